What follows belongs to an exercise in optimizing a design on an open flow for small area, a short achievable clock period and few clock cycles per item; a production flow would make more cautious choices.
Function was checked by simulation only, so behaviour that the tests miss may differ from the original.
Order is by start time. A run may have started before the one above it ended, and the first run may already hold edits.
Not every run is shown, and edits may drop behaviour that the tests do not exercise.

==> design/flow/design.v <==
module aes_sbox (input wire [7:0] a, output wire [7:0] y);
    wire U0, U1, U2, U3, U4, U5, U6, U7;
    assign {U0, U1, U2, U3, U4, U5, U6, U7} = a;
    wire T1, T2, T3, T4, T5, T6, T7, T8, T9, T10, T11, T12, T13, T14, T15, T16, T17, T18, T19, T20, T21, T22, T23, T24, T25, T26, T27, M1, M2, M3, M4, M5, M6, M7, M8, M9, M10, M11, M12, M13, M14, M15, M16, M17, M18, M19, M20, M21, M22, M23, M24, M25, M26, M27, M28, M29, M30, M31, M32, M33, M34, M35, M36, M37, M38, M39, M40, M41, M42, M43, M44, M45, M46, M47, M48, M49, M50, M51, M52, M53, M54, M55, M56, M57, M58, M59, M60, M61, M62, M63, L0, L1, L2, L3, L4, L5, L6, L7, L8, L9, L10, L11, L12, L13, L14, L15, L16, L17, L18, L19, L20, L21, L22, L23, L24, L25, L26, L27, L28, L29, S0, S1, S2, S3, S4, S5, S6, S7;
    assign T1 = U0 ^ U3;
    assign T2 = U0 ^ U5;
    assign T3 = U0 ^ U6;
    assign T4 = U3 ^ U5;
    assign T5 = U4 ^ U6;
    assign T6 = T1 ^ T5;
    assign T7 = U1 ^ U2;
    assign T8 = U7 ^ T6;
    assign T9 = U7 ^ T7;
    assign T10 = T6 ^ T7;
    assign T11 = U1 ^ U5;
    assign T12 = U2 ^ U5;
    assign T13 = T3 ^ T4;
    assign T14 = T6 ^ T11;
    assign T15 = T5 ^ T11;
    assign T16 = T5 ^ T12;
    assign T17 = T9 ^ T16;
    assign T18 = U3 ^ U7;
    assign T19 = T7 ^ T18;
    assign T20 = T1 ^ T19;
    assign T21 = U6 ^ U7;
    assign T22 = T7 ^ T21;
    assign T23 = T2 ^ T22;
    assign T24 = T2 ^ T10;
    assign T25 = T20 ^ T17;
    assign T26 = T3 ^ T16;
    assign T27 = T1 ^ T12;
    assign M1 = T13 & T6;
    assign M2 = T23 & T8;
    assign M3 = T14 ^ M1;
    assign M4 = T19 & U7;
    assign M5 = M4 ^ M1;
    assign M6 = T3 & T16;
    assign M7 = T22 & T9;
    assign M8 = T26 ^ M6;
    assign M9 = T20 & T17;
    assign M10 = M9 ^ M6;
    assign M11 = T1 & T15;
    assign M12 = T4 & T27;
    assign M13 = M12 ^ M11;
    assign M14 = T2 & T10;
    assign M15 = M14 ^ M11;
    assign M16 = M3 ^ M2;
    assign M17 = M5 ^ T24;
    assign M18 = M8 ^ M7;
    assign M19 = M10 ^ M15;
    assign M20 = M16 ^ M13;
    assign M21 = M17 ^ M15;
    assign M22 = M18 ^ M13;
    assign M23 = M19 ^ T25;
    assign M24 = M22 ^ M23;
    assign M25 = M22 & M20;
    assign M26 = M21 ^ M25;
    assign M27 = M20 ^ M21;
    assign M28 = M23 ^ M25;
    assign M29 = M28 & M27;
    assign M30 = M26 & M24;
    assign M31 = M20 & M23;
    assign M32 = M27 & M31;
    assign M33 = M27 ^ M25;
    assign M34 = M21 & M22;
    assign M35 = M24 & M34;
    assign M36 = M24 ^ M25;
    assign M37 = M21 ^ M29;
    assign M38 = M32 ^ M33;
    assign M39 = M23 ^ M30;
    assign M40 = M35 ^ M36;
    assign M41 = M38 ^ M40;
    assign M42 = M37 ^ M39;
    assign M43 = M37 ^ M38;
    assign M44 = M39 ^ M40;
    assign M45 = M42 ^ M41;
    assign M46 = M44 & T6;
    assign M47 = M40 & T8;
    assign M48 = M39 & U7;
    assign M49 = M43 & T16;
    assign M50 = M38 & T9;
    assign M51 = M37 & T17;
    assign M52 = M42 & T15;
    assign M53 = M45 & T27;
    assign M54 = M41 & T10;
    assign M55 = M44 & T13;
    assign M56 = M40 & T23;
    assign M57 = M39 & T19;
    assign M58 = M43 & T3;
    assign M59 = M38 & T22;
    assign M60 = M37 & T20;
    assign M61 = M42 & T1;
    assign M62 = M45 & T4;
    assign M63 = M41 & T2;
    assign L0 = M61 ^ M62;
    assign L1 = M50 ^ M56;
    assign L2 = M46 ^ M48;
    assign L3 = M47 ^ M55;
    assign L4 = M54 ^ M58;
    assign L5 = M49 ^ M61;
    assign L6 = M62 ^ L5;
    assign L7 = M46 ^ L3;
    assign L8 = M51 ^ M59;
    assign L9 = M52 ^ M53;
    assign L10 = M53 ^ L4;
    assign L11 = M60 ^ L2;
    assign L12 = M48 ^ M51;
    assign L13 = M50 ^ L0;
    assign L14 = M52 ^ M61;
    assign L15 = M55 ^ L1;
    assign L16 = M56 ^ L0;
    assign L17 = M57 ^ L1;
    assign L18 = M58 ^ L8;
    assign L19 = M63 ^ L4;
    assign L20 = L0 ^ L1;
    assign L21 = L1 ^ L7;
    assign L22 = L3 ^ L12;
    assign L23 = L18 ^ L2;
    assign L24 = L15 ^ L9;
    assign L25 = L6 ^ L10;
    assign L26 = L7 ^ L9;
    assign L27 = L8 ^ L10;
    assign L28 = L11 ^ L14;
    assign L29 = L11 ^ L17;
    assign S0 = L6 ^ L24;
    assign S1 = ~(L16 ^ L26);
    assign S2 = ~(L19 ^ L28);
    assign S3 = L6 ^ L21;
    assign S4 = L20 ^ L22;
    assign S5 = L25 ^ L29;
    assign S6 = ~(L13 ^ L27);
    assign S7 = ~(L6 ^ L23);
    assign y = {S0, S1, S2, S3, S4, S5, S6, S7};
endmodule
module aes256_enc (
    input  wire         clk,
    input  wire         rst,         
    input  wire         in_valid,
    output wire         in_ready,
    input  wire [255:0] key,
    input  wire [127:0] block_in,
    output wire         out_valid,
    input  wire         out_ready,
    output wire [127:0] block_out
);
    reg  [127:0] state;      
    reg  [255:0] kreg;       
    reg  [7:0]   rcon;       
    reg  [3:0]   rnd;        
    reg          busy;
    reg          done;
    assign in_ready  = !busy && (!done || out_ready);
    assign out_valid = done;
    assign block_out = state;
    wire start = in_valid && in_ready;
    wire [127:0] sub;        
    wire [127:0] sr;         
    wire [127:0] round_key = kreg[127:0];
    wire         last_round = (rnd == 4'd14);
    wire [127:0] round_out;
    genvar i;
    generate
        for (i = 0; i < 16; i = i + 1) begin : g_sbox
            aes_sbox u_sbox (
                .a(state[127 - 8*i -: 8]),
                .y(sub[127 - 8*i -: 8])
            );
            assign sr[127 - 8*i -: 8] =
                sub[127 - 8*((i % 4) + 4*(((i / 4) + (i % 4)) % 4)) -: 8];
        end
    endgenerate
    function [7:0] xtime;
        input [7:0] b;
        xtime = {b[6:0], 1'b0} ^ (b[7] ? 8'h1b : 8'h00);
    endfunction
    generate
        for (i = 0; i < 4; i = i + 1) begin : g_mix
            wire [7:0] a0 = sr[127 - 32*i      -: 8];
            wire [7:0] a1 = sr[127 - 32*i -  8 -: 8];
            wire [7:0] a2 = sr[127 - 32*i - 16 -: 8];
            wire [7:0] a3 = sr[127 - 32*i - 24 -: 8];
            wire [7:0] k0 = round_key[127 - 32*i      -: 8];
            wire [7:0] k1 = round_key[127 - 32*i -  8 -: 8];
            wire [7:0] k2 = round_key[127 - 32*i - 16 -: 8];
            wire [7:0] k3 = round_key[127 - 32*i - 24 -: 8];
            wire [7:0] p01 = a0 ^ a1;
            wire [7:0] p12 = a1 ^ a2;
            wire [7:0] p23 = a2 ^ a3;
            wire [7:0] p30 = a3 ^ a0;
            wire [7:0] m0 = xtime(p01) ^ (a1 ^ k0) ^ p23;
            wire [7:0] m1 = xtime(p12) ^ (a2 ^ k1) ^ p30;
            wire [7:0] m2 = xtime(p23) ^ (a3 ^ k2) ^ p01;
            wire [7:0] m3 = xtime(p30) ^ (a0 ^ k3) ^ p12;
            assign round_out[127 - 32*i      -: 8] = last_round ? a0 ^ k0 : m0;
            assign round_out[127 - 32*i -  8 -: 8] = last_round ? a1 ^ k1 : m1;
            assign round_out[127 - 32*i - 16 -: 8] = last_round ? a2 ^ k2 : m2;
            assign round_out[127 - 32*i - 24 -: 8] = last_round ? a3 ^ k3 : m3;
        end
    endgenerate
    wire [31:0] w_last = kreg[31:0];
    wire        rot_step = rnd[0];
    wire [31:0] ks_in    = rot_step ? {w_last[23:0], w_last[31:24]} : w_last;
    wire [31:0] ks_sub;
    generate
        for (i = 0; i < 4; i = i + 1) begin : g_ksbox
            aes_sbox u_sbox (
                .a(ks_in[31 - 8*i -: 8]),
                .y(ks_sub[31 - 8*i -: 8])
            );
        end
    endgenerate
    wire [31:0] ks_t = ks_sub ^ (rot_step ? {rcon, 24'h000000} : 32'h00000000);
    wire [31:0] q0  = kreg[255:224];
    wire [31:0] q1  = q0 ^ kreg[223:192];
    wire [31:0] q2  = q1 ^ kreg[191:160];
    wire [31:0] q3  = q2 ^ kreg[159:128];
    wire [31:0] nw0 = q0 ^ ks_t;
    wire [31:0] nw1 = q1 ^ ks_t;
    wire [31:0] nw2 = q2 ^ ks_t;
    wire [31:0] nw3 = q3 ^ ks_t;
    always @(posedge clk) begin
        if (rst) begin
            busy <= 1'b0;
            done <= 1'b0;
        end else begin
            if (done && out_ready)
                done <= 1'b0;
            if (start)
                busy <= 1'b1;
            else if (busy && last_round) begin
                busy <= 1'b0;
                done <= 1'b1;
            end
        end
    end
    always @(posedge clk) begin
        if (busy) begin
            state <= round_out;
            kreg  <= {kreg[127:0], nw0, nw1, nw2, nw3};
            rnd   <= rnd + 4'd1;
            if (rot_step)
                rcon <= xtime(rcon);
        end else begin
            if (in_ready)
                state <= block_in ^ key[255:128];
            kreg  <= key;
            rnd   <= 4'd1;
            rcon  <= 8'h01;
        end
    end
endmodule
==> design/flow/run.sh <==
#!/bin/bash
# synth_recipe.tcl (not shown) runs the flow's synth.tcl, then flattens the netlist and writes it again
# the make line also repeats each setting of config.mk as NAME=value (left out here)
make -C /OpenROAD-flow-scripts/flow DESIGN_CONFIG=/design/flow/config.mk WORK_HOME=/design/flow/orfs CLKGATE_MAP_FILE= SYNTH_SCRIPT=/design/flow/synth_recipe.tcl finish
==> design/flow/config.mk <==
export PLATFORM = sky130hd
export DESIGN_NAME = aes256_enc
export DESIGN_NICKNAME = aes256_enc
export VERILOG_FILES = /design/flow/design.v
export SDC_FILE = /design/flow/constraint.sdc
export NUM_CORES = 4
export LEC_CHECK = 0
export CAP_MARGIN = 20
export CORE_MARGIN = 2
export CORE_UTILIZATION = 25
export SLEW_MARGIN = 20
==> design/flow/constraint.sdc <==
create_clock -name core_clock -period 6.0 [get_ports {clk}]
set_input_delay 1.2000 -clock core_clock [delete_from_list [all_inputs] [get_ports {clk}]]
set_output_delay 1.2000 -clock core_clock [all_outputs]
set_load 0.01 [all_outputs]
==> results of run 1 <==
-- cells in the mapped netlist, types with 25 or more instances --
| cell type | instances | area (sq um) |
|---|---|---|
| a31oi_1 | 66 | 413 |
| nor2b_1 | 60 | 375 |
| nand4_1 | 34 | 213 |
| and2_1 | 63 | 394 |
| a21o_1 | 27 | 203 |
| or3_1 | 38 | 238 |
| nand2b_1 | 47 | 294 |
| ha_1 | 42 | 526 |
| o2111ai_1 | 30 | 263 |
| nand2_1 | 542 | 2030 |
| buf_2 | 133 | 666 |
| xor3_1 | 41 | 975 |
| o221ai_1 | 37 | 324 |
| inv_1 | 67 | 251 |
| o211ai_1 | 77 | 578 |
| mux2i_1 | 178 | 1780 |
| o21ai_0 | 368 | 1840 |
| xnor3_1 | 233 | 5250 |
| xnor2_2 | 59 | 960 |
| edfxtp_1 | 128 | 3840 |
| xor2_1 | 600 | 5260 |
| nor4_1 | 55 | 344 |
| and3_1 | 27 | 169 |
| mux2_2 | 229 | 2580 |
| a221oi_1 | 37 | 324 |
| o32ai_1 | 29 | 254 |
| dfxtp_1 | 270 | 5410 |
| xnor2_1 | 1260 | 11000 |
| o22ai_1 | 112 | 701 |
| nand3_1 | 202 | 1010 |
| a21boi_0 | 25 | 188 |
| nor3_1 | 176 | 881 |
| o31ai_1 | 37 | 278 |
| a211oi_1 | 85 | 638 |
| clkbuf_1 | 291 | 1090 |
| a311oi_1 | 25 | 219 |
| a21oi_1 | 479 | 2400 |
| nor2_1 | 579 | 2170 |
| or2_2 | 31 | 194 |
-- cell families (layout without fill, tap and decap cells) --
logic type / count (synthesis) / count (layout) / synth area share (%)
xor gates and xnor gates: 2228 / 2228 / 39.4
other: 0 / 10 / 0
AOI/OAI and AO/OA: 1766 / 1766 / 19.0
muxes: 411 / 411 / 7.20
adders and majority gates: 52 / 52 / 1.02
DFF: 398 / 398 / 15.1
and+or+nand+nor: 1928 / 1928 / 14.6
buffers and inverters: 540 / 1993 / 3.73
-- final timing paths --
| kind | to | slack [ps] | cells past startpoint |
|---|---|---|---|
| worst min-delay path | rcon[5] | 470 | 2 |
| worst min register to register | rcon[5] | 470 | 2 |
| worst max register to register | state[36] | 90 | 20 |
| worst max-delay path | state[36] | 90 | 20 |
-- sequential cells by signal, summed over array words and instances, names as in the netlist --
signal,flops
busy,1
kreg,256
rcon,8
done,1
rnd,4
state,128
-- cell type report --
cell class | instances | area, sq um | area share (%)
well taps | 3202 | 4010 | 4.87
flip-flops and latches | 398 | 9260 | 11.3
inverters | 68 | 260 | 0.317
clock buffers | 64 | 1410 | 1.71
repair buffers | 1831 | 15300 | 18.6
multi-input cells | 6385 | 51600 | 62.8
diodes | 10 | 25.0 | 0.0304
clock inverters | 30 | 299 | 0.364
-- routing by layer --
metal	wire (um)	share of wire, %	track usage (%)	up-vias
li1	-	-	-	29000
met1	121000	39	28.2	30800
met2	140000	45	37.9	2713
met3	20600	6.6	3.89	656
met4	31600	10	19.9	8
met5	55	0.018	0	-
-- tightest hold or removal path, delay by kind of cell (launching register included) --
kind | cells | cell delay [ps]
compound gates | 1 | 60
flops | 1 | 310
simple gates | 1 | 60
-- stage by stage --
step                instances  utilization, %  instance area (sq um)  hold WS, ps  setup TNS [ps]
global placement        11800            32.1                  78200          456           -4780
finish                  12000            33.7                  82200          470               0
detailed placement      11800            32.1                  78200          463           -5450
CTS                     11900            32.9                  80200          474               0
global route            12000            33.7                  82200          492            -741
floorplan                7323               -                  61400          444               0
-- what timing repair did --
item | in CTS | in global routing
cloned | 0 | 0
resized for setup | 48 | 265
setup buffers | 4 | 62
setup endpoints to repair | 44 | 150
pin swaps | 8 | 66
==> impl_metrics.yaml, run 1 <==
outcome:
  outcome: "timing/DRC/antenna clean"
routing:
  drc: 0
  via_count: 63200
  routed_wl_mm: 313
  drt-initial-drc-count: 6039
  ant_nets: 0
  via_per_inst: 5.28
  wire_per_inst_um: 26.1
  dr.pass1.iters: 6
timing:
  hold_viol: 0
  fmax_ghz: 0.169
  slew_viol_final: 0
  slew_headroom_pct: 16.0
  skew_ps: 39.7
  rsz0062_at_grt: "yes"
  post-route-period-util_pct: 98.4
  worstMarginPinSlew_ps: 1260
  fin_crit_ps: 5910
  finalSetupViolCount: 0
  worst_slack_ps: 93.3
placed_design:
  port_buffers: 517
  pre_cts_ws_ps: -602
  finalWeightedCongestion: 1.02
  dpl.hpwl_mm: 259
hold_path:
  hold_class: "flip-flop to flip-flop"
  hp-start: "rcon[5]"
finish:
  final_cell_mix: "1290 x buf_4, 1155 x xnor2_1, 572 x nor2_1, 570 x xor2_1, 536 x nand2_1"
  final_common_cell: "buf_4"
  final_nets: 9164
  n_fill_cell: 25200
  drive_above_1_share_pct: 23.7
  syn_to_final_growth_pct: 33.9
setup_path:
  critical_path_buf_inv_count: 3
  endpoint_kind: "flip-flop"
  crit_fanout: 12
  cpMostUsedCell: "buf_4"
  crit_required_ps: 6410
  cp.arrival_ps: 6320
  r2r-start: "state[20]"
  path_cells: "xnor3_2 -> xor2_2 -> xor2_1 -> ha_1 -> xnor3_1 -> buf_4 -> nor4_4 -> o211ai_1 -> a221oi_1 -> a21o_1 -> nor3_2 -> buf_4 -> xnor2_4 -> xnor3_2 -> xor2_2 -> buf_4 -> xor2_1 -> xnor2_1 -> xnor2_1 -> a222oi_1"
  cp_slowest_cell: "xnor3_2"
  cp-startpoint: "state[20]"
  cp-start-kind: "flip-flop"
  crit_type: "flip-flop to flip-flop"
  critPathTopFamily: "XOR/XNOR gates"
  cpPeakStageDelay_ps: 510
clocking:
  clock_latency_ps: 710
  cts_buffers: 50
  clock-sinks: 398
  holdBufCountCts: 0
  clockBufferDepth: 3
  cts-root-buf: "clkbuf_16"
  cts_tree: "done"
  cts_max_level: 2
  clk_pin_slew_ps: 70
die:
  core_sq_um: 244000
  pin_count: 518
  initial_core_util_pct: 25.2
  die_area_sq_um: 250000
  dieWidth_um: 500
  fp-row-count: 181
  chipHeight_um: 500
global_route:
  grt_pass1_wl_mm: 439
  antenna_found_initial: 26
  grt_pass1_vias: 60700
  overflow: 0
  grt.total_usage_pct: 23.9
  grt_start_max_net_pins: 147
logic_synthesis:
  synth_ff_type: "dfxtp_1"
  synth_edf_count: 128
  synth.cell_area_sq_um: 61400
  yosysUniqueCellTypes: 124
  syn_nets: 7753
  ys_ff_latch: 398
  synth-seq-area-share_pct: 15.1
  avgSynthCellArea_sq_um: 8.38
  syn_inst: 7323
  yosys_warnings: 1
  async_flop_share_pct: 0
job:
  drv_cap: 0
Testbench counts, summed over its fixed seeds: cycles 30,728, items 2,048.
Power of run 1 is left out: the tool's default activity adds up to more than one toggle a clock period on the data nets, which glitch-free logic cannot reach.
==> run 2: changes to the inputs <==
--- a/design/flow/design.v
+++ b/design/flow/design.v
@@ -1,5 +1,16 @@
-module aes_sbox (input wire [7:0] a, output wire [7:0] y);
+module aes_sbox (
+    input  wire [7:0] a,
+    output wire [7:0] y
+);
+    wire [17:0] p;
+    aes_sbox_a u_a (.a(a), .p(p));
+    aes_sbox_b u_b (.p(p), .y(y));
+endmodule
+module aes_sbox_a (
+    input  wire [7:0]  a,
+    output wire [17:0] p
+);
     wire U0, U1, U2, U3, U4, U5, U6, U7;
     assign {U0, U1, U2, U3, U4, U5, U6, U7} = a;
-    wire T1, T2, T3, T4, T5, T6, T7, T8, T9, T10, T11, T12, T13, T14, T15, T16, T17, T18, T19, T20, T21, T22, T23, T24, T25, T26, T27, M1, M2, M3, M4, M5, M6, M7, M8, M9, M10, M11, M12, M13, M14, M15, M16, M17, M18, M19, M20, M21, M22, M23, M24, M25, M26, M27, M28, M29, M30, M31, M32, M33, M34, M35, M36, M37, M38, M39, M40, M41, M42, M43, M44, M45, M46, M47, M48, M49, M50, M51, M52, M53, M54, M55, M56, M57, M58, M59, M60, M61, M62, M63, L0, L1, L2, L3, L4, L5, L6, L7, L8, L9, L10, L11, L12, L13, L14, L15, L16, L17, L18, L19, L20, L21, L22, L23, L24, L25, L26, L27, L28, L29, S0, S1, S2, S3, S4, S5, S6, S7;
+    wire T1, T2, T3, T4, T5, T6, T7, T8, T9, T10, T11, T12, T13, T14, T15, T16, T17, T18, T19, T20, T21, T22, T23, T24, T25, T26, T27, M1, M2, M3, M4, M5, M6, M7, M8, M9, M10, M11, M12, M13, M14, M15, M16, M17, M18, M19, M20, M21, M22, M23, M24, M25, M26, M27, M28, M29, M30, M31, M32, M33, M34, M35, M36, M37, M38, M39, M40, M41, M42, M43, M44, M45, M46, M47, M48, M49, M50, M51, M52, M53, M54, M55, M56, M57, M58, M59, M60, M61, M62, M63;
     assign T1 = U0 ^ U3;
@@ -94,2 +105,11 @@
     assign M63 = M41 & T2;
+    assign p = {M63, M62, M61, M60, M59, M58, M57, M56, M55, M54, M53, M52, M51, M50, M49, M48, M47, M46};
+endmodule
+module aes_sbox_b (
+    input  wire [17:0] p,
+    output wire [7:0]  y
+);
+    wire M46, M47, M48, M49, M50, M51, M52, M53, M54, M55, M56, M57, M58, M59, M60, M61, M62, M63;
+    assign {M63, M62, M61, M60, M59, M58, M57, M56, M55, M54, M53, M52, M51, M50, M49, M48, M47, M46} = p;
+    wire L0, L1, L2, L3, L4, L5, L6, L7, L8, L9, L10, L11, L12, L13, L14, L15, L16, L17, L18, L19, L20, L21, L22, L23, L24, L25, L26, L27, L28, L29, S0, S1, S2, S3, S4, S5, S6, S7;
     assign L0 = M61 ^ M62;
@@ -145,22 +165,48 @@
 );
-    reg  [127:0] state;      
-    reg  [255:0] kreg;       
-    reg  [7:0]   rcon;       
-    reg  [3:0]   rnd;        
-    reg          busy;
-    reg          done;
-    assign in_ready  = !busy && (!done || out_ready);
-    assign out_valid = done;
-    assign block_out = state;
-    wire start = in_valid && in_ready;
+    localparam [1:0] EMPTY = 2'd0, ACTIVE = 2'd1, DONE = 2'd2;
+    reg  [127:0] s0;         
+    reg  [255:0] k0;         
+    reg  [1:0]   st0;
+    reg  [3:0]   rnd0;       
+    reg          old0;       
+    reg  [287:0] p1;         
+    reg  [255:0] k1;
+    reg  [71:0]  kp1;        
+    reg  [1:0]   st1;
+    reg  [3:0]   rnd1;
+    reg          old1;
+    wire out0 = (st0 == DONE) && old0;       
+    wire out1 = (st1 == DONE) && old1;       
+    assign out_valid = out0 || out1;
+    assign block_out = out0 ? s0 : p1[127:0];
+    assign in_ready  = (st1 == EMPTY);
+    wire take0 = out0 && out_ready;          
+    wire take1 = out1 && out_ready;          
+    wire [287:0] prod;
+    genvar i;
+    generate
+        for (i = 0; i < 16; i = i + 1) begin : g_sa
+            aes_sbox_a u_sa (
+                .a(s0[127 - 8*i -: 8]),
+                .p(prod[287 - 18*i -: 18])
+            );
+        end
+    endgenerate
+    wire [31:0] w_last = k0[31:0];
+    wire [31:0] ks_in  = rnd0[0] ? {w_last[23:0], w_last[31:24]} : w_last;
+    wire [71:0] kprod;
+    generate
+        for (i = 0; i < 4; i = i + 1) begin : g_ka
+            aes_sbox_a u_ka (
+                .a(ks_in[31 - 8*i -: 8]),
+                .p(kprod[71 - 18*i -: 18])
+            );
+        end
+    endgenerate
     wire [127:0] sub;        
     wire [127:0] sr;         
-    wire [127:0] round_key = kreg[127:0];
-    wire         last_round = (rnd == 4'd14);
-    wire [127:0] round_out;
-    genvar i;
-    generate
-        for (i = 0; i < 16; i = i + 1) begin : g_sbox
-            aes_sbox u_sbox (
-                .a(state[127 - 8*i -: 8]),
+    generate
+        for (i = 0; i < 16; i = i + 1) begin : g_sb
+            aes_sbox_b u_sb (
+                .p(p1[287 - 18*i -: 18]),
                 .y(sub[127 - 8*i -: 8])
@@ -175,2 +221,5 @@
     endfunction
+    wire [127:0] round_key = k1[127:0];
+    wire         last_round = (rnd1 == 4'd14);
+    wire [127:0] round_out;
     generate
@@ -181,6 +230,6 @@
             wire [7:0] a3 = sr[127 - 32*i - 24 -: 8];
-            wire [7:0] k0 = round_key[127 - 32*i      -: 8];
-            wire [7:0] k1 = round_key[127 - 32*i -  8 -: 8];
-            wire [7:0] k2 = round_key[127 - 32*i - 16 -: 8];
-            wire [7:0] k3 = round_key[127 - 32*i - 24 -: 8];
+            wire [7:0] c0 = round_key[127 - 32*i      -: 8];
+            wire [7:0] c1 = round_key[127 - 32*i -  8 -: 8];
+            wire [7:0] c2 = round_key[127 - 32*i - 16 -: 8];
+            wire [7:0] c3 = round_key[127 - 32*i - 24 -: 8];
             wire [7:0] p01 = a0 ^ a1;
@@ -189,20 +238,17 @@
             wire [7:0] p30 = a3 ^ a0;
-            wire [7:0] m0 = xtime(p01) ^ (a1 ^ k0) ^ p23;
-            wire [7:0] m1 = xtime(p12) ^ (a2 ^ k1) ^ p30;
-            wire [7:0] m2 = xtime(p23) ^ (a3 ^ k2) ^ p01;
-            wire [7:0] m3 = xtime(p30) ^ (a0 ^ k3) ^ p12;
-            assign round_out[127 - 32*i      -: 8] = last_round ? a0 ^ k0 : m0;
-            assign round_out[127 - 32*i -  8 -: 8] = last_round ? a1 ^ k1 : m1;
-            assign round_out[127 - 32*i - 16 -: 8] = last_round ? a2 ^ k2 : m2;
-            assign round_out[127 - 32*i - 24 -: 8] = last_round ? a3 ^ k3 : m3;
-        end
-    endgenerate
-    wire [31:0] w_last = kreg[31:0];
-    wire        rot_step = rnd[0];
-    wire [31:0] ks_in    = rot_step ? {w_last[23:0], w_last[31:24]} : w_last;
+            wire [7:0] m0 = xtime(p01) ^ (a1 ^ c0) ^ p23;
+            wire [7:0] m1 = xtime(p12) ^ (a2 ^ c1) ^ p30;
+            wire [7:0] m2 = xtime(p23) ^ (a3 ^ c2) ^ p01;
+            wire [7:0] m3 = xtime(p30) ^ (a0 ^ c3) ^ p12;
+            assign round_out[127 - 32*i      -: 8] = last_round ? a0 ^ c0 : m0;
+            assign round_out[127 - 32*i -  8 -: 8] = last_round ? a1 ^ c1 : m1;
+            assign round_out[127 - 32*i - 16 -: 8] = last_round ? a2 ^ c2 : m2;
+            assign round_out[127 - 32*i - 24 -: 8] = last_round ? a3 ^ c3 : m3;
+        end
+    endgenerate
     wire [31:0] ks_sub;
     generate
-        for (i = 0; i < 4; i = i + 1) begin : g_ksbox
-            aes_sbox u_sbox (
-                .a(ks_in[31 - 8*i -: 8]),
+        for (i = 0; i < 4; i = i + 1) begin : g_kb
+            aes_sbox_b u_kb (
+                .p(kp1[71 - 18*i -: 18]),
                 .y(ks_sub[31 - 8*i -: 8])
@@ -211,7 +257,19 @@
     endgenerate
-    wire [31:0] ks_t = ks_sub ^ (rot_step ? {rcon, 24'h000000} : 32'h00000000);
-    wire [31:0] q0  = kreg[255:224];
-    wire [31:0] q1  = q0 ^ kreg[223:192];
-    wire [31:0] q2  = q1 ^ kreg[191:160];
-    wire [31:0] q3  = q2 ^ kreg[159:128];
+    reg [7:0] rcon;
+    always @* begin
+        case (rnd1[3:1])
+            3'd0:    rcon = 8'h01;
+            3'd1:    rcon = 8'h02;
+            3'd2:    rcon = 8'h04;
+            3'd3:    rcon = 8'h08;
+            3'd4:    rcon = 8'h10;
+            3'd5:    rcon = 8'h20;
+            default: rcon = 8'h40;
+        endcase
+    end
+    wire [31:0] ks_t = ks_sub ^ (rnd1[0] ? {rcon, 24'h000000} : 32'h00000000);
+    wire [31:0] q0  = k1[255:224];
+    wire [31:0] q1  = q0 ^ k1[223:192];
+    wire [31:0] q2  = q1 ^ k1[191:160];
+    wire [31:0] q3  = q2 ^ k1[159:128];
     wire [31:0] nw0 = q0 ^ ks_t;
@@ -222,13 +280,11 @@
         if (rst) begin
-            busy <= 1'b0;
-            done <= 1'b0;
+            st0 <= EMPTY;
+            st1 <= EMPTY;
         end else begin
-            if (done && out_ready)
-                done <= 1'b0;
-            if (start)
-                busy <= 1'b1;
-            else if (busy && last_round) begin
-                busy <= 1'b0;
-                done <= 1'b1;
-            end
+            st1 <= take0 ? EMPTY : st0;
+            case (st1)
+                EMPTY:   st0 <= in_valid ? ACTIVE : EMPTY;
+                ACTIVE:  st0 <= last_round ? DONE : ACTIVE;
+                default: st0 <= take1 ? EMPTY : DONE;
+            endcase
         end
@@ -236,15 +292,25 @@
     always @(posedge clk) begin
-        if (busy) begin
-            state <= round_out;
-            kreg  <= {kreg[127:0], nw0, nw1, nw2, nw3};
-            rnd   <= rnd + 4'd1;
-            if (rot_step)
-                rcon <= xtime(rcon);
-        end else begin
-            if (in_ready)
-                state <= block_in ^ key[255:128];
-            kreg  <= key;
-            rnd   <= 4'd1;
-            rcon  <= 8'h01;
-        end
+        old1 <= old0 || take1;
+        old0 <= (st1 == EMPTY) ? (st0 == EMPTY) || take0 : old1 || take0;
+        rnd1 <= rnd0;
+        rnd0 <= (st1 == EMPTY) ? 4'd1 : rnd1 + 4'd1;
+    end
+    always @(posedge clk) begin
+        if (st0 == DONE)
+            p1[127:0] <= s0;
+        else
+            p1[127:0] <= prod[127:0];
+        p1[287:128] <= prod[287:128];
+        k1  <= k0;
+        kp1 <= kprod;
+        if (st1 == EMPTY)
+            s0 <= block_in ^ key[255:128];
+        else if (st1 == ACTIVE)
+            s0 <= round_out;
+        else
+            s0 <= p1[127:0];
+        if (st1 == EMPTY)
+            k0 <= key;
+        else
+            k0 <= {k1[127:0], nw0, nw1, nw2, nw3};
     end
--- a/design/flow/config.mk
+++ b/design/flow/config.mk
@@ -9,3 +9,5 @@
 export CORE_MARGIN = 2
-export CORE_UTILIZATION = 25
+export CORE_UTILIZATION = 35
+export SETUP_SLACK_MARGIN = 2.8
 export SLEW_MARGIN = 20
+export TNS_END_PERCENT = 5
==> run 2 against run 1 <==
Critical path type is now flip-flop to primary output. Via count is 18% lower. Final cell count is 17% lower. Critical endpoint is now block_out[69]. First-iteration DRC count is 7.0% lower. Critical path depth is 12 lower. Flip-flop and latch count is 616 higher. Worst setup slack better by 2300 ps. Die area is 28% lower. Maximum frequency is 64% higher. Register-to-register slack better by 2300 ps. Cell area is 3.5% lower.
==> impl_metrics.yaml, run 2 <==
setup_path:
  critPathTopFamily: "buffers and inverters"
  crit_type: "flip-flop to primary output"
  ff2ff_path_depth: 9
  ff2ff_setup_slack_ps: 2430
  critical_path_buf_inv_count: 5
  r2r-start: "p1[261]"
  crit_required_ps: 4800
  cp_slowest_cell: "mux2_2"
  regToRegEndpoint: "s0[14]"
  path_cells: "inv_2 -> nor2_4 -> buf_12 -> nand2_8 -> buf_6 -> buf_16 -> mux2_2 -> dlymetal6s2s_1"
  cp-start-kind: "flip-flop"
  cpPeakStageDelay_ps: 350
  endpoint_kind: "primary output"
  cp.arrival_ps: 2400
  crit_fanout: 13
die:
  die_area_sq_um: 179000
  dieWidth_um: 423
  initial_core_util_pct: 35.3
  chipHeight_um: 423
  fp-row-count: 153
  core_sq_um: 174000
  pin_count: 518
logic_synthesis:
  synthAdderAreaFrac_pct: 0.888
  yosys_warnings: 1
  syn_nets: 7292
  yosysTopAreaCell: "dfxtp_1"
  synth_simple_gate_area_share_pct: 12.4
  synth_ff_type: "dfxtp_1"
  ys_ff_latch: 1014
  synth_mux_area_share_pct: 3.81
  synth-seq-area-share_pct: 33.0
  synth_xor_area_share_pct: 36.7
  synth_compound_area_share_pct: 10.4
  synth.top_cells.by_area: "dfxtp_1 33%, xnor2_1 20%, xor2_1 9.3%"
  synth_commonest_cells: "1405 x xnor2_1, 1014 x dfxtp_1, 930 x nand2_1"
  avgSynthCellArea_sq_um: 8.95
  synth.cell_area_sq_um: 61400
  synth_edf_count: 0
  synth_comb_area_leader: "XOR/XNOR gates"
  syn_inst: 6862
  yosysUniqueCellTypes: 87
  synth.most_common_cell: "xnor2_1"
  async_flop_share_pct: 0
  yosysTopAreaCellShare_pct: 33.0
global_route:
  grt_pass1_wl_mm: 380
  grt.total_usage_pct: 30.0
  antenna_found_initial: 20
  overflow: 0
  grt_pass1_vias: 48600
  grt_start_max_net_pins: 168
finish:
  drive_above_1_share_pct: 17.4
  final_common_cell: "xnor2_1"
  largest_reg_flops: 288
  design_area_sq_um: 79300
  largest-register: "p1"
  final_nets: 7917
  final_cell_mix: "1253 x xnor2_1, 923 x nand2_1, 898 x dfxtp_1, 580 x nor2_1, 557 x xor2_1"
  syn_to_final_growth_pct: 29.1
  top_regs: "p1: 288 flops, k0: 256 flops, k1: 256 flops"
clocking:
  cts_tree: "done"
  cts_max_level: 3
  clock-sinks: 1014
  clock_latency_ps: 770
  holdBufCountCts: 0
  cts_buffers: 113
  cts-root-buf: "clkbuf_16"
  clockBufferDepth: 3
  clk_pin_slew_ps: 60
hold_path:
  hp-start: "k0[109]"
  hold_class: "flip-flop to flip-flop"
  holdPathStages: 0
  holdPathEnd: "k1[109]"
placed_design:
  postPlaceCellArea_sq_um: 68700
  finalWeightedCongestion: 1.03
  dpl.hpwl_mm: 226
  port_buffers: 517
routing:
  drc: 0
  via_count: 52100
  dr.pass1.iters: 9
  via_per_inst: 5.26
  routed_wl_mm: 285
  wire_per_inst_um: 28.7
  ant_nets: 0
  drt-initial-drc-count: 5617
timing:
  slew_headroom_pct: 20.8
  post-route-period-util_pct: 60.0
  finalSetupViolCount: 0
  hold_viol: 0
  skew_ps: 56.1
  worstMarginPinSlew_ps: 1180
  fmax_ghz: 0.278
  fin_crit_ps: 3600
  slew_viol_final: 0
  rsz0062_at_grt: "yes"
  finalSetupTns_ps: 0
job:
  drv_cap: 0
outcome:
  outcome: "timing/DRC/antenna clean"
==> run 2: cell types whose count changed in the layout (fill, tap and decap cells not counted), moves of 68 or more <==
cell / before / now
a211oi_1: 78 / 10
a21oi_1: 471 / 305
buf_4: 1290 / 287
clkdlybuf4s50_1: 517 / 388
dfxtp_1: 266 / 898
dlymetal6s2s_1: 0 / 88
edfxtp_1: 128 / 0
mux2_2: 230 / 95
mux2i_1: 173 / 54
nand2_1: 536 / 923
nand3_1: 199 / 42
nor3_1: 171 / 37
xnor2_1: 1155 / 1253
xnor3_1: 202 / 82
==> run 2: per-layer routing <==
layer  GRT usage [%]  routed length (um)
met1            38.2              114000
met2            47.7              128000
met3            4.35               20300
met4            18.7               21700
met5               0                  78
==> run 2: logic make-up (layout without fill, tap and decap cells) <==
logic type	count (synthesis)	after routing
adder cells (fa/ha/maj)	44	44
buffers and inverters	425	1138
multiplexers	209	209
AND/OR/NAND/NOR	1835	1838
XOR/XNOR	2266	2274
other	0	9
flip-flops	1014	1014
AO/OA/AOI/OAI	1069	1069
==> run 2: worst max-delay path by stage <==
| stage | from | end | slack (ps) | cells after the start |
|---|---|---|---|---|
| 2_1_floorplan | rnd0[0] | kp1[26] | 2720 | 13 |
| 3_3_place_gp | s0[39] | p1[79] | 1310 | 10 |
| 3_5_place_dp | s0[23] | p1[45] | 1260 | 11 |
| 4_1_cts | k0[31] | kp1[67] | 2050 | 11 |
| 5_1_grt | s0[75] | p1[163] | 2390 | 13 |
| 6_report | st0[1] | block_out[69] | 2400 | 8 |
==> run 2: what timing repair did <==
item                       4_1_cts  5_1_grt
gates resized for setup        196      749
pin swaps                       20      105
gates cloned                     6       16
setup buffers                   40      220
setup endpoints to repair      611      627
==> run 2: through the flow <==
step / utilization, % / hold WS, ps / setup WS (ps) / std cells
2_1_floorplan: - / 310 / 2720 / 6862
6_report: 45.5 / 304 / 2400 / 9920
4_1_cts: 42.5 / 293 / 2050 / 9675
5_1_grt: 45.5 / 305 / 2390 / 9912
3_5_place_dp: 39.5 / 312 / 1260 / 9415
3_3_place_gp: 39.4 / 310 / 1310 / 9415
==> run 2: final cells by class <==
class | count | area (sq um)
Timing Repair Buffer | 849 | 8270
Clock inverter | 61 | 913
Multi-Input combinational cell | 5434 | 43200
Tap cell | 2325 | 2910
Inverter | 74 | 310
Fill cell | 16700 | 94900
Timing Repair inverter | 1 | 8.76
Clock buffer | 153 | 3160
Sequential cell | 1014 | 20600
Antenna cell | 9 | 22.5
Testbench counts for the RTL of run 2, summed over its fixed seeds: cycles 30,728, items 2,048.
Power of run 2 is left out for the same reason.
==> run 3: changes to the inputs <==
--- a/design/flow/design.v
+++ b/design/flow/design.v
@@ -165,22 +165,30 @@
 );
+    localparam W1 = 18;              
     localparam [1:0] EMPTY = 2'd0, ACTIVE = 2'd1, DONE = 2'd2;
-    reg  [127:0] s0;         
-    reg  [255:0] k0;         
-    reg  [1:0]   st0;
-    reg  [3:0]   rnd0;       
-    reg          old0;       
-    reg  [287:0] p1;         
-    reg  [255:0] k1;
-    reg  [71:0]  kp1;        
-    reg  [1:0]   st1;
-    reg  [3:0]   rnd1;
-    reg          old1;
-    wire out0 = (st0 == DONE) && old0;       
-    wire out1 = (st1 == DONE) && old1;       
-    assign out_valid = out0 || out1;
-    assign block_out = out0 ? s0 : p1[127:0];
-    assign in_ready  = (st1 == EMPTY);
-    wire take0 = out0 && out_ready;          
-    wire take1 = out1 && out_ready;          
-    wire [287:0] prod;
+    reg  [127:0]     s0;     
+    reg  [255:0]     k0;     
+    reg  [1:0]       st0;
+    reg  [3:0]       rnd0;   
+    reg  [1:0]       tk0;    
+    reg  [16*W1-1:0] c1;     
+    reg  [255:0]     k1;
+    reg  [4*W1-1:0]  kc1;
+    reg  [1:0]       st1;
+    reg  [3:0]       rnd1;
+    reg  [1:0]       tk1;
+    reg              last1;      
+    reg              act1;       
+    reg              fin1;       
+    reg              done1;      
+    reg              to_obuf;    
+    reg              free1;      
+    reg  [127:0]     obuf;   
+    reg              ovalid;
+    reg  [1:0]       in_tk;  
+    reg  [1:0]       o_tk;   
+    assign in_ready  = free1;
+    assign out_valid = ovalid;
+    assign block_out = obuf;
+    wire start = in_valid && free1;
+    wire [16*W1-1:0] da;
     genvar i;
@@ -190,3 +198,3 @@
                 .a(s0[127 - 8*i -: 8]),
-                .p(prod[287 - 18*i -: 18])
+                .p(da[16*W1-1 - W1*i -: W1])
             );
@@ -194,5 +202,4 @@
     endgenerate
-    wire [31:0] w_last = k0[31:0];
-    wire [31:0] ks_in  = rnd0[0] ? {w_last[23:0], w_last[31:24]} : w_last;
-    wire [71:0] kprod;
+    wire [31:0]     w_last = k0[31:0];
+    wire [4*W1-1:0] ka;
     generate
@@ -200,4 +207,4 @@
             aes_sbox_a u_ka (
-                .a(ks_in[31 - 8*i -: 8]),
-                .p(kprod[71 - 18*i -: 18])
+                .a(w_last[31 - 8*i -: 8]),
+                .p(ka[4*W1-1 - W1*i -: W1])
             );
@@ -210,3 +217,3 @@
             aes_sbox_b u_sb (
-                .p(p1[287 - 18*i -: 18]),
+                .p(c1[16*W1-1 - W1*i -: W1]),
                 .y(sub[127 - 8*i -: 8])
@@ -222,3 +229,2 @@
     wire [127:0] round_key = k1[127:0];
-    wire         last_round = (rnd1 == 4'd14);
     wire [127:0] round_out;
@@ -230,6 +236,6 @@
             wire [7:0] a3 = sr[127 - 32*i - 24 -: 8];
-            wire [7:0] c0 = round_key[127 - 32*i      -: 8];
-            wire [7:0] c1 = round_key[127 - 32*i -  8 -: 8];
-            wire [7:0] c2 = round_key[127 - 32*i - 16 -: 8];
-            wire [7:0] c3 = round_key[127 - 32*i - 24 -: 8];
+            wire [7:0] r0 = round_key[127 - 32*i      -: 8];
+            wire [7:0] r1 = round_key[127 - 32*i -  8 -: 8];
+            wire [7:0] r2 = round_key[127 - 32*i - 16 -: 8];
+            wire [7:0] r3 = round_key[127 - 32*i - 24 -: 8];
             wire [7:0] p01 = a0 ^ a1;
@@ -238,10 +244,10 @@
             wire [7:0] p30 = a3 ^ a0;
-            wire [7:0] m0 = xtime(p01) ^ (a1 ^ c0) ^ p23;
-            wire [7:0] m1 = xtime(p12) ^ (a2 ^ c1) ^ p30;
-            wire [7:0] m2 = xtime(p23) ^ (a3 ^ c2) ^ p01;
-            wire [7:0] m3 = xtime(p30) ^ (a0 ^ c3) ^ p12;
-            assign round_out[127 - 32*i      -: 8] = last_round ? a0 ^ c0 : m0;
-            assign round_out[127 - 32*i -  8 -: 8] = last_round ? a1 ^ c1 : m1;
-            assign round_out[127 - 32*i - 16 -: 8] = last_round ? a2 ^ c2 : m2;
-            assign round_out[127 - 32*i - 24 -: 8] = last_round ? a3 ^ c3 : m3;
+            wire [7:0] m0 = xtime(p01) ^ (a1 ^ r0) ^ p23;
+            wire [7:0] m1 = xtime(p12) ^ (a2 ^ r1) ^ p30;
+            wire [7:0] m2 = xtime(p23) ^ (a3 ^ r2) ^ p01;
+            wire [7:0] m3 = xtime(p30) ^ (a0 ^ r3) ^ p12;
+            assign round_out[127 - 32*i      -: 8] = last1 ? a0 ^ r0 : m0;
+            assign round_out[127 - 32*i -  8 -: 8] = last1 ? a1 ^ r1 : m1;
+            assign round_out[127 - 32*i - 16 -: 8] = last1 ? a2 ^ r2 : m2;
+            assign round_out[127 - 32*i - 24 -: 8] = last1 ? a3 ^ r3 : m3;
         end
@@ -252,3 +258,3 @@
             aes_sbox_b u_kb (
-                .p(kp1[71 - 18*i -: 18]),
+                .p(kc1[4*W1-1 - W1*i -: W1]),
                 .y(ks_sub[31 - 8*i -: 8])
@@ -269,3 +275,4 @@
     end
-    wire [31:0] ks_t = ks_sub ^ (rnd1[0] ? {rcon, 24'h000000} : 32'h00000000);
+    wire [31:0] ks_t = rnd1[0] ? {ks_sub[23:16] ^ rcon, ks_sub[15:0], ks_sub[31:24]}
+                               : ks_sub;
     wire [31:0] q0  = k1[255:224];
@@ -278,13 +285,36 @@
     wire [31:0] nw3 = q3 ^ ks_t;
+    wire       ovalid_n  = to_obuf || (ovalid && !out_ready);
+    wire [1:0] o_tk_n    = to_obuf ? o_tk + 2'd1 : o_tk;
+    wire       last_n    = (rnd0 == 4'd14);
+    wire       fin_n     = (st0 == ACTIVE) && last_n;
+    wire       to_obuf_n = ((st0 == DONE) || fin_n) && !ovalid_n && (tk0 == o_tk_n);
     always @(posedge clk) begin
         if (rst) begin
-            st0 <= EMPTY;
-            st1 <= EMPTY;
+            st0     <= EMPTY;
+            st1     <= EMPTY;
+            act1    <= 1'b0;
+            fin1    <= 1'b0;
+            done1   <= 1'b0;
+            to_obuf <= 1'b0;
+            free1   <= 1'b1;
+            ovalid  <= 1'b0;
+            in_tk   <= 2'd0;
+            o_tk    <= 2'd0;
         end else begin
-            st1 <= take0 ? EMPTY : st0;
-            case (st1)
-                EMPTY:   st0 <= in_valid ? ACTIVE : EMPTY;
-                ACTIVE:  st0 <= last_round ? DONE : ACTIVE;
-                default: st0 <= take1 ? EMPTY : DONE;
-            endcase
+            st1     <= st0;
+            act1    <= (st0 == ACTIVE) && !last_n;
+            fin1    <= fin_n;
+            done1   <= (st0 == DONE);
+            to_obuf <= to_obuf_n;
+            free1   <= (st0 == EMPTY) || to_obuf_n;
+            ovalid  <= ovalid_n;
+            o_tk    <= o_tk_n;
+            if (free1)
+                st0 <= in_valid ? ACTIVE : EMPTY;
+            else if (act1)
+                st0 <= ACTIVE;
+            else
+                st0 <= DONE;
+            if (start)
+                in_tk <= in_tk + 2'd1;
         end
@@ -292,25 +322,31 @@
     always @(posedge clk) begin
-        old1 <= old0 || take1;
-        old0 <= (st1 == EMPTY) ? (st0 == EMPTY) || take0 : old1 || take0;
-        rnd1 <= rnd0;
-        rnd0 <= (st1 == EMPTY) ? 4'd1 : rnd1 + 4'd1;
+        last1 <= last_n;
+        rnd1  <= rnd0;
+        tk1   <= tk0;
+        if (free1) begin
+            rnd0 <= 4'd1;
+            tk0  <= in_tk;
+        end else begin
+            rnd0 <= rnd1 + 4'd1;
+            tk0  <= tk1;
+        end
     end
     always @(posedge clk) begin
-        if (st0 == DONE)
-            p1[127:0] <= s0;
-        else
-            p1[127:0] <= prod[127:0];
-        p1[287:128] <= prod[287:128];
+        c1  <= da;
         k1  <= k0;
-        kp1 <= kprod;
-        if (st1 == EMPTY)
+        kc1 <= ka;
+        if (free1)
             s0 <= block_in ^ key[255:128];
-        else if (st1 == ACTIVE)
-            s0 <= round_out;
         else
-            s0 <= p1[127:0];
-        if (st1 == EMPTY)
+            s0 <= round_out;
+        if (free1)
             k0 <= key;
-        else
+        else if (act1)
             k0 <= {k1[127:0], nw0, nw1, nw2, nw3};
+        else if (fin1)
+            k0 <= {k1[127:0], round_out};
+        else
+            k0 <= {k1[127:0], k1[127:0]};
+        if (to_obuf)
+            obuf <= done1 ? k1[127:0] : round_out;
     end
==> design/flow/flow/run.sh (new file) <==
#!/bin/bash
# Layout flow: the standard flow (standard.sh: the standard synthesis,
# floorplan, placement, CTS, routing and finish), with one change: the
# buffer that global placement puts on every input and output port is the
# platform's smallest buffer, sky130_fd_sc_hd__buf_1, instead of the
# resizer's default choice. Later repair may still resize it.
# The make output goes to standard.log; each ORFS step keeps its own log
# under orfs/logs/.
set -euo pipefail
cd "$(dirname "$0")/.."
export BUFFER_PORTS_ARGS="-buffer_cell sky130_fd_sc_hd__buf_1"
bash standard.sh finish > standard.log 2>&1
==> design/flow/standard.sh (new file) <==
#!/bin/bash
# synth_recipe.tcl (not shown) runs the flow's synth.tcl, then flattens the netlist and writes it again
# the make line also repeats each setting of config.mk as NAME=value (left out here)
make -C /OpenROAD-flow-scripts/flow DESIGN_CONFIG=/design/flow/config.mk WORK_HOME=/design/flow/orfs CLKGATE_MAP_FILE= SYNTH_SCRIPT=/design/flow/synth_recipe.tcl "${@:-finish}"
removed: design/flow/run.sh
==> run 3 against run 2 <==
Still clean. Die area up 14%. Non-clock buffer count down 35. Sequential share of layout area up 3.0 points. Via count up 3.8%. Cell area up 7.6%.
==> impl_metrics.yaml, run 3 <==
logic_synthesis:
  synth_commonest_cells: "1152 x xnor2_1, 1025 x dfxtp_1, 717 x xor2_1"
  synth.top_cells.by_area: "dfxtp_1 29%, xnor2_1 14%, xor2_1 9.0%"
  yosysTopAreaCellShare_pct: 29.2
  async_flop_share_pct: 0
  synth_xor_area_share_pct: 36.6
  synth_compound_area_share_pct: 10.2
  ys_ff_latch: 1153
  syn_nets: 7397
  synthAdderAreaFrac_pct: 0.774
  synth_mux_area_share_pct: 4.75
  synth_simple_gate_area_share_pct: 10.4
  yosysTopAreaCell: "dfxtp_1"
  syn_inst: 6968
  avgSynthCellArea_sq_um: 10.1
  synth_comb_area_leader: "XOR/XNOR gates"
  yosys_warnings: 1
  synth-seq-area-share_pct: 34.7
  synth_edf_count: 128
  yosysUniqueCellTypes: 94
  synth.cell_area_sq_um: 70200
  synth.most_common_cell: "xnor2_1"
  synth_ff_type: "dfxtp_1"
placed_design:
  dp_cells: 9842
  port_buffers: 517
  postPlaceCellArea_sq_um: 74600
  dpl.hpwl_mm: 212
  finalWeightedCongestion: 0.996
finish:
  largest-register: "c1"
  design_area_sq_um: 85400
  top_regs: "c1: 288 flops, k0: 256 flops, k1: 256 flops"
  largest_reg_flops: 288
  final_nets: 7978
  final_cell_mix: "985 x xnor2_1, 890 x dfxtp_1, 632 x nor2_1, 598 x xor2_1, 517 x buf_1"
  n_fill_cell: 19100
  syn_to_final_growth_pct: 21.7
  final_common_cell: "xnor2_1"
  drive_above_1_share_pct: 19.6
  fin_cells: 10300
setup_path:
  cp.arrival_ps: 4000
  crit_required_ps: 6570
  cpMostUsedCell: "xnor2_1"
  cpPeakStageDelay_ps: 530
  path_cells: "xnor3_1 -> xor2_2 -> xnor2_2 -> xor2_1 -> xnor2_1 -> xnor2_1 -> mux2i_1 -> nand2_1 -> xnor2_1"
  critPathTopFamily: "XOR/XNOR gates"
  endpoint_kind: "flip-flop"
  critical_path_buf_inv_count: 0
  crit_fanout: 4
  crit_type: "flip-flop to flip-flop"
  ff2ff_setup_slack_ps: 2570
  cp_slowest_cell: "xnor3_1"
  cp-start-kind: "flip-flop"
global_route:
  grt_pass1_vias: 51900
  grt_start_max_net_pins: 126
  grt_pass1_wl_mm: 377
  antenna_found_initial: 23
  grt.total_usage_pct: 25.7
  overflow: 0
clocking:
  cts-root-buf: "clkbuf_16"
  cts_tree: "done"
  clk_pin_slew_ps: 60
  cts_max_level: 4
  cts_buffers: 134
  clock-sinks: 1153
  clock_latency_ps: 820
  clockBufferDepth: 3
die:
  die_area_sq_um: 204000
  core_sq_um: 199000
  pin_count: 518
  chipHeight_um: 452
  dieWidth_um: 452
  fp-row-count: 164
  initial_core_util_pct: 35.2
routing:
  dr.pass1.iters: 6
  routed_wl_mm: 275
  wire_per_inst_um: 26.6
  via_per_inst: 5.24
  via_count: 54100
  drc: 0
  drt-initial-drc-count: 4598
  ant_nets: 0
timing:
  hold_viol: 0
  worstMarginPinSlew_ps: 1180
  rsz0062_at_grt: "yes"
  skew_ps: 41.0
  slew_viol_final: 0
  fin_crit_ps: 3430
  fmax_ghz: 0.291
  holdWs_ps: 298
  slew_headroom_pct: 21.3
  finalSetupTns_ps: 0
  post-route-period-util_pct: 57.2
  finalSetupViolCount: 0
outcome:
  outcome: "timing/DRC/antenna clean"
job:
  drv_cap: 0
hold_path:
  hold_class: "flip-flop to flip-flop"
==> run 3: final timing paths <==
kind                start       end  depth (start not counted)
hold reg to reg    k0[86]    k1[86]                          0
setup reg to reg  c1[285]  obuf[98]                          9
hold / removal     k0[86]    k1[86]                          0
setup / recovery  c1[285]  obuf[98]                          9
==> run 3: logic make-up (layout without fill, tap and decap cells) <==
group | count (synthesis) | after routing
and+or+nand+nor | 1611 | 1611
buffers and inverters | 441 | 1130
muxes | 312 | 312
adders and majority gates | 44 | 44
xor gates and xnor gates | 2296 | 2300
AOI/OAI and AO/OA | 1111 | 1111
DFF | 1153 | 1153
other | 0 | 14
==> run 3: stage by stage <==
step                      worst slack, ps  utilization, %
after global routing                 2480            42.8
after global placement               1550            37.4
after CTS                            2490            40.9
after detailed placement             1550            37.4
after floorplan                      2710               -
final                                2570            42.8
==> run 3: final cells by class <==
type,instances,area [sq um],share of cell area (%)
diodes,14,35.0,0.0410
clock buffers,180,3770,4.42
clock inverters,68,977,1.14
inverters,68,265,0.311
multi-input cells,5378,48000,56.2
flip-flops and latches,1153,24700,28.9
well taps,2656,3320,3.89
repair buffers,814,4320,5.06
==> run 3: routing by layer <==
metal | global-route usage, % | up-vias | wire, um
met1 | 30.5 | 26600 | 105000
met5 | 0 | - | 50
met2 | 41.0 | 2071 | 126000
met4 | 22.6 | 8 | 28300
met3 | 3.40 | 676 | 14800
li1 | - | 24800 | -
==> run 3: what timing repair did <==
item / in CTS / in global routing
setup buffers: 54 / 168
endpoints found under the setup margin: 618 / 667
gates cloned: 1 / 3
pin swaps: 26 / 119
gates resized for setup: 306 / 469
hold buffers: 0 / 0
==> run 3: worst register-to-register path: cells and delay by family (launching register included) <==
| family | cells | cell delay (ps) |
|---|---|---|
| XOR/XNOR | 7 | 2260 |
| multiplexers | 1 | 380 |
| flip-flops | 1 | 430 |
| AND/OR/NAND/NOR | 1 | 120 |
Testbench counts for the RTL of run 3, summed over its fixed seeds: cycles 28,712, items 2,048.
Power of run 3 is left out for the same reason.
==> run 4: changes to the inputs <==
==> design/flow/flow/run.sh (replaced) <==
#!/bin/bash
# Layout flow: the standard flow (standard.sh: ORFS synthesis,
# floorplan, placement, CTS, routing and finish) with two changes:
#  1. Synthesis is the standard flow's own (synth_recipe.tcl), except that ABC maps the
#     logic with flow/abc.script, which recovers area after delay-oriented
#     mapping, instead of ORFS's abc_speed.script (see flow/synth.tcl).
#  2. Global placement gives every input and output port a buffer of the
#     platform's smallest buffer cell, sky130_fd_sc_hd__buf_1, instead of the
#     resizer's default choice. Later repair may resize it.
# make's output goes to standard.log; each ORFS step keeps its own log under
# orfs/logs/.
set -euo pipefail
cd "$(dirname "$0")/.."
W=$PWD
export MY_ABC_SCRIPT=$W/flow/abc.script
export FLOW_SYNTH_TCL=$W/synth_recipe.tcl
export BUFFER_PORTS_ARGS="-buffer_cell sky130_fd_sc_hd__buf_1"
sed -E "s#'?SYNTH_SCRIPT=[^ ']*'?#SYNTH_SCRIPT=$W/flow/synth.tcl#" standard.sh > own_standard.sh
grep -q "SYNTH_SCRIPT=$W/flow/synth.tcl" own_standard.sh
bash own_standard.sh finish > standard.log 2>&1
==> design/flow/flow/abc.script (new file) <==
&get -n
&st
&dch
&nf -R 1000 -p
&put
buffer -c
topo
stime -c
upsize -c
dnsize -c
==> design/flow/flow/synth.tcl (new file) <==
# The standard flow's own synthesis (synth_recipe.tcl in the work folder, which sources
# ORFS's synth.tcl), with one change: ABC maps the logic with the script
# named by MY_ABC_SCRIPT (flow/abc.script) in place of ORFS's
# abc_speed.script. Flip-flops are mapped before ABC runs, so the registers
# are those of the standard synthesis.
proc abc {args} {
  set i [lsearch -exact $args -script]
  if {$i >= 0} {
    lset args [expr {$i + 1}] $::env(MY_ABC_SCRIPT)
  }
  yosys abc {*}$args
}
source $::env(FLOW_SYNTH_TCL)
==> run 4 against run 3 <==
Synthesized cell count fell by 8.9%. Critical path depth rose by 2. Largest cell class unchanged. Still clean. Synthesized area fell by 13%. Critical endpoint is now s0[9]. Cell area fell by 8.1%. Core utilization rose by 2.8 points. First-iteration DRC count fell by 31%. Sequential share of layout area rose by 2.4 points. Hold slack improved by 3.3 ps. Wire length fell by 17%. Final cell count fell by 8.2%. Register-to-register slack barely moved. Maximum frequency rose by 0.17%.
==> impl_metrics.yaml, run 4 <==
logic_synthesis:
  yosysTopAreaCell: "dfxtp_1"
  synth-seq-area-share_pct: 40.1
  avgSynthCellArea_sq_um: 9.58
  syn_inst: 6345
  synth_commonest_cells: "1586 x xnor2_1, 1025 x dfxtp_1, 777 x xor2_1"
  yosys_warnings: 1
  synth.top_cells.by_area: "dfxtp_1 34%, xnor2_1 23%, xor2_1 11%"
  synth.most_common_cell: "xnor2_1"
  synth_ff_type: "dfxtp_1"
  yosysTopAreaCellShare_pct: 33.8
  ys_ff_latch: 1153
  synth_edf_count: 128
  syn_nets: 6774
  async_flop_share_pct: 0
  yosysUniqueCellTypes: 51
  synth.cell_area_sq_um: 60800
global_route:
  gr-usage-met3_pct: 3.31
  grt_use_met1_pct: 29.0
  grt_pass1_wl_mm: 313
  antenna_found_initial: 10
  grt.total_usage_pct: 24.7
  grt_pass1_vias: 44600
  overflow: 0
  grt_util_met2_pct: 41.2
  gr-max-usage-layer: "met2"
  grt_start_max_net_pins: 181
finish:
  syn_to_final_growth_pct: 29.1
  final_nets: 7482
  fin_cells: 9486
  top_regs: "c1: 288 flops, k0: 256 flops, k1: 256 flops"
  drive_above_1_share_pct: 21.4
  final_common_cell: "xnor2_1"
  multi_input_area_sq_um: 42100
  largest-register: "c1"
  final_cell_mix: "1195 x xnor2_1, 920 x dfxtp_1, 617 x xor2_1, 588 x nand2_1, 517 x buf_1"
  final_util_pct: 45.6
  n_fill_cell: 16100
  ff_latch_area_sq_um: 24600
  largest_reg_flops: 288
die:
  die_area_sq_um: 177000
  initial_core_util_pct: 35.3
  dieWidth_um: 421
  fp-row-count: 152
  chipHeight_um: 421
  core_sq_um: 172000
  pin_count: 518
placed_design:
  port_buffers: 517
  dp_cells: 9001
  dpl.hpwl_mm: 178
  finalWeightedCongestion: 0.968
routing:
  via_count: 46100
  via_per_inst: 4.86
  drt-initial-drc-count: 3157
  dr.pass1.iters: 5
  ant_nets: 0
  wire_per_inst_um: 24.1
  drc: 0
  routed_wl_mm: 228
timing:
  hold_viol: 0
  fmax_ghz: 0.292
  skew_ps: 30.6
  slew_viol_final: 0
  finalSetupViolCount: 0
  fin_crit_ps: 3430
  rsz0062_at_grt: "yes"
  worstMarginPinSlew_ps: 1160
  post-route-period-util_pct: 57.1
  finalSetupTns_ps: 0
  slew_headroom_pct: 22.7
hold_path:
  hold_class: "flip-flop to flip-flop"
  holdPathStages: 0
clocking:
  cts_max_level: 4
  clock-sinks: 1153
  clock_latency_ps: 780
  clockBufferDepth: 3
  cts_tree: "done"
  cts-root-buf: "clkbuf_16"
  holdBufCountCts: 0
  cts_buffers: 132
  clk_pin_slew_ps: 70
setup_path:
  crit_required_ps: 6580
  endpoint_kind: "flip-flop"
  crit_type: "flip-flop to flip-flop"
  crit_fanout: 5
  cp.arrival_ps: 4010
  cp-start-kind: "flip-flop"
  ff2ff_path_depth: 11
outcome:
  outcome: "timing/DRC/antenna clean"
job:
  drv_cap: 0
[run 4: cell types whose count changed after synthesis, sizes merged, moves of 67 or more]
cell   delta
nor2    -147
buf     -142
mux2i   -123
nand3    -73
nand2   +154
nor2b   +108
a21oi   -100
o21ai   +148
xnor3   -251
xor3     -67
xnor2   +417
[run 4: critical path, cell delays in order (launching register included)]
cell,delay (ps)
dfxtp_1,410
xor2_2,370
xnor2_2,270
xor2_4,330
xnor2_4,100
buf_12,160
xnor2_4,300
xor2_1,220
xnor2_1,90
nor2_1,90
a21oi_1,90
o21ai_1,790
[run 4: worst paths after layout]
path	slack, ps	end	from
hold reg to reg	300	k1[60]	k0[60]
setup / recovery	2570	s0[9]	c1[177]
hold / removal	300	k1[60]	k0[60]
setup reg to reg	2570	s0[9]	c1[177]
[run 4: cell type report]
cell class                 instances  share of cell area (%)
timing repair buffer             785                    5.36
clock buffer                     181                    4.77
sequential                      1153                    31.3
multi-input combinational       4945                    53.6
inverter                          36                   0.172
clock inverter                    63                    1.02
antenna                           13                  0.0415
tap                             2310                    3.68
[run 4: kinds of logic after synthesis]
kind of cell | share of synthesized area [%]
mux | 2.91
compound gates | 8.13
fa+ha+maj | 0.844
flops | 40.1
xor+xnor | 36.6
buf+inv | 1.53
simple gates | 9.85
[run 4: routing by layer]
layer | vias up | part of all wire (%)
li1 | 21800 | -
met1 | 22400 | 39
met2 | 1384 | 48
met3 | 495 | 4.4
met4 | 4 | 8.7
met5 | - | 0.010
[run 4: timing repair]
action,CTS,global route
gates resized for setup,367,664
pin swaps,34,175
endpoints found under the setup margin,553,605
setup buffers,51,176
[run 4: stage by stage]
step                setup WS (ps)  hold slack, ps  instance area, sq um
finish                       2570             301                 78500
global route                 2500             297                 78400
CTS                          2550             290                 72700
detailed placement           1180             312                 65200
global placement             1220             310                 65200
floorplan                    2900             310                 60800
Power of run 4 is left out for the same reason.
==> run 5: changes to the inputs <==
--- a/design/flow/design.v
+++ b/design/flow/design.v
@@ -183,2 +183,3 @@
     reg              to_obuf;    
+    reg              fresh0;     
     reg              free1;      
@@ -308,2 +309,3 @@
             to_obuf <= to_obuf_n;
+            fresh0  <= fin1 && !to_obuf;
             free1   <= (st0 == EMPTY) || to_obuf_n;
@@ -335,3 +337,3 @@
         c1  <= da;
-        k1  <= k0;
+        k1  <= {k0[255:128], fresh0 ? s0 : k0[127:0]};
         kc1 <= ka;
@@ -345,4 +347,2 @@
             k0 <= {k1[127:0], nw0, nw1, nw2, nw3};
-        else if (fin1)
-            k0 <= {k1[127:0], round_out};
         else
--- a/design/flow/config.mk
+++ b/design/flow/config.mk
@@ -10,3 +10,3 @@
 export CORE_UTILIZATION = 35
-export SETUP_SLACK_MARGIN = 2.8
+export SETUP_SLACK_MARGIN = 2.6
 export SLEW_MARGIN = 20
==> run 5 against run 4 <==
Still clean on timing, DRC and antenna. Clock-buffer cell count unchanged. Core utilization is 4.5 points lower. First-iteration DRC count grew 14%. Worst setup slack worse by 280 ps. Non-clock buffer count shrank 187. Wire length fell by 3.7%. Critical path depth fell by 1. Synthesized cell count down 3.2%. Final cell count decreased by 3.9%. Synthesized area increased by 3.2%. Sequential share of layout area grew 2.1 points. Via count shrank 5.6%. Critical endpoint is now k0[13]. Highest routed layer unchanged.
==> impl_metrics.yaml, run 5 <==
setup_path:
  cp_slowest_cell: "xnor2_1"
  crit_required_ps: 6650
  cp.arrival_ps: 4350
  cp-start-kind: "flip-flop"
  critPathTopFamily: "XOR/XNOR gates"
  crit_type: "flip-flop to flip-flop"
  path_cells: "xor2_1 -> xnor2_1 -> xnor2_1 -> xnor2_1 -> a21oi_1 -> xnor2_1 -> xnor2_1 -> xnor2_1 -> xnor2_1 -> o21ai_0"
  endpoint_kind: "flip-flop"
  cpMostUsedCell: "xnor2_1"
  crit_fanout: 2
  critical_path_buf_inv_count: 0
  cpPeakStageDelay_ps: 830
  ff2ff_path_depth: 10
  crit_cells: 10
timing:
  fin_crit_ps: 3710
  rsz0062_at_grt: "yes"
  worstMarginPinSlew_ps: 1220
  skew_ps: 31.6
  post-route-period-util_pct: 61.8
  hold_viol: 0
  finalSetupTns_ps: 0
  slew_headroom_pct: 18.4
  finalSetupViolCount: 0
  fmax_ghz: 0.270
  slew_viol_final: 0
global_route:
  gr-usage-met3_pct: 3.64
  grt.total_usage_pct: 23.6
  grt_start_max_net_pins: 142
  antenna_found_initial: 20
  grt_util_met2_pct: 39.9
  overflow: 0
  grt_pass1_vias: 43500
  grt_use_met1_pct: 27.7
  gr-max-usage-layer: "met2"
  grt_pass1_wl_mm: 308
logic_synthesis:
  yosysTopAreaCellShare_pct: 32.7
  avgSynthCellArea_sq_um: 10.2
  synth.cell_area_sq_um: 62700
  async_flop_share_pct: 0
  synth-seq-area-share_pct: 38.9
  yosysTopAreaCell: "dfxtp_1"
  yosys_warnings: 1
  syn_nets: 6574
  yosysUniqueCellTypes: 52
  synth.top_cells.by_area: "dfxtp_1 33%, xnor2_1 21%, xor2_1 10%"
  synth_ff_type: "dfxtp_1"
  synth_edf_count: 129
  synth.most_common_cell: "xnor2_1"
  synth_commonest_cells: "1529 x xnor2_1, 1025 x dfxtp_1, 726 x xor2_1"
  syn_inst: 6145
  ys_ff_latch: 1154
job:
  drv_cap: 0
finish:
  syn_to_final_growth_pct: 16.8
  top_regs: "c1: 288 flops, k0: 256 flops, k1: 256 flops"
  n_fill_cell: 17300
  drive_above_1_share_pct: 15.5
  final_cell_mix: "1476 x xnor2_1, 962 x dfxtp_1, 675 x xor2_1, 517 x buf_1, 443 x nand2_1"
  largest_reg_flops: 288
  final_nets: 7077
  final_common_cell: "xnor2_1"
  largest-register: "c1"
routing:
  wire_per_inst_um: 24.1
  drt-initial-drc-count: 3614
  routed_wl_mm: 220
  via_count: 43500
  ant_nets: 0
  dr.pass1.iters: 7
  via_per_inst: 4.77
  drc: 0
die:
  chipHeight_um: 427
  pin_count: 518
  fp-row-count: 155
  die_area_sq_um: 182000
  core_sq_um: 178000
  dieWidth_um: 427
  initial_core_util_pct: 35.2
clocking:
  clockBufferDepth: 3
  clock_latency_ps: 790
  clock-sinks: 1154
  holdBufCountCts: 0
  clk_pin_slew_ps: 60
  cts_max_level: 4
  cts_buffers: 130
  cts-root-buf: "clkbuf_16"
  cts_tree: "done"
outcome:
  outcome: "timing/DRC/antenna clean"
placed_design:
  finalWeightedCongestion: 0.962
  dpl.hpwl_mm: 177
  port_buffers: 517
hold_path:
  holdPathStages: 0
  hold_class: "flip-flop to flip-flop"
==> run 5: cell types whose count changed after synthesis, moves of 57 or more <==
cell | previous run | this run
a211oi_1 | 103 | 3
mux2_2 | 135 | 261
xnor2_1 | 1586 | 1529
a22oi_1 | 20 | 88
o21ai_0 | 463 | 372
xnor2_2 | 69 | 176
nand2_1 | 595 | 443
nor2_1 | 505 | 410
==> run 5: repair_timing <==
action / 4_1_cts / 5_1_grt
setup buffers: 2 / 39
pin swaps: 2 / 34
resized for setup: 27 / 187
setup endpoints to repair: 171 / 419
==> run 5: stage by stage <==
stage               cells  hold WS [ps]  util, %  setup slack, ps  area [sq um]
floorplan            6145           310        -             2940         62700
global placement     8830           310     37.6             1670         67000
detailed placement   8830           312     37.6             1620         67100
CTS                  9072           305     40.3             2300         71800
global route         9114           321     41.1             2280         73200
finish               9118           318     41.1             2290         73200
==> run 5: worst paths after layout <==
check	start	endpoint	slack (ps)
worst max-delay path	kc1[2]	k0[13]	2290
worst min-delay path	k0[136]	k1[136]	320
worst max register to register	kc1[2]	k0[13]	2290
worst min register to register	k0[136]	k1[136]	320
==> run 5: layout make-up <==
type	instances	area, sq um	share of cell area (%)
multi-input combinational	4678	38300	52.3
clock buffer	181	3760	5.13
tap	2355	2950	4.02
inverter	86	323	0.441
timing repair buffer	598	2700	3.69
clock inverter	59	697	0.952
sequential	1154	24500	33.5
antenna	7	17.5	0.0239
==> run 5: cells by family (layout without fill, tap and decap cells) <==
| kind of cell | Yosys count | after routing | share of synthesized area [%] |
|---|---|---|---|
| fa+ha+maj | 41 | 41 | 0.819 |
| mux | 286 | 286 | 5.20 |
| compound gates | 737 | 737 | 6.69 |
| other cells | 0 | 7 | 0 |
| buf+inv | 313 | 924 | 2.07 |
| xor+xnor | 2523 | 2523 | 38.7 |
| flops | 1154 | 1154 | 38.9 |
| simple gates | 1091 | 1091 | 7.56 |
==> run 5: per-layer routing <==
| metal | vias to the layer above | routed length [um] | share of wire [%] |
|---|---|---|---|
| li1 | 20800 | - | - |
| met1 | 21000 | 87200 | 40 |
| met2 | 1352 | 106000 | 48 |
| met3 | 414 | 11000 | 5.0 |
| met4 | 8 | 16100 | 7.3 |
| met5 | - | 50 | 0.023 |
Testbench counts for the RTL of run 5, summed over its fixed seeds: cycles 28,712, items 2,048.
Power of run 5 is left out for the same reason.
==> run 6: changes to the inputs <==
--- a/design/flow/flow/run.sh
+++ b/design/flow/flow/run.sh
@@ -4,4 +4,5 @@
 #  1. Synthesis is the standard flow's own (synth_recipe.tcl), except that ABC maps the
-#     logic with flow/abc.script, which recovers area after delay-oriented
-#     mapping, instead of ORFS's abc_speed.script (see flow/synth.tcl).
+#     logic with flow/abc.script, an area-oriented mapping (&nf with the
+#     delay constraint relaxed), instead of ORFS's abc_speed.script, which
+#     maps for the least delay (see flow/synth.tcl).
 #  2. Global placement gives every input and output port a buffer of the
==> design/flow/flow/abc.script (replaced) <==
&get -n
&st
&dch
&nf -R 1000 -p
&put
buffer -c
topo
dnsize -c
--- a/design/flow/config.mk
+++ b/design/flow/config.mk
@@ -10,2 +10,4 @@
 export CORE_UTILIZATION = 35
+export CTS_CLUSTER_DIAMETER = 60
+export CTS_CLUSTER_SIZE = 20
 export SETUP_SLACK_MARGIN = 2.6
==> run 6 against run 5 <==
Critical path depth shrank 1. First-iteration DRC count shrank 6.1%. Still clean on timing, DRC and antenna. Die area decreased by 3.9%. Largest cell class unchanged.
==> impl_metrics.yaml, run 6 <==
routing:
  via_per_inst: 4.89
  drt-initial-drc-count: 3392
  wire_per_inst_um: 24.6
  ant_nets: 0
  dr.pass1.iters: 7
  routed_wl_mm: 221
  via_count: 43800
  drc: 0
setup_path:
  regToRegEndpoint: "obuf[30]"
  cpMostUsedCell: "xnor2_1"
  crit_fanout: 4
  ff2ff_path_depth: 9
  crit_required_ps: 6470
  cp_slowest_cell: "xnor2_1"
  endpoint_kind: "flip-flop"
  r2r-start: "c1[252]"
  crit_type: "flip-flop to flip-flop"
  path_cells: "xor2_1 -> xnor2_1 -> xnor2_1 -> xnor2_1 -> xnor2_1 -> xnor2_1 -> xnor2_1 -> o21ai_0 -> o21ai_0"
  cp-start-kind: "flip-flop"
  cpPeakStageDelay_ps: 890
  cp.arrival_ps: 4180
  cp-startpoint: "c1[252]"
  ff2ff_setup_slack_ps: 2290
finish:
  final_nets: 7067
  largest-register: "c1"
  fin_cells: 8961
  final_cell_mix: "1544 x xnor2_1, 938 x dfxtp_1, 700 x xor2_1, 517 x buf_1, 450 x nand2_1"
  largest_reg_flops: 288
  top_regs: "c1: 288 flops, k0: 256 flops, k1: 256 flops"
  syn_to_final_growth_pct: 18.8
  final_common_cell: "xnor2_1"
  drive_above_1_share_pct: 14.0
  n_fill_cell: 16700
  final_util_pct: 41.8
clocking:
  cts_buffers: 96
  clock_latency_ps: 760
  cts-root-buf: "clkbuf_16"
  cts_tree: "done"
  clockBufferDepth: 3
  cts_max_level: 3
  clk_pin_slew_ps: 80
  clock-sinks: 1154
  holdBufCountCts: 0
timing:
  fmax_ghz: 0.270
  fin_crit_ps: 3710
  post-route-period-util_pct: 61.8
  slew_viol_final: 0
  rsz0062_at_grt: "yes"
  hold_viol: 0
  finalSetupTns_ps: 0
  finalSetupViolCount: 0
  skew_ps: 42.0
  slew_headroom_pct: 22.9
  worstMarginPinSlew_ps: 1150
logic_synthesis:
  yosysTopAreaCell: "dfxtp_1"
  yosysTopAreaCellShare_pct: 34.1
  synth_comb_area_leader: "XOR/XNOR gates"
  avgSynthCellArea_sq_um: 9.79
  syn_inst: 6145
  synth-seq-area-share_pct: 40.5
  synth_xor_area_share_pct: 36.7
  synth_edf_count: 129
  yosysUniqueCellTypes: 34
  synth.top_cells.by_area: "dfxtp_1 34%, xnor2_1 25%, xor2_1 12%"
  syn_nets: 6574
  synth_ff_type: "dfxtp_1"
  synthAdderAreaFrac_pct: 0.852
  synth_compound_area_share_pct: 6.95
  synth.cell_area_sq_um: 60200
  synth_mux_area_share_pct: 5.30
  async_flop_share_pct: 0
  synth_simple_gate_area_share_pct: 7.70
  synth.most_common_cell: "xnor2_1"
  yosys_warnings: 1
  synth_commonest_cells: "1719 x xnor2_1, 1025 x dfxtp_1, 804 x xor2_1"
  ys_ff_latch: 1154
placed_design:
  port_buffers: 517
  finalWeightedCongestion: 0.968
  dp_cells: 8713
  dpl.hpwl_mm: 177
die:
  chipHeight_um: 419
  pin_count: 518
  dieWidth_um: 419
  core_sq_um: 171000
  fp-row-count: 152
  initial_core_util_pct: 35.2
  die_area_sq_um: 175000
global_route:
  grt_use_met1_pct: 29.8
  gr-max-usage-layer: "met2"
  grt_util_met2_pct: 41.5
  overflow: 0
  gr-usage-met3_pct: 2.69
  grt_pass1_vias: 42700
  grt.total_usage_pct: 24.2
  grt_start_max_net_pins: 144
  grt_pass1_wl_mm: 306
  antenna_found_initial: 13
hold_path:
  hp-start: "k0[243]"
  holdPathEnd: "k1[243]"
  holdPathStages: 0
  hold_class: "flip-flop to flip-flop"
job:
  drv_cap: 0
outcome:
  outcome: "timing/DRC/antenna clean"
run 6: cell type report:
class,count,area [sq um],area share [%]
Multi-Input combinational cell,4678,37500,52.4
Sequential cell,1154,24500,34.3
Timing Repair Buffer,622,2820,3.94
Tap cell,2233,2790,3.91
Clock buffer,116,2760,3.86
Clock inverter,63,793,1.11
Inverter,86,323,0.451
Antenna cell,9,22.5,0.0315
run 6: what timing repair did:
item                       4_1_cts  5_1_grt
pin swaps                        3       37
setup buffers                    6       54
resized for setup              108      342
setup endpoints to repair      414      513
run 6: kinds of logic (layout without fill, tap and decap cells):
kind of cell | after synthesis | count (layout)
muxes | 286 | 286
buffers and inverters | 313 | 887
and+or+nand+nor | 1091 | 1091
DFF | 1154 | 1154
adders and majority gates | 41 | 41
xor gates and xnor gates | 2523 | 2523
AOI/OAI and AO/OA | 737 | 737
other | 0 | 9
run 6: worst max path at each step:
| stage | endpoint | slack [ps] | cells past startpoint |
|---|---|---|---|
| 2_1_floorplan | c1[160] | 2740 | 13 |
| 3_3_place_gp | obuf[115] | 2020 | 10 |
| 3_5_place_dp | obuf[115] | 1900 | 10 |
| 4_1_cts | obuf[109] | 2250 | 10 |
| 5_1_grt | c1[43] | 2200 | 13 |
| 6_report | obuf[30] | 2290 | 9 |
run 6: critical path, delay by kind of cell (launching register included):
kind | cells | cell delay, ps
compound gates | 2 | 810
xor+xnor | 7 | 2250
flops | 1 | 380
run 6: layer usage:
metal | vias up | wire length, um
li1 | 20800 | -
met1 | 21400 | 89300
met2 | 1341 | 107000
met3 | 337 | 10900
met4 | 4 | 12900
met5 | - | 31
run 6: through the flow:
stage	cell area (sq um)	hold slack [ps]	worst slack (ps)
3_5_place_dp	64500	312	1900
6_report	71500	313	2290
3_3_place_gp	64500	310	2020
2_1_floorplan	60200	310	2740
4_1_cts	68800	313	2250
5_1_grt	71500	319	2200
Power of run 6 is left out for the same reason.
==> run 7: changes to the inputs <==
==> design/flow/flow/abc.script (replaced) <==
&get -n
&st
&dch
&nf -R 1000 -p
&put
buffer -c
topo
stime -c
upsize -c
dnsize -c
--- a/design/flow/config.mk
+++ b/design/flow/config.mk
@@ -14,2 +14,2 @@
 export SLEW_MARGIN = 20
-export TNS_END_PERCENT = 5
+export TNS_END_PERCENT = 0
==> run 7 against run 6 <==
Still clean on timing, DRC and antenna. Core utilization down 1.8 points. Clock-buffer cell count is 1 lower. Critical path depth is 1 higher. Sequential share of layout area is essentially flat. Maximum frequency up 1.3%. Non-clock buffer count decreased by 62. Synthesized area increased by 4.1%. Global-route usage is 0.86 points lower. Critical path type unchanged.
==> impl_metrics.yaml, run 7 <==
outcome:
  outcome: "timing/DRC/antenna clean"
finish:
  fin_cells: 9029
  syn_to_final_growth_pct: 13.9
  drive_above_1_share_pct: 13.6
  final_common_cell: "xnor2_1"
  largest_reg_flops: 288
  final_cell_mix: "1499 x xnor2_1, 988 x dfxtp_1, 689 x xor2_1, 517 x buf_1, 443 x nand2_1"
  final_nets: 7008
  largest-register: "c1"
  top_regs: "c1: 288 flops, k0: 256 flops, k1: 256 flops"
  final_util_pct: 40.0
global_route:
  grt.total_usage_pct: 23.4
  overflow: 0
  grt_pass1_wl_mm: 305
  antenna_found_initial: 21
  grt_pass1_vias: 43000
  grt_start_max_net_pins: 142
die:
  chipHeight_um: 427
  initial_core_util_pct: 35.2
  fp-row-count: 155
  core_sq_um: 178000
  dieWidth_um: 427
  pin_count: 518
  die_area_sq_um: 182000
logic_synthesis:
  async_flop_share_pct: 0
  syn_nets: 6574
  synth_edf_count: 129
  synth_ff_type: "dfxtp_1"
  synth.top_cells.by_area: "dfxtp_1 33%, xnor2_1 21%, xor2_1 10%"
  syn_inst: 6145
  avgSynthCellArea_sq_um: 10.2
  synth-seq-area-share_pct: 38.9
  synth.most_common_cell: "xnor2_1"
  ys_ff_latch: 1154
  yosysTopAreaCell: "dfxtp_1"
  synth.cell_area_sq_um: 62700
  yosysTopAreaCellShare_pct: 32.7
  synth_commonest_cells: "1529 x xnor2_1, 1025 x dfxtp_1, 726 x xor2_1"
  yosys_warnings: 1
  yosysUniqueCellTypes: 52
hold_path:
  hold_class: "flip-flop to flip-flop"
setup_path:
  path_cells: "xor2_1 -> xnor2_1 -> xnor2_1 -> xnor2_1 -> a21oi_1 -> xnor2_1 -> xnor2_1 -> xnor2_1 -> xnor2_1 -> o21ai_0"
  endpoint_kind: "flip-flop"
  cp-startpoint: "kc1[2]"
  regToRegEndpoint: "k0[13]"
  cp.arrival_ps: 4300
  ff2ff_setup_slack_ps: 2340
  cpPeakStageDelay_ps: 790
  ff2ff_path_depth: 10
  r2r-start: "kc1[2]"
  cpMostUsedCell: "xnor2_1"
  cp_slowest_cell: "xnor2_1"
  crit_required_ps: 6640
  crit_fanout: 2
  endpoint: "k0[13]"
  cp-start-kind: "flip-flop"
  crit_type: "flip-flop to flip-flop"
timing:
  rsz0062_at_grt: "yes"
  slew_viol_final: 0
  skew_ps: 33.3
  finalSetupTns_ps: 0
  finalSetupViolCount: 0
  fmax_ghz: 0.273
  hold_viol: 0
  holdWs_ps: 318
  post-route-period-util_pct: 61.0
  worstMarginPinSlew_ps: 1150
  fin_crit_ps: 3660
  slew_headroom_pct: 22.8
clocking:
  clk_pin_slew_ps: 80
  cts_max_level: 3
  clockBufferDepth: 3
  holdBufCountCts: 0
  cts_buffers: 99
  clock-sinks: 1154
  cts_tree: "done"
  clock_latency_ps: 760
  cts-root-buf: "clkbuf_16"
routing:
  via_per_inst: 4.77
  routed_wl_mm: 218
  wire_per_inst_um: 24.1
  drc: 0
  ant_nets: 0
  drt-initial-drc-count: 3361
  dr.pass1.iters: 8
  via_count: 43000
placed_design:
  port_buffers: 517
  dp_cells: 8830
  finalWeightedCongestion: 0.962
  dpl.hpwl_mm: 177
job:
  drv_cap: 0
==> run 7: worst max-delay path, delay by kind of cell, from the launching register on <==
kind | cells | cell delay, ps
flops | 1 | 370
xor+xnor | 8 | 2970
compound gates | 2 | 210
==> run 7: cells by family after synthesis <==
kind of cell               share of synthesized area [%]
AOI/OAI and AO/OA                                   6.69
xor gates and xnor gates                            38.7
adders and majority gates                          0.819
buffers and inverters                               2.07
DFF                                                 38.9
muxes                                               5.20
and+or+nand+nor                                     7.56
==> run 7: stage by stage <==
stage | instance area [sq um] | setup WS (ps)
2_1_floorplan | 62700 | 2940
3_3_place_gp | 67000 | 1670
3_5_place_dp | 67100 | 1620
4_1_cts | 70800 | 2310
5_1_grt | 71300 | 2280
6_report | 71400 | 2340
==> run 7: layout make-up <==
cell class / count / area (sq um)
diodes: 10 / 25.0
clock buffers: 115 / 2610
clock inverters: 71 / 996
fillers: 17500 / 107000
inverters: 86 / 323
multi-input cells: 4678 / 37600
flip-flops and latches: 1154 / 24400
well taps: 2355 / 2950
repair buffers: 560 / 2370
==> run 7: per-layer routing <==
layer  vias up  share of wire (%)  routed length, um  global-route usage [%]
met5         -              0.023                 51                       0
met4         8                7.0              15200                    14.4
met3       357                4.6              10100                    3.16
met2      1213                 48             105000                    39.9
met1     20800                 40              87200                    27.7
li1      20700                  -                  -                       -
==> run 7: worst min-delay path by stage <==
stage / startpoint / endpoint / cells past startpoint
final: k0[175] / k1[175] / 0
after global routing: k0[175] / k1[175] / 0
after CTS: k0[175] / k1[175] / 0
after detailed placement: k0[224] / k1[224] / 0
after global placement: k0[190] / k1[190] / 0
after floorplan: k0[128] / k1[128] / 0
==> run 7: repair_timing <==
action,in CTS,in global routing
endpoints found under the setup margin,179,427
pin swaps,1,1
setup buffers,1,2
cloned,0,0
resized for setup,20,86
Power of run 7 is left out for the same reason.
==> run 8: changes to the inputs <==
--- a/design/flow/design.v
+++ b/design/flow/design.v
@@ -173,3 +173,3 @@
     reg  [16*W1-1:0] c1;     
-    reg  [255:0]     k1;
+    reg  [255:0]     k1;     
     reg  [4*W1-1:0]  kc1;
@@ -279,5 +279,5 @@
     wire [31:0] q0  = k1[255:224];
-    wire [31:0] q1  = q0 ^ k1[223:192];
-    wire [31:0] q2  = q1 ^ k1[191:160];
-    wire [31:0] q3  = q2 ^ k1[159:128];
+    wire [31:0] q1  = k1[223:192];
+    wire [31:0] q2  = k1[191:160];
+    wire [31:0] q3  = k1[159:128];
     wire [31:0] nw0 = q0 ^ ks_t;
@@ -337,3 +337,7 @@
         c1  <= da;
-        k1  <= {k0[255:128], fresh0 ? s0 : k0[127:0]};
+        k1  <= {k0[255:224],
+                k0[255:224] ^ k0[223:192],
+                k0[255:224] ^ k0[223:192] ^ k0[191:160],
+                k0[255:224] ^ k0[223:192] ^ k0[191:160] ^ k0[159:128],
+                fresh0 ? s0 : k0[127:0]};
         kc1 <= ka;
--- a/design/flow/config.mk
+++ b/design/flow/config.mk
@@ -10,6 +10,4 @@
 export CORE_UTILIZATION = 35
-export CTS_CLUSTER_DIAMETER = 60
-export CTS_CLUSTER_SIZE = 20
 export SETUP_SLACK_MARGIN = 2.6
 export SLEW_MARGIN = 20
-export TNS_END_PERCENT = 0
+export TNS_END_PERCENT = 5
==> run 8 against run 7 <==
Clock-buffer cell count grew 67. Worst setup slack gained 120 ps. Critical path depth is the same. Sequential share of layout area shrank 0.93 points. Synthesized area shrank 0.16%. Wire length grew 6.9%. Maximum frequency grew 3.3%. Still clean on timing, DRC and antenna.
==> impl_metrics.yaml, run 8 <==
outcome:
  outcome: "timing/DRC/antenna clean"
setup_path:
  cp.arrival_ps: 4000
  crit_required_ps: 6450
  endpoint_kind: "flip-flop"
  crit_type: "flip-flop to flip-flop"
  cp-startpoint: "c1[33]"
  crit_fanout: 5
  r2r-start: "c1[33]"
  cp-start-kind: "flip-flop"
routing:
  routed_wl_mm: 233
  via_count: 44600
  via_per_inst: 4.85
  wire_per_inst_um: 25.3
  dr.pass1.iters: 5
  drc: 0
  ant_nets: 0
  drt-initial-drc-count: 3865
logic_synthesis:
  async_flop_share_pct: 0
  synth-seq-area-share_pct: 39.0
  avgSynthCellArea_sq_um: 10.0
  yosysUniqueCellTypes: 45
  synth.top_cells.by_area: "dfxtp_1 33%, xnor2_1 22%, xor2_1 12%"
  syn_inst: 6234
  synth_ff_type: "dfxtp_1"
  synth_commonest_cells: "1587 x xnor2_1, 1025 x dfxtp_1, 846 x xor2_1"
  syn_nets: 6663
  synth_edf_count: 129
  synth.most_common_cell: "xnor2_1"
  yosysTopAreaCell: "dfxtp_1"
  yosys_warnings: 1
  yosysTopAreaCellShare_pct: 32.8
  ys_ff_latch: 1154
  synth.cell_area_sq_um: 62600
global_route:
  grt_start_max_net_pins: 161
  grt.total_usage_pct: 24.9
  grt_pass1_vias: 44000
  grt_pass1_wl_mm: 321
  overflow: 0
  antenna_found_initial: 9
job:
  drv_cap: 0
clocking:
  clock-sinks: 1154
  clockBufferDepth: 3
  clock_latency_ps: 800
  cts_buffers: 131
  cts_tree: "done"
  clk_pin_slew_ps: 60
  holdBufCountCts: 0
  cts_max_level: 4
  cts-root-buf: "clkbuf_16"
die:
  initial_core_util_pct: 35.1
  core_sq_um: 178000
  chipHeight_um: 427
  pin_count: 518
  die_area_sq_um: 182000
  fp-row-count: 155
  dieWidth_um: 427
timing:
  hold_viol: 0
  post-route-period-util_pct: 59.1
  finalSetupTns_ps: 0
  fin_crit_ps: 3550
  finalSetupViolCount: 0
  fmax_ghz: 0.282
  slew_viol_final: 0
  skew_ps: 34.1
  rsz0062_at_grt: "yes"
  worstMarginPinSlew_ps: 1190
  slew_headroom_pct: 19.2
finish:
  largest_reg_flops: 288
  final_cell_mix: "1535 x xnor2_1, 967 x dfxtp_1, 791 x xor2_1, 517 x buf_1, 446 x nand2_1"
  syn_to_final_growth_pct: 17.4
  final_nets: 7167
  drive_above_1_share_pct: 14.1
  ff_latch_area_sq_um: 24500
  largest-register: "c1"
  top_regs: "c1: 288 flops, k0: 256 flops, k1: 256 flops"
  final_common_cell: "xnor2_1"
  multi_input_area_sq_um: 38500
  n_fill_cell: 17400
placed_design:
  dpl.hpwl_mm: 187
  finalWeightedCongestion: 0.987
  port_buffers: 517
hold_path:
  hp-start: "rnd0[2]"
  hold_class: "flip-flop to flip-flop"
-- run 8: cell families (layout without fill, tap and decap cells) --
kind of cell | after synthesis | count (layout) | share of synthesized area, %
mux | 284 | 284 | 5.13
fa+ha+maj | 41 | 41 | 0.820
other cells | 0 | 5 | 0
flops | 1154 | 1154 | 39.0
simple gates | 1090 | 1090 | 7.49
buf+inv | 264 | 873 | 1.69
compound gates | 784 | 784 | 6.91
xor+xnor | 2617 | 2617 | 39.0
-- run 8: worst paths after layout --
path | endpoint | slack, ps | cells past startpoint
worst max-delay path | obuf[72] | 2450 | 10
worst min-delay path | rnd1[2] | 350 | 0
worst max register to register | obuf[72] | 2450 | 10
worst min register to register | rnd1[2] | 350 | 0
-- run 8: layout make-up --
type	instances	share of cell area, %
multi-input cells	4816	52.4
flip-flops and latches	1154	33.3
clock buffers	182	5.31
well taps	2355	4.01
repair buffers	596	3.60
clock inverters	56	1.08
inverters	39	0.199
diodes	5	0.0170
-- run 8: stage by stage --
step | setup slack, ps | area, sq um | utilization (%) | hold slack, ps | cells
final | 2450 | 73500 | 41.3 | 350 | 9203
after detailed placement | 2250 | 67100 | 37.7 | 335 | 8922
after global placement | 2280 | 67100 | 37.7 | 329 | 8922
after CTS | 2410 | 72000 | 40.4 | 352 | 9160
after global routing | 2320 | 73500 | 41.3 | 353 | 9200
after floorplan | 2880 | 62600 | - | 324 | 6234
-- run 8: per-layer routing --
metal  track usage, %  share of wire, %  vias up  routed length, um
li1                 -                 -    21100                  -
met1             29.3                39    21600              90900
met2             41.4                48     1410             111000
met3             2.96               4.4      504              10300
met4             19.0               8.8        2              20600
met5                0            0.0034        -                  8
-- run 8: worst max-delay path: stages (launching register included) --
cell	delay (ps)
dfxtp_1	350
xor2_1	550
xnor2_2	220
xor2_1	380
xnor2_2	220
xnor2_2	440
xnor2_1	190
xnor2_1	150
nor2_1	60
a21oi_1	370
o21ai_0	280
-- run 8: repair_timing --
item,CTS,global route
resized for setup,26,189
setup buffers,0,38
pin swaps,0,28
setup endpoints to repair,120,344
Testbench counts for the RTL of run 8, summed over its fixed seeds: cycles 28,712, items 2,048.
Power of run 8 is left out for the same reason.
==> run 9: changes to the inputs <==
--- a/design/flow/design.v
+++ b/design/flow/design.v
@@ -173,3 +173,3 @@
     reg  [16*W1-1:0] c1;     
-    reg  [255:0]     k1;     
+    reg  [255:0]     k1;
     reg  [4*W1-1:0]  kc1;
@@ -279,5 +279,5 @@
     wire [31:0] q0  = k1[255:224];
-    wire [31:0] q1  = k1[223:192];
-    wire [31:0] q2  = k1[191:160];
-    wire [31:0] q3  = k1[159:128];
+    wire [31:0] q1  = q0 ^ k1[223:192];
+    wire [31:0] q2  = q1 ^ k1[191:160];
+    wire [31:0] q3  = q2 ^ k1[159:128];
     wire [31:0] nw0 = q0 ^ ks_t;
@@ -337,7 +337,3 @@
         c1  <= da;
-        k1  <= {k0[255:224],
-                k0[255:224] ^ k0[223:192],
-                k0[255:224] ^ k0[223:192] ^ k0[191:160],
-                k0[255:224] ^ k0[223:192] ^ k0[191:160] ^ k0[159:128],
-                fresh0 ? s0 : k0[127:0]};
+        k1  <= {k0[255:128], fresh0 ? s0 : k0[127:0]};
         kc1 <= ka;
--- a/design/flow/config.mk
+++ b/design/flow/config.mk
@@ -10,4 +10,7 @@
 export CORE_UTILIZATION = 35
+export CTS_CLUSTER_DIAMETER = 60
+export CTS_CLUSTER_SIZE = 20
+export PLACE_DENSITY = 0.75
 export SETUP_SLACK_MARGIN = 2.6
 export SLEW_MARGIN = 20
-export TNS_END_PERCENT = 5
+export TNS_END_PERCENT = 0
==> run 9 against run 8 <==
First-iteration DRC count is 7.5% lower. Register-to-register slack worse by 30 ps. Die area is 0.16% higher. Flip-flop and latch count stayed put. Critical path type unchanged.
==> impl_metrics.yaml, run 9 <==
logic_synthesis:
  synth.cell_area_sq_um: 62700
  async_flop_share_pct: 0
  synth.top_cells.by_area: "dfxtp_1 33%, xnor2_1 21%, xor2_1 10%"
  avgSynthCellArea_sq_um: 10.2
  yosysUniqueCellTypes: 52
  synth_ff_type: "dfxtp_1"
  syn_nets: 6574
  yosysTopAreaCell: "dfxtp_1"
  synth_commonest_cells: "1529 x xnor2_1, 1025 x dfxtp_1, 726 x xor2_1"
  synth.most_common_cell: "xnor2_1"
  synth-seq-area-share_pct: 38.9
  yosys_warnings: 1
  ys_ff_latch: 1154
  syn_inst: 6145
  yosysTopAreaCellShare_pct: 32.7
  synth_edf_count: 129
setup_path:
  ff2ff_path_depth: 11
  r2r-start: "c1[221]"
  crit_required_ps: 6500
  crit_type: "flip-flop to flip-flop"
  cp.arrival_ps: 4070
  regToRegEndpoint: "obuf[73]"
  endpoint: "obuf[73]"
  cp-startpoint: "c1[221]"
  endpoint_kind: "flip-flop"
  crit_fanout: 4
  ff2ff_setup_slack_ps: 2430
  cp-start-kind: "flip-flop"
timing:
  finalSetupTns_ps: 0
  hold_viol: 0
  skew_ps: 37.2
  slew_headroom_pct: 23.7
  fmax_ghz: 0.280
  post-route-period-util_pct: 59.6
  fin_crit_ps: 3570
  rsz0062_at_grt: "yes"
  worst_slack_ps: 2430
  slew_viol_final: 0
  finalSetupViolCount: 0
  worstMarginPinSlew_ps: 1140
placed_design:
  pre_cts_ws_ps: 1650
  port_buffers: 517
  finalWeightedCongestion: 0.982
  dpl.hpwl_mm: 181
  dp_cells: 8834
finish:
  syn_to_final_growth_pct: 14.5
  final_cell_mix: "1457 x xnor2_1, 970 x dfxtp_1, 674 x xor2_1, 517 x buf_1, 443 x nand2_1"
  largest_reg_flops: 288
  top_regs: "c1: 288 flops, k0: 256 flops, k1: 256 flops"
  largest-register: "c1"
  drive_above_1_share_pct: 14.7
  fin_cells: 9019
  final_nets: 7010
  final_common_cell: "xnor2_1"
job:
  drv_cap: 0
global_route:
  grt_pass1_vias: 43900
  antenna_found_initial: 21
  overflow: 0
  grt.total_usage_pct: 23.7
  grt_pass1_wl_mm: 310
  grt_start_max_net_pins: 140
routing:
  ant_nets: 0
  via_per_inst: 4.87
  drc: 0
  routed_wl_mm: 224
  drt-initial-drc-count: 3577
  via_count: 44000
  wire_per_inst_um: 24.8
  dr.pass1.iters: 7
clocking:
  cts_buffers: 90
  holdBufCountCts: 0
  clock_latency_ps: 750
  clockBufferDepth: 3
  cts_max_level: 3
  cts-root-buf: "clkbuf_16"
  cts_tree: "done"
  clock-sinks: 1154
  clk_pin_slew_ps: 90
die:
  dieWidth_um: 427
  pin_count: 518
  die_area_sq_um: 182000
  fp-row-count: 155
  chipHeight_um: 427
  core_sq_um: 178000
  initial_core_util_pct: 35.2
hold_path:
  hold_class: "flip-flop to flip-flop"
outcome:
  outcome: "timing/DRC/antenna clean"
run 9: changes by cell type after synthesis, sizes merged, moves of 3 or more:
cell	previous run	this run
o21ai	449	399
a222oi	0	40
buf	59	51
and2b	0	14
inv	39	86
clkbuf	166	176
xnor2	1730	1719
a21oi	169	172
and2	4	0
a211oi	0	3
xor2	887	804
a22oi	128	88
nor2	421	428
nor2b	192	179
run 9: repair_timing:
| item | in CTS | in global routing |
|---|---|---|
| pin swaps | 1 | 10 |
| hold endpoints to repair | 0 | 0 |
| resized for setup | 32 | 191 |
| setup buffers | 1 | 9 |
| endpoints found under the setup margin | 165 | 404 |
run 9: metrics by stage:
step,utilization [%],instance area (sq um),hold slack (ps)
4_1_cts,39.6,70500,314
3_3_place_gp,37.6,67000,311
6_report,40.3,71800,316
3_5_place_dp,37.6,67000,312
5_1_grt,40.3,71800,319
2_1_floorplan,-,62700,310
run 9: routing by layer:
layer / wire length (um) / up-vias / global-route usage (%)
met5: 142 / - / 0
met2: 105000 / 1529 / 39.3
met1: 81800 / 21200 / 26.0
li1: - / 20600 / -
met3: 12000 / 587 / 3.58
met4: 24400 / 24 / 22.2
run 9: final cells by class:
| cell class | count | area [sq um] |
|---|---|---|
| tap | 2355 | 2950 |
| clock inverter | 52 | 676 |
| antenna | 8 | 20.0 |
| multi-input combinational | 4678 | 38400 |
| clock buffer | 115 | 2540 |
| timing repair buffer | 571 | 2420 |
| sequential | 1154 | 24500 |
| inverter | 86 | 323 |
| fill | 17100 | 106000 |
run 9: worst min path at each step:
stage	cells after the start	end	start	slack, ps
after CTS	0	k1[197]	k0[197]	310
after detailed placement	0	k1[229]	k0[229]	310
after global routing	0	k1[147]	k0[147]	320
after floorplan	0	k1[128]	k0[128]	310
final	0	k1[212]	k0[212]	320
after global placement	0	k1[190]	k0[190]	310
run 9: logic make-up (layout without fill, tap and decap cells):
group / after synthesis / after routing / share of synthesized area [%]
DFF: 1154 / 1154 / 38.9
and+or+nand+nor: 1091 / 1091 / 7.56
adders and majority gates: 41 / 41 / 0.819
xor gates and xnor gates: 2523 / 2523 / 38.7
AOI/OAI and AO/OA: 737 / 737 / 6.69
buffers and inverters: 313 / 824 / 2.07
other: 0 / 8 / 0
muxes: 286 / 286 / 5.20
run 9: critical path, cell delays in order (launching register included):
cell and delay (ps):
dfxtp_1 340, xnor2_1 300, xor2_1 230, xnor2_1 120, xnor2_1 860, xnor2_1 360
xnor2_1 270, xnor2_1 160, xnor2_1 80, nor2_1 100, a21oi_1 70, o21ai_0 420
Testbench counts for the RTL of run 9, summed over its fixed seeds: cycles 28,712, items 2,048.
Power of run 9 is left out for the same reason.
==> run 10: changes to the inputs <==
--- a/design/flow/design.v
+++ b/design/flow/design.v
@@ -173,3 +173,3 @@
     reg  [16*W1-1:0] c1;     
-    reg  [255:0]     k1;
+    reg  [255:0]     k1;     
     reg  [4*W1-1:0]  kc1;
@@ -279,5 +279,5 @@
     wire [31:0] q0  = k1[255:224];
-    wire [31:0] q1  = q0 ^ k1[223:192];
-    wire [31:0] q2  = q1 ^ k1[191:160];
-    wire [31:0] q3  = q2 ^ k1[159:128];
+    wire [31:0] q1  = k1[223:192];
+    wire [31:0] q2  = k1[191:160];
+    wire [31:0] q3  = k1[159:128];
     wire [31:0] nw0 = q0 ^ ks_t;
@@ -337,3 +337,7 @@
         c1  <= da;
-        k1  <= {k0[255:128], fresh0 ? s0 : k0[127:0]};
+        k1  <= {k0[255:224],
+                k0[255:224] ^ k0[223:192],
+                k0[255:224] ^ k0[223:192] ^ k0[191:160],
+                k0[255:224] ^ k0[223:192] ^ k0[191:160] ^ k0[159:128],
+                fresh0 ? s0 : k0[127:0]};
         kc1 <= ka;
--- a/design/flow/config.mk
+++ b/design/flow/config.mk
@@ -13,3 +13,3 @@
 export PLACE_DENSITY = 0.75
-export SETUP_SLACK_MARGIN = 2.6
+export SETUP_SLACK_MARGIN = 2.9
 export SLEW_MARGIN = 20
==> run 10 against run 9 <==
Via count rose by 4.2%. Largest cell class unchanged. Global-route usage grew 0.96 points. Die area shrank 0.16%.
==> impl_metrics.yaml, run 10 <==
routing:
  drc: 0
  ant_nets: 0
  dr.pass1.iters: 6
  routed_wl_mm: 234
  drt-initial-drc-count: 4091
  via_count: 45800
  wire_per_inst_um: 25.3
  via_per_inst: 4.94
global_route:
  grt_start_max_net_pins: 196
  grt_pass1_wl_mm: 320
  antenna_found_initial: 2
  overflow: 0
  grt_pass1_vias: 44400
  grt.total_usage_pct: 24.7
setup_path:
  cp_slowest_cell: "xnor2_2"
  critical_path_buf_inv_count: 0
  cpMostUsedCell: "xnor2_1"
  ff2ff_path_depth: 9
  crit_cells: 9
  cp-start-kind: "flip-flop"
  critPathTopFamily: "XOR/XNOR gates"
  cp.arrival_ps: 3760
  cpPeakStageDelay_ps: 530
  crit_fanout: 4
  crit_required_ps: 6410
  endpoint_kind: "flip-flop"
  path_cells: "xor2_1 -> xnor2_1 -> xor2_1 -> xnor2_2 -> xnor2_1 -> xnor2_1 -> xnor2_1 -> o21ai_0 -> o21ai_0"
  crit_type: "flip-flop to flip-flop"
logic_synthesis:
  synth_ff_type: "dfxtp_1"
  syn_inst: 6234
  async_flop_share_pct: 0
  synth-seq-area-share_pct: 39.0
  avgSynthCellArea_sq_um: 10.0
  synth.top_cells.by_area: "dfxtp_1 33%, xnor2_1 22%, xor2_1 12%"
  yosysTopAreaCell: "dfxtp_1"
  synth_edf_count: 129
  yosysTopAreaCellShare_pct: 32.8
  yosys_warnings: 1
  synth.cell_area_sq_um: 62600
  synth_commonest_cells: "1587 x xnor2_1, 1025 x dfxtp_1, 846 x xor2_1"
  yosysUniqueCellTypes: 45
  synth.most_common_cell: "xnor2_1"
  syn_nets: 6663
  ys_ff_latch: 1154
hold_path:
  holdPathStages: 0
  hold_class: "flip-flop to flip-flop"
timing:
  rsz0062_at_grt: "yes"
  skew_ps: 41.8
  fin_crit_ps: 3350
  slew_viol_final: 0
  slew_headroom_pct: 14.3
  post-route-period-util_pct: 55.8
  finalSetupTns_ps: 0
  worstMarginPinSlew_ps: 1280
  hold_viol: 0
  finalSetupViolCount: 0
  fmax_ghz: 0.299
job:
  drv_cap: 0
clocking:
  cts_max_level: 3
  clockBufferDepth: 3
  clock-sinks: 1154
  clk_pin_slew_ps: 80
  cts-root-buf: "clkbuf_16"
  cts_buffers: 96
  holdBufCountCts: 0
  clock_latency_ps: 760
  cts_tree: "done"
finish:
  drive_above_1_share_pct: 19.0
  n_fill_cell: 17000
  syn_to_final_growth_pct: 20.7
  final_nets: 7261
  top_regs: "c1: 288 flops, k0: 256 flops, k1: 256 flops"
  largest_reg_flops: 288
  final_cell_mix: "1402 x xnor2_1, 903 x dfxtp_1, 744 x xor2_1, 517 x buf_1, 446 x nand2_1"
  final_common_cell: "xnor2_1"
  largest-register: "c1"
die:
  initial_core_util_pct: 35.1
  core_sq_um: 178000
  dieWidth_um: 427
  chipHeight_um: 427
  die_area_sq_um: 182000
  pin_count: 518
  fp-row-count: 155
outcome:
  outcome: "timing/DRC/antenna clean"
placed_design:
  dpl.hpwl_mm: 187
  port_buffers: 517
  finalWeightedCongestion: 0.994
==> run 10: cell types whose count changed in the layout (fill, tap and decap cells not counted), sizes merged, moves of 13 or more <==
cell	change
nor2b	+13
xor2	+83
o21ai	+50
a222oi	-40
buf	+154
inv	-39
and2b	-14
a22oi	+40
==> run 10: worst register-to-register path, stage by stage, from the launching register on <==
cell     delay [ps]
dfxtp_1         340
xor2_1          200
xnor2_1         520
xor2_1          200
xnor2_2         530
xnor2_1         240
xnor2_1         240
xnor2_1         110
o21ai_0         370
o21ai_0         260
==> run 10: stage by stage <==
stage | hold WS, ps | cells | setup WS, ps | util, % | area, sq um
6_report | 349 | 9272 | 2650 | 42.4 | 75500
5_1_grt | 352 | 9266 | 2610 | 42.4 | 75500
4_1_cts | 350 | 9123 | 2680 | 40.4 | 72000
3_5_place_dp | 335 | 8930 | 2260 | 37.7 | 67100
3_3_place_gp | 328 | 8929 | 2190 | 37.7 | 67100
2_1_floorplan | 324 | 6234 | 2880 | - | 62600
==> run 10: cell type report <==
class | instances | area [sq um] | share of cell area (%)
Multi-Input combinational cell | 4816 | 40800 | 54.0
Clock inverter | 68 | 790 | 1.05
Sequential cell | 1154 | 24600 | 32.6
Inverter | 39 | 146 | 0.194
Tap cell | 2355 | 2950 | 3.90
Clock buffer | 109 | 2590 | 3.43
Timing Repair Buffer | 725 | 3670 | 4.86
Antenna cell | 6 | 15.0 | 0.0199
==> run 10: per-layer routing <==
layer	vias to the layer above	GRT usage [%]	wire, um
met5	-	0	0
met4	0	22.1	24700
met1	22200	27.5	86200
li1	21200	-	-
met3	583	3.26	11900
met2	1779	41.1	112000
==> run 10: worst paths after layout <==
kind,from,endpoint,slack [ps]
worst min register to register,rnd0[3],rnd1[3],350
worst max register to register,c1[99],obuf[119],2650
worst max-delay path,c1[99],obuf[119],2650
worst min-delay path,rnd0[3],rnd1[3],350
==> run 10: cell families (layout without fill, tap and decap cells) <==
family	after synthesis	after routing	share of synthesized area [%]
fa+ha+maj	41	41	0.820
mux	284	284	5.13
buf+inv	264	941	1.69
flops	1154	1154	39.0
compound gates	784	784	6.91
other cells	0	6	0
simple gates	1090	1090	7.49
xor+xnor	2617	2617	39.0
==> run 10: repair_timing <==
| item | CTS | global route |
|---|---|---|
| pin swaps | 13 | 100 |
| setup buffers | 16 | 142 |
| setup endpoints to repair | 467 | 507 |
| cloned | 0 | 0 |
| resized for setup | 208 | 364 |
Testbench counts for the RTL of run 10, summed over its fixed seeds: cycles 28,712, items 2,048.
Power of run 10 is left out for the same reason.
==> run 11: changes to the inputs <==
--- a/design/flow/config.mk
+++ b/design/flow/config.mk
@@ -12,4 +12,3 @@
 export CTS_CLUSTER_SIZE = 20
-export PLACE_DENSITY = 0.75
-export SETUP_SLACK_MARGIN = 2.9
+export SETUP_SLACK_MARGIN = 2.6
 export SLEW_MARGIN = 20
==> run 11 against run 10 <==
Clock skew grew 13 ps. Synthesized cell count is the same. Synthesized area is the same. Die area is the same. Non-clock buffer count shrank 152. Hold slack gained 7.7 ps. Critical path depth is the same. Critical endpoint is now obuf[49].
==> impl_metrics.yaml, run 11 <==
setup_path:
  endpoint_kind: "flip-flop"
  crit_type: "flip-flop to flip-flop"
  cp.arrival_ps: 3930
  path_cells: "xor2_1 -> xnor2_1 -> xnor2_1 -> xnor2_1 -> xor2_1 -> a21oi_1 -> o21a_1 -> a21oi_1 -> o21ai_0"
  cp-start-kind: "flip-flop"
  cpMostUsedCell: "xnor2_1"
  cpPeakStageDelay_ps: 800
  crit_required_ps: 6470
  critPathTopFamily: "XOR/XNOR gates"
  regToRegEndpoint: "obuf[49]"
  crit_fanout: 4
  ff2ff_setup_slack_ps: 2540
  critical_path_buf_inv_count: 0
  ff2ff_path_depth: 9
  cp_slowest_cell: "xnor2_1"
  r2r-start: "c1[51]"
clocking:
  holdBufCountCts: 0
  clock-sinks: 1154
  clockBufferDepth: 3
  cts_buffers: 102
  cts_max_level: 3
  cts-root-buf: "clkbuf_16"
  clk_pin_slew_ps: 80
  cts_tree: "done"
  clock_latency_ps: 780
logic_synthesis:
  yosysTopAreaCellShare_pct: 32.8
  synth_simple_gate_area_share_pct: 7.49
  yosysUniqueCellTypes: 45
  synth_edf_count: 129
  avgSynthCellArea_sq_um: 10.0
  syn_inst: 6234
  synthAdderAreaFrac_pct: 0.820
  synth.top_cells.by_area: "dfxtp_1 33%, xnor2_1 22%, xor2_1 12%"
  synth_mux_area_share_pct: 5.13
  synth_commonest_cells: "1587 x xnor2_1, 1025 x dfxtp_1, 846 x xor2_1"
  synth_comb_area_leader: "XOR/XNOR gates"
  async_flop_share_pct: 0
  synth.cell_area_sq_um: 62600
  yosys_warnings: 1
  syn_nets: 6663
  synth-seq-area-share_pct: 39.0
  synth_compound_area_share_pct: 6.91
  yosysTopAreaCell: "dfxtp_1"
  synth.most_common_cell: "xnor2_1"
  ys_ff_latch: 1154
  synth_xor_area_share_pct: 39.0
  synth_ff_type: "dfxtp_1"
timing:
  finalSetupViolCount: 0
  worstMarginPinSlew_ps: 1210
  post-route-period-util_pct: 57.7
  slew_headroom_pct: 17.5
  skew_ps: 55.2
  finalSetupTns_ps: 0
  fmax_ghz: 0.289
  rsz0062_at_grt: "yes"
  fin_crit_ps: 3460
  hold_viol: 0
  slew_viol_final: 0
placed_design:
  dpl.hpwl_mm: 187
  finalWeightedCongestion: 0.987
  port_buffers: 517
global_route:
  grt_pass1_vias: 43700
  overflow: 0
  grt_start_max_net_pins: 161
  grt.total_usage_pct: 24.7
  antenna_found_initial: 7
  grt_pass1_wl_mm: 320
finish:
  final_util_pct: 40.6
  final_common_cell: "xnor2_1"
  largest_reg_flops: 288
  largest-register: "c1"
  syn_to_final_growth_pct: 15.5
  final_nets: 7115
  n_fill_cell: 17400
  multi_input_area_sq_um: 38500
  top_regs: "c1: 288 flops, k0: 256 flops, k1: 256 flops"
  ff_latch_area_sq_um: 24500
  drive_above_1_share_pct: 13.4
  final_cell_mix: "1528 x xnor2_1, 975 x dfxtp_1, 787 x xor2_1, 517 x buf_1, 446 x nand2_1"
die:
  chipHeight_um: 427
  fp-row-count: 155
  die_area_sq_um: 182000
  pin_count: 518
  dieWidth_um: 427
  core_sq_um: 178000
  initial_core_util_pct: 35.1
routing:
  dr.pass1.iters: 5
  ant_nets: 0
  via_per_inst: 4.85
  routed_wl_mm: 232
  drc: 0
  wire_per_inst_um: 25.4
  drt-initial-drc-count: 3622
  via_count: 44300
hold_path:
  holdPathEnd: "rnd1[2]"
  hp-start: "rnd0[2]"
  hold_class: "flip-flop to flip-flop"
  holdPathStages: 0
outcome:
  outcome: "timing/DRC/antenna clean"
job:
  drv_cap: 0
## run 11: cell counts after synthesis
Identical to the previous run, type by type.
## run 11: what timing repair did
item	4_1_cts	5_1_grt
pin swaps	0	10
gates resized for setup	12	192
setup endpoints to repair	119	363
setup buffers	0	15
## run 11: per-stage QoR
stage                     hold WS, ps  cells  setup slack [ps]  cell area [sq um]
after floorplan                   324   6234              2880              62600
after global placement            329   8922              2280              67100
after detailed placement          335   8922              2250              67100
after CTS                         353   9112              2400              70900
after global routing              357   9129              2400              72300
final                             357   9132              2540              72300
## run 11: layer usage
metal  vias up  part of all wire [%]  global-route usage [%]  wire length [um]
met5         -                0.0034                       0                 8
li1      21000                     -                       -                 -
met4         2                   8.8                    19.1             20400
met1     21500                    39                    29.2             90800
met2      1413                    48                    41.2            111000
met3       473                   4.2                    2.52              9840
## run 11: kinds of logic after synthesis
family,after synthesis
AOI/OAI and AO/OA,784
adders and majority gates,41
DFF,1154
xor gates and xnor gates,2617
muxes,284
and+or+nand+nor,1090
buffers and inverters,264
## run 11: worst register-to-register path: stages, from the launching register on
cell and delay, ps:
dfxtp_1 370, xor2_1 430, xnor2_1 310, xnor2_1 800, xnor2_1 380, xor2_1 300, a21oi_1 100, o21a_1 130
a21oi_1 210, o21ai_0 120
## run 11: final cells by class
cell class                      count  share of cell area, %
Tap cell                         2355                   4.08
Clock inverter                     76                   1.42
Timing Repair Buffer              573                   3.42
Clock buffer                      114                   3.67
Sequential cell                  1154                   33.9
Antenna cell                        5                 0.0173
Multi-Input combinational cell   4816                   53.3
Inverter                           39                  0.203
## run 11: how the worst max path moves through the flow
stage / startpoint / to / slack, ps / depth (start not counted)
6_report: c1[51] / obuf[49] / 2540 / 9
2_1_floorplan: s0[102] / c1[232] / 2880 / 12
3_3_place_gp: s0[109] / c1[250] / 2280 / 13
4_1_cts: c1[249] / obuf[36] / 2400 / 10
3_5_place_dp: c1[267] / obuf[2] / 2250 / 9
5_1_grt: s0[5] / c1[7] / 2400 / 13
Power of run 11 is left out for the same reason.
==> run 12: changes to the inputs <==
--- a/design/flow/config.mk
+++ b/design/flow/config.mk
@@ -12,3 +12,4 @@
 export CTS_CLUSTER_SIZE = 20
-export SETUP_SLACK_MARGIN = 2.6
+export PLACE_DENSITY = 0.75
+export SETUP_SLACK_MARGIN = 3.1
 export SLEW_MARGIN = 20
==> run 12 against run 11 <==
Still clean. Flip-flop and latch count stayed put. Final cell count is 2.6% higher. Maximum frequency is 8.5% higher. Clock-buffer cell count is 5 lower. Wire length is 2.5% higher. Critical path depth is 3 higher. Cell area is 7.7% higher. Sequential share of layout area is 2.2 points lower. Global-route usage is 0.26 points higher. Worst setup slack better by 270 ps. Synthesized area stayed put. Synthesized cell count stayed put. Largest cell class unchanged. Highest routed layer is now met4.
==> impl_metrics.yaml, run 12 <==
outcome:
  outcome: "timing/DRC/antenna clean"
logic_synthesis:
  yosys_warnings: 1
  synth_commonest_cells: "1587 x xnor2_1, 1025 x dfxtp_1, 846 x xor2_1"
  synth_edf_count: 129
  syn_inst: 6234
  async_flop_share_pct: 0
  yosysTopAreaCellShare_pct: 32.8
  synth.cell_area_sq_um: 62600
  avgSynthCellArea_sq_um: 10.0
  synth_comb_area_leader: "XOR/XNOR gates"
  synth_xor_area_share_pct: 39.0
  synth.top_cells.by_area: "dfxtp_1 33%, xnor2_1 22%, xor2_1 12%"
  synth-seq-area-share_pct: 39.0
  synthAdderAreaFrac_pct: 0.820
  ys_ff_latch: 1154
  synth_mux_area_share_pct: 5.13
  yosysTopAreaCell: "dfxtp_1"
  synth.most_common_cell: "xnor2_1"
  synth_compound_area_share_pct: 6.91
  syn_nets: 6663
  yosysUniqueCellTypes: 45
  synth_ff_type: "dfxtp_1"
  synth_simple_gate_area_share_pct: 7.49
timing:
  rsz0062_at_grt: "yes"
  slew_viol_final: 0
  post-route-period-util_pct: 53.2
  fmax_ghz: 0.313
  finalSetupTns_ps: 0
  finalSetupViolCount: 0
  slew_headroom_pct: 13.8
  skew_ps: 43.9
  fin_crit_ps: 3190
  worstMarginPinSlew_ps: 1290
  hold_viol: 0
hold_path:
  hp-start: "rnd0[3]"
  holdPathStages: 0
  holdPathEnd: "rnd1[3]"
  hold_class: "flip-flop to flip-flop"
routing:
  drt-initial-drc-count: 3987
  wire_per_inst_um: 25.4
  wl_met1_mm: 85.8
  dr.pass1.iters: 8
  via_count: 46400
  routed-wl-met3_mm: 12.8
  via_per_inst: 4.96
  routed.top_layer: "met4"
  routed_wl_mm: 238
  drc: 0
  ant_nets: 0
  routed-wl-met2_mm: 111
global_route:
  antenna_found_initial: 3
  grt.total_usage_pct: 25.0
  grt_start_max_net_pins: 196
  grt_pass1_wl_mm: 324
  grt_pass1_vias: 45500
  overflow: 0
setup_path:
  r2r-start: "s0[9]"
  cp.arrival_ps: 3790
  ff2ff_setup_slack_ps: 2810
  ff2ff_path_depth: 12
  crit_fanout: 5
  crit_required_ps: 6600
  endpoint_kind: "flip-flop"
  crit_type: "flip-flop to flip-flop"
  regToRegEndpoint: "c1[34]"
  cp-start-kind: "flip-flop"
placed_design:
  port_buffers: 517
  finalWeightedCongestion: 0.994
  dp_cells: 8930
  dpl.hpwl_mm: 187
die:
  chipHeight_um: 427
  pin_count: 518
  fp-row-count: 155
  core_sq_um: 178000
  die_area_sq_um: 182000
  dieWidth_um: 427
  initial_core_util_pct: 35.1
clocking:
  cts-root-buf: "clkbuf_16"
  clock_latency_ps: 750
  holdBufCountCts: 0
  cts_max_level: 3
  clk_pin_slew_ps: 80
  clockBufferDepth: 3
  cts_tree: "done"
  cts_buffers: 96
  clock-sinks: 1154
finish:
  top_regs: "c1: 288 flops, k0: 256 flops, k1: 256 flops"
  largest-register: "c1"
  final_nets: 7364
  drive_above_1_share_pct: 22.3
  fin_cells: 9373
  final_cell_mix: "1317 x xnor2_1, 882 x dfxtp_1, 730 x xor2_1, 517 x buf_1, 442 x nand2_1"
  largest_reg_flops: 288
  syn_to_final_growth_pct: 24.4
  final_common_cell: "xnor2_1"
job:
  drv_cap: 0
## run 12: changes by cell type in the layout (fill, tap and decap cells not counted), sizes merged
cell | before | now
inv | 78 | 76
bufinv | 3 | 2
clkinv | 31 | 19
clkinvlp | 3 | 10
clkbuf | 114 | 109
diode | 5 | 4
buf | 573 | 828
## run 12: layer usage
metal	vias up	global-route usage, %
met2	1772	40.9
met4	0	24.3
met5	-	0
met1	22600	27.6
met3	663	3.59
li1	21500	-
## run 12: kinds of logic after synthesis
logic type,Yosys count
mux,284
flops,1154
xor+xnor,2617
buf+inv,264
fa+ha+maj,41
compound gates,784
simple gates,1090
## run 12: critical path: stages, from the launching register on
cell	delay, ps
dfxtp_4	380
xnor2_4	290
xor2_2	250
xnor2_2	170
ha_1	290
xnor2_2	160
xnor2_2	160
xnor2_2	340
xnor2_1	200
mux2i_2	360
xnor2_2	190
xnor2_1	170
nor2_1	70
## run 12: worst max path at each step
stage	to	from	slack, ps	cells after the start
after floorplan	c1[232]	s0[102]	2880	12
after global placement	c1[34]	s0[14]	2190	13
after detailed placement	c1[34]	s0[14]	2260	13
after CTS	obuf[41]	c1[149]	2860	11
after global routing	c1[43]	s0[22]	2610	13
final	c1[34]	s0[9]	2810	12
## run 12: area by class of cell
class                           count  area, sq um
Tap cell                         2355         2950
Clock inverter                     68          790
Inverter                           39          146
Sequential cell                  1154        24700
Timing Repair Buffer              828         4530
Multi-Input combinational cell   4816        42200
Clock buffer                      109         2590
Fill cell                       16700       100000
Antenna cell                        4         10.0
## run 12: timing repair
item / CTS / global route
setup buffers: 105 / 157
pin swaps: 88 / 170
gates resized for setup: 442 / 371
setup endpoints to repair: 619 / 608
## run 12: stage by stage
step / utilization (%) / worst slack, ps / cell area [sq um] / hold WS [ps]
after floorplan: - / 2880 / 62600 / 324
after global placement: 37.7 / 2190 / 67100 / 328
after detailed placement: 37.7 / 2260 / 67100 / 335
after CTS: 41.7 / 2860 / 74200 / 350
after global routing: 43.7 / 2610 / 77900 / 352
final: 43.7 / 2810 / 77900 / 350
Power of run 12 is left out for the same reason.
==> run 13: changes to the inputs <==
--- a/design/flow/config.mk
+++ b/design/flow/config.mk
@@ -9,7 +9,6 @@
 export CORE_MARGIN = 2
-export CORE_UTILIZATION = 35
+export CORE_UTILIZATION = 40
 export CTS_CLUSTER_DIAMETER = 60
 export CTS_CLUSTER_SIZE = 20
-export PLACE_DENSITY = 0.75
-export SETUP_SLACK_MARGIN = 3.1
+export SETUP_SLACK_MARGIN = 2.8
 export SLEW_MARGIN = 20
==> run 13 against run 12 <==
Cell area down 5.2%. Synthesized area unchanged. Critical path depth down 3. Still clean. Worst setup slack worse by 220 ps. Flip-flop and latch count unchanged. Clock-buffer cell count up 8. Non-clock buffer count down 192. Clock skew up 17 ps.
==> impl_metrics.yaml, run 13 <==
outcome:
  outcome: "timing/DRC/antenna clean"
logic_synthesis:
  syn_nets: 6663
  yosysUniqueCellTypes: 45
  yosys_warnings: 1
  synth_edf_count: 129
  synth-seq-area-share_pct: 39.0
  async_flop_share_pct: 0
  avgSynthCellArea_sq_um: 10.0
  synth.cell_area_sq_um: 62600
  synth_ff_type: "dfxtp_1"
  syn_inst: 6234
  yosysTopAreaCellShare_pct: 32.8
  synth_commonest_cells: "1587 x xnor2_1, 1025 x dfxtp_1, 846 x xor2_1"
  synth.top_cells.by_area: "dfxtp_1 33%, xnor2_1 22%, xor2_1 12%"
  synth.most_common_cell: "xnor2_1"
  yosysTopAreaCell: "dfxtp_1"
  ys_ff_latch: 1154
finish:
  final_common_cell: "xnor2_1"
  final_cell_mix: "1455 x xnor2_1, 923 x dfxtp_1, 753 x xor2_1, 517 x buf_1, 446 x nand2_1"
  drive_above_1_share_pct: 16.6
  largest-register: "c1"
  ff_latch_area_sq_um: 24600
  multi_input_area_sq_um: 39900
  final_nets: 7177
  fin_cells: 8899
  n_fill_cell: 14600
  top_regs: "c1: 288 flops, k0: 256 flops, k1: 256 flops"
  syn_to_final_growth_pct: 18.0
  largest_reg_flops: 288
setup_path:
  critical_path_buf_inv_count: 0
  ff2ff_path_depth: 9
  endpoint_kind: "flip-flop"
  ff2ff_setup_slack_ps: 2590
  cpPeakStageDelay_ps: 830
  path_cells: "xnor2_1 -> xor2_1 -> xnor2_1 -> xnor2_1 -> xnor2_1 -> xor2_1 -> xnor2_1 -> o21ai_0 -> o21ai_0"
  cp.arrival_ps: 3880
  cpMostUsedCell: "xnor2_1"
  cp_slowest_cell: "xnor2_1"
  critPathTopFamily: "XOR/XNOR gates"
  crit_required_ps: 6470
  crit_type: "flip-flop to flip-flop"
  crit_cells: 9
  crit_fanout: 4
  cp-start-kind: "flip-flop"
hold_path:
  holdPathStages: 0
  hold_class: "flip-flop to flip-flop"
timing:
  rsz0062_at_grt: "yes"
  skew_ps: 60.4
  finalSetupViolCount: 0
  hold_viol: 0
  slew_viol_final: 0
  slew_headroom_pct: 23.1
  post-route-period-util_pct: 56.8
  fin_crit_ps: 3410
  finalSetupTns_ps: 0
  fmax_ghz: 0.294
  worstMarginPinSlew_ps: 1130
global_route:
  grt_start_max_net_pins: 184
  antenna_found_initial: 14
  overflow: 0
  grt.total_usage_pct: 26.6
  grt_pass1_wl_mm: 304
  grt_pass1_vias: 43100
routing:
  routed-wl-met3_mm: 12.4
  wl_met1_mm: 94.1
  drt-initial-drc-count: 3457
  routed.top_layer: "met5"
  dr.pass1.iters: 6
  routed_wl_mm: 220
  ant_nets: 0
  drc: 0
  routed-wl-met2_mm: 103
  via_count: 44600
  wire_per_inst_um: 24.7
  via_per_inst: 5.01
placed_design:
  dp_cells: 8626
  port_buffers: 517
  dpl.hpwl_mm: 176
  finalWeightedCongestion: 0.986
clocking:
  cts_max_level: 3
  clk_pin_slew_ps: 90
  holdBufCountCts: 0
  cts_buffers: 101
  cts_tree: "done"
  clock_latency_ps: 770
  clockBufferDepth: 3
  clock-sinks: 1154
  cts-root-buf: "clkbuf_16"
die:
  core_sq_um: 156000
  initial_core_util_pct: 40.2
  chipHeight_um: 400
  fp-row-count: 145
  pin_count: 518
  dieWidth_um: 400
  die_area_sq_um: 160000
job:
  drv_cap: 0
==> run 13: cell counts after synthesis <==
No cell type changed its count.
==> run 13: path summary, 6_finish.rpt <==
check,from,endpoint
setup reg to reg,c1[149],obuf[33]
hold / removal,rnd0[1],rnd1[1]
setup / recovery,c1[149],obuf[33]
hold reg to reg,rnd0[1],rnd1[1]
==> run 13: worst reg2reg max path: cells and delay by family (launching register included) <==
family / cells / cell delay [ps]
AOI/OAI and AO/OA: 2 / 570
xor gates and xnor gates: 7 / 2220
DFF: 1 / 350
==> run 13: layer usage <==
metal  vias to the layer above  GRT usage (%)
met5                         -              0
met4                         4           11.3
met3                       335           3.18
met2                      1448           43.6
met1                     21700           35.1
li1                      21100              -
==> run 13: layout make-up <==
type / instances / share of cell area (%)
Clock inverter: 71 / 1.26
Inverter: 39 / 0.198
Clock buffer: 117 / 3.65
Antenna cell: 8 / 0.0271
Multi-Input combinational cell: 4816 / 54.1
Sequential cell: 1154 / 33.3
Timing Repair Buffer: 636 / 4.00
Tap cell: 2058 / 3.49
==> run 13: metrics by stage <==
| stage | hold slack (ps) | setup slack, ps | utilization (%) | instance area [sq um] |
|---|---|---|---|---|
| 2_1_floorplan | 324 | 2880 | - | 62600 |
| 3_3_place_gp | 330 | 2050 | 42.8 | 66700 |
| 6_report | 327 | 2590 | 47.4 | 73800 |
| 3_5_place_dp | 332 | 2020 | 42.8 | 66700 |
| 5_1_grt | 335 | 2520 | 47.4 | 73800 |
| 4_1_cts | 333 | 2580 | 45.6 | 71100 |
==> run 13: cell families after synthesis <==
family / share of synthesized area, %
adder cells (fa/ha/maj): 0.820
buffers and inverters: 1.69
XOR/XNOR: 39.0
flip-flops: 39.0
multiplexers: 5.13
AND/OR/NAND/NOR: 7.49
AO/OA/AOI/OAI: 6.91
==> run 13: what timing repair did <==
item | 4_1_cts | 5_1_grt
setup buffers | 8 | 69
pin swaps | 5 | 54
cloned | 0 | 0
setup endpoints to repair | 371 | 492
resized for setup | 127 | 324
Power of run 13 is left out for the same reason.
==> run 14: changes to the inputs <==
--- a/design/flow/config.mk
+++ b/design/flow/config.mk
@@ -9,6 +9,7 @@
 export CORE_MARGIN = 2
-export CORE_UTILIZATION = 40
+export CORE_UTILIZATION = 35
 export CTS_CLUSTER_DIAMETER = 60
 export CTS_CLUSTER_SIZE = 20
-export SETUP_SLACK_MARGIN = 2.8
+export PLACE_DENSITY = 0.75
+export SETUP_SLACK_MARGIN = 3.4
 export SLEW_MARGIN = 20
==> run 14 against run 13 <==
Core utilization decreased by 3.4 points. Wire length up 7.4%. Worst setup slack better by 260 ps. Still clean on timing, DRC and antenna. Global-route usage shrank 1.4 points. Critical path type unchanged. Highest routed layer unchanged. Clock-buffer cell count is 4 lower.
==> impl_metrics.yaml, run 14 <==
timing:
  worstMarginPinSlew_ps: 1190
  hold_viol: 0
  slew_headroom_pct: 19.1
  finalSetupViolCount: 0
  finalSetupTns_ps: 0
  fin_crit_ps: 3140
  post-route-period-util_pct: 52.4
  skew_ps: 42.6
  rsz0062_at_grt: "yes"
  fmax_ghz: 0.318
  slew_viol_final: 0
clocking:
  cts-root-buf: "clkbuf_16"
  clockBufferDepth: 3
  cts_tree: "done"
  cts_buffers: 92
  clk_pin_slew_ps: 90
  cts_max_level: 3
  clock_latency_ps: 750
  clock-sinks: 1154
finish:
  final_cell_mix: "1276 x xnor2_1, 883 x dfxtp_1, 717 x xor2_1, 517 x buf_1, 444 x nand2_1"
  drive_above_1_share_pct: 23.3
  largest_reg_flops: 288
  final_common_cell: "xnor2_1"
  syn_to_final_growth_pct: 25.0
  largest-register: "c1"
  final_nets: 7391
  n_fill_cell: 16400
  final_util_pct: 43.9
  top_regs: "c1: 288 flops, k0: 256 flops, k1: 256 flops"
setup_path:
  cp.arrival_ps: 3760
  crit_fanout: 4
  path_cells: "xnor2_4 -> xor2_4 -> xnor2_2 -> ha_1 -> xor2_2 -> xnor2_2 -> xnor2_2 -> nand2_1 -> nand2_2 -> xor2_2 -> xnor2_2 -> xnor2_2 -> nor2_1"
  cpPeakStageDelay_ps: 400
  endpoint_kind: "flip-flop"
  crit_type: "flip-flop to flip-flop"
  cpMostUsedCell: "xnor2_2"
  critical_path_buf_inv_count: 0
  crit_required_ps: 6620
  critPathTopFamily: "XOR/XNOR gates"
  ff2ff_setup_slack_ps: 2860
  cp_slowest_cell: "dfxtp_4"
  cp-start-kind: "flip-flop"
logic_synthesis:
  yosysUniqueCellTypes: 45
  ys_ff_latch: 1154
  synth.cell_area_sq_um: 62600
  synth_simple_gate_area_share_pct: 7.49
  yosysTopAreaCell: "dfxtp_1"
  async_flop_share_pct: 0
  avgSynthCellArea_sq_um: 10.0
  syn_nets: 6663
  synthAdderAreaFrac_pct: 0.820
  syn_inst: 6234
  synth.top_cells.by_area: "dfxtp_1 33%, xnor2_1 22%, xor2_1 12%"
  synth_compound_area_share_pct: 6.91
  synth-seq-area-share_pct: 39.0
  yosysTopAreaCellShare_pct: 32.8
  synth.most_common_cell: "xnor2_1"
  synth_xor_area_share_pct: 39.0
  synth_ff_type: "dfxtp_1"
  synth_comb_area_leader: "XOR/XNOR gates"
  synth_mux_area_share_pct: 5.13
  yosys_warnings: 1
  synth_edf_count: 129
  synth_commonest_cells: "1587 x xnor2_1, 1025 x dfxtp_1, 846 x xor2_1"
global_route:
  grt_start_max_net_pins: 181
  antenna_found_initial: 11
  grt.total_usage_pct: 25.1
  overflow: 0
  grt_pass1_wl_mm: 328
  grt_pass1_vias: 46600
die:
  chipHeight_um: 427
  die_area_sq_um: 182000
  initial_core_util_pct: 35.1
  core_sq_um: 178000
  pin_count: 518
  fp-row-count: 155
  dieWidth_um: 427
routing:
  dr.pass1.iters: 7
  wire_per_inst_um: 25.1
  drt-initial-drc-count: 4210
  via_count: 46700
  drc: 0
  routed_wl_mm: 236
  via_per_inst: 4.96
  ant_nets: 0
placed_design:
  finalWeightedCongestion: 1.02
  dpl.hpwl_mm: 185
  port_buffers: 517
hold_path:
  hold_class: "flip-flop to flip-flop"
job:
  drv_cap: 0
outcome:
  outcome: "timing/DRC/antenna clean"
-- run 14: path summary, 6_finish.rpt --
kind | end | depth (start not counted) | from
worst max register to register | c1[268] | 13 | s0[117]
worst min-delay path | rnd1[1] | 0 | rnd0[1]
worst min register to register | rnd1[1] | 0 | rnd0[1]
worst max-delay path | c1[268] | 13 | s0[117]
-- run 14: cell type report --
cell class / count / area (sq um) / share of cell area [%]
antenna: 5 / 12.5 / 0.0160
clock buffer: 113 / 2500 / 3.19
clock inverter: 60 / 676 / 0.864
inverter: 39 / 146 / 0.187
multi-input combinational: 4816 / 42500 / 54.3
sequential: 1154 / 24700 / 31.6
tap: 2355 / 2950 / 3.77
timing repair buffer: 859 / 4710 / 6.03
-- run 14: through the flow --
step                      hold WS, ps  setup slack, ps  cells  cell area (sq um)
final                             354             2860   9401              78200
after global routing              365             2740   9398              78200
after CTS                         351             3020   9345              76900
after detailed placement          335             2210   8924              67500
after global placement            332             2210   8924              67400
after floorplan                   324             3070   6234              63000
-- run 14: cells by family (layout without fill, tap and decap cells) --
family                   Yosys count  after routing
adder cells (fa/ha/maj)           41             41
other                              0              5
AO/OA/AOI/OAI                    784            784
flip-flops                      1154           1154
AND/OR/NAND/NOR                 1090           1090
buffers and inverters            264           1071
multiplexers                     284            284
XOR/XNOR                        2617           2617
-- run 14: metal layers --
layer  GRT usage [%]  share of wire (%)  vias to the layer above
met3            2.83                5.1                      681
li1                -                  -                    21500
met2            41.3                 47                     1842
met5               0              0.011                        -
met1            27.9                 36                    22600
met4            25.0                 12                        4
-- run 14: worst reg2reg max path, cell delays in order (launching register included) --
cell     delay, ps
dfxtp_4        400
xnor2_4        250
xor2_4         290
xnor2_2        170
ha_1           290
xor2_2         200
xnor2_2        170
xnor2_2        310
nand2_1        170
nand2_2        120
xor2_2         240
xnor2_2        200
xnor2_2        160
nor2_1          60
-- run 14: repair_timing --
action / CTS / global route
setup endpoints to repair: 739 / 730
pin swaps: 238 / 89
setup buffers: 248 / 51
gates resized for setup: 690 / 145
hold buffers: 0 / 0
Power of run 14 is left out for the same reason.
==> run 15: changes to the inputs <==
--- a/design/flow/config.mk
+++ b/design/flow/config.mk
@@ -13,3 +13,3 @@
 export PLACE_DENSITY = 0.75
-export SETUP_SLACK_MARGIN = 3.4
+export SETUP_SLACK_MARGIN = 3.7
 export SLEW_MARGIN = 20
==> run 15 against run 14 <==
Maximum frequency unchanged. Die area unchanged. Non-clock buffer count unchanged. Global-route usage is the same. Worst setup slack stayed put. Hold slack unchanged. Critical path depth stayed put. Critical path type unchanged.
==> impl_metrics.yaml, run 15 <==
outcome:
  outcome: "timing/DRC/antenna clean"
die:
  die_area_sq_um: 182000
  pin_count: 518
  dieWidth_um: 427
  core_sq_um: 178000
  fp-row-count: 155
  initial_core_util_pct: 35.1
  chipHeight_um: 427
logic_synthesis:
  syn_inst: 6234
  avgSynthCellArea_sq_um: 10.0
  synth-seq-area-share_pct: 39.0
  yosysUniqueCellTypes: 45
  yosysTopAreaCell: "dfxtp_1"
  synth.top_cells.by_area: "dfxtp_1 33%, xnor2_1 22%, xor2_1 12%"
  syn_nets: 6663
  ys_ff_latch: 1154
  synth_commonest_cells: "1587 x xnor2_1, 1025 x dfxtp_1, 846 x xor2_1"
  yosys_warnings: 1
  async_flop_share_pct: 0
  yosysTopAreaCellShare_pct: 32.8
  synth_edf_count: 129
  synth.cell_area_sq_um: 62600
  synth.most_common_cell: "xnor2_1"
  synth_ff_type: "dfxtp_1"
timing:
  rsz0062_at_grt: "yes"
  worstMarginPinSlew_ps: 1190
  slew_headroom_pct: 19.1
  skew_ps: 42.6
  fin_crit_ps: 3140
  holdWs_ps: 354
  fmax_ghz: 0.318
  slew_viol_final: 0
  finalSetupViolCount: 0
  hold_viol: 0
  finalSetupTns_ps: 0
  post-route-period-util_pct: 52.4
placed_design:
  port_buffers: 517
  dpl.hpwl_mm: 185
  finalWeightedCongestion: 1.02
finish:
  largest_reg_flops: 288
  multi_input_area_sq_um: 42500
  ff_latch_area_sq_um: 24700
  final_common_cell: "xnor2_1"
  final_util_pct: 43.9
  syn_to_final_growth_pct: 25.0
  top_regs: "c1: 288 flops, k0: 256 flops, k1: 256 flops"
  n_fill_cell: 16400
  drive_above_1_share_pct: 23.3
  final_cell_mix: "1276 x xnor2_1, 883 x dfxtp_1, 717 x xor2_1, 517 x buf_1, 444 x nand2_1"
  largest-register: "c1"
  final_nets: 7391
routing:
  wire_per_inst_um: 25.1
  routed_wl_mm: 236
  dr.pass1.iters: 7
  via_per_inst: 4.96
  drc: 0
  ant_nets: 0
  via_count: 46700
  drt-initial-drc-count: 4210
setup_path:
  crit_required_ps: 6620
  cp_slowest_cell: "dfxtp_4"
  path_cells: "xnor2_4 -> xor2_4 -> xnor2_2 -> ha_1 -> xor2_2 -> xnor2_2 -> xnor2_2 -> nand2_1 -> nand2_2 -> xor2_2 -> xnor2_2 -> xnor2_2 -> nor2_1"
  cpPeakStageDelay_ps: 400
  crit_type: "flip-flop to flip-flop"
  cp.arrival_ps: 3760
  cp-start-kind: "flip-flop"
  cpMostUsedCell: "xnor2_2"
  endpoint_kind: "flip-flop"
  crit_fanout: 4
clocking:
  clockBufferDepth: 3
  holdBufCountCts: 0
  cts_tree: "done"
  clk_pin_slew_ps: 90
  cts_buffers: 92
  cts_max_level: 3
  cts-root-buf: "clkbuf_16"
  clock_latency_ps: 750
  clock-sinks: 1154
global_route:
  grt_pass1_wl_mm: 328
  grt_start_max_net_pins: 181
  grt.total_usage_pct: 25.1
  grt_pass1_vias: 46600
  overflow: 0
  antenna_found_initial: 11
hold_path:
  hold_class: "flip-flop to flip-flop"
job:
  drv_cap: 0
-- run 15: cell counts after synthesis --
No cell type changed its count.
-- run 15: routing by layer --
layer / track usage [%] / up-vias / wire length (um)
met1: 27.9 / 22600 / 85100
met2: 41.3 / 1842 / 111000
li1: - / 21500 / -
met4: 25.0 / 4 / 27600
met5: 0 / - / 25
met3: 2.83 / 681 / 12100
-- run 15: repair_timing --
action | CTS | global route
setup endpoints to repair | 876 | 877
setup buffers | 248 | 51
resized for setup | 690 | 145
pin swaps | 238 | 89
-- run 15: worst paths after layout --
check / startpoint / endpoint / slack (ps) / cells past startpoint
max reg2reg: s0[117] / c1[268] / 2860 / 13
max: s0[117] / c1[268] / 2860 / 13
min reg2reg: rnd0[1] / rnd1[1] / 350 / 0
min: rnd0[1] / rnd1[1] / 350 / 0
-- run 15: stage by stage --
step	worst slack, ps	std cells	cell area, sq um
detailed placement	2210	8924	67500
global route	2740	9398	78200
global placement	2210	8924	67400
CTS	3020	9345	76900
finish	2860	9401	78200
floorplan	3070	6234	63000
-- run 15: area by class of cell --
cell class / count / share of cell area (%)
multi-input combinational: 4816 / 54.3
clock inverter: 60 / 0.864
sequential: 1154 / 31.6
clock buffer: 113 / 3.19
inverter: 39 / 0.187
antenna: 5 / 0.0160
timing repair buffer: 859 / 6.03
tap: 2355 / 3.77
-- run 15: logic make-up after synthesis --
logic type | Yosys count | synth area share [%]
XOR/XNOR | 2617 | 39.0
adder cells (fa/ha/maj) | 41 | 0.820
AO/OA/AOI/OAI | 784 | 6.91
flip-flops | 1154 | 39.0
multiplexers | 284 | 5.13
AND/OR/NAND/NOR | 1090 | 7.49
buffers and inverters | 264 | 1.69
-- run 15: worst max-delay path: cells and delay by family, from the launching register on --
family        cells  cell delay (ps)
flops             1              400
fa+ha+maj         1              290
xor+xnor          9             1990
simple gates      3              350
Power of run 15 is left out for the same reason.
==> run 16: changes to the inputs <==
--- a/design/flow/config.mk
+++ b/design/flow/config.mk
@@ -13,3 +13,3 @@
 export PLACE_DENSITY = 0.75
-export SETUP_SLACK_MARGIN = 3.7
+export SETUP_SLACK_MARGIN = 4.0
 export SLEW_MARGIN = 20
==> run 16 against run 15 <==
Still clean. Clock-buffer cell count stayed put. Clock skew stayed put. Synthesized cell count did not move. Wire length stayed put. Cell area unchanged. Critical endpoint unchanged. Largest cell class unchanged. Highest routed layer unchanged.
==> impl_metrics.yaml, run 16 <==
timing:
  worstMarginPinSlew_ps: 1190
  skew_ps: 42.6
  post-route-period-util_pct: 52.4
  slew_viol_final: 0
  finalSetupTns_ps: 0
  holdWs_ps: 354
  fmax_ghz: 0.318
  fin_crit_ps: 3140
  rsz0062_at_grt: "yes"
  slew_headroom_pct: 19.1
  finalSetupViolCount: 0
  hold_viol: 0
logic_synthesis:
  async_flop_share_pct: 0
  synth_ff_type: "dfxtp_1"
  yosysTopAreaCell: "dfxtp_1"
  synth-seq-area-share_pct: 39.0
  yosys_warnings: 1
  synth.top_cells.by_area: "dfxtp_1 33%, xnor2_1 22%, xor2_1 12%"
  synth.most_common_cell: "xnor2_1"
  synth_commonest_cells: "1587 x xnor2_1, 1025 x dfxtp_1, 846 x xor2_1"
  yosysUniqueCellTypes: 45
  synth_edf_count: 129
  syn_nets: 6663
  yosysTopAreaCellShare_pct: 32.8
  syn_inst: 6234
  synth.cell_area_sq_um: 62600
  ys_ff_latch: 1154
  avgSynthCellArea_sq_um: 10.0
setup_path:
  cp-start-kind: "flip-flop"
  endpoint_kind: "flip-flop"
  crit_fanout: 4
  cp.arrival_ps: 3760
  crit_required_ps: 6620
  ff2ff_setup_slack_ps: 2860
  crit_type: "flip-flop to flip-flop"
outcome:
  outcome: "timing/DRC/antenna clean"
routing:
  drc: 0
  routed_wl_mm: 236
  routed.top_layer: "met5"
  via_per_inst: 4.96
  drt-initial-drc-count: 4210
  dr.pass1.iters: 7
  via_count: 46700
  routed-wl-met2_mm: 111
  wl_met1_mm: 85.1
  routed-wl-met3_mm: 12.1
  ant_nets: 0
  wire_per_inst_um: 25.1
job:
  drv_cap: 0
global_route:
  overflow: 0
  grt.total_usage_pct: 25.1
  grt_pass1_vias: 46600
  antenna_found_initial: 11
  grt_pass1_wl_mm: 328
  grt_start_max_net_pins: 181
clocking:
  clockBufferDepth: 3
  holdBufCountCts: 0
  clk_pin_slew_ps: 90
  cts_max_level: 3
  clock-sinks: 1154
  clock_latency_ps: 750
  cts_tree: "done"
  cts-root-buf: "clkbuf_16"
  cts_buffers: 92
finish:
  largest-register: "c1"
  final_cell_mix: "1276 x xnor2_1, 883 x dfxtp_1, 717 x xor2_1, 517 x buf_1, 444 x nand2_1"
  largest_reg_flops: 288
  final_common_cell: "xnor2_1"
  final_util_pct: 43.9
  syn_to_final_growth_pct: 25.0
  drive_above_1_share_pct: 23.3
  top_regs: "c1: 288 flops, k0: 256 flops, k1: 256 flops"
  final_nets: 7391
placed_design:
  finalWeightedCongestion: 1.02
  port_buffers: 517
  dpl.hpwl_mm: 185
die:
  fp-row-count: 155
  dieWidth_um: 427
  chipHeight_um: 427
  pin_count: 518
  initial_core_util_pct: 35.1
  core_sq_um: 178000
  die_area_sq_um: 182000
hold_path:
  hold_class: "flip-flop to flip-flop"
run 16: final cells by class:
class	instances	area, sq um
inverters	39	146
diodes	5	12.5
well taps	2355	2950
fillers	16400	99800
flip-flops and latches	1154	24700
multi-input cells	4816	42500
clock buffers	113	2500
repair buffers	859	4710
clock inverters	60	676
run 16: cells by family after synthesis:
| kind of cell | Yosys count | share of synthesized area (%) |
|---|---|---|
| AO/OA/AOI/OAI | 784 | 6.91 |
| XOR/XNOR | 2617 | 39.0 |
| adder cells (fa/ha/maj) | 41 | 0.820 |
| buffers and inverters | 264 | 1.69 |
| flip-flops | 1154 | 39.0 |
| multiplexers | 284 | 5.13 |
| AND/OR/NAND/NOR | 1090 | 7.49 |
run 16: metal layers:
metal  global-route usage (%)  vias to the layer above
met5                        0                        -
li1                         -                    21500
met2                     41.3                     1842
met4                     25.0                        4
met3                     2.83                      681
met1                     27.9                    22600
run 16: stage by stage:
stage / std cells / setup WS, ps / instance area [sq um]
3_3_place_gp: 8924 / 2210 / 67400
4_1_cts: 9345 / 3020 / 76900
6_report: 9401 / 2860 / 78200
2_1_floorplan: 6234 / 3070 / 63000
3_5_place_dp: 8924 / 2210 / 67500
5_1_grt: 9398 / 2740 / 78200
run 16: path summary, 6_finish.rpt:
kind	cells past startpoint	start	endpoint
setup / recovery	13	s0[117]	c1[268]
hold reg to reg	0	rnd0[1]	rnd1[1]
setup reg to reg	13	s0[117]	c1[268]
hold / removal	0	rnd0[1]	rnd1[1]
run 16: repair_timing:
| item | in CTS | in global routing |
|---|---|---|
| resized for setup | 690 | 145 |
| setup endpoints to repair | 995 | 1030 |
| pin swaps | 238 | 89 |
| setup buffers | 248 | 51 |
run 16: critical path, stage by stage, from the launching register on:
cell     delay [ps]
dfxtp_4         400
xnor2_4         250
xor2_4          290
xnor2_2         170
ha_1            290
xor2_2          200
xnor2_2         170
xnor2_2         310
nand2_1         170
nand2_2         120
xor2_2          240
xnor2_2         200
xnor2_2         160
nor2_1           60
Power of run 16 is left out for the same reason.

[afterwards: timing with drivers on the ports]
In the flow no input, the clock included, has a driving cell. The finished layouts below were timed again as built, in two steps.
Step 1 sets driving cells, clkbuf_16 on the clock port and buf_2 on the other inputs (assumed; they add their load-dependent delay and slew).
Step 2, shift: input delay + t, output delay - t, t = (earliest + latest rising clock arrival at the registers) / 2. This alone moves slack from input paths to output paths.
Slacks: ideal / step 1 / step 2; pairs: ideal / step 1.
run	t, ns	setup WS [ns]	latest minus earliest clock arrival (ns)	worst data-port slew with drivers (ns)	pins driven straight from the clock port
run 1	0.780	0.093 / 0.093 / 0.093	0.040 / 0.040	0.16	1
run 2	0.831	2.398 / 2.310 / 2.429	0.058 / 0.058	0.10	1
run 3	0.887	2.568 / 2.568 / 2.568	0.042 / 0.042	0.20	1
run 4	0.863	2.574 / 2.574 / 2.574	0.043 / 0.043	0.20	1
run 5	0.859	2.295 / 2.295 / 2.295	0.033 / 0.033	0.21	1
run 6	0.824	2.290 / 2.290 / 2.290	0.046 / 0.046	0.17	1
run 7	0.831	2.338 / 2.338 / 2.338	0.038 / 0.037	0.20	1
run 8	0.874	2.453 / 2.453 / 2.453	0.037 / 0.038	0.18	1
run 9	0.821	2.425 / 2.425 / 2.425	0.040 / 0.040	0.17	1
run 10	0.824	2.651 / 2.651 / 2.651	0.044 / 0.044	0.10	1
run 11	0.842	2.537 / 2.537 / 2.537	0.060 / 0.060	0.20	1
run 12	0.814	2.809 / 2.809 / 2.809	0.046 / 0.045	0.10	1
run 13	0.827	2.593 / 2.593 / 2.593	0.064 / 0.064	0.13	1
run 14	0.822	2.856 / 2.856 / 2.856	0.043 / 0.043	0.13	1
run 15	0.822	2.856 / 2.856 / 2.856	0.043 / 0.043	0.13	1
run 16	0.822	2.856 / 2.856 / 2.856	0.043 / 0.043	0.13	1
After both steps every run listed still meets setup and hold.
